From an optimization exercise on the open Yosys and OpenROAD flow, aimed at small area, a short achievable clock period and few clock cycles per item; shortcuts taken in it are not production practice.
At most, simulation tests tie the RTL to the original design; equivalence was not proved.
Runs are listed by start time; runs that overlapped did not see each other's results, and the first one shown may already differ from the original design.
Some runs may be left out. An edit can pass the tests and still lose a function that they never use.
Only the layout flow was run in runs 2, 5, 6 and 8; the RTL was not checked for function there.
Power is estimated from default activity; no workload was simulated.

File: design/flow/run.sh
#!/bin/bash
# synth_recipe.tcl (not shown) runs the flow's synth.tcl, then flattens the netlist and writes it again
# the make line also repeats each setting of config.mk as NAME=value (left out here)
make -C /OpenROAD-flow-scripts/flow DESIGN_CONFIG=/design/flow/config.mk WORK_HOME=/design/flow/orfs CLKGATE_MAP_FILE= SYNTH_SCRIPT=/design/flow/synth_recipe.tcl finish
File: design/flow/constraint.sdc
create_clock -name core_clock -period 17.0 [get_ports {clk}]
set_input_delay 3.4000 -clock core_clock [delete_from_list [all_inputs] [get_ports {clk}]]
set_output_delay 3.4000 -clock core_clock [all_outputs]
set_load 0.01 [all_outputs]
File: design/flow/config.mk
export PLATFORM = sky130hd
export DESIGN_NAME = contone_block_enc
export DESIGN_NICKNAME = contone_block_enc
export VERILOG_FILES = /design/flow/design.v
export SDC_FILE = /design/flow/constraint.sdc
export NUM_CORES = 4
export LEC_CHECK = 0
export CAP_MARGIN = 20
export CORE_MARGIN = 2
export CORE_UTILIZATION = 40
export SLEW_MARGIN = 20
File: design/flow/design.v
module contone_block_enc (
    input  wire       clk,
    input  wire       rst,           
    input  wire       in_valid,
    output wire       in_ready,
    input  wire [7:0] in_cur,        
    input  wire [7:0] in_prev,       
    input  wire       in_sol,        
    output wire       out_valid,
    input  wire       out_ready,
    output wire [7:0] out_data,
    output wire       out_last       
);
    localparam [1:0] S_COLLECT = 2'd0,
                     S_CHOOSE  = 2'd1,
                     S_EMIT    = 2'd2;
    reg  [1:0] state;
    function [7:0] predict;
        input [1:0] p;
        input [7:0] w, n, nw;
        reg   [7:0] lo, hi;
        reg   [8:0] sum;
        begin
            lo  = (w < n) ? w : n;
            hi  = (w < n) ? n : w;
            sum = {1'b0, w} + {1'b0, n};
            case (p)
                2'd0: predict = w;
                2'd1: predict = n;
                2'd2: predict = sum[8:1];
                default: begin
                    if (nw >= hi)      predict = lo;
                    else if (nw <= lo) predict = hi;
                    else               predict = w + n - nw;
                end
            endcase
        end
    endfunction
    function [7:0] zigzag;
        input [7:0] cur, pred;
        reg   [7:0] e;
        begin
            e = cur - pred;
            if (e[7]) zigzag = ~{e[6:0], 1'b0};    
            else      zigzag = {e[6:0], 1'b0};     
        end
    endfunction
    function [5:0] rice_len;
        input [7:0] z;
        input [2:0] k;
        reg   [7:0] q;
        begin
            q = z >> k;
            if (q < 8'd24) rice_len = q[5:0] + 6'd1 + {3'd0, k};
            else           rice_len = 6'd32;
        end
    endfunction
    reg  [7:0]  buf_cur  [0:63];
    reg  [7:0]  buf_prev [0:63];
    reg  [5:0]  in_cnt;
    reg  [7:0]  last_cur, last_prev;    
    reg  [7:0]  blk_w0, blk_nw0;        
    reg  [11:0] cost [0:31];            
    reg  [3:0]  nonzero;                
    wire        in_fire = in_valid & in_ready;
    wire [7:0]  s_w  = in_sol ? in_prev : last_cur;
    wire [7:0]  s_nw = in_sol ? in_prev : last_prev;
    assign in_ready = (state == S_COLLECT);
    reg  [7:0]  s_z   [0:3];
    reg  [5:0]  s_len [0:31];
    integer     pi, ki;
    always @(*) begin
        for (pi = 0; pi < 4; pi = pi + 1) begin
            s_z[pi] = zigzag(in_cur, predict(pi[1:0], s_w, in_prev, s_nw));
            for (ki = 0; ki < 8; ki = ki + 1)
                s_len[8*pi+ki] = rice_len(s_z[pi], ki[2:0]);
        end
    end
    integer ci;
    always @(posedge clk) begin
        if (in_fire) begin
            buf_cur[in_cnt]  <= in_cur;
            buf_prev[in_cnt] <= in_prev;
            last_cur         <= in_cur;
            last_prev        <= in_prev;
            if (in_cnt == 6'd0) begin
                blk_w0  <= s_w;
                blk_nw0 <= s_nw;
            end
            for (ci = 0; ci < 32; ci = ci + 1)
                cost[ci] <= ((in_cnt == 6'd0) ? 12'd0 : cost[ci]) + {6'd0, s_len[ci]};
            for (pi = 0; pi < 4; pi = pi + 1)
                nonzero[pi] <= ((in_cnt == 6'd0) ? 1'b0 : nonzero[pi]) | (s_z[pi] != 8'd0);
        end
    end
    reg  [11:0] lvl_cost [0:62];
    reg  [4:0]  lvl_idx  [0:62];
    integer     li;
    always @(*) begin
        for (li = 0; li < 32; li = li + 1) begin
            lvl_cost[31+li] = cost[li];
            lvl_idx[31+li]  = li[4:0];
        end
        for (li = 30; li >= 0; li = li - 1) begin
            if (lvl_cost[2*li+2] < lvl_cost[2*li+1]) begin
                lvl_cost[li] = lvl_cost[2*li+2];
                lvl_idx[li]  = lvl_idx[2*li+2];
            end else begin
                lvl_cost[li] = lvl_cost[2*li+1];
                lvl_idx[li]  = lvl_idx[2*li+1];
            end
        end
    end
    wire [11:0] best_cost = lvl_cost[0];
    wire [4:0]  best_idx  = lvl_idx[0];
    localparam [1:0] K_CODED = 2'd0, K_ZERO = 2'd1, K_ESC = 2'd3;
    reg  [1:0]  kind;        
    reg  [1:0]  sel_p;
    reg  [2:0]  sel_k;
    reg  [63:0] acc;         
    reg  [6:0]  acc_n;       
    reg  [6:0]  code_idx;    
    wire [5:0]  ei   = code_idx[5:0];
    wire [7:0]  e_w  = (ei == 6'd0) ? blk_w0  : buf_cur[ei - 6'd1];
    wire [7:0]  e_nw = (ei == 6'd0) ? blk_nw0 : buf_prev[ei - 6'd1];
    wire [7:0]  e_n  = buf_prev[ei];
    wire [7:0]  e_z  = zigzag(buf_cur[ei], predict(sel_p, e_w, e_n, e_nw));
    wire [7:0]  e_q  = e_z >> sel_k;
    reg  [31:0] code_val;    
    reg  [5:0]  code_len;
    always @(*) begin
        if (kind == K_ESC) begin
            code_val = {24'd0, buf_cur[ei]};
            code_len = 6'd8;
        end else if (e_q < 8'd24) begin
            code_val = ((32'd2 << e_q[4:0]) - 32'd2) << sel_k
                       | ({24'd0, e_z} & ~(32'hFFFF_FFFF << sel_k));
            code_len = e_q[5:0] + 6'd1 + {3'd0, sel_k};
        end else begin
            code_val = {24'hFF_FFFF, e_z};
            code_len = 6'd32;
        end
    end
    wire        codes_left = (kind != K_ZERO) && !code_idx[6];
    assign out_valid = (state == S_EMIT) && (acc_n >= 7'd8 || (!codes_left && acc_n != 7'd0));
    assign out_data  = acc[63:56];
    assign out_last  = !codes_left && acc_n <= 7'd8;
    wire        out_fire = out_valid & out_ready;
    wire [63:0] acc_pop  = out_fire ? {acc[55:0], 8'd0} : acc;
    wire [6:0]  n_pop    = out_fire ? ((acc_n >= 7'd8) ? acc_n - 7'd8 : 7'd0) : acc_n;
    wire        push     = codes_left && n_pop <= 7'd32;
    wire [63:0] code_al  = {code_val, 32'd0} >> n_pop;    
    wire [63:0] code_sh  = code_al << (7'd32 - {1'b0, code_len});
    always @(posedge clk) begin
        if (rst) begin
            state  <= S_COLLECT;
            in_cnt <= 6'd0;
            acc_n  <= 7'd0;
        end else begin
            case (state)
                S_COLLECT: begin
                    if (in_fire) begin
                        in_cnt <= in_cnt + 6'd1;
                        if (in_cnt == 6'd63) state <= S_CHOOSE;
                    end
                end
                S_CHOOSE: begin
                    code_idx <= 7'd0;
                    acc_n    <= 7'd8;
                    if (nonzero != 4'hF) begin
                        kind  <= K_ZERO;
                        sel_p <= !nonzero[0] ? 2'd0 : !nonzero[1] ? 2'd1 :
                                 !nonzero[2] ? 2'd2 : 2'd3;
                        sel_k <= 3'd0;
                        acc   <= {2'b01,
                                  !nonzero[0] ? 2'd0 : !nonzero[1] ? 2'd1 :
                                  !nonzero[2] ? 2'd2 : 2'd3,
                                  4'd0, 56'd0};
                    end else if (best_cost <= 12'd504) begin
                        kind  <= K_CODED;
                        sel_p <= best_idx[4:3];
                        sel_k <= best_idx[2:0];
                        acc   <= {2'b00, best_idx[4:3], 1'b0, best_idx[2:0], 56'd0};
                    end else begin
                        kind  <= K_ESC;
                        sel_p <= 2'd0;
                        sel_k <= 3'd0;
                        acc   <= {8'hC0, 56'd0};
                    end
                    state <= S_EMIT;
                end
                S_EMIT: begin
                    acc   <= push ? (acc_pop | code_sh) : acc_pop;
                    acc_n <= push ? n_pop + {1'b0, code_len} : n_pop;
                    if (push) code_idx <= code_idx + 7'd1;
                    if (out_fire && out_last) state <= S_COLLECT;
                end
                default: state <= S_COLLECT;
            endcase
        end
    end
endmodule
==> results.toml, run 1 <==
[worst_setup_path]
worstReg2RegStart = "code_idx[1]$_DFFE_PP_"
crit_type = "reg -> reg"
endpoint_kind = "flop"
cpPeakStageDelay_ns = 0.67
required_ns = 17.70
critPathMaxFanout = 25
worstPathArrival_ns = 16.87
cpMaxStageDelayCell = "a221oi_1"
critPathLaunchType = "flop"
cp-startpoint = "code_idx[1]$_DFFE_PP_"
crit_top_cell = "a21oi_1"

[synthesis]
async_flop_share = 0
syn_nets = 10200
syn_avg_cell_area_um2 = 11.3
synth_top_area_share = 0.425
netlist_instances = 9485
ys_ff_latch = 1543
ys_warn_count = 6
syn-cell-area_mm2 = 0.107
yosys.cell_types.count = 120
synth_edf_count = 1522
ys_top_cells_by_area = "edfxtp_1 43%, mux4_2 13%, ha_1 8.1%"
ys_seq_area_frac = 0.429
yosys_most_used_dff = "edfxtp_1"
yosys.area.top_type = "edfxtp_1"

[timing]
finalSetupTns_ns = 0
finalSetupViolations = 0
finalMaxSlewViolations = 0
fin_crit_ns = 16.17
fin_skew_ns = 0.101
finalHoldViolCount = 0
period_share = 0.951
slew_headroom = 0.236
whs_ns = 0.514
max_freq_mhz = 61.9
rsz0062_at_grt = "no"
worst_pin_slew_ns = 1.15

[flow_run]
max_cap_violations = 0

[global_route]
grt_max_degree = 131
grt_pass1_vias = 79500
antenna_found_initial = 15
grt_pass1_wl_um = 526000
track_usage = 0.255
overflow = 0

[floorplan]
die-area_mm2 = 0.273
die_h_um = 522
io_pins = 32
die_w_um = 522
fp.coreArea_mm2 = 0.267
start_util = 0.402
row_count = 190

[clock_network]
cts_tree = "built"
clk_pin_slew_ns = 0.06
cts_made_buffers = 176
clkLatencyLatePin_ns = 0.91
root_buffer = "clkbuf_16"
clk_path_buf_depth = 3
cts.sinks = 1543
htree_levels = 4

[placement]
place_congestion = 1.04
dp.cells = 12800
port_buffers = 31
hpwl_um = 248000

[power_and_ir_drop]
finalPower_w = 0.0200
p_leak_nw = 43.8
powerDensity_mw_per_mm2 = 168
peakVddDrop_v = 0.000283

[routing]
drc = 0
first_iter_violations = 9652
drt_pre_antenna_iters = 7
dr_total_vias = 81400
viasPerCell = 6.20
wire_per_inst_um = 27.0
ant_nets = 0
drt-total-wl_um = 354000

[layout]
area_growth_pct = 10.6
fill_cells = 24500
post-route-util = 0.444
fin_nets = 10200
drive_above_1_share = 0.148
fin_cells = 13100

[min_path]
worstHoldPathType = "reg -> reg"
hold_path_startpoint = "acc_n[0]$_SDFFE_PP0N_"

[status]
status = "timing/DRC/antenna clean"
==> report_power, final <==
part           internal (W)  switching [W]  leakage [nW]
clock network       0.00214        0.00168          2.75
registers           0.00472       0.000188          14.2
logic               0.00399        0.00726          26.8
==> worst max-delay path, delay by kind of cell, from the launching register on <==
| family | cells | cell delay, ns |
|---|---|---|
| flip-flops | 1 | 0.46 |
| AND/OR/NAND/NOR | 11 | 2.12 |
| adder cells (fa/ha/maj) | 5 | 1.65 |
| multiplexers | 11 | 4.14 |
| buffers and inverters | 8 | 1.41 |
| AO/OA/AOI/OAI | 23 | 5.24 |
| XOR/XNOR | 3 | 0.97 |
==> repair_timing <==
action,CTS,global route
gates resized for setup,0,42
setup endpoints to repair,0,62
setup buffers,0,4
hold buffers,0,0
==> placed cells by master (no fill, tap or decap), drive strengths merged, types with 68 or more instances in the layout <==
cell type and count:
a21o 290, a21oi 639, and2 104, buf 251, clkbuf 215, clkinv 89
edfxtp 1522, ha 692, inv 595, mux2i 274, mux4 632, nand2 664
nand2b 96, nand3 237, nand4 98, nor2 971, nor2b 87, nor3 133
o211ai 68, o21ai 374, xnor2 293, xor2 166
==> state kept, by name (all words and copies together) (netlist names), 8 cells and up, named ones only <==
name	cells
last_prev	8
blk_nw0	8
cost	384
acc	64
buf_prev	512
last_cur	8
blk_w0	8
buf_cur	512
==> cell families (layout without fill, tap and decap cells) <==
| family | after synthesis | count (layout) | synth area share |
|---|---|---|---|
| flops | 1543 | 1543 | 0.429 |
| fa+ha+maj | 743 | 743 | 0.0901 |
| compound gates | 2095 | 2095 | 0.129 |
| buf+inv | 1098 | 1183 | 0.0395 |
| other cells | 0 | 3 | 0 |
| mux | 965 | 965 | 0.164 |
| xor+xnor | 462 | 462 | 0.0383 |
| simple gates | 2579 | 2579 | 0.109 |
==> Yosys cell counts (60+ instances only) <==
library cell	number
edfxtp_1	1522
nor2_1	970
ha_1	692
nand2_1	664
a21oi_1	635
mux4_2	632
inv_1	587
clkbuf_1	359
o21ai_0	331
xnor2_1	291
a21o_1	290
mux2i_1	274
nand3_1	237
xor2_1	164
nor3_1	131
and2_1	104
nand4_1	98
nand2b_1	96
buf_1	89
nor2b_1	87
o211ai_1	66
o21bai_1	62
o22ai_1	61
a31oi_1	60
==> area by class of cell <==
cell class              count  area, um2  area share
clock buffers             213       4540      0.0382
well taps                3552       4440      0.0374
diodes                      3       7.51   0.0000632
clock inverters           104       1200      0.0101
inverters                 598       2250      0.0190
flip-flops and latches   1543      46100       0.388
multi-input cells        6844      58000       0.488
repair buffers            268       2270      0.0191
==> routing by layer <==
metal	up-vias	GRT usage	routed length [um]
li1	35900	-	-
met1	40500	0.349	144000
met2	4293	0.398	161000
met3	703	0.0540	34400
met4	4	0.0934	13900
met5	-	0	27
==> stage by stage <==
| step | worst slack (ns) | area (um2) |
|---|---|---|
| final | 0.833 | 119000 |
| after global routing | 0.00554 | 119000 |
| after CTS | 0.635 | 118000 |
| after detailed placement | 0.705 | 113000 |
| after global placement | 0.614 | 113000 |
| after floorplan | 0.0285 | 107000 |
==> final timing paths <==
check,slack [ns],endpoint,cells after the start
worst max-delay path,0.83,acc[63]$_DFFE_PP_,61
worst min-delay path,0.51,acc_n[0]$_SDFFE_PP0N_,2
worst max register to register,0.83,acc[63]$_DFFE_PP_,61
worst min register to register,0.51,acc_n[0]$_SDFFE_PP0N_,2
Testbench counts, summed over its fixed seeds: cycles 281,226, blocks 2,560.
==> run 2, diff against run 1 <==
==> design/flow/design.v (replaced) <==
module contone_block_enc (
    input  wire       clk,
    input  wire       rst,           
    input  wire       in_valid,
    output wire       in_ready,
    input  wire [7:0] in_cur,        
    input  wire [7:0] in_prev,       
    input  wire       in_sol,        
    output wire       out_valid,
    input  wire       out_ready,
    output wire [7:0] out_data,
    output wire       out_last       
);
    localparam integer D     = 8;           
    localparam integer DEPTH = 64 + D;
    localparam integer PW    = 7;
    function [7:0] zigzag;
        input [7:0] cur, pred;
        reg   [7:0] e;
        begin
            e = cur - pred;
            zigzag = e[7] ? ~{e[6:0], 1'b0} : {e[6:0], 1'b0};
        end
    endfunction
    function [31:0] zig4;
        input [7:0] cur, w, n, nw;
        reg   [8:0] sum;
        reg   [7:0] z0, z1, zg;
        reg         w_lt_n, nw_ge_w, nw_ge_n, nw_le_w, nw_le_n;
        reg   [7:0] z3;
        begin
            sum     = {1'b0, w} + {1'b0, n};
            z0      = zigzag(cur, w);
            z1      = zigzag(cur, n);
            zg      = zigzag(cur, w + n - nw);
            w_lt_n  = w < n;
            nw_ge_w = nw >= w;
            nw_ge_n = nw >= n;
            nw_le_w = nw <= w;
            nw_le_n = nw <= n;
            if (nw_ge_w && nw_ge_n)      z3 = w_lt_n ? z0 : z1;    
            else if (nw_le_w && nw_le_n) z3 = w_lt_n ? z1 : z0;    
            else                         z3 = zg;
            zig4 = {z3, zigzag(cur, sum[8:1]), z1, z0};
        end
    endfunction
    reg        in_ready_r;
    reg        r_v, r_sol;
    reg [7:0]  r_cur, r_prev;
    assign in_ready = in_ready_r;
    always @(posedge clk) begin
        r_cur  <= in_cur;
        r_prev <= in_prev;
        r_sol  <= in_sol;
        r_v    <= !rst && in_valid && in_ready_r;
    end
    reg [15:0]   fifo [0:DEPTH-1];
    reg [PW-1:0] wr_ptr, rd_ptr;
    reg [PW-1:0] occ;                 
    always @(posedge clk)
        if (r_v) fifo[wr_ptr] <= {r_cur, r_prev};
    wire [15:0]  rd_data = fifo[rd_ptr];
    reg [7:0]  lc, lp;                
    reg [5:0]  ccnt;
    reg [31:0] zr;
    reg        z_v, z_first, z_last, z_sol;
    wire [7:0] c_w  = r_sol ? r_prev : lc;
    wire [7:0] c_nw = r_sol ? r_prev : lp;
    always @(posedge clk) begin
        zr      <= zig4(r_cur, c_w, r_prev, c_nw);
        z_first <= (ccnt == 6'd0);
        z_last  <= (ccnt == 6'd63);
        z_sol   <= r_sol;
        if (r_v) begin
            lc <= r_cur;
            lp <= r_prev;
        end
        if (rst) begin
            z_v  <= 1'b0;
            ccnt <= 6'd0;
        end else begin
            z_v <= r_v;
            if (r_v) ccnt <= ccnt + 6'd1;
        end
    end
    reg [8:0] acc [0:27];
    reg       a_done, a_sol;
    integer   ap, ak;
    always @(posedge clk) begin
        for (ap = 0; ap < 4; ap = ap + 1)
            for (ak = 0; ak < 7; ak = ak + 1)
                if (z_v) acc[7*ap+ak] <= cost_step(z_first ? 9'd64 * (ak + 1) : acc[7*ap+ak],
                                                   zr[8*ap +: 8], ak[2:0]);
        if (z_v && z_first) a_sol <= z_sol;
        a_done <= !rst && z_v && z_last;
    end
    function [8:0] cost_step;
        input [8:0] base;
        input [7:0] z;
        input [2:0] k;
        reg   [7:0] q;
        reg   [4:0] f;
        reg   [9:0] s;
        begin
            q = z >> k;
            f = (q >= 8'd24) ? 5'd31 - {2'd0, k} : q[4:0];
            s = {1'b0, base} + {5'd0, f};
            cost_step = s[9] ? 9'h1FF : s[8:0];
        end
    endfunction
    reg [8:0]  t1_cost [0:3];
    reg [2:0]  t1_k    [0:3];
    reg        t1_v, t1_sol;
    function [11:0] min2;
        input [11:0] a, b;
        min2 = (b[11:3] < a[11:3]) ? b : a;
    endfunction
    reg [11:0] m01, m23, m45, m03, m46, m06;
    integer    tp;
    always @(posedge clk) begin
        for (tp = 0; tp < 4; tp = tp + 1) begin
            m01 = min2({acc[7*tp+0], 3'd0}, {acc[7*tp+1], 3'd1});
            m23 = min2({acc[7*tp+2], 3'd2}, {acc[7*tp+3], 3'd3});
            m45 = min2({acc[7*tp+4], 3'd4}, {acc[7*tp+5], 3'd5});
            m03 = min2(m01, m23);
            m46 = min2(m45, {acc[7*tp+6], 3'd6});
            m06 = min2(m03, m46);
            t1_cost[tp] <= m06[11:3];
            t1_k[tp]    <= m06[2:0];
        end
        t1_sol <= a_sol;
        t1_v   <= !rst && a_done;
    end
    wire        s01   = t1_cost[1] < t1_cost[0];
    wire [8:0]  c01   = s01 ? t1_cost[1] : t1_cost[0];
    wire [2:0]  k01   = s01 ? t1_k[1] : t1_k[0];
    wire        s23   = t1_cost[3] < t1_cost[2];
    wire [8:0]  c23   = s23 ? t1_cost[3] : t1_cost[2];
    wire [2:0]  k23   = s23 ? t1_k[3] : t1_k[2];
    wire        sfin  = c23 < c01;
    wire [8:0]  bcost = sfin ? c23 : c01;
    wire [1:0]  bp    = sfin ? {1'b1, s23} : {1'b0, s01};
    wire [2:0]  bk    = sfin ? k23 : k01;
    localparam [1:0] K_CODED = 2'd0, K_ZERO = 2'd1, K_ESC = 2'd2;
    reg         pd_v, pd_sol;
    reg  [1:0]  pd_kind, pd_p;
    reg  [2:0]  pd_k;
    reg         take;                
    always @(posedge clk) begin
        if (t1_v) begin
            pd_sol  <= t1_sol;
            pd_p    <= bp;
            pd_k    <= bk;
            pd_kind <= (bcost == 9'd64)  ? K_ZERO :
                       (bcost <= 9'd504) ? K_CODED : K_ESC;
        end
        if (rst)       pd_v <= 1'b0;
        else if (t1_v) pd_v <= 1'b1;
        else if (take) pd_v <= 1'b0;
    end
    localparam [1:0] E_IDLE = 2'd0, E_HDR = 2'd1, E_SKIP = 2'd2, E_READ = 2'd3;
    reg  [1:0]  es;
    reg  [1:0]  eb_kind, eb_p;
    reg  [2:0]  eb_k;
    reg         eb_sol;
    reg  [5:0]  ecnt;
    reg         e0_v, e0_hdr, e0_esc, e0_first, e0_sol, e0_end;
    reg  [1:0]  e0_p;
    reg  [2:0]  e0_k;
    reg  [7:0]  e0_hval;
    reg  [7:0]  rc, rn, rw, rnw;
    reg         e1_v, e1_raw, e1_end;
    reg  [2:0]  e1_k;
    reg  [7:0]  e1_val;
    reg         c_v, c_end;
    reg  [4:0]  c_u;
    reg  [7:0]  c_tail;
    reg  [3:0]  c_t;
    reg  [15:0] a_acc;
    reg  [4:0]  a_n;
    reg         a_flush;             
    reg         o_v, o_l, s_v, s_l;
    reg  [7:0]  o_d, s_d;
    wire        pop      = !s_v && (a_n >= 5'd8 || (a_flush && a_n != 5'd0));
    wire        pop_last = a_flush && a_n <= 5'd8;
    wire [4:0]  n_pop    = !pop ? a_n : (a_n >= 5'd8 ? a_n - 5'd8 : 5'd0);
    wire        flush_stay = a_flush && !(pop && pop_last);
    wire        can_push = c_v && !flush_stay && n_pop <= 5'd8;
    wire [5:0]  ut       = {1'b0, c_u} + {2'd0, c_t};
    wire        fits     = ut <= 6'd8;
    wire [7:0]  ones_u   = (c_u >= 5'd8) ? 8'hFF : ~(8'hFF >> c_u[2:0]);
    wire [7:0]  chunk    = fits ? (ones_u | (c_tail >> c_u[2:0])) : ones_u;
    wire [4:0]  chunk_n  = fits ? ut[4:0] : (c_u >= 5'd8 ? 5'd8 : c_u);
    wire        push     = can_push;
    wire        c_done   = push && fits;
    wire [15:0] acc_pop  = pop ? {a_acc[7:0], 8'd0} : a_acc;
    wire [15:0] acc_ins  = {chunk, 8'd0} >> n_pop;
    wire        c_load   = !c_v || c_done;
    wire        e1_free  = !e1_v || c_load;
    wire        e0_free  = !e0_v || e1_free;
    wire [7:0]  e1_q     = e1_val >> e1_k;
    wire        e1_esc   = e1_q >= 8'd24;
    reg  [4:0]  n_u;
    reg  [7:0]  n_tail;
    reg  [3:0]  n_t;
    always @(*) begin
        if (e1_raw) begin
            n_u    = 5'd0;
            n_tail = e1_val;
            n_t    = 4'd8;
        end else if (e1_esc) begin
            n_u    = 5'd24;
            n_tail = e1_val;
            n_t    = 4'd8;
        end else begin
            n_u    = e1_q[4:0];
            n_tail = (e1_val << (3'd7 - e1_k)) & 8'h7F;
            n_t    = {1'b0, e1_k} + 4'd1;
        end
    end
    wire [7:0]  e0_w   = (e0_first && e0_sol) ? rn : rw;
    wire [7:0]  e0_nw  = (e0_first && e0_sol) ? rn : rnw;
    wire [31:0] e0_z4  = zig4(rc, e0_w, rn, e0_nw);
    wire [7:0]  e0_z   = e0_z4[8*e0_p +: 8];
    wire        rd_one = (es == E_READ) && e0_free;
    wire        rd_any = rd_one || (es == E_SKIP);
    wire [PW-1:0] rd_inc  = (rd_ptr == DEPTH - 1) ? {PW{1'b0}} : rd_ptr + 1'b1;
    wire [PW-1:0] rd_skip = (rd_ptr >= DEPTH - 63) ? rd_ptr - (DEPTH - 63) : rd_ptr + 7'd63;
    wire [PW-1:0] wr_inc  = (wr_ptr == DEPTH - 1) ? {PW{1'b0}} : wr_ptr + 1'b1;
    wire [PW-1:0] occ_n   = occ + {{(PW-1){1'b0}}, r_v}
                            - (es == E_SKIP ? 7'd64 : {{(PW-1){1'b0}}, rd_one});
    always @(*) take = (es == E_IDLE) && pd_v;
    always @(posedge clk) begin
        a_acc <= acc_pop | (push ? acc_ins : 16'd0);
        a_n   <= n_pop + (push ? chunk_n : 5'd0);
        if (push && fits && c_end)  a_flush <= 1'b1;
        else if (!flush_stay)       a_flush <= 1'b0;
        if (push && !fits) c_u <= (c_u >= 5'd8) ? c_u - 5'd8 : 5'd0;
        if (c_load) begin
            c_v    <= e1_v;
            c_u    <= n_u;
            c_tail <= n_tail;
            c_t    <= n_t;
            c_end  <= e1_end;
        end
        if (e1_free) begin
            e1_v   <= e0_v;
            e1_raw <= e0_hdr || e0_esc;
            e1_val <= e0_hdr ? e0_hval : e0_esc ? rc : e0_z;
            e1_end <= e0_end;
            e1_k   <= e0_k;
        end
        if (e0_free) e0_v <= 1'b0;
        if (take) begin
            eb_kind <= pd_kind;
            eb_p    <= pd_p;
            eb_k    <= pd_k;
            eb_sol  <= pd_sol;
            es      <= E_HDR;
        end
        if (es == E_HDR && e0_free) begin
            e0_v    <= 1'b1;
            e0_hdr  <= 1'b1;
            e0_end  <= (eb_kind == K_ZERO);
            e0_hval <= (eb_kind == K_ZERO)  ? {2'b01, eb_p, 4'b0000} :
                       (eb_kind == K_CODED) ? {2'b00, eb_p, 1'b0, eb_k} : 8'hC0;
            e0_k    <= eb_k;
            ecnt    <= 6'd0;
            if (eb_kind == K_ZERO) begin
                rd_ptr <= rd_skip;
                es     <= E_SKIP;
            end else
                es     <= E_READ;
        end
        if (es == E_SKIP) begin
            rc     <= rd_data[15:8];
            rn     <= rd_data[7:0];
            rd_ptr <= rd_inc;
            es     <= E_IDLE;
        end
        if (rd_one) begin
            rw       <= rc;
            rnw      <= rn;
            rc       <= rd_data[15:8];
            rn       <= rd_data[7:0];
            rd_ptr   <= rd_inc;
            e0_v     <= 1'b1;
            e0_hdr   <= 1'b0;
            e0_esc   <= (eb_kind == K_ESC);
            e0_first <= (ecnt == 6'd0);
            e0_sol   <= eb_sol;
            e0_end   <= (ecnt == 6'd63);
            e0_p     <= eb_p;
            e0_k     <= eb_k;
            ecnt     <= ecnt + 6'd1;
            if (ecnt == 6'd63) es <= E_IDLE;
        end
        if (r_v) wr_ptr <= wr_inc;
        occ        <= occ_n;
        in_ready_r <= ({1'b0, occ_n} + {7'd0, in_ready_r} + 8'd1) <= DEPTH;
        if (!o_v || out_ready) begin
            if (s_v) begin
                o_v <= 1'b1;
                o_d <= s_d;
                o_l <= s_l;
                s_v <= 1'b0;
            end else begin
                o_v <= pop;
                o_d <= a_acc[15:8];
                o_l <= pop_last;
            end
        end else if (pop) begin
            s_v <= 1'b1;
            s_d <= a_acc[15:8];
            s_l <= pop_last;
        end
        if (rst) begin
            es         <= E_IDLE;
            e0_v       <= 1'b0;
            e1_v       <= 1'b0;
            c_v        <= 1'b0;
            a_acc      <= 16'd0;
            a_n        <= 5'd0;
            a_flush    <= 1'b0;
            o_v        <= 1'b0;
            s_v        <= 1'b0;
            wr_ptr     <= {PW{1'b0}};
            rd_ptr     <= {PW{1'b0}};
            occ        <= {PW{1'b0}};
            in_ready_r <= 1'b1;
        end
    end
    assign out_valid = o_v;
    assign out_data  = o_d;
    assign out_last  = o_l;
endmodule
==> results.toml, run 2 <==
[status]
status = "timing/DRC/antenna clean"

[timing]
period_share = 0.430
finalSetupViolations = 0
fin_crit_ns = 7.31
finalHoldViolCount = 0
rsz0062_at_grt = "no"
max_freq_mhz = 137
finalSetupTns_ns = 0
fin_skew_ns = 0.0847
slew_headroom = 0.248
finalMaxSlewViolations = 0
worst_pin_slew_ns = 1.12

[synthesis]
synthSimpleGateAreaFrac = 0.0817
ys_warn_count = 4
synth_top_area_share = 0.531
syn_nets = 6878
syn_avg_cell_area_um2 = 13.8
ys_ff_latch = 1711
synth_xor_area_frac = 0.0267
syn-cell-area_mm2 = 0.0871
synth_comb_area_leader = "multiplexers"
synthMostInstantiatedCell = "edfxtp_1"
synth_common_cells = "1540 x edfxtp_1, 491 x ha_1, 460 x inv_1"
synth_mux_area_frac = 0.132
synth_compound_gate_area_share = 0.0734
yosys.area_share.adder = 0.0859
yosys.area.top_type = "edfxtp_1"
synth_edf_count = 1540
ys_top_cells_by_area = "edfxtp_1 53%, mux4_2 9.6%, ha_1 7.1%"
yosys_most_used_dff = "edfxtp_1"
yosys.cell_types.count = 109
async_flop_share = 0
ys_seq_area_frac = 0.570
netlist_instances = 6299

[layout]
area_growth_pct = 11.9
final_common_cell = "edfxtp_1"
drive_above_1_share = 0.145
max_flop_register = "fifo"
most-common-layout-cells = "1540 x edfxtp_1, 491 x ha_1, 459 x inv_1, 404 x nor2_1, 372 x mux4_2"
largest_reg_flops = 1152
reg_top3 = "fifo (1152), acc (252), t1_cost (36)"
fill_cells = 19100
fin_cells = 9442
fin_nets = 7003
final_area_mm2 = 0.0975

[floorplan]
die_h_um = 471
row_count = 171
fp.coreArea_mm2 = 0.217
io_pins = 32
die-area_mm2 = 0.221
die_w_um = 471
start_util = 0.402

[routing]
viasPerCell = 5.53
drt_pre_antenna_iters = 5
drc = 0
wire_per_inst_um = 22.3
ant_nets = 0
drt-total-wl_um = 210000
dr_total_vias = 52200
first_iter_violations = 4422

[power_and_ir_drop]
powerDensity_mw_per_mm2 = 127
finalPower_w = 0.0123
peakVddDrop_v = 0.000102
p_leak_nw = 35.4

[worst_setup_path]
r2r_slack_ns = 9.69
cp-startpoint = "acc[10][7]$_SDFFCE_PP1P_"
critPathMaxFanout = 12
worstReg2RegEnd = "t1_cost[1][5]$_DFF_P_"
worstReg2RegStart = "acc[10][7]$_SDFFCE_PP1P_"
worstPathArrival_ns = 8.03
crit_type = "reg -> reg"
required_ns = 17.72
critPathLaunchType = "flop"
endpoint_kind = "flop"
r2r_cells = 24

[clock_network]
cts.repair.resized = 0
cts.sinks = 1711
clkLatencyLatePin_ns = 0.87
cts_tree = "built"
cts_made_buffers = 182
root_buffer = "clkbuf_16"
hold_buffers = 0
cts_setup_buffers = 0
htree_levels = 4
clk_pin_slew_ns = 0.06
clk_path_buf_depth = 3

[min_path]
holdPathStages = 0
hold_path_end = "t1_sol$_DFF_P_"
worstHoldPathType = "reg -> reg"
hold_path_startpoint = "a_sol$_DFFE_PP_"

[global_route]
grt_pass1_vias = 52900
track_usage = 0.190
grt_max_degree = 129
grt_pass1_wl_um = 323000
overflow = 0
antenna_found_initial = 6

[placement]
placed_area_mm2 = 0.0912
dp.cells = 9092
place_congestion = 0.868
port_buffers = 31
hpwl_um = 139000

[flow_run]
max_cap_violations = 0
==> run 2: changes by cell type after synthesis, moves of 127 or more <==
cell and change:
mux4_2 -260, a21oi_1 -358, clkbuf_1 -207, dfxtp_1 +150
inv_1 -127, a21o_1 -176, nor2_1 -566, nand2_1 -321
ha_1 -201
==> run 2: worst max-delay path by stage <==
stage | slack (ns) | to
2_1_floorplan | 10.32 | a_sol$_DFFE_PP_
3_3_place_gp | 9.62 | t1_cost[1][4]$_DFF_P_
3_5_place_dp | 9.61 | t1_cost[1][5]$_DFF_P_
4_1_cts | 9.61 | t1_cost[1][5]$_DFF_P_
5_1_grt | 9.14 | t1_k[1][1]$_DFF_P_
6_report | 9.69 | t1_cost[1][5]$_DFF_P_
==> run 2: power by group <==
| group | total (W) | internal, W | switching, W |
|---|---|---|---|
| combinational | 0.00308 | 0.00130 | 0.00178 |
| sequential | 0.00516 | 0.00490 | 0.000263 |
| clock | 0.00409 | 0.00235 | 0.00174 |
==> run 2: metrics by stage <==
stage / setup slack (ns) / hold slack, ns / utilization
floorplan: 10.32 / 0.323 / -
global placement: 9.62 / 0.329 / 0.421
detailed placement: 9.61 / 0.338 / 0.421
CTS: 9.61 / 0.351 / 0.450
global route: 9.14 / 0.361 / 0.450
finish: 9.69 / 0.346 / 0.450
==> run 2: final cells by class <==
cell class | instances | area, um2 | area share
diodes | 2 | 5.00 | 0.0000513
clock buffers | 233 | 4880 | 0.0501
clock inverters | 113 | 1380 | 0.0141
inverters | 462 | 1740 | 0.0178
multi-input cells | 3902 | 34800 | 0.357
flip-flops and latches | 1711 | 49700 | 0.510
well taps | 2854 | 3570 | 0.0366
repair buffers | 165 | 1340 | 0.0138
==> run 2: metal layers <==
metal	track usage	share of wire	vias up
met5	0	0.00013	-
met4	0.0479	0.022	4
met3	0.0269	0.053	264
met2	0.310	0.48	1295
met1	0.266	0.45	26600
li1	-	-	24100
==> run 2: kinds of logic (layout without fill, tap and decap cells) <==
| group | count (synthesis) | after routing |
|---|---|---|
| simple gates | 1450 | 1450 |
| compound gates | 980 | 980 |
| xor+xnor | 247 | 247 |
| buf+inv | 686 | 973 |
| fa+ha+maj | 558 | 558 |
| other cells | 0 | 2 |
| mux | 667 | 667 |
| flops | 1711 | 1711 |
==> run 2: critical path, cell delays in order, from the launching register on <==
cell	delay [ns]
edfxtp_1	0.48
ha_1	0.36
and4_1	0.24
nand2_1	0.08
nor3_1	0.06
a2111oi_4	0.94
mux2i_1	0.41
inv_1	0.08
ha_1	0.32
a21o_1	0.16
a21o_1	0.17
a2111oi_0	0.47
o21ai_1	0.18
a221oi_2	0.58
buf_4	0.27
mux2i_1	0.36
inv_1	0.08
ha_1	0.29
nor2b_1	0.13
o21ai_0	0.16
a21oi_1	0.09
or3_1	0.32
a21oi_1	0.16
o211ai_2	0.38
mux2_4	0.42
==> run 3, diff against run 2 <==
==> design/flow/design.v (replaced) <==
module contone_block_enc (
    input  wire       clk,
    input  wire       rst,           
    input  wire       in_valid,
    output wire       in_ready,
    input  wire [7:0] in_cur,        
    input  wire [7:0] in_prev,       
    input  wire       in_sol,        
    output wire       out_valid,
    input  wire       out_ready,
    output wire [7:0] out_data,
    output wire       out_last       
);
    localparam integer L  = 91;          
    localparam integer T  = 24;          
    localparam integer WS = L - T;       
    function [7:0] zigzag;
        input [7:0] cur, pred;
        reg   [7:0] e;
        begin
            e = cur - pred;
            zigzag = e[7] ? ~{e[6:0], 1'b0} : {e[6:0], 1'b0};
        end
    endfunction
    function [31:0] zig4;
        input [7:0] cur, w, n, nw;
        reg   [8:0] sum;
        reg   [7:0] z0, z1, zg, z3;
        begin
            sum = {1'b0, w} + {1'b0, n};
            z0  = zigzag(cur, w);
            z1  = zigzag(cur, n);
            zg  = zigzag(cur, w + n - nw);
            if (nw >= w && nw >= n)      z3 = (w < n) ? z0 : z1;    
            else if (nw <= w && nw <= n) z3 = (w < n) ? z1 : z0;    
            else                         z3 = zg;
            zig4 = {z3, zigzag(cur, sum[8:1]), z1, z0};
        end
    endfunction
    function [7:0] zig1;
        input [1:0] p;
        input [7:0] cur, w, n, nw;
        reg   [8:0] sum;
        reg   [7:0] lo, hi, pr;
        begin
            sum = {1'b0, w} + {1'b0, n};
            lo  = (w < n) ? w : n;
            hi  = (w < n) ? n : w;
            case (p)
                2'd0: pr = w;
                2'd1: pr = n;
                2'd2: pr = sum[8:1];
                default: pr = (nw >= hi) ? lo : (nw <= lo) ? hi : w + n - nw;
            endcase
            zig1 = zigzag(cur, pr);
        end
    endfunction
    function [26:0] code_of;
        input       raw;
        input [7:0] v;
        input [2:0] k;
        reg   [7:0]  q;
        reg   [4:0]  u, ue, p1;
        reg   [15:0] tl;
        reg   [3:0]  t;
        reg   [5:0]  tot;
        reg          lg;
        reg   [15:0] ones;
        begin
            q = v >> k;
            if (raw) begin
                u = 5'd0;  tl = {v, 8'd0};  t = 4'd8;
            end else if (q >= 8'd24) begin
                u = 5'd24; tl = {v, 8'd0};  t = 4'd8;
            end else begin
                u = q[4:0];
                tl = ({8'd0, v} << (4'd15 - {1'b0, k})) & 16'h7FFF;
                t = {1'b0, k} + 4'd1;
            end
            tot  = {1'b0, u} + {2'd0, t};
            lg   = tot > 6'd16;
            ue   = !lg ? u : (u >= 5'd16 ? u - 5'd16 : 5'd0);
            p1   = (u >= 5'd16) ? 5'd16 : u;
            ones = ~(16'hFFFF >> ue);
            code_of = {lg, p1, ue + {1'b0, t}, ones | (tl >> ue)};
        end
    endfunction
    reg        in_ready_r;
    reg        r_v, r_sol;
    reg [7:0]  r_cur, r_prev;
    assign in_ready = in_ready_r;
    wire       acc_now = in_valid && in_ready_r;
    always @(posedge clk) begin
        r_cur  <= in_cur;
        r_prev <= in_prev;
        r_sol  <= in_sol;
        r_v    <= !rst && acc_now;
    end
    reg [15:0] ring [0:L-1];
    integer    ri;
    always @(posedge clk) begin
        ring[0] <= r_v ? {r_cur, r_prev} : ring[L-1];
        for (ri = 1; ri < L; ri = ri + 1)
            ring[ri] <= ring[ri-1];
    end
    reg [7:0]  lc, lp;                
    reg [5:0]  ccnt;
    reg        cpar;                  
    reg [15:0] w0q [0:1];             
    reg [31:0] zr;
    reg        z_v, z_first, z_last;
    wire [7:0] c_w  = r_sol ? r_prev : lc;
    wire [7:0] c_nw = r_sol ? r_prev : lp;
    always @(posedge clk) begin
        zr      <= zig4(r_cur, c_w, r_prev, c_nw);
        z_first <= (ccnt == 6'd0);
        z_last  <= (ccnt == 6'd63);
        if (r_v) begin
            lc <= r_cur;
            lp <= r_prev;
        end
        if (r_v && ccnt == 6'd0) w0q[cpar] <= {c_w, c_nw};
        if (rst) begin
            z_v  <= 1'b0;
            ccnt <= 6'd0;
            cpar <= 1'b0;
        end else begin
            z_v <= r_v;
            if (r_v) ccnt <= ccnt + 6'd1;
            if (r_v && ccnt == 6'd63) cpar <= !cpar;
        end
    end
    function [8:0] cost_step;
        input [8:0] base;
        input [7:0] z;
        input [2:0] k;
        reg   [7:0] q;
        reg   [4:0] f;
        reg   [9:0] s;
        begin
            q = z >> k;
            f = (q >= 8'd24) ? 5'd31 - {2'd0, k} : q[4:0];
            s = {1'b0, base} + {5'd0, f};
            cost_step = s[9] ? 9'h1FF : s[8:0];
        end
    endfunction
    reg [8:0] acc [0:27];
    reg       a_done;
    integer   ap, ak;
    always @(posedge clk) begin
        for (ap = 0; ap < 4; ap = ap + 1)
            for (ak = 0; ak < 7; ak = ak + 1)
                if (z_v) acc[7*ap+ak] <= cost_step(z_first ? 9'd64 * (ak + 1) : acc[7*ap+ak],
                                                   zr[8*ap +: 8], ak[2:0]);
        a_done <= !rst && z_v && z_last;
    end
    function [11:0] min2;                
        input [11:0] a, b;
        min2 = (b[11:3] < a[11:3]) ? b : a;
    endfunction
    reg [8:0]  t1_cost [0:3];
    reg [2:0]  t1_k    [0:3];
    reg        t1_v;
    reg [11:0] m01, m23, m45, m03, m46, m06;
    integer    tp;
    always @(posedge clk) begin
        for (tp = 0; tp < 4; tp = tp + 1) begin
            m01 = min2({acc[7*tp+0], 3'd0}, {acc[7*tp+1], 3'd1});
            m23 = min2({acc[7*tp+2], 3'd2}, {acc[7*tp+3], 3'd3});
            m45 = min2({acc[7*tp+4], 3'd4}, {acc[7*tp+5], 3'd5});
            m03 = min2(m01, m23);
            m46 = min2(m45, {acc[7*tp+6], 3'd6});
            m06 = min2(m03, m46);
            t1_cost[tp] <= m06[11:3];
            t1_k[tp]    <= m06[2:0];
        end
        t1_v <= !rst && a_done;
    end
    wire        s01   = t1_cost[1] < t1_cost[0];
    wire [8:0]  c01   = s01 ? t1_cost[1] : t1_cost[0];
    wire [2:0]  k01   = s01 ? t1_k[1] : t1_k[0];
    wire        s23   = t1_cost[3] < t1_cost[2];
    wire [8:0]  c23   = s23 ? t1_cost[3] : t1_cost[2];
    wire [2:0]  k23   = s23 ? t1_k[3] : t1_k[2];
    wire        sfin  = c23 < c01;
    wire [8:0]  bcost = sfin ? c23 : c01;
    wire [1:0]  bp    = sfin ? {1'b1, s23} : {1'b0, s01};
    wire [2:0]  bk    = sfin ? k23 : k01;
    localparam [1:0] K_CODED = 2'd0, K_ZERO = 2'd1, K_ESC = 2'd2;
    reg         pd_v;
    reg  [1:0]  pd_kind, pd_p;
    reg  [2:0]  pd_k;
    wire        take;                
    always @(posedge clk) begin
        if (t1_v) begin
            pd_p    <= bp;
            pd_k    <= bk;
            pd_kind <= (bcost == 9'd64)  ? K_ZERO :
                       (bcost <= 9'd504) ? K_CODED : K_ESC;
        end
        if (rst)       pd_v <= 1'b0;
        else if (t1_v) pd_v <= 1'b1;
        else if (take) pd_v <= 1'b0;
    end
    localparam [1:0] E_IDLE = 2'd0, E_HDR = 2'd1, E_READ = 2'd2;
    reg  [1:0]  es;
    reg  [1:0]  eb_kind, eb_p;
    reg  [2:0]  eb_k;
    reg         rpar;                
    reg  [5:0]  ecnt;                
    reg  [6:0]  pos_r;               
    reg         e0_v, e0_hdr, e0_esc, e0_b, e0_end, e0_first;
    reg  [1:0]  e0_p;
    reg  [2:0]  e0_k;
    reg  [7:0]  e0_hval;
    reg  [7:0]  ac, an, bc, bn, aw, anw;
    reg         e1_v, e1_b, e1_raw, e1_end;
    reg  [2:0]  e1_k;
    reg  [7:0]  e1_va, e1_vb;
    reg         sa_v, sa_lg, sa_end, sb_v, sb_lg, sb_end;
    reg  [4:0]  sa_p1, sa_len, sb_p1, sb_len;
    reg  [15:0] sa_code, sb_code;
    reg  [23:0] a_acc;
    reg  [4:0]  a_n;
    reg         a_flush;             
    reg         o_v, o_l, s_v, s_l;
    reg  [7:0]  o_d, s_d;
    wire        pop      = !s_v && (a_n >= 5'd8 || (a_flush && a_n != 5'd0));
    wire        pop_last = a_flush && a_n <= 5'd8;
    wire [4:0]  n_pop    = !pop ? a_n : (a_n >= 5'd8 ? a_n - 5'd8 : 5'd0);
    wire        flush_stay = a_flush && !(pop && pop_last);
    wire        push     = sa_v && !flush_stay && n_pop <= 5'd8;
    wire [5:0]  ab_len   = {1'b0, sa_len} + {1'b0, sb_len};
    wire        both     = !sa_lg && sb_v && !sb_lg && ab_len <= 6'd16;
    wire [15:0] ones_p1  = ~(16'hFFFF >> sa_p1);
    wire [15:0] chunk    = sa_lg ? ones_p1 :
                           both  ? (sa_code | (sb_code >> sa_len)) : sa_code;
    wire [4:0]  chunk_n  = sa_lg ? sa_p1 : both ? ab_len[4:0] : sa_len;
    wire        a_gone   = push && !sa_lg;                    
    wire        all_gone = a_gone && (both || !sb_v);         
    wire        end_sent = all_gone && (both ? sb_end : sa_end);
    wire [23:0] acc_pop  = pop ? {a_acc[15:0], 8'd0} : a_acc;
    wire [23:0] acc_ins  = {chunk, 8'd0} >> n_pop;
    wire        c_load   = !sa_v || all_gone;
    wire        e1_free  = !e1_v || c_load;
    wire        e0_free  = !e0_v || e1_free;
    wire [26:0] code_a   = code_of(e1_raw, e1_va, e1_k);
    wire [26:0] code_b   = code_of(e1_raw, e1_vb, e1_k);
    wire [7:0]  za       = zig1(e0_p, ac, aw, an, anw);
    wire [7:0]  zb       = zig1(e0_p, bc, ac, bn, an);
    wire        in_win   = pos_r >= WS;
    wire [4:0]  widx     = pos_r - WS;
    reg  [15:0] rd_a, rd_b;
    integer     wi;
    always @(*) begin
        rd_a = ring[WS];
        rd_b = ring[WS-1];
        for (wi = 0; wi < T; wi = wi + 1)
            if (widx == wi) begin
                rd_a = ring[WS+wi];
                rd_b = ring[WS+wi-1];
            end
    end
    wire        rd_go    = (es == E_READ) && e0_free && in_win;
    wire        rd_two   = ecnt != 6'd63;
    wire [1:0]  nread    = !rd_go ? 2'd0 : rd_two ? 2'd2 : 2'd1;
    wire        skip     = (es == E_HDR) && e0_free && (eb_kind == K_ZERO);
    wire [15:0] w0       = w0q[rpar];
    assign take = (es == E_IDLE) && pd_v;
    reg  [6:0]  occ;                 
    reg  [6:0]  ph;                  
    reg  [6:0]  freed;               
    wire [6:0]  occ_n    = occ + {6'd0, acc_now} - freed;
    wire        empty_n  = (occ - freed == 7'd0) && !acc_now;
    wire        space_n  = (occ - freed + 7'd2) <= L;
    wire [6:0]  pos_adv  = (pos_r == L - 1) ? 7'd0 : pos_r + 7'd1;
    wire [6:0]  pos_skip = (pos_r >= 7'd63) ? pos_r - 7'd63 : pos_r + (L - 63);
    always @(posedge clk) begin
        a_acc <= acc_pop | (push ? acc_ins : 24'd0);
        a_n   <= n_pop + (push ? chunk_n : 5'd0);
        if (push && end_sent)  a_flush <= 1'b1;
        else if (!flush_stay)  a_flush <= 1'b0;
        if (push && sa_lg) sa_lg <= 1'b0;
        if (c_load) begin
            sa_v    <= e1_v;
            sa_lg   <= code_a[26];
            sa_p1   <= code_a[25:21];
            sa_len  <= code_a[20:16];
            sa_code <= code_a[15:0];
            sa_end  <= e1_end && !e1_b;
            sb_v    <= e1_v && e1_b;
            sb_lg   <= code_b[26];
            sb_p1   <= code_b[25:21];
            sb_len  <= code_b[20:16];
            sb_code <= code_b[15:0];
            sb_end  <= e1_end;
        end else if (a_gone) begin
            sa_v    <= 1'b1;
            sa_lg   <= sb_lg;
            sa_p1   <= sb_p1;
            sa_len  <= sb_len;
            sa_code <= sb_code;
            sa_end  <= sb_end;
            sb_v    <= 1'b0;
        end
        if (e1_free) begin
            e1_v   <= e0_v;
            e1_b   <= e0_b && !e0_hdr;
            e1_raw <= e0_hdr || e0_esc;
            e1_va  <= e0_hdr ? e0_hval : e0_esc ? ac : za;
            e1_vb  <= e0_esc ? bc : zb;
            e1_end <= e0_end;
            e1_k   <= e0_k;
        end
        if (e0_free) e0_v <= 1'b0;
        if (take) begin
            eb_kind <= pd_kind;
            eb_p    <= pd_p;
            eb_k    <= pd_k;
            es      <= E_HDR;
        end
        if (es == E_HDR && e0_free) begin
            e0_v    <= 1'b1;
            e0_hdr  <= 1'b1;
            e0_b    <= 1'b0;
            e0_end  <= (eb_kind == K_ZERO);
            e0_hval <= (eb_kind == K_ZERO)  ? {2'b01, eb_p, 4'b0000} :
                       (eb_kind == K_CODED) ? {2'b00, eb_p, 1'b0, eb_k} : 8'hC0;
            e0_k    <= eb_k;
            ecnt    <= 6'd0;
            if (eb_kind == K_ZERO) begin
                rpar <= !rpar;
                es   <= E_IDLE;
            end else
                es   <= E_READ;
        end
        if (rd_go) begin
            aw       <= (ecnt == 6'd0) ? w0[15:8] : e0_b ? bc : ac;
            anw      <= (ecnt == 6'd0) ? w0[7:0]  : e0_b ? bn : an;
            ac       <= rd_a[15:8];
            an       <= rd_a[7:0];
            bc       <= rd_b[15:8];
            bn       <= rd_b[7:0];
            e0_v     <= 1'b1;
            e0_hdr   <= 1'b0;
            e0_b     <= rd_two;
            e0_esc   <= (eb_kind == K_ESC);
            e0_end   <= !rd_two || ecnt == 6'd62;
            e0_p     <= eb_p;
            e0_k     <= eb_k;
            ecnt     <= ecnt + (rd_two ? 6'd2 : 6'd1);
            if (!rd_two || ecnt == 6'd62) begin
                rpar <= !rpar;
                es   <= E_IDLE;
            end
        end
        freed <= skip ? 7'd64 : {5'd0, nread};
        occ   <= occ_n;
        if (acc_now)          ph <= 7'd0;
        else if (ph == L - 1) ph <= 7'd0;
        else                  ph <= ph + 7'd1;
        in_ready_r <= space_n && (acc_now || ph == L - 1 || empty_n);
        if (acc_now && occ == 7'd0 && freed == 7'd0)
            pos_r <= L - 1;                        
        else if (skip)
            pos_r <= pos_skip;
        else if (nread == 2'd2)
            pos_r <= (pos_r == 7'd0) ? L - 1 : pos_r - 7'd1;
        else if (nread == 2'd1)
            pos_r <= pos_r;
        else
            pos_r <= pos_adv;
        if (!o_v || out_ready) begin
            if (s_v) begin
                o_v <= 1'b1;
                o_d <= s_d;
                o_l <= s_l;
                s_v <= 1'b0;
            end else begin
                o_v <= pop;
                o_d <= a_acc[23:16];
                o_l <= pop_last;
            end
        end else if (pop) begin
            s_v <= 1'b1;
            s_d <= a_acc[23:16];
            s_l <= pop_last;
        end
        if (rst) begin
            es         <= E_IDLE;
            rpar       <= 1'b0;
            e0_v       <= 1'b0;
            e1_v       <= 1'b0;
            sa_v       <= 1'b0;
            sb_v       <= 1'b0;
            a_acc      <= 24'd0;
            a_n        <= 5'd0;
            a_flush    <= 1'b0;
            o_v        <= 1'b0;
            s_v        <= 1'b0;
            occ        <= 7'd0;
            freed      <= 7'd0;
            ph         <= 7'd0;
            pos_r      <= 7'd0;
            in_ready_r <= 1'b1;
        end
    end
    assign out_valid = o_v;
    assign out_data  = o_d;
    assign out_last  = o_l;
endmodule
==> results.toml, run 3 <==
[status]
status = "timing/DRC/antenna clean"

[timing]
fin_skew_ns = 0.0577
finalHoldViolCount = 0
fin_crit_ns = 7.46
finalSetupTns_ns = 0
max_freq_mhz = 134
rsz0062_at_grt = "no"
period_share = 0.439
finalSetupViolations = 0
slew_headroom = 0.285
setup_ws_ns = 9.54
finalMaxSlewViolations = 0
worst_pin_slew_ns = 1.07

[clock_network]
cts_tree = "built"
cts.repair.resized = 0
root_buffer = "clkbuf_16"
cts_made_buffers = 210
hold_buffers = 0
htree_levels = 4
clkLatencyLatePin_ns = 0.85
cts_setup_buffers = 0
clk_pin_slew_ns = 0.06
clk_path_buf_depth = 3
cts.sinks = 2111

[layout]
final_common_cell = "dfxtp_1"
fill_cells = 20100
reg_top3 = "ring (1456), acc (252), t1_cost (36)"
fin_cells = 11100
final_area_mm2 = 0.0988
most-common-layout-cells = "1629 x dfxtp_1, 569 x nand2_1, 553 x ha_1, 494 x inv_1, 479 x edfxtp_1"
area_growth_pct = 12.5
largest_reg_flops = 1456
drive_above_1_share = 0.0874
fin_nets = 8740
max_flop_register = "ring"

[worst_setup_path]
worstPathArrival_ns = 8.00
cpPeakStageDelay_ns = 0.69
endpoint_kind = "flop"
critPathLaunchType = "flop"
critPathMaxFanout = 18
worstReg2RegEnd = "e1_va[3]$_SDFFCE_PP0P_"
r2r_cells = 25
required_ns = 17.55
cpMaxStageDelayCell = "o31ai_1"
crit_type = "reg -> reg"
cp-startpoint = "an[2]$_DFFE_PP_"
r2r_slack_ns = 9.54
worstReg2RegStart = "an[2]$_DFFE_PP_"

[routing]
drc = 0
dr_total_vias = 60200
viasPerCell = 5.40
wire_per_inst_um = 19.3
drt-total-wl_um = 215000
drt_pre_antenna_iters = 6
first_iter_violations = 4356
ant_nets = 0

[floorplan]
io_pins = 32
die-area_mm2 = 0.223
die_w_um = 473
die_h_um = 473
row_count = 172
fp.coreArea_mm2 = 0.219
start_util = 0.401

[synthesis]
ys_seq_area_frac = 0.536
yosys.area_share.adder = 0.0958
yosys.area.top_type = "dfxtp_1"
syn_nets = 8701
synthSimpleGateAreaFrac = 0.106
synth_compound_gate_area_share = 0.140
async_flop_share = 0
ys_ff_latch = 2111
synth_edf_count = 479
synth_comb_area_leader = "compound AO/OA/AOI/OAI gates"
synth_common_cells = "1632 x dfxtp_1, 569 x nand2_1, 554 x ha_1"
synthMostInstantiatedCell = "dfxtp_1"
yosys.cell_types.count = 107
synth_mux_area_frac = 0.0599
syn-cell-area_mm2 = 0.0878
yosys_most_used_dff = "dfxtp_1"
syn_avg_cell_area_um2 = 10.9
ys_warn_count = 5
synth_top_area_share = 0.372
synth_xor_area_frac = 0.0266
ys_top_cells_by_area = "dfxtp_1 37%, edfxtp_1 16%, ha_1 7.9%"
netlist_instances = 8052

[placement]
place_congestion = 0.919
placed_area_mm2 = 0.0913
port_buffers = 31
hpwl_um = 153000
pre_cts_slack_ns = 9.47
dp.cells = 10700

[global_route]
overflow = 0
track_usage = 0.189
grt_pass1_wl_um = 339000
grt_max_degree = 137
grt_pass1_vias = 60300
antenna_found_initial = 12

[min_path]
holdPathStages = 0
hold_path_end = "ring[21][14]$_DFF_P_"
hold_path_startpoint = "ring[20][14]$_DFF_P_"
worstHoldPathType = "reg -> reg"

[power_and_ir_drop]
p_leak_nw = 40.7
powerDensity_mw_per_mm2 = 129
finalPower_w = 0.0128
peakVddDrop_v = 0.000108

[flow_run]
max_cap_violations = 0
[run 3: changes by cell type after synthesis, moves of 113 or more]
| cell | delta |
|---|---|
| dfxtp_1 | +1461 |
| o22ai_1 | +113 |
| nand2_1 | +226 |
| edfxtp_1 | -1061 |
| mux4_2 | -340 |
| o21ai_0 | +156 |
[run 3: per-layer routing]
layer / track usage / wire length [um]
met5: 0 / 60
met4: 0.0633 / 6720
met3: 0.0273 / 10700
met2: 0.312 / 100000
met1: 0.253 / 97500
[run 3: logic make-up after synthesis]
logic type	Yosys count
flip-flops	2111
AND/OR/NAND/NOR	1926
AO/OA/AOI/OAI	1840
adder cells (fa/ha/maj)	628
multiplexers	469
buffers and inverters	813
XOR/XNOR	265
[run 3: how the worst max path moves through the flow]
stage / to
after floorplan: acc[0][0]$_SDFFCE_PP1P_
after global placement: e1_va[3]$_SDFFCE_PP0P_
after detailed placement: e1_va[3]$_SDFFCE_PP0P_
after CTS: e1_va[3]$_SDFFCE_PP0P_
after global routing: e1_va[3]$_SDFFCE_PP0P_
final: e1_va[3]$_SDFFCE_PP0P_
[run 3: area by class of cell]
type / count / area, um2 / share of cell area
sequential: 2111 / 47100 / 0.476
multi-input combinational: 5128 / 37700 / 0.382
clock buffer: 294 / 6050 / 0.0612
tap: 2871 / 3590 / 0.0364
inverter: 505 / 1900 / 0.0192
clock inverter: 100 / 1330 / 0.0134
timing repair buffer: 135 / 1120 / 0.0113
antenna: 3 / 7.51 / 0.0000760
[run 3: stage by stage]
| step | hold WS (ns) | utilization |
|---|---|---|
| 2_1_floorplan | 0.310 | - |
| 3_3_place_gp | 0.310 | 0.417 |
| 3_5_place_dp | 0.312 | 0.417 |
| 4_1_cts | 0.300 | 0.451 |
| 5_1_grt | 0.314 | 0.451 |
| 6_report | 0.307 | 0.451 |
[run 3: critical path, delay by kind of cell (launching register included)]
family / cells / cell delay, ns
xor+xnor: 1 / 0.18
mux: 4 / 1.36
flops: 1 / 0.62
fa+ha+maj: 3 / 1.02
simple gates: 3 / 0.58
compound gates: 11 / 2.66
buf+inv: 3 / 0.78
[run 3: where the power goes]
group          total [W]  switching [W]  internal [W]
Sequential       0.00557       0.000201       0.00537
Combinational    0.00242        0.00150      0.000927
Clock            0.00479        0.00202       0.00276
Total             0.0128        0.00372       0.00906
Testbench counts for the RTL of run 3, summed over its fixed seeds: cycles 165,049, blocks 2,560.
==> run 4, diff against run 3 <==
==> design/flow/design.v (replaced) <==
module contone_block_enc (
    input  wire       clk,
    input  wire       rst,           
    input  wire       in_valid,
    output wire       in_ready,
    input  wire [7:0] in_cur,        
    input  wire [7:0] in_prev,       
    input  wire       in_sol,        
    output wire       out_valid,
    input  wire       out_ready,
    output wire [7:0] out_data,
    output wire       out_last       
);
    localparam integer T  = 16;          
    localparam integer WS = 66;          
    localparam integer L  = WS + T;      
    function [7:0] zz;                   
        input [7:0] e;
        zz = {e[6:0], 1'b0} ^ {8{e[7]}};
    endfunction
    function [31:0] res4;
        input [7:0] c, w, n, nw;
        reg   [7:0] dw, dn, da, dg;
        reg   [8:0] da9;
        reg         wltn, gew, gen, lew, len;
        begin
            dw   = c - w;
            dn   = c - n;
            da9  = {c, 1'b1} - {1'b0, w} - {1'b0, n};     
            da   = da9[8:1];                              
            dg   = c - w - n + nw;
            wltn = w < n;
            gew  = nw >= w;
            gen  = nw >= n;
            lew  = nw <= w;
            len  = nw <= n;
            res4[7:0]   = dw;
            res4[15:8]  = dn;
            res4[23:16] = da;
            res4[31:24] = (gew && gen) ? (wltn ? dw : dn) :
                          (lew && len) ? (wltn ? dn : dw) : dg;
        end
    endfunction
    function [26:0] code_of;
        input       raw;
        input [7:0] v;
        input [2:0] k;
        reg   [7:0]  q;
        reg   [15:0] tl, cs, cl;
        reg   [4:0]  qk;
        reg          esc, lg;
        begin
            q   = v >> k;
            esc = q >= 8'd24;
            tl  = ({8'd0, v} << (4'd15 - {1'b0, k})) & 16'h7FFF;
            qk  = q[4:0] + {2'd0, k};
            lg  = qk >= 5'd16;                            
            cs  = ~(16'hFFFF >> q[3:0]) | (tl >> q[3:0]);     
            cl  = q[4] ? (~(16'hFFFF >> q[2:0]) | (tl >> q[2:0])) : tl;
            if (raw)
                code_of = {1'b0, 5'd0, 5'd8, v, 8'd0};
            else if (esc)
                code_of = {1'b1, 5'd16, 5'd16, 8'hFF, v};
            else if (!lg)
                code_of = {1'b0, 5'd0, qk + 5'd1, cs};
            else
                code_of = {1'b1, q[4] ? 5'd16 : q[4:0],
                           (q[4] ? {2'd0, q[2:0]} : 5'd0) + {2'd0, k} + 5'd1, cl};
        end
    endfunction
    reg        in_ready_r;
    reg        r_v, r_sol, r_rebase;
    reg [7:0]  r_cur, r_prev;
    assign in_ready = in_ready_r;
    wire       acc_now = in_valid && in_ready_r;
    wire       empty_now;
    always @(posedge clk) begin
        r_cur    <= in_cur;
        r_prev   <= in_prev;
        r_sol    <= in_sol;
        r_v      <= !rst && acc_now;
        r_rebase <= !rst && acc_now && empty_now;
    end
    reg [15:0] ring [0:L-1];
    integer    ri;
    always @(posedge clk) begin
        ring[0] <= r_v ? {r_cur, r_prev} : ring[L-1];
        for (ri = 1; ri < L; ri = ri + 1)
            ring[ri] <= ring[ri-1];
    end
    reg [7:0]  lc, lp;                
    reg [5:0]  ccnt;
    reg        cpar;                  
    reg [15:0] w0q [0:1];             
    reg [31:0] zr;                    
    reg        z_v, z_first, z_last;
    wire [7:0]  c_w  = r_sol ? r_prev : lc;
    wire [7:0]  c_nw = r_sol ? r_prev : lp;
    wire [31:0] c_e  = res4(r_cur, c_w, r_prev, c_nw);
    always @(posedge clk) begin
        zr      <= r_v ? {zz(c_e[31:24]), zz(c_e[23:16]), zz(c_e[15:8]), zz(c_e[7:0])}
                       : 32'd0;
        z_first <= (ccnt == 6'd0);
        z_last  <= (ccnt == 6'd63);
        if (r_v) begin
            lc <= r_cur;
            lp <= r_prev;
        end
        if (r_v && ccnt == 6'd0) w0q[cpar] <= {c_w, c_nw};
        if (rst) begin
            z_v  <= 1'b0;
            ccnt <= 6'd0;
            cpar <= 1'b0;
        end else begin
            z_v <= r_v;
            if (r_v) ccnt <= ccnt + 6'd1;
            if (r_v && ccnt == 6'd63) cpar <= !cpar;
        end
    end
    function [8:0] cost_step;
        input [8:0] base;
        input [7:0] z;
        input [2:0] k;
        reg   [7:0] q;
        reg   [4:0] f;
        reg   [9:0] s;
        begin
            q = z >> k;
            f = (q >= 8'd24) ? 5'd31 - {2'd0, k} : q[4:0];
            s = {1'b0, base} + {5'd0, f};
            cost_step = s[9] ? 9'h1FF : s[8:0];
        end
    endfunction
    reg [8:0] acc [0:27];
    reg       a_done;
    integer   ap, ak;
    always @(posedge clk) begin
        for (ap = 0; ap < 4; ap = ap + 1)
            for (ak = 0; ak < 7; ak = ak + 1)
                acc[7*ap+ak] <= cost_step(z_first ? 9'd64 * (ak + 1) : acc[7*ap+ak],
                                          zr[8*ap +: 8], ak[2:0]);
        a_done <= !rst && z_v && z_last;
    end
    function [11:0] min2;                
        input [11:0] a, b;
        min2 = (b[11:3] < a[11:3]) ? b : a;
    endfunction
    reg [11:0] t1a [0:3];
    reg [11:0] t1b [0:3];
    reg        t1_v;
    integer    tp;
    always @(posedge clk) begin
        for (tp = 0; tp < 4; tp = tp + 1) begin
            t1a[tp] <= min2(min2({acc[7*tp+0], 3'd0}, {acc[7*tp+1], 3'd1}),
                            min2({acc[7*tp+2], 3'd2}, {acc[7*tp+3], 3'd3}));
            t1b[tp] <= min2(min2({acc[7*tp+4], 3'd4}, {acc[7*tp+5], 3'd5}),
                            {acc[7*tp+6], 3'd6});
        end
        t1_v <= !rst && a_done;
    end
    wire [11:0] m0 = min2(t1a[0], t1b[0]);
    wire [11:0] m1 = min2(t1a[1], t1b[1]);
    wire [11:0] m2 = min2(t1a[2], t1b[2]);
    wire [11:0] m3 = min2(t1a[3], t1b[3]);
    reg  [12:0] t2l, t2h;                
    reg         t2_v;
    always @(posedge clk) begin
        t2l  <= (m1[11:3] < m0[11:3]) ? {m1[11:3], 1'b1, m1[2:0]} : {m0[11:3], 1'b0, m0[2:0]};
        t2h  <= (m3[11:3] < m2[11:3]) ? {m3[11:3], 1'b1, m3[2:0]} : {m2[11:3], 1'b0, m2[2:0]};
        t2_v <= !rst && t1_v;
    end
    wire        sfin  = t2h[12:4] < t2l[12:4];
    wire [8:0]  bcost = sfin ? t2h[12:4] : t2l[12:4];
    wire [1:0]  bp    = sfin ? {1'b1, t2h[3]} : {1'b0, t2l[3]};
    wire [2:0]  bk    = sfin ? t2h[2:0] : t2l[2:0];
    localparam [1:0] K_CODED = 2'd0, K_ZERO = 2'd1, K_ESC = 2'd2;
    reg         pd_v;
    reg  [1:0]  pd_kind, pd_p;
    reg  [2:0]  pd_k;
    wire        take;                
    always @(posedge clk) begin
        if (t2_v) begin
            pd_p    <= bp;
            pd_k    <= bk;
            pd_kind <= (bcost == 9'd64)  ? K_ZERO :
                       (bcost <= 9'd504) ? K_CODED : K_ESC;
        end
        if (rst)       pd_v <= 1'b0;
        else if (t2_v) pd_v <= 1'b1;
        else if (take) pd_v <= 1'b0;
    end
    localparam [1:0] E_IDLE = 2'd0, E_HDR = 2'd1, E_READ = 2'd2;
    reg  [1:0]  es;
    reg  [1:0]  eb_kind, eb_p;
    reg  [2:0]  eb_k;
    reg         rpar;                
    reg  [5:0]  ecnt;                
    reg  [6:0]  rp;                  
    reg         e0_v, e0_hdr, e0_esc, e0_b, e0_end;
    reg  [1:0]  e0_p;
    reg  [2:0]  e0_k;
    reg  [7:0]  e0_hval;
    reg  [7:0]  ac, an, bc, bn, aw, anw;
    reg         e1_v, e1_b, e1_raw, e1_end;
    reg  [2:0]  e1_k;
    reg  [7:0]  e1_va, e1_vb;
    reg         sa_v, sa_lg, sa_end, sb_v, sb_lg, sb_end, s_both;
    reg  [4:0]  sa_p1, sa_len, sb_p1, sb_len, sab_len;
    reg  [15:0] sa_code, sb_code, sab_code;
    reg  [23:0] a_acc;
    reg  [4:0]  a_n;
    reg         a_flush;             
    reg         o_v, o_l, s_v, s_l;
    reg  [7:0]  o_d, s_d;
    wire        pop      = !s_v && (a_n >= 5'd8 || (a_flush && a_n != 5'd0));
    wire        pop_last = a_flush && a_n <= 5'd8;
    wire [4:0]  n_pop    = !pop ? a_n : (a_n >= 5'd8 ? a_n - 5'd8 : 5'd0);
    wire        flush_stay = a_flush && !(pop && pop_last);
    wire        push     = sa_v && !flush_stay && n_pop <= 5'd8;
    wire [15:0] chunk    = sa_lg ? ~(16'hFFFF >> sa_p1) : s_both ? sab_code : sa_code;
    wire [4:0]  chunk_n  = sa_lg ? sa_p1 : s_both ? sab_len : sa_len;
    wire        a_gone   = push && !sa_lg;                    
    wire        all_gone = a_gone && (s_both || !sb_v);       
    wire        end_sent = all_gone && (s_both ? sb_end : sa_end);
    wire [23:0] acc_pop  = pop ? {a_acc[15:0], 8'd0} : a_acc;
    wire [23:0] acc_ins  = {chunk, 8'd0} >> n_pop;
    wire        c_load   = !sa_v || all_gone;
    wire        e1_free  = !e1_v || c_load;
    wire        e0_free  = !e0_v || e1_free;
    wire [26:0] code_a   = code_of(e1_raw, e1_va, e1_k);
    wire [26:0] code_b   = code_of(e1_raw, e1_vb, e1_k);
    wire [5:0]  ab_len   = {1'b0, code_a[20:16]} + {1'b0, code_b[20:16]};
    wire        ab_fit   = !code_a[26] && !code_b[26] && ab_len <= 6'd16;
    wire [15:0] ab_code  = code_a[15:0] | (code_b[15:0] >> code_a[20:16]);
    wire [31:0] ea4      = res4(ac, aw, an, anw);
    wire [31:0] eb4      = res4(bc, ac, bn, an);
    wire [7:0]  za       = zz(ea4[8*e0_p +: 8]);
    wire [7:0]  zb       = zz(eb4[8*e0_p +: 8]);
    wire        in_win   = rp < T;
    reg  [15:0] rd_a, rd_b;
    integer     wi;
    always @(*) begin
        rd_a = ring[WS];
        rd_b = ring[WS-1];
        for (wi = 0; wi < T; wi = wi + 1)
            if (rp == wi) begin
                rd_a = ring[WS+wi];
                rd_b = ring[WS+wi-1];
            end
    end
    wire        rd_go    = (es == E_READ) && e0_free && in_win;
    wire        rd_two   = ecnt != 6'd63;
    wire [1:0]  nread    = !rd_go ? 2'd0 : rd_two ? 2'd2 : 2'd1;
    wire        skip     = (es == E_HDR) && e0_free && (eb_kind == K_ZERO);
    wire [15:0] w0       = w0q[rpar];
    assign take = (es == E_IDLE) && pd_v;
    reg  [6:0]  occ;                 
    reg  [6:0]  ph;                  
    reg  [6:0]  freed;               
    wire [6:0]  occ_r    = occ + {6'd0, r_v} - freed;    
    assign      empty_now = (occ_r == 7'd0);
    wire        space_n  = (occ_r + {6'd0, in_ready_r} + 7'd1) <= L;
    wire [6:0]  rp_inc   = (rp == L - 1) ? 7'd0 : rp + 7'd1;
    wire [6:0]  rp_dec   = (rp == 7'd0) ? L - 1 : rp - 7'd1;
    wire [6:0]  rp_skip  = (rp >= 7'd63) ? rp - 7'd63 : rp + (L - 63);
    always @(posedge clk) begin
        a_acc <= acc_pop | (push ? acc_ins : 24'd0);
        a_n   <= n_pop + (push ? chunk_n : 5'd0);
        if (push && end_sent)  a_flush <= 1'b1;
        else if (!flush_stay)  a_flush <= 1'b0;
        if (push && sa_lg) sa_lg <= 1'b0;
        if (c_load) begin
            sa_v     <= e1_v;
            sa_lg    <= code_a[26];
            sa_p1    <= code_a[25:21];
            sa_len   <= code_a[20:16];
            sa_code  <= code_a[15:0];
            sa_end   <= e1_end && !e1_b;
            sb_v     <= e1_v && e1_b;
            sb_lg    <= code_b[26];
            sb_p1    <= code_b[25:21];
            sb_len   <= code_b[20:16];
            sb_code  <= code_b[15:0];
            sb_end   <= e1_end;
            s_both   <= e1_b && ab_fit;
            sab_len  <= ab_len[4:0];
            sab_code <= ab_code;
        end else if (a_gone) begin
            sa_v     <= 1'b1;
            sa_lg    <= sb_lg;
            sa_p1    <= sb_p1;
            sa_len   <= sb_len;
            sa_code  <= sb_code;
            sa_end   <= sb_end;
            sb_v     <= 1'b0;
            s_both   <= 1'b0;
        end
        if (e1_free) begin
            e1_v   <= e0_v;
            e1_b   <= e0_b && !e0_hdr;
            e1_raw <= e0_hdr || e0_esc;
            e1_va  <= e0_hdr ? e0_hval : e0_esc ? ac : za;
            e1_vb  <= e0_esc ? bc : zb;
            e1_end <= e0_end;
            e1_k   <= e0_k;
        end
        if (e0_free) e0_v <= 1'b0;
        if (take) begin
            eb_kind <= pd_kind;
            eb_p    <= pd_p;
            eb_k    <= pd_k;
            es      <= E_HDR;
        end
        if (es == E_HDR && e0_free) begin
            e0_v    <= 1'b1;
            e0_hdr  <= 1'b1;
            e0_b    <= 1'b0;
            e0_end  <= (eb_kind == K_ZERO);
            e0_hval <= (eb_kind == K_ZERO)  ? {2'b01, eb_p, 4'b0000} :
                       (eb_kind == K_CODED) ? {2'b00, eb_p, 1'b0, eb_k} : 8'hC0;
            e0_k    <= eb_k;
            ecnt    <= 6'd0;
            if (eb_kind == K_ZERO) begin
                rpar <= !rpar;
                es   <= E_IDLE;
            end else
                es   <= E_READ;
        end
        if (rd_go) begin
            aw       <= (ecnt == 6'd0) ? w0[15:8] : e0_b ? bc : ac;
            anw      <= (ecnt == 6'd0) ? w0[7:0]  : e0_b ? bn : an;
            ac       <= rd_a[15:8];
            an       <= rd_a[7:0];
            bc       <= rd_b[15:8];
            bn       <= rd_b[7:0];
            e0_v     <= 1'b1;
            e0_hdr   <= 1'b0;
            e0_b     <= rd_two;
            e0_esc   <= (eb_kind == K_ESC);
            e0_end   <= !rd_two || ecnt == 6'd62;
            e0_p     <= eb_p;
            e0_k     <= eb_k;
            ecnt     <= ecnt + (rd_two ? 6'd2 : 6'd1);
            if (!rd_two || ecnt == 6'd62) begin
                rpar <= !rpar;
                es   <= E_IDLE;
            end
        end
        freed <= skip ? 7'd64 : {5'd0, nread};
        occ   <= occ_r;
        if (acc_now)          ph <= 7'd0;
        else if (ph == L - 1) ph <= 7'd0;
        else                  ph <= ph + 7'd1;
        in_ready_r <= space_n && (acc_now || ph == L - 1 || (empty_now && !r_v));
        if (r_rebase)
            rp <= L - WS;                        
        else if (skip)
            rp <= rp_skip;
        else if (nread == 2'd2)
            rp <= rp_dec;
        else if (nread == 2'd0)
            rp <= rp_inc;
        if (!o_v || out_ready) begin
            if (s_v) begin
                o_v <= 1'b1;
                o_d <= s_d;
                o_l <= s_l;
                s_v <= 1'b0;
            end else begin
                o_v <= pop;
                o_d <= a_acc[23:16];
                o_l <= pop_last;
            end
        end else if (pop) begin
            s_v <= 1'b1;
            s_d <= a_acc[23:16];
            s_l <= pop_last;
        end
        if (rst) begin
            es         <= E_IDLE;
            rpar       <= 1'b0;
            e0_v       <= 1'b0;
            e1_v       <= 1'b0;
            sa_v       <= 1'b0;
            sb_v       <= 1'b0;
            a_acc      <= 24'd0;
            a_n        <= 5'd0;
            a_flush    <= 1'b0;
            o_v        <= 1'b0;
            s_v        <= 1'b0;
            occ        <= 7'd0;
            freed      <= 7'd0;
            ph         <= 7'd0;
            rp         <= 7'd0;
            in_ready_r <= 1'b1;
        end
    end
    assign out_valid = o_v;
    assign out_data  = o_d;
    assign out_last  = o_l;
endmodule
==> design/flow/flow/run.sh (new file) <==
#!/bin/bash
# Standard layout, with timing repair aimed at a shorter period than the
# clock's (the clock and all constraints are unchanged).
set -euo pipefail
bash standard.sh SETUP_SLACK_MARGIN=12 finish > standard_flow.log 2>&1
==> design/flow/standard.sh (new file) <==
#!/bin/bash
# synth_recipe.tcl (not shown) runs the flow's synth.tcl, then flattens the netlist and writes it again
# the make line also repeats each setting of config.mk as NAME=value (left out here)
make -C /OpenROAD-flow-scripts/flow DESIGN_CONFIG=/design/flow/config.mk WORK_HOME=/design/flow/orfs CLKGATE_MAP_FILE= SYNTH_SCRIPT=/design/flow/synth_recipe.tcl "${@:-finish}"
removed: design/flow/run.sh
==> results.toml, run 4 <==
[status]
status = "timing/DRC/antenna clean"

[timing]
fin_crit_ns = 4.90
finalHoldViolCount = 0
max_freq_mhz = 204
rsz0062_at_grt = "yes"
fin_skew_ns = 0.0721
whs_ns = 0.298
slew_headroom = 0.265
finalSetupTns_ns = 0
worst_pin_slew_ns = 1.09
finalMaxSlewViolations = 0
finalSetupViolations = 0
setup_ws_ns = 12.10
period_share = 0.288

[global_route]
track_usage = 0.184
grt_max_degree = 72
antenna_found_initial = 4
grt_pass1_wl_um = 310000
grt_pass1_vias = 56000
overflow = 0

[routing]
drt-total-wl_um = 196000
dr_total_vias = 56400
ant_nets = 0
viasPerCell = 5.23
first_iter_violations = 3487
drc = 0
wire_per_inst_um = 18.2
drt_pre_antenna_iters = 6

[flow_run]
max_cap_violations = 0

[synthesis]
ys_seq_area_frac = 0.531
netlist_instances = 7834
synthMostInstantiatedCell = "dfxtp_1"
ys_warn_count = 5
async_flop_share = 0
synth_top_area_share = 0.440
yosys.area.top_type = "dfxtp_1"
syn-cell-area_mm2 = 0.0823
yosys_most_used_dff = "dfxtp_1"
syn_nets = 8494
ys_top_cells_by_area = "dfxtp_1 44%, edfxtp_1 9.1%, ha_1 8.4%"
synth_edf_count = 249
syn_avg_cell_area_um2 = 10.5
synth_common_cells = "1808 x dfxtp_1, 581 x nand2_1, 555 x ha_1"
ys_ff_latch = 2057
yosys.cell_types.count = 98

[worst_setup_path]
crit_type = "reg -> out"
endpoint_kind = "output pin"
crit_buf_inv = 1
critPathMaxFanout = 1
crit_family = "flip-flops"
r2r_slack_ns = 12.13
crit_chain = "dlygate4sd2_1"
worstReg2RegStart = "e1_k[2]$_DFFE_PP_"
r2r_cells = 18
required_ns = 13.60
cpPeakStageDelay_ns = 0.36
worstPathArrival_ns = 1.50
cpMaxStageDelayCell = "edfxtp_1"
critPathLaunchType = "flop"
worstReg2RegEnd = "s_both$_SDFFCE_PN0P_"

[power_and_ir_drop]
powerDensity_mw_per_mm2 = 131
p_leak_nw = 40.0
power.internal_w = 0.00888
switchingPower_w = 0.00334
p_clk_frac = 0.377
p_sw_frac = 0.274
finalPower_w = 0.0122
peakVddDrop_v = 0.000104
seqPwrFrac = 0.452
comb_power_share = 0.172

[clock_network]
clkLatencyLatePin_ns = 0.86
clk_pin_slew_ns = 0.06
htree_levels = 4
hold_buffers = 0
cts.sinks = 2057
cts_tree = "built"
root_buffer = "clkbuf_16"
cts_made_buffers = 202
clk_path_buf_depth = 3

[layout]
area_growth_pct = 13.7
most-common-layout-cells = "1803 x dfxtp_1, 574 x nand2_1, 551 x ha_1, 543 x nor2_1, 485 x a21oi_1"
fin_cells = 10800
final_common_cell = "dfxtp_1"
drive_above_1_share = 0.0847
reg_top3 = "ring (1312), acc (252)"
max_flop_register = "ring"
largest_reg_flops = 1312
fin_nets = 8576

[floorplan]
die-area_mm2 = 0.209
die_w_um = 458
start_util = 0.402
io_pins = 32
row_count = 166
fp.coreArea_mm2 = 0.205
die_h_um = 458

[placement]
place_congestion = 0.918
port_buffers = 31
pre_cts_slack_ns = 10.82
hpwl_um = 140000
dp.cells = 10300

[min_path]
hold_path_startpoint = "ring[21][10]$_DFF_P_"
holdPathStages = 0
hold_path_end = "ring[22][10]$_DFF_P_"
worstHoldPathType = "reg -> reg"
==> run 4: changes by cell type after synthesis, moves of 24 or more <==
cell,delta
xnor2_1,-25
clkbuf_1,+24
nor4_1,-25
nor2_1,+101
buf_2,-43
dfxtp_1,+176
mux2_2,-54
o22ai_1,-61
a21oi_1,+110
edfxtp_1,-230
or3_1,-25
a22oi_1,-36
nor3_1,-25
==> run 4: routing by layer <==
metal	GRT usage	routed length (um)	part of all wire
met2	0.309	92800	0.47
met4	0.0667	6710	0.034
met3	0.0265	8370	0.043
met1	0.240	88600	0.45
met5	0	0	0
==> run 4: cells by family after synthesis <==
| kind of cell | count (synthesis) | share of synthesized area |
|---|---|---|
| XOR/XNOR | 249 | 0.0268 |
| AND/OR/NAND/NOR | 2015 | 0.117 |
| buffers and inverters | 772 | 0.0360 |
| AO/OA/AOI/OAI | 1721 | 0.135 |
| multiplexers | 380 | 0.0495 |
| flip-flops | 2057 | 0.531 |
| adder cells (fa/ha/maj) | 640 | 0.105 |
==> run 4: worst max-delay path by stage <==
stage | slack, ns | endpoint | start | depth (start not counted)
6_report | 12.10 | out_data[0] | o_d[0]$_DFFE_PP_ | 1
5_1_grt | 11.82 | s_both$_SDFFCE_PN0P_ | e1_k[1]$_DFFE_PP_ | 24
4_1_cts | 11.83 | s_both$_SDFFCE_PN0P_ | e1_k[1]$_DFFE_PP_ | 21
3_5_place_dp | 10.82 | s_both$_SDFFCE_PN0P_ | e1_k[0]$_DFFE_PP_ | 21
3_3_place_gp | 10.89 | s_both$_SDFFCE_PN0P_ | e1_k[0]$_DFFE_PP_ | 24
2_1_floorplan | 11.92 | s_both$_SDFFCE_PN0P_ | e1_k[0]$_DFFE_PP_ | 27
==> run 4: power groups by stage <==
| stage | registers, W | logic, W | clock network [W] |
|---|---|---|---|
| CTS | 0.00553 | 0.00208 | 0.00473 |
| detailed placement | 0.00563 | 0.00205 | 0 |
| global route | 0.00556 | 0.00236 | 0.00493 |
| floorplan | 0.00551 | 0.00156 | 0 |
| global placement | 0.00562 | 0.00201 | 0 |
| finish | 0.00552 | 0.00210 | 0.00460 |
==> run 4: final cells by class <==
cell class	count	area (um2)
multi-input combinational	5006	36100
fill	18800	111000
antenna	1	2.50
tap	2688	3360
inverter	486	1840
timing repair buffer	163	1490
sequential	2057	43700
clock inverter	91	1220
clock buffer	281	5870
==> run 4: metrics by stage <==
step	cell area (um2)	utilization
6_report	93600	0.457
5_1_grt	93600	0.457
4_1_cts	93000	0.455
3_5_place_dp	85400	0.418
3_3_place_gp	85400	0.417
2_1_floorplan	82400	-
==> run 4: what timing repair did <==
| action | 4_1_cts | 5_1_grt |
|---|---|---|
| endpoints found under the setup margin | 76 | 62 |
| hold endpoints to repair | 0 | 0 |
| cloned | 4 | 2 |
| gates resized for setup | 52 | 46 |
| pin swaps | 6 | 14 |
| setup buffers | 29 | 34 |
Testbench counts for the RTL of run 4, summed over its fixed seeds: cycles 167,271, blocks 2,560.
==> run 5, diff against run 4 <==
--- a/design/flow/design.v
+++ b/design/flow/design.v
@@ -12,7 +12,7 @@
     output wire       out_last       
 );
     localparam integer T  = 16;          
-    localparam integer WS = 66;          
+    localparam integer WS = 65;          
     localparam integer L  = WS + T;      
     function [7:0] zz;                   
         input [7:0] e;
@@ -189,7 +189,7 @@
         else if (t2_v) pd_v <= 1'b1;
         else if (take) pd_v <= 1'b0;
     end
-    localparam [1:0] E_IDLE = 2'd0, E_HDR = 2'd1, E_READ = 2'd2;
+    localparam [1:0] E_IDLE = 2'd0, E_READ = 2'd2;
     reg  [1:0]  es;
     reg  [1:0]  eb_kind, eb_p;
     reg  [2:0]  eb_k;
@@ -251,9 +251,9 @@
     wire        rd_go    = (es == E_READ) && e0_free && in_win;
     wire        rd_two   = ecnt != 6'd63;
     wire [1:0]  nread    = !rd_go ? 2'd0 : rd_two ? 2'd2 : 2'd1;
-    wire        skip     = (es == E_HDR) && e0_free && (eb_kind == K_ZERO);
+    wire        skip     = take && (pd_kind == K_ZERO);
     wire [15:0] w0       = w0q[rpar];
-    assign take = (es == E_IDLE) && pd_v;
+    assign take = (es == E_IDLE) && pd_v && e0_free;
     reg  [6:0]  occ;                 
     reg  [6:0]  ph;                  
     reg  [6:0]  freed;               
@@ -309,21 +309,17 @@
             eb_kind <= pd_kind;
             eb_p    <= pd_p;
             eb_k    <= pd_k;
-            es      <= E_HDR;
-        end
-        if (es == E_HDR && e0_free) begin
             e0_v    <= 1'b1;
             e0_hdr  <= 1'b1;
             e0_b    <= 1'b0;
-            e0_end  <= (eb_kind == K_ZERO);
-            e0_hval <= (eb_kind == K_ZERO)  ? {2'b01, eb_p, 4'b0000} :
-                       (eb_kind == K_CODED) ? {2'b00, eb_p, 1'b0, eb_k} : 8'hC0;
-            e0_k    <= eb_k;
+            e0_end  <= (pd_kind == K_ZERO);
+            e0_hval <= (pd_kind == K_ZERO)  ? {2'b01, pd_p, 4'b0000} :
+                       (pd_kind == K_CODED) ? {2'b00, pd_p, 1'b0, pd_k} : 8'hC0;
+            e0_k    <= pd_k;
             ecnt    <= 6'd0;
-            if (eb_kind == K_ZERO) begin
+            if (pd_kind == K_ZERO)
                 rpar <= !rpar;
-                es   <= E_IDLE;
-            end else
+            else
                 es   <= E_READ;
         end
         if (rd_go) begin
==> design/flow/flow/run.sh (replaced) <==
#!/bin/bash
# Standard layout, with timing repair aimed at a shorter period than the
# clock's (the clock and all constraints are unchanged), gate sizing not
# tied to the cell footprint, and larger clock-sink clusters.
set -euo pipefail
bash standard.sh SETUP_SLACK_MARGIN=12.3 MATCH_CELL_FOOTPRINT=0 CTS_CLUSTER_SIZE=24 CTS_CLUSTER_DIAMETER=100 finish > standard_flow.log 2>&1
==> results.toml, run 5 <==
[status]
status = "timing/DRC/antenna clean"

[layout]
max_flop_register = "ring"
fin_cells = 10700
most-common-layout-cells = "1783 x dfxtp_1, 557 x nor2_1, 546 x ha_1, 543 x nand2_1, 499 x inv_1"
post-route-util = 0.445
largest_reg_flops = 1296
final_area_mm2 = 0.0912
register_area_mm2 = 0.0434
area_growth_pct = 10.4
final_common_cell = "dfxtp_1"
fin_nets = 8650
drive_above_1_share = 0.0856
multiInputGateArea_mm2 = 0.0372
reg_top3 = "ring (1296), acc (252)"
fill_cells = 19100

[power_and_ir_drop]
p_leak_nw = 39.0
peakVddDrop_v = 0.0000909
powerDensity_mw_per_mm2 = 116

[routing]
viasPerCell = 5.34
ant_nets = 0
drt-total-wl_um = 205000
drt_pre_antenna_iters = 5
dr_total_vias = 57300
first_iter_violations = 4478
wire_per_inst_um = 19.2
drc = 0

[synthesis]
syn-cell-area_mm2 = 0.0826
ys_warn_count = 5
netlist_instances = 7916
ys_top_cells_by_area = "dfxtp_1 43%, edfxtp_1 9.0%, ha_1 8.4%"
syn_avg_cell_area_um2 = 10.4
synth_top_area_share = 0.434
syn_nets = 8579
ys_seq_area_frac = 0.525
yosys.cell_types.count = 93
yosys.area.top_type = "dfxtp_1"
ys_ff_latch = 2041
synthMostInstantiatedCell = "dfxtp_1"
yosys_most_used_dff = "dfxtp_1"
synth_edf_count = 249
async_flop_share = 0
synth_common_cells = "1792 x dfxtp_1, 573 x nor2_1, 558 x ha_1"

[timing]
fin_skew_ns = 0.0522
period_share = 0.293
whs_ns = 0.313
finalHoldViolCount = 0
finalMaxSlewViolations = 0
worst_pin_slew_ns = 1.14
slew_headroom = 0.227
fin_crit_ns = 4.98
finalSetupViolations = 0
finalSetupTns_ns = 0
max_freq_mhz = 201
rsz0062_at_grt = "yes"

[clock_network]
cts_tree = "built"
clk_pin_slew_ns = 0.10
hold_buffers = 0
cts_made_buffers = 103
clkLatencyLatePin_ns = 0.78
root_buffer = "clkbuf_16"
clk_path_buf_depth = 3
htree_levels = 3
cts.sinks = 2041

[worst_setup_path]
required_ns = 17.60
r2r_cells = 20
cp-startpoint = "e1_k[0]$_DFFE_PP_"
crit_buf_inv = 5
crit_type = "reg -> reg"
crit_family = "adder cells"
crit_chain = "buf_12 -> mux2_4 -> mux2_4 -> a21boi_4 -> inv_2 -> ha_4 -> fa_2 -> a21oi_2 -> or2_4 -> ha_4 -> mux2_2 -> or3_4 -> clkinvlp_4 -> ha_4 -> inv_1 -> fa_2 -> inv_1 -> o41ai_2 -> nand3b_1 -> nor4b_2"
critPathLaunchType = "flop"
worstReg2RegStart = "e1_k[0]$_DFFE_PP_"
worstPathArrival_ns = 5.59
critPathMaxFanout = 6
crit_top_cell = "ha_4"
cpPeakStageDelay_ns = 0.51
cpMaxStageDelayCell = "fa_2"
r2r_slack_ns = 12.02
endpoint_kind = "flop"
worstReg2RegEnd = "s_both$_SDFFCE_PN0P_"

[min_path]
worstHoldPathType = "reg -> reg"
hold_path_startpoint = "ring[38][14]$_DFF_P_"
hold_path_end = "ring[39][14]$_DFF_P_"
holdPathStages = 0

[placement]
hpwl_um = 147000
place_congestion = 0.901
dp.cells = 10400
port_buffers = 31
placed_area_mm2 = 0.0858

[global_route]
overflow = 0
track_usage = 0.190
grt_pass1_wl_um = 319000
antenna_found_initial = 10
grt_max_degree = 75
grt_pass1_vias = 55100

[floorplan]
start_util = 0.403
die_h_um = 459
row_count = 166
die-area_mm2 = 0.210
fp.coreArea_mm2 = 0.205
die_w_um = 459
io_pins = 32

[flow_run]
max_cap_violations = 0
## run 5: per-stage QoR
step	setup WS (ns)	total power, W
final	12.02	0.0106
after global routing	11.79	0.0111
after CTS	11.98	0.0106
after detailed placement	10.27	0.00782
after global placement	10.31	0.00777
after floorplan	11.75	0.00715
## run 5: what timing repair did
action	4_1_cts	5_1_grt
setup endpoints to repair	136	99
resized for setup	126	133
pin swaps	34	42
setup buffers	93	58
cloned	4	2
## run 5: layout make-up
cell class	count	share of cell area
flip-flops and latches	2041	0.476
multi-input cells	5065	0.407
well taps	2688	0.0369
clock buffers	126	0.0297
repair buffers	254	0.0237
inverters	522	0.0220
clock inverters	27	0.00460
diodes	5	0.000137
## run 5: worst max path at each step
stage	end	slack [ns]	cells after the start
final	s_both$_SDFFCE_PN0P_	12.02	20
after global routing	s_both$_SDFFCE_PN0P_	11.79	18
after CTS	s_both$_SDFFCE_PN0P_	11.98	20
after detailed placement	s_both$_SDFFCE_PN0P_	10.27	23
after global placement	s_both$_SDFFCE_PN0P_	10.31	23
after floorplan	s_both$_SDFFCE_PN0P_	11.75	25
## run 5: power by group
group	internal, W	switching, W
sequential	0.00526	0.000234
combinational	0.000974	0.00133
clock	0.00120	0.00156
## run 5: kinds of logic after synthesis
group / after synthesis / synth area share
buffers and inverters: 811 / 0.0377
AO/OA/AOI/OAI: 1708 / 0.134
flip-flops: 2041 / 0.525
XOR/XNOR: 245 / 0.0260
adder cells (fa/ha/maj): 642 / 0.105
multiplexers: 439 / 0.0561
AND/OR/NAND/NOR: 2030 / 0.117
## run 5: worst register-to-register path, cell delays in order (launching register included)
cell and delay, ns:
edfxtp_1 0.46, buf_12 0.17, mux2_4 0.32, mux2_4 0.30, a21boi_4 0.20, inv_2 0.07, ha_4 0.17, fa_2 0.40
a21oi_2 0.12, or2_4 0.14, ha_4 0.16, mux2_2 0.33, or3_4 0.40, clkinvlp_4 0.13, ha_4 0.14, inv_1 0.04
fa_2 0.51, inv_1 0.05, o41ai_2 0.31, nand3b_1 0.16, nor4b_2 0.24
## run 5: routing by layer
layer / wire (um) / part of all wire / up-vias / GRT usage
met1: 99100 / 0.48 / 27800 / 0.276
met2: 90200 / 0.44 / 1468 / 0.295
met4: 4830 / 0.023 / 6 / 0.0498
li1: - / - / 27700 / -
met3: 11400 / 0.055 / 273 / 0.0264
met5: 35 / 0.00017 / - / 0
==> run 6, diff against run 5 <==
==> design/flow/flow/run.sh (replaced) <==
#!/bin/bash
# Standard layout, with timing repair aimed at a shorter period than the
# clock's (the clock and all constraints are unchanged) and gate sizing not
# tied to the cell footprint.
set -euo pipefail
bash standard.sh SETUP_SLACK_MARGIN=12 MATCH_CELL_FOOTPRINT=0 finish > standard_flow.log 2>&1
==> results.toml, run 6 <==
[worst_setup_path]
critPathMaxFanout = 13
r2r_slack_ns = 12.04
worstPathArrival_ns = 5.62
critPathLaunchType = "flop"
required_ns = 17.66
crit_type = "reg -> reg"
endpoint_kind = "flop"

[timing]
fin_crit_ns = 4.96
finalMaxSlewViolations = 0
fin_skew_ns = 0.0702
period_share = 0.292
finalSetupViolations = 0
slew_headroom = 0.278
max_freq_mhz = 202
rsz0062_at_grt = "yes"
worst_pin_slew_ns = 1.08
finalSetupTns_ns = 0
finalHoldViolCount = 0

[floorplan]
io_pins = 32
row_count = 166
die_h_um = 459
die_w_um = 459
die-area_mm2 = 0.210
fp.coreArea_mm2 = 0.205
start_util = 0.403

[clock_network]
clk_pin_slew_ns = 0.06
cts_tree = "built"
cts.sinks = 2041
clkLatencyLatePin_ns = 0.86
clk_path_buf_depth = 3
cts_made_buffers = 199
htree_levels = 4
root_buffer = "clkbuf_16"

[synthesis]
yosys_most_used_dff = "dfxtp_1"
synthSimpleGateAreaFrac = 0.117
yosys.area_share.adder = 0.105
netlist_instances = 7916
synthMostInstantiatedCell = "dfxtp_1"
synth_comb_area_leader = "compound AO/OA/AOI/OAI gates"
syn_avg_cell_area_um2 = 10.4
ys_top_cells_by_area = "dfxtp_1 43%, edfxtp_1 9.0%, ha_1 8.4%"
synth_edf_count = 249
syn-cell-area_mm2 = 0.0826
synth_common_cells = "1792 x dfxtp_1, 573 x nor2_1, 558 x ha_1"
ys_warn_count = 5
yosys.cell_types.count = 93
synth_top_area_share = 0.434
yosys.area.top_type = "dfxtp_1"
ys_seq_area_frac = 0.525
async_flop_share = 0
synth_compound_gate_area_share = 0.134
synth_mux_area_frac = 0.0561
synth_xor_area_frac = 0.0260
ys_ff_latch = 2041
syn_nets = 8579

[layout]
final_area_mm2 = 0.0941
most-common-layout-cells = "1787 x dfxtp_1, 566 x nor2_1, 550 x ha_1, 543 x nand2_1, 505 x inv_1"
drive_above_1_share = 0.0896
largest_reg_flops = 1296
reg_top3 = "ring (1296), acc (252)"
fill_cells = 18700
register_area_mm2 = 0.0434
max_flop_register = "ring"
final_common_cell = "dfxtp_1"
area_growth_pct = 13.9
multiInputGateArea_mm2 = 0.0367
fin_nets = 8664

[power_and_ir_drop]
peakVddDrop_v = 0.0000986
p_clk_frac = 0.373
powerDensity_mw_per_mm2 = 131
p_leak_nw = 40.6
comb_power_share = 0.181
power.internal_w = 0.00890
p_sw_frac = 0.280
seqPwrFrac = 0.445
switchingPower_w = 0.00346

[global_route]
grt_max_degree = 121
antenna_found_initial = 7
overflow = 0
grt_pass1_wl_um = 315000
grt_pass1_vias = 56700
track_usage = 0.187

[routing]
ant_nets = 0
drt-total-wl_um = 200000
wire_per_inst_um = 18.4
viasPerCell = 5.27
drt_pre_antenna_iters = 6
drc = 0
dr_total_vias = 57200
first_iter_violations = 3824

[placement]
hpwl_um = 142000
place_congestion = 0.916
port_buffers = 31
placed_area_mm2 = 0.0858

[status]
status = "timing/DRC/antenna clean"

[min_path]
worstHoldPathType = "reg -> reg"

[flow_run]
max_cap_violations = 0
[run 6: cell count changes in the layout (fill, tap and decap cells not counted), moves of 10 or more]
| cell | previous run | this run |
|---|---|---|
| clkbuf_8 | 0 | 35 |
| buf_4 | 196 | 128 |
| clkinv_2 | 1 | 37 |
| bufinv_16 | 2 | 22 |
| buf_6 | 15 | 2 |
| dlymetal6s2s_1 | 0 | 11 |
| clkbuf_16 | 110 | 202 |
| clkinvlp_4 | 6 | 20 |
| clkbuf_2 | 10 | 0 |
[run 6: power groups by stage]
stage          Clock, W  Combinational, W  Sequential (W)
4_1_cts         0.00474           0.00223         0.00551
3_5_place_dp          0           0.00221         0.00561
2_1_floorplan         0           0.00166         0.00549
6_report        0.00461           0.00224         0.00551
3_3_place_gp          0           0.00216         0.00561
5_1_grt         0.00493           0.00250         0.00555
[run 6: timing repair]
item | CTS | global route
gates resized for setup | 65 | 54
pin swaps | 15 | 27
setup buffers | 24 | 47
endpoints found under the setup margin | 92 | 72
cloned | 2 | 2
hold buffers | 0 | 0
[run 6: final timing paths]
path,cells after the start,to,from
setup / recovery,20,s_both$_SDFFCE_PN0P_,e1_k[0]$_DFFE_PP_
hold / removal,0,ring[46][6]$_DFF_P_,ring[45][6]$_DFF_P_
setup reg to reg,20,s_both$_SDFFCE_PN0P_,e1_k[0]$_DFFE_PP_
hold reg to reg,0,ring[46][6]$_DFF_P_,ring[45][6]$_DFF_P_
[run 6: cell type report]
class | instances | area share
diodes | 2 | 0.0000532
well taps | 2688 | 0.0357
repair buffers | 171 | 0.0160
inverters | 522 | 0.0211
clock buffers | 258 | 0.0592
clock inverters | 116 | 0.0166
flip-flops and latches | 2041 | 0.461
multi-input cells | 5066 | 0.390
[run 6: logic make-up after synthesis]
kind of cell	Yosys count
flip-flops	2041
XOR/XNOR	245
AO/OA/AOI/OAI	1708
adder cells (fa/ha/maj)	642
AND/OR/NAND/NOR	2030
multiplexers	439
buffers and inverters	811
[run 6: worst max-delay path: stages, from the launching register on]
cell,delay (ns)
edfxtp_1,0.44
buf_12,0.18
buf_4,0.13
mux2_4,0.31
mux2_4,0.30
o21ai_4,0.16
inv_2,0.14
fa_2,0.41
a21oi_2,0.12
or2_4,0.14
ha_4,0.20
inv_1,0.10
or2_2,0.42
nor2_4,0.18
o21ai_1,0.16
nand3_2,0.23
ha_1,0.31
xnor2_1,0.17
o41ai_2,0.28
nand3b_1,0.10
nor4b_1,0.30
[run 6: through the flow]
step           hold WS, ns  cells  worst slack (ns)   util  power, W
2_1_floorplan        0.310   7916             11.75      -   0.00715
3_3_place_gp         0.310  10400             10.42  0.418   0.00776
3_5_place_dp         0.312  10400             10.40  0.418   0.00782
4_1_cts              0.309  10800             11.78  0.456    0.0125
5_1_grt              0.315  10900             11.79  0.459    0.0130
6_report             0.308  10900             12.04  0.459    0.0124
[run 6: per-layer routing]
| layer | GRT usage | part of all wire | wire, um |
|---|---|---|---|
| met2 | 0.310 | 0.47 | 93800 |
| met5 | 0 | 0 | 0 |
| met3 | 0.0277 | 0.048 | 9570 |
| met4 | 0.0752 | 0.039 | 7710 |
| met1 | 0.243 | 0.44 | 88800 |
==> run 7, diff against run 6 <==
--- a/design/flow/design.v
+++ b/design/flow/design.v
@@ -51,10 +51,10 @@
         reg          esc, lg;
         begin
             q   = v >> k;
-            esc = q >= 8'd24;
+            esc = {1'b0, v} >= thr_esc(k);                
             tl  = ({8'd0, v} << (4'd15 - {1'b0, k})) & 16'h7FFF;
             qk  = q[4:0] + {2'd0, k};
-            lg  = qk >= 5'd16;                            
+            lg  = {1'b0, v} >= thr_lg(k);                 
             cs  = ~(16'hFFFF >> q[3:0]) | (tl >> q[3:0]);     
             cl  = q[4] ? (~(16'hFFFF >> q[2:0]) | (tl >> q[2:0])) : tl;
             if (raw)
@@ -68,10 +68,62 @@
                            (q[4] ? {2'd0, q[2:0]} : 5'd0) + {2'd0, k} + 5'd1, cl};
         end
     endfunction
+    function [8:0] thr_esc;
+        input [2:0] k;
+        case (k)
+            3'd0: thr_esc = 9'd24;
+            3'd1: thr_esc = 9'd48;
+            3'd2: thr_esc = 9'd96;
+            3'd3: thr_esc = 9'd192;
+            default: thr_esc = 9'd511;
+        endcase
+    endfunction
+    function [8:0] thr_lg;
+        input [2:0] k;
+        case (k)
+            3'd0: thr_lg = 9'd16;
+            3'd1: thr_lg = 9'd30;
+            3'd2: thr_lg = 9'd56;
+            3'd3: thr_lg = 9'd104;
+            3'd4: thr_lg = 9'd192;
+            default: thr_lg = 9'd511;
+        endcase
+    endfunction
+    function [8:0] thr_8;
+        input [2:0] k;
+        case (k)
+            3'd0: thr_8 = 9'd8;
+            3'd1: thr_8 = 9'd14;
+            3'd2: thr_8 = 9'd24;
+            3'd3: thr_8 = 9'd40;
+            3'd4: thr_8 = 9'd64;
+            3'd5: thr_8 = 9'd96;
+            3'd6: thr_8 = 9'd128;
+            default: thr_8 = 9'd0;
+        endcase
+    endfunction
+    function [7:0] pred;
+        input [1:0] p;
+        input [7:0] w, n, nw;
+        reg   [8:0] sum;
+        reg   [7:0] g;
+        begin
+            sum = {1'b0, w} + {1'b0, n};
+            g   = w + n - nw;
+            case (p)
+                2'd0: pred = w;
+                2'd1: pred = n;
+                2'd2: pred = sum[8:1];
+                default: pred = (nw >= w && nw >= n) ? ((w < n) ? w : n) :
+                                (nw <= w && nw <= n) ? ((w < n) ? n : w) : g;
+            endcase
+        end
+    endfunction
     reg        in_ready_r;
+    reg        in_ready_p;           
     reg        r_v, r_sol, r_rebase;
     reg [7:0]  r_cur, r_prev;
-    assign in_ready = in_ready_r;
+    assign in_ready = in_ready_p;
     wire       acc_now = in_valid && in_ready_r;
     wire       empty_now;
     always @(posedge clk) begin
@@ -197,11 +249,10 @@
     reg  [5:0]  ecnt;                
     reg  [6:0]  rp;                  
     reg         e0_v, e0_hdr, e0_esc, e0_b, e0_end;
-    reg  [1:0]  e0_p;
     reg  [2:0]  e0_k;
     reg  [7:0]  e0_hval;
-    reg  [7:0]  ac, an, bc, bn, aw, anw;
-    reg         e1_v, e1_b, e1_raw, e1_end;
+    reg  [7:0]  ac, an, bc, bn, pa, pb;   
+    reg         e1_v, e1_b, e1_raw, e1_end, e1_sh;
     reg  [2:0]  e1_k;
     reg  [7:0]  e1_va, e1_vb;
     reg         sa_v, sa_lg, sa_end, sb_v, sb_lg, sb_end, s_both;
@@ -229,30 +280,33 @@
     wire        e0_free  = !e0_v || e1_free;
     wire [26:0] code_a   = code_of(e1_raw, e1_va, e1_k);
     wire [26:0] code_b   = code_of(e1_raw, e1_vb, e1_k);
-    wire [5:0]  ab_len   = {1'b0, code_a[20:16]} + {1'b0, code_b[20:16]};
-    wire        ab_fit   = !code_a[26] && !code_b[26] && ab_len <= 6'd16;
-    wire [15:0] ab_code  = code_a[15:0] | (code_b[15:0] >> code_a[20:16]);
-    wire [31:0] ea4      = res4(ac, aw, an, anw);
-    wire [31:0] eb4      = res4(bc, ac, bn, an);
-    wire [7:0]  za       = zz(ea4[8*e0_p +: 8]);
-    wire [7:0]  zb       = zz(eb4[8*e0_p +: 8]);
-    wire        in_win   = rp < T;
+    wire [7:0]  q_a      = e1_va >> e1_k;
+    wire [4:0]  ab_len   = e1_raw ? 5'd16 : code_a[20:16] + code_b[20:16];
+    wire [15:0] ab_code  = e1_raw ? {e1_va, e1_vb} :
+                           code_a[15:0] | ((code_b[15:0] >> ({2'd0, e1_k} + 5'd1)) >> q_a[2:0]);
+    wire [7:0]  za       = zz(ac - pa);
+    wire [7:0]  zb       = zz(bc - pb);
+    wire        sh_a     = {1'b0, za} < thr_8(e0_k);
+    wire        sh_b     = {1'b0, zb} < thr_8(e0_k);
+    reg  [T-1:0] win;                
+    wire        in_win   = |win;
     reg  [15:0] rd_a, rd_b;
     integer     wi;
     always @(*) begin
-        rd_a = ring[WS];
-        rd_b = ring[WS-1];
-        for (wi = 0; wi < T; wi = wi + 1)
-            if (rp == wi) begin
-                rd_a = ring[WS+wi];
-                rd_b = ring[WS+wi-1];
-            end
+        rd_a = 16'd0;
+        rd_b = 16'd0;
+        for (wi = 0; wi < T; wi = wi + 1) begin
+            rd_a = rd_a | ({16{win[wi]}} & ring[WS+wi]);
+            rd_b = rd_b | ({16{win[wi]}} & ring[WS+wi-1]);
+        end
     end
     wire        rd_go    = (es == E_READ) && e0_free && in_win;
     wire        rd_two   = ecnt != 6'd63;
     wire [1:0]  nread    = !rd_go ? 2'd0 : rd_two ? 2'd2 : 2'd1;
     wire        skip     = take && (pd_kind == K_ZERO);
     wire [15:0] w0       = w0q[rpar];
+    wire [7:0]  rw_a     = (ecnt == 6'd0) ? w0[15:8] : e0_b ? bc : ac;
+    wire [7:0]  rnw_a    = (ecnt == 6'd0) ? w0[7:0]  : e0_b ? bn : an;
     assign take = (es == E_IDLE) && pd_v && e0_free;
     reg  [6:0]  occ;                 
     reg  [6:0]  ph;                  
@@ -263,6 +317,11 @@
     wire [6:0]  rp_inc   = (rp == L - 1) ? 7'd0 : rp + 7'd1;
     wire [6:0]  rp_dec   = (rp == 7'd0) ? L - 1 : rp - 7'd1;
     wire [6:0]  rp_skip  = (rp >= 7'd63) ? rp - 7'd63 : rp + (L - 63);
+    reg  [T-1:0] win_skip;
+    integer     wj;
+    always @(*)
+        for (wj = 0; wj < T; wj = wj + 1)
+            win_skip[wj] = (rp_skip == wj);
     always @(posedge clk) begin
         a_acc <= acc_pop | (push ? acc_ins : 24'd0);
         a_n   <= n_pop + (push ? chunk_n : 5'd0);
@@ -282,8 +341,8 @@
             sb_len   <= code_b[20:16];
             sb_code  <= code_b[15:0];
             sb_end   <= e1_end;
-            s_both   <= e1_b && ab_fit;
-            sab_len  <= ab_len[4:0];
+            s_both   <= e1_b && e1_sh;
+            sab_len  <= ab_len;
             sab_code <= ab_code;
         end else if (a_gone) begin
             sa_v     <= 1'b1;
@@ -302,6 +361,7 @@
             e1_va  <= e0_hdr ? e0_hval : e0_esc ? ac : za;
             e1_vb  <= e0_esc ? bc : zb;
             e1_end <= e0_end;
+            e1_sh  <= e0_hdr || e0_esc || (sh_a && sh_b);
             e1_k   <= e0_k;
         end
         if (e0_free) e0_v <= 1'b0;
@@ -323,8 +383,8 @@
                 es   <= E_READ;
         end
         if (rd_go) begin
-            aw       <= (ecnt == 6'd0) ? w0[15:8] : e0_b ? bc : ac;
-            anw      <= (ecnt == 6'd0) ? w0[7:0]  : e0_b ? bn : an;
+            pa       <= pred(eb_p, rw_a, rd_a[7:0], rnw_a);
+            pb       <= pred(eb_p, rd_a[15:8], rd_b[7:0], rd_a[7:0]);
             ac       <= rd_a[15:8];
             an       <= rd_a[7:0];
             bc       <= rd_b[15:8];
@@ -334,7 +394,6 @@
             e0_b     <= rd_two;
             e0_esc   <= (eb_kind == K_ESC);
             e0_end   <= !rd_two || ecnt == 6'd62;
-            e0_p     <= eb_p;
             e0_k     <= eb_k;
             ecnt     <= ecnt + (rd_two ? 6'd2 : 6'd1);
             if (!rd_two || ecnt == 6'd62) begin
@@ -348,14 +407,20 @@
         else if (ph == L - 1) ph <= 7'd0;
         else                  ph <= ph + 7'd1;
         in_ready_r <= space_n && (acc_now || ph == L - 1 || (empty_now && !r_v));
-        if (r_rebase)
-            rp <= L - WS;                        
-        else if (skip)
-            rp <= rp_skip;
-        else if (nread == 2'd2)
-            rp <= rp_dec;
-        else if (nread == 2'd0)
-            rp <= rp_inc;
+        in_ready_p <= space_n && ((in_valid && in_ready_p) || ph == L - 1 || (empty_now && !r_v));
+        if (r_rebase) begin
+            rp  <= L - WS;                       
+            win <= {T{1'b0}};
+        end else if (skip) begin
+            rp  <= rp_skip;
+            win <= win_skip;
+        end else if (nread == 2'd2) begin
+            rp  <= rp_dec;
+            win <= {rp == T, win[T-1:1]};
+        end else if (nread == 2'd0) begin
+            rp  <= rp_inc;
+            win <= {win[T-2:0], rp == L - 1};
+        end
         if (!o_v || out_ready) begin
             if (s_v) begin
                 o_v <= 1'b1;
@@ -388,7 +453,9 @@
             freed      <= 7'd0;
             ph         <= 7'd0;
             rp         <= 7'd0;
+            win        <= {{(T-1){1'b0}}, 1'b1};
             in_ready_r <= 1'b1;
+            in_ready_p <= 1'b1;
         end
     end
     assign out_valid = o_v;
==> design/flow/flow/run.sh (replaced) <==
#!/bin/bash
# Standard layout, with timing repair aimed at a shorter period than the
# clock's (the clock and all constraints are unchanged), gate sizing not
# tied to the cell footprint, and larger clock-sink clusters.
set -euo pipefail
bash standard.sh SETUP_SLACK_MARGIN=12.3 MATCH_CELL_FOOTPRINT=0 CTS_CLUSTER_SIZE=24 CTS_CLUSTER_DIAMETER=100 finish > standard_flow.log 2>&1
==> results.toml, run 7 <==
[worst_setup_path]
endpoint_kind = "output pin"
worstReg2RegEnd = "sab_code[4]$_DFFE_PN_"
crit_chain = "clkbuf_2"
r2r_slack_ns = 12.43
critPathLaunchType = "flop"
cpMaxStageDelayCell = "edfxtp_1"
cp-startpoint = "o_d[5]$_DFFE_PP_"
crit_cells = 1
required_ns = 13.60
r2r_cells = 21
crit_family = "flip-flops"
worstReg2RegStart = "e1_k[0]$_DFFE_PP_"
critPathMaxFanout = 1
cpPeakStageDelay_ns = 0.39
crit_type = "reg -> out"
worstPathArrival_ns = 1.28
crit_buf_inv = 1

[power_and_ir_drop]
peakVddDrop_v = 0.0000909
p_leak_nw = 39.6
powerDensity_mw_per_mm2 = 111
finalPower_w = 0.0101

[status]
status = "timing/DRC/antenna clean"

[routing]
met1Wirelength_um = 87000
viasPerCell = 5.26
ant_nets = 0
route.top_layer_used = "met4"
drt-total-wl_um = 195000
wire_per_inst_um = 18.6
drt_pre_antenna_iters = 8
dr_total_vias = 55100
first_iter_violations = 4066
dr_wl_met2_um = 89700
dr_wl_met3_um = 9490
drc = 0

[synthesis]
synthMostInstantiatedCell = "dfxtp_1"
yosys.cell_types.count = 103
async_flop_share = 0
netlist_instances = 7702
syn-cell-area_mm2 = 0.0825
synth_top_area_share = 0.439
ys_seq_area_frac = 0.529
synth_common_cells = "1809 x dfxtp_1, 572 x ha_1, 533 x inv_1"
ys_top_cells_by_area = "dfxtp_1 44%, edfxtp_1 9.0%, ha_1 8.7%"
syn_avg_cell_area_um2 = 10.7
synth_edf_count = 248
ys_ff_latch = 2057
yosys.area.top_type = "dfxtp_1"
ys_warn_count = 5
yosys_most_used_dff = "dfxtp_1"
syn_nets = 8364

[layout]
multiInputGateArea_mm2 = 0.0368
drive_above_1_share = 0.0905
largest_reg_flops = 1296
most-common-layout-cells = "1793 x dfxtp_1, 565 x ha_1, 522 x inv_1, 513 x nand2_1, 405 x nor2_1"
max_flop_register = "ring"
reg_top3 = "ring (1296), acc (252)"
register_area_mm2 = 0.0437
area_growth_pct = 10.2
final_common_cell = "dfxtp_1"
fin_nets = 8394
fill_cells = 19100

[timing]
period_share = 0.275
worst_pin_slew_ns = 1.11
finalHoldViolCount = 0
fin_skew_ns = 0.0390
fin_crit_ns = 4.68
rsz0062_at_grt = "yes"
setup_ws_ns = 12.32
slew_headroom = 0.249
finalSetupViolations = 0
finalSetupTns_ns = 0
max_freq_mhz = 214
finalMaxSlewViolations = 0
whs_ns = 0.318

[floorplan]
die_w_um = 458
die_h_um = 458
start_util = 0.403
io_pins = 32
row_count = 166
fp.coreArea_mm2 = 0.205
die-area_mm2 = 0.210

[min_path]
holdPathStages = 0
hold_path_startpoint = "ring[36][4]$_DFF_P_"
worstHoldPathType = "reg -> reg"
hold_path_end = "ring[37][4]$_DFF_P_"

[clock_network]
clk_pin_slew_ns = 0.11
cts.sinks = 2057
clkLatencyLatePin_ns = 0.77
htree_levels = 3
cts_made_buffers = 100
cts_tree = "built"
clk_path_buf_depth = 3
root_buffer = "clkbuf_16"
hold_buffers = 0

[global_route]
antenna_found_initial = 4
grt_pass1_vias = 54200
track_usage = 0.180
overflow = 0
grt_pass1_wl_um = 304000
grt_max_degree = 85

[placement]
place_congestion = 0.928
hpwl_um = 135000
pre_cts_slack_ns = 10.46
port_buffers = 31

[flow_run]
max_cap_violations = 0
[run 7: logic make-up (layout without fill, tap and decap cells)]
family                   Yosys count  in the layout  share of synthesized area
other                              0              1                          0
AO/OA/AOI/OAI                   1654           1659                      0.137
adder cells (fa/ha/maj)          642            642                      0.104
XOR/XNOR                         257            257                     0.0275
AND/OR/NAND/NOR                 1812           1815                      0.108
flip-flops                      2057           2057                      0.529
buffers and inverters            844            909                     0.0389
multiplexers                     436            436                     0.0557
[run 7: how the worst max path moves through the flow]
stage	to	slack [ns]
after detailed placement	sab_code[4]$_DFFE_PN_	10.46
final	out_data[5]	12.32
after global placement	sab_code[4]$_DFFE_PN_	10.41
after global routing	t1a[0][3]$_DFF_P_	12.23
after CTS	out_data[5]	12.24
after floorplan	zr[25]$_SDFF_PN0_	12.32
[run 7: area by class of cell]
| class | instances | share of cell area |
|---|---|---|
| repair buffers | 222 | 0.0218 |
| clock buffers | 126 | 0.0291 |
| clock inverters | 19 | 0.00392 |
| flip-flops and latches | 2057 | 0.481 |
| repair inverters | 2 | 0.000179 |
| multi-input cells | 4809 | 0.404 |
| diodes | 1 | 0.0000275 |
| well taps | 2688 | 0.0370 |
| inverters | 540 | 0.0229 |
[run 7: through the flow]
stage / util / area (um2) / instances
after floorplan: - / 82500 / 7702
after global placement: 0.418 / 85600 / 10200
after detailed placement: 0.418 / 85600 / 10200
after CTS: 0.435 / 89200 / 10400
after global routing: 0.444 / 90900 / 10500
final: 0.444 / 90900 / 10500
[run 7: report_power, final]
group          internal, W  switching [W]  leakage, nW
clock network      0.00115        0.00155         1.44
logic             0.000878        0.00106         21.0
registers          0.00527       0.000212         17.2
total              0.00729        0.00281         39.6
[run 7: per-layer routing]
metal	GRT usage	vias up
met5	0	-
met2	0.299	1416
met4	0.0714	0
met1	0.236	26300
met3	0.0239	375
li1	-	27000
[run 7: what timing repair did]
action                                  CTS  global route
endpoints found under the setup margin  148           115
cloned                                    4            13
setup buffers                            20            88
pin swaps                                10            64
resized for setup                       127           168
Testbench counts for the RTL of run 7, summed over its fixed seeds: cycles 167,146, blocks 2,560.
==> run 8, diff against run 7 <==
--- a/design/flow/design.v
+++ b/design/flow/design.v
@@ -181,6 +181,9 @@
             f = (q >= 8'd24) ? 5'd31 - {2'd0, k} : q[4:0];
             s = {1'b0, base} + {5'd0, f};
             cost_step = s[9] ? 9'h1FF : s[8:0];
+            if (k >= 3'd3) cost_step[8]   = 1'b1;
+            if (k >= 3'd5) cost_step[7]   = 1'b1;
+            if (k >= 3'd6) cost_step[6]   = 1'b1;
         end
     endfunction
     reg [8:0] acc [0:27];
==> results.toml, run 8 <==
[power_and_ir_drop]
peakVddDrop_v = 0.0000789
powerDensity_mw_per_mm2 = 113
p_leak_nw = 36.4

[routing]
viasPerCell = 5.26
drt_pre_antenna_iters = 10
drc = 0
dr_total_vias = 53300
ant_nets = 0
first_iter_violations = 4480
wire_per_inst_um = 18.6
drt-total-wl_um = 189000

[clock_network]
clk_pin_slew_ns = 0.10
clkLatencyLatePin_ns = 0.74
root_buffer = "clkbuf_16"
hold_buffers = 0
clk_path_buf_depth = 3
cts.sinks = 2025
cts_tree = "built"
htree_levels = 3
cts_made_buffers = 96

[floorplan]
fp.coreArea_mm2 = 0.198
io_pins = 32
die-area_mm2 = 0.203
die_h_um = 451
start_util = 0.403
die_w_um = 451
row_count = 163

[timing]
setup_ws_ns = 12.34
finalSetupViolations = 0
rsz0062_at_grt = "yes"
finalHoldViolCount = 0
slew_headroom = 0.231
fin_crit_ns = 4.66
period_share = 0.274
max_freq_mhz = 214
finalMaxSlewViolations = 0
worst_pin_slew_ns = 1.15
fin_skew_ns = 0.0368
finalSetupTns_ns = 0

[min_path]
worstHoldPathType = "reg -> reg"

[layout]
area_growth_pct = 8.96
fin_nets = 8094
drive_above_1_share = 0.0776
most-common-layout-cells = "1767 x dfxtp_1, 545 x ha_1, 496 x nand2_1, 478 x inv_1, 471 x nor2_1"
reg_top3 = "ring (1296), acc (224), t1a (44)"
largest_reg_flops = 1296
post-route-util = 0.440
max_flop_register = "ring"
final_common_cell = "dfxtp_1"

[synthesis]
syn_nets = 8100
ys_warn_count = 5
yosys.area.top_type = "dfxtp_1"
yosys_most_used_dff = "dfxtp_1"
synthMostInstantiatedCell = "dfxtp_1"
synth_top_area_share = 0.446
ys_top_cells_by_area = "dfxtp_1 45%, edfxtp_1 9.3%, ha_1 8.6%"
async_flop_share = 0
synth_edf_count = 248
ys_seq_area_frac = 0.539
syn_avg_cell_area_um2 = 10.7
ys_ff_latch = 2025
netlist_instances = 7464
yosys.cell_types.count = 107
synth_common_cells = "1777 x dfxtp_1, 546 x ha_1, 500 x nand2_1"
syn-cell-area_mm2 = 0.0798

[global_route]
track_usage = 0.180
grt_max_degree = 87
grt_pass1_vias = 52400
antenna_found_initial = 2
overflow = 0
grt_pass1_wl_um = 294000

[worst_setup_path]
crit_chain = "mux4_2 -> mux2_2 -> inv_4 -> mux2i_1 -> mux2i_1 -> mux2i_1 -> o31ai_4 -> a222oi_1 -> o21ai_1 -> o211ai_1 -> nand2_1 -> a2111oi_2 -> a31oi_1"
cpPeakStageDelay_ns = 0.76
endpoint_kind = "flop"
crit_family = "multiplexers"
critPathLaunchType = "flop"
worstPathArrival_ns = 5.12
crit_buf_inv = 1
required_ns = 17.45
cpMaxStageDelayCell = "edfxtp_1"
crit_top_cell = "mux2i_1"
critPathMaxFanout = 12
crit_type = "reg -> reg"

[flow_run]
max_cap_violations = 0

[placement]
hpwl_um = 133000
place_congestion = 0.932
port_buffers = 31
pre_cts_slack_ns = 11.37

[status]
status = "timing/DRC/antenna clean"
-- run 8: path summary, 6_finish.rpt --
path / from / to / slack (ns) / depth (start not counted)
worst max-delay path: e1_vb[4]$_DFFE_PP_ / sab_code[2]$_DFFE_PN_ / 12.34 / 13
worst min-delay path: ring[3][4]$_DFF_P_ / ring[4][4]$_DFF_P_ / 0.31 / 0
worst max register to register: e1_vb[4]$_DFFE_PP_ / sab_code[2]$_DFFE_PN_ / 12.34 / 13
worst min register to register: ring[3][4]$_DFF_P_ / ring[4][4]$_DFF_P_ / 0.31 / 0
-- run 8: cell type report --
type	instances	area, um2
clock inverters	12	164
diodes	1	2.50
repair inverters	2	10.0
multi-input cells	4651	34400
repair buffers	188	1620
well taps	2640	3300
clock buffers	114	2490
inverters	494	1880
flip-flops and latches	2025	43000
fillers	18700	111000
-- run 8: kinds of logic after synthesis --
kind of cell | synth area share
flops | 0.539
simple gates | 0.111
xor+xnor | 0.0259
buf+inv | 0.0381
compound gates | 0.138
fa+ha+maj | 0.103
mux | 0.0445
-- run 8: where the power goes --
part	total [W]	internal (W)	switching, W
Clock	0.00251	0.00105	0.00146
Combinational	0.00190	0.000850	0.00105
Sequential	0.00541	0.00520	0.000213
Total	0.00982	0.00710	0.00272
-- run 8: routing by layer --
metal | share of wire | vias to the layer above | wire [um] | track usage
met4 | 0.036 | 0 | 6880 | 0.0590
met1 | 0.44 | 25500 | 82900 | 0.236
met3 | 0.050 | 340 | 9420 | 0.0234
met5 | 0 | - | 0 | 0
li1 | - | 25900 | - | -
met2 | 0.47 | 1556 | 89300 | 0.306
-- run 8: stage by stage --
stage | instance area, um2 | total power (W) | hold WS, ns | instances
detailed placement | 82800 | 0.00737 | 0.312 | 9908
CTS | 86000 | 0.00990 | 0.316 | 10100
global placement | 82800 | 0.00731 | 0.310 | 9907
finish | 87000 | 0.00982 | 0.315 | 10100
floorplan | 79800 | 0.00684 | 0.310 | 7464
global route | 87000 | 0.0104 | 0.327 | 10100
-- run 8: timing repair --
action	4_1_cts	5_1_grt
pin swaps	10	29
gates resized for setup	104	126
setup buffers	32	51
endpoints found under the setup margin	114	106
cloned	3	6
-- run 8: worst register-to-register path, cell delays in order, from the launching register on --
cell and delay, ns:
edfxtp_1 0.76, mux4_2 0.61, mux2_2 0.39, inv_4 0.15, mux2i_1 0.26, mux2i_1 0.11
mux2i_1 0.43, o31ai_4 0.14, a222oi_1 0.41, o21ai_1 0.20, o211ai_1 0.26, nand2_1 0.14
a2111oi_2 0.40, a31oi_1 0.12
==> run 9, diff against run 8 <==
--- a/design/flow/design.v
+++ b/design/flow/design.v
@@ -143,7 +143,7 @@
     reg [7:0]  lc, lp;                
     reg [5:0]  ccnt;
     reg        cpar;                  
-    reg [15:0] w0q [0:1];             
+    reg        solq [0:1];            
     reg [31:0] zr;                    
     reg        z_v, z_first, z_last;
     wire [7:0]  c_w  = r_sol ? r_prev : lc;
@@ -158,7 +158,7 @@
             lc <= r_cur;
             lp <= r_prev;
         end
-        if (r_v && ccnt == 6'd0) w0q[cpar] <= {c_w, c_nw};
+        if (r_v && ccnt == 6'd0) solq[cpar] <= r_sol;
         if (rst) begin
             z_v  <= 1'b0;
             ccnt <= 6'd0;
@@ -244,7 +244,7 @@
         else if (t2_v) pd_v <= 1'b1;
         else if (take) pd_v <= 1'b0;
     end
-    localparam [1:0] E_IDLE = 2'd0, E_READ = 2'd2;
+    localparam [1:0] E_IDLE = 2'd0, E_LAST = 2'd1, E_READ = 2'd2;
     reg  [1:0]  es;
     reg  [1:0]  eb_kind, eb_p;
     reg  [2:0]  eb_k;
@@ -305,11 +305,12 @@
     end
     wire        rd_go    = (es == E_READ) && e0_free && in_win;
     wire        rd_two   = ecnt != 6'd63;
-    wire [1:0]  nread    = !rd_go ? 2'd0 : rd_two ? 2'd2 : 2'd1;
+    wire        last_go  = (es == E_LAST) && in_win;
+    wire [1:0]  nread    = rd_go ? (rd_two ? 2'd2 : 2'd1) : {1'b0, last_go};
     wire        skip     = take && (pd_kind == K_ZERO);
-    wire [15:0] w0       = w0q[rpar];
-    wire [7:0]  rw_a     = (ecnt == 6'd0) ? w0[15:8] : e0_b ? bc : ac;
-    wire [7:0]  rnw_a    = (ecnt == 6'd0) ? w0[7:0]  : e0_b ? bn : an;
+    wire        sol_a    = (ecnt == 6'd0) && solq[rpar];
+    wire [7:0]  rw_a     = sol_a ? rd_a[7:0] : e0_b ? bc : ac;
+    wire [7:0]  rnw_a    = sol_a ? rd_a[7:0] : e0_b ? bn : an;
     assign take = (es == E_IDLE) && pd_v && e0_free;
     reg  [6:0]  occ;                 
     reg  [6:0]  ph;                  
@@ -319,7 +320,7 @@
     wire        space_n  = (occ_r + {6'd0, in_ready_r} + 7'd1) <= L;
     wire [6:0]  rp_inc   = (rp == L - 1) ? 7'd0 : rp + 7'd1;
     wire [6:0]  rp_dec   = (rp == 7'd0) ? L - 1 : rp - 7'd1;
-    wire [6:0]  rp_skip  = (rp >= 7'd63) ? rp - 7'd63 : rp + (L - 63);
+    wire [6:0]  rp_skip  = (rp >= 7'd62) ? rp - 7'd62 : rp + (L - 62);
     reg  [T-1:0] win_skip;
     integer     wj;
     always @(*)
@@ -374,17 +375,23 @@
             eb_k    <= pd_k;
             e0_v    <= 1'b1;
             e0_hdr  <= 1'b1;
-            e0_b    <= 1'b0;
             e0_end  <= (pd_kind == K_ZERO);
             e0_hval <= (pd_kind == K_ZERO)  ? {2'b01, pd_p, 4'b0000} :
                        (pd_kind == K_CODED) ? {2'b00, pd_p, 1'b0, pd_k} : 8'hC0;
             e0_k    <= pd_k;
             ecnt    <= 6'd0;
-            if (pd_kind == K_ZERO)
+            if (pd_kind == K_ZERO) begin
                 rpar <= !rpar;
-            else
+                es   <= E_LAST;
+            end else
                 es   <= E_READ;
         end
+        if (last_go) begin
+            ac   <= rd_a[15:8];
+            an   <= rd_a[7:0];
+            e0_b <= 1'b0;
+            es   <= E_IDLE;
+        end
         if (rd_go) begin
             pa       <= pred(eb_p, rw_a, rd_a[7:0], rnw_a);
             pb       <= pred(eb_p, rd_a[15:8], rd_b[7:0], rd_a[7:0]);
@@ -404,7 +411,7 @@
                 es   <= E_IDLE;
             end
         end
-        freed <= skip ? 7'd64 : {5'd0, nread};
+        freed <= skip ? 7'd63 : {5'd0, nread};
         occ   <= occ_r;
         if (acc_now)          ph <= 7'd0;
         else if (ph == L - 1) ph <= 7'd0;
==> results.toml, run 9 <==
[status]
status = "timing/DRC/antenna clean"

[layout]
max_flop_register = "ring"
reg_top3 = "ring (1296), acc (224), t1a (44)"
most-common-layout-cells = "1770 x dfxtp_1, 545 x ha_1, 522 x nor2_1, 519 x nand2_1, 473 x inv_1"
post-route-util = 0.438
largest_reg_flops = 1296
drive_above_1_share = 0.0817
fin_nets = 8053
fin_cells = 10100
area_growth_pct = 9.22
final_common_cell = "dfxtp_1"

[worst_setup_path]
crit_family = "flip-flops"
cpMaxStageDelayCell = "edfxtp_1"
r2r_slack_ns = 12.41
required_ns = 13.60
crit_chain = "clkbuf_2"
worstPathArrival_ns = 1.26
cpPeakStageDelay_ns = 0.39
worstReg2RegEnd = "sab_code[5]$_DFFE_PN_"
r2r_cells = 17
critPathMaxFanout = 1
crit_buf_inv = 1
crit_type = "reg -> out"
worstReg2RegStart = "e1_k[1]$_DFFE_PP_"
endpoint_kind = "output pin"
critPathLaunchType = "flop"

[floorplan]
io_pins = 32
start_util = 0.401
die_w_um = 448
die_h_um = 448
row_count = 163
die-area_mm2 = 0.201
fp.coreArea_mm2 = 0.197

[power_and_ir_drop]
peakVddDrop_v = 0.0000890
finalPower_w = 0.00959
powerDensity_mw_per_mm2 = 111
p_leak_nw = 36.6

[min_path]
holdPathStages = 0
hold_path_startpoint = "ring[42][13]$_DFF_P_"
hold_path_end = "ring[43][13]$_DFF_P_"
worstHoldPathType = "reg -> reg"

[timing]
slew_headroom = 0.296
rsz0062_at_grt = "yes"
finalMaxSlewViolations = 0
finalSetupTns_ns = 0
max_freq_mhz = 214
fin_crit_ns = 4.66
period_share = 0.274
finalSetupViolations = 0
finalHoldViolCount = 0
fin_skew_ns = 0.0930
worst_pin_slew_ns = 1.05

[routing]
drc = 0
dr_total_vias = 53000
first_iter_violations = 4404
drt_pre_antenna_iters = 6
viasPerCell = 5.25
drt-total-wl_um = 187000
wire_per_inst_um = 18.5
ant_nets = 0

[global_route]
grt_max_degree = 73
grt_pass1_wl_um = 293000
antenna_found_initial = 4
overflow = 0
grt_pass1_vias = 52100
track_usage = 0.182

[placement]
port_buffers = 31
place_congestion = 0.910
hpwl_um = 130000
dp.cells = 9852

[synthesis]
syn-cell-area_mm2 = 0.0789
ys_seq_area_frac = 0.534
yosys.area_share.adder = 0.104
async_flop_share = 0
synthMostInstantiatedCell = "dfxtp_1"
synth_compound_gate_area_share = 0.135
netlist_instances = 7415
ys_warn_count = 5
syn_avg_cell_area_um2 = 10.6
yosys.cell_types.count = 112
synth_xor_area_frac = 0.0262
yosys_most_used_dff = "dfxtp_1"
synth_top_area_share = 0.451
yosys.area.top_type = "dfxtp_1"
synth_common_cells = "1777 x dfxtp_1, 547 x ha_1, 529 x nor2_1"
synth_mux_area_frac = 0.0490
synth_edf_count = 218
ys_top_cells_by_area = "dfxtp_1 45%, ha_1 8.7%, edfxtp_1 8.3%"
ys_ff_latch = 1995
syn_nets = 8052
synth_comb_area_leader = "compound AO/OA/AOI/OAI gates"
synthSimpleGateAreaFrac = 0.112

[clock_network]
hold_buffers = 0
cts_made_buffers = 95
cts_tree = "built"
htree_levels = 3
clk_pin_slew_ns = 0.10
clk_path_buf_depth = 3
cts.sinks = 1995
clkLatencyLatePin_ns = 0.79
root_buffer = "clkbuf_16"

[flow_run]
max_cap_violations = 0
==> run 9: cell count changes after synthesis, moves of 24 or more <==
cell,before,now
a211oi_1,54,29
a21oi_1,400,376
and2_1,71,45
buf_2,13,44
clkbuf_1,222,188
edfxtp_1,248,218
mux2i_1,216,256
nor2_1,485,529
o21ai_0,314,281
==> run 9: how the worst max path moves through the flow <==
stage | startpoint | endpoint | cells past startpoint
3_3_place_gp | e1_k[1]$_DFFE_PP_ | sab_code[4]$_DFFE_PN_ | 16
5_1_grt | o_d[2]$_DFFE_PP_ | out_data[2] | 1
4_1_cts | o_d[2]$_DFFE_PP_ | out_data[2] | 1
6_report | o_d[2]$_DFFE_PP_ | out_data[2] | 1
2_1_floorplan | e1_k[0]$_DFFE_PP_ | sab_len[4]$_SDFFCE_PP1N_ | 25
3_5_place_dp | e1_k[1]$_DFFE_PP_ | sab_code[4]$_DFFE_PN_ | 16
==> run 9: what timing repair did <==
item	4_1_cts	5_1_grt
pin swaps	22	40
endpoints found under the setup margin	103	119
resized for setup	109	98
cloned	7	4
setup buffers	32	64
==> run 9: layout make-up <==
| class | count | area [um2] |
|---|---|---|
| inverter | 492 | 1880 |
| clock buffer | 119 | 2490 |
| sequential | 1995 | 42100 |
| tap | 2640 | 3300 |
| timing repair inverter | 3 | 15.0 |
| fill | 18500 | 110000 |
| timing repair buffer | 202 | 1750 |
| multi-input combinational | 4627 | 34300 |
| antenna | 1 | 2.50 |
| clock inverter | 13 | 292 |
==> run 9: power breakdown <==
| part | internal (W) | leakage [nW] | switching (W) | total [W] |
|---|---|---|---|---|
| Sequential | 0.00510 | 16.6 | 0.000208 | 0.00531 |
| Clock | 0.00107 | 1.34 | 0.00147 | 0.00254 |
| Combinational | 0.000792 | 18.6 | 0.000947 | 0.00174 |
| Total | 0.00696 | 36.6 | 0.00263 | 0.00959 |
==> run 9: through the flow <==
stage | worst slack [ns] | hold slack [ns] | cell area, um2
2_1_floorplan | 12.26 | 0.310 | 79000
3_3_place_gp | 11.32 | 0.310 | 81800
3_5_place_dp | 11.28 | 0.312 | 81800
4_1_cts | 12.24 | 0.300 | 85200
5_1_grt | 12.22 | 0.304 | 86200
6_report | 12.34 | 0.293 | 86200
==> run 9: cells by family after synthesis <==
group / after synthesis
buffers and inverters: 795
muxes: 362
and+or+nand+nor: 1843
adders and majority gates: 617
xor gates and xnor gates: 236
DFF: 1995
AOI/OAI and AO/OA: 1567
==> run 9: worst reg2reg max path: stages, from the launching register on <==
cell	delay, ns
edfxtp_1	0.53
buf_12	0.19
buf_4	0.12
buf_4	0.19
o22ai_2	0.16
ha_1	0.29
a211oi_2	0.23
nor2_1	0.11
a211o_1	0.28
a311o_2	0.51
a22oi_1	0.30
a311oi_2	0.15
a211oi_2	0.39
nor3_1	0.12
a311oi_2	0.33
a211oi_2	0.15
mux2_4	0.29
a21oi_2	0.14
==> run 9: per-layer routing <==
layer | GRT usage | part of all wire | vias to the layer above
li1 | - | - | 25700
met1 | 0.241 | 0.45 | 25500
met3 | 0.0272 | 0.051 | 360
met2 | 0.306 | 0.47 | 1466
met4 | 0.0581 | 0.032 | 0
met5 | 0 | 0 | -
Testbench counts for the RTL of run 9, summed over its fixed seeds: cycles 167,146, blocks 2,560.
==> run 10, diff against run 9 <==
--- a/design/flow/design.v
+++ b/design/flow/design.v
@@ -251,10 +251,12 @@
     reg         rpar;                
     reg  [5:0]  ecnt;                
     reg  [6:0]  rp;                  
-    reg         e0_v, e0_hdr, e0_esc, e0_b, e0_end;
-    reg  [2:0]  e0_k;
-    reg  [7:0]  e0_hval;
-    reg  [7:0]  ac, an, bc, bn, pa, pb;   
+    reg         e0_v, e0_hdr, e0_b, e0_end;
+    reg  [7:0]  ac, bc, pa, pb;      
+    reg  [7:0]  ln;                  
+    wire        e0_esc   = (eb_kind == K_ESC);
+    wire [7:0]  e0_hval  = (eb_kind == K_ZERO)  ? {2'b01, eb_p, 4'b0000} :
+                           (eb_kind == K_CODED) ? {2'b00, eb_p, 1'b0, eb_k} : 8'hC0;
     reg         e1_v, e1_b, e1_raw, e1_end, e1_sh;
     reg  [2:0]  e1_k;
     reg  [7:0]  e1_va, e1_vb;
@@ -289,8 +291,8 @@
                            code_a[15:0] | ((code_b[15:0] >> ({2'd0, e1_k} + 5'd1)) >> q_a[2:0]);
     wire [7:0]  za       = zz(ac - pa);
     wire [7:0]  zb       = zz(bc - pb);
-    wire        sh_a     = {1'b0, za} < thr_8(e0_k);
-    wire        sh_b     = {1'b0, zb} < thr_8(e0_k);
+    wire        sh_a     = {1'b0, za} < thr_8(eb_k);
+    wire        sh_b     = {1'b0, zb} < thr_8(eb_k);
     reg  [T-1:0] win;                
     wire        in_win   = |win;
     reg  [15:0] rd_a, rd_b;
@@ -310,7 +312,7 @@
     wire        skip     = take && (pd_kind == K_ZERO);
     wire        sol_a    = (ecnt == 6'd0) && solq[rpar];
     wire [7:0]  rw_a     = sol_a ? rd_a[7:0] : e0_b ? bc : ac;
-    wire [7:0]  rnw_a    = sol_a ? rd_a[7:0] : e0_b ? bn : an;
+    wire [7:0]  rnw_a    = sol_a ? rd_a[7:0] : ln;
     assign take = (es == E_IDLE) && pd_v && e0_free;
     reg  [6:0]  occ;                 
     reg  [6:0]  ph;                  
@@ -366,7 +368,7 @@
             e1_vb  <= e0_esc ? bc : zb;
             e1_end <= e0_end;
             e1_sh  <= e0_hdr || e0_esc || (sh_a && sh_b);
-            e1_k   <= e0_k;
+            e1_k   <= eb_k;
         end
         if (e0_free) e0_v <= 1'b0;
         if (take) begin
@@ -376,9 +378,6 @@
             e0_v    <= 1'b1;
             e0_hdr  <= 1'b1;
             e0_end  <= (pd_kind == K_ZERO);
-            e0_hval <= (pd_kind == K_ZERO)  ? {2'b01, pd_p, 4'b0000} :
-                       (pd_kind == K_CODED) ? {2'b00, pd_p, 1'b0, pd_k} : 8'hC0;
-            e0_k    <= pd_k;
             ecnt    <= 6'd0;
             if (pd_kind == K_ZERO) begin
                 rpar <= !rpar;
@@ -388,7 +387,7 @@
         end
         if (last_go) begin
             ac   <= rd_a[15:8];
-            an   <= rd_a[7:0];
+            ln   <= rd_a[7:0];
             e0_b <= 1'b0;
             es   <= E_IDLE;
         end
@@ -396,15 +395,12 @@
             pa       <= pred(eb_p, rw_a, rd_a[7:0], rnw_a);
             pb       <= pred(eb_p, rd_a[15:8], rd_b[7:0], rd_a[7:0]);
             ac       <= rd_a[15:8];
-            an       <= rd_a[7:0];
+            ln       <= rd_two ? rd_b[7:0] : rd_a[7:0];
             bc       <= rd_b[15:8];
-            bn       <= rd_b[7:0];
             e0_v     <= 1'b1;
             e0_hdr   <= 1'b0;
             e0_b     <= rd_two;
-            e0_esc   <= (eb_kind == K_ESC);
             e0_end   <= !rd_two || ecnt == 6'd62;
-            e0_k     <= eb_k;
             ecnt     <= ecnt + (rd_two ? 6'd2 : 6'd1);
             if (!rd_two || ecnt == 6'd62) begin
                 rpar <= !rpar;
==> results.toml, run 10 <==
[global_route]
grt_pass1_vias = 51800
grt_max_degree = 84
track_usage = 0.183
antenna_found_initial = 5
overflow = 0
grt_pass1_wl_um = 292000

[clock_network]
clkLatencyLatePin_ns = 0.74
cts_made_buffers = 95
root_buffer = "clkbuf_16"
hold_buffers = 0
clk_pin_slew_ns = 0.10
clk_path_buf_depth = 3
cts.sinks = 1976
cts_tree = "built"
htree_levels = 3

[worst_setup_path]
cpPeakStageDelay_ns = 0.41
crit_chain = "clkbuf_2"
r2r_slack_ns = 12.42
worstReg2RegEnd = "sab_code[8]$_DFFE_PN_"
required_ns = 13.60
critPathMaxFanout = 1
crit_buf_inv = 1
crit_family = "flip-flops"
critPathLaunchType = "flop"
crit_type = "reg -> out"
cpMaxStageDelayCell = "edfxtp_1"
worstPathArrival_ns = 1.28
worstReg2RegStart = "e1_k[0]$_DFFE_PP_"
endpoint_kind = "output pin"
r2r_cells = 18

[timing]
max_freq_mhz = 214
finalSetupViolations = 0
finalSetupTns_ns = 0
worst_pin_slew_ns = 1.13
rsz0062_at_grt = "yes"
whs_ns = 0.301
fin_crit_ns = 4.68
period_share = 0.275
finalMaxSlewViolations = 0
fin_skew_ns = 0.0440
finalHoldViolCount = 0
slew_headroom = 0.244

[routing]
first_iter_violations = 4328
viasPerCell = 5.29
wire_per_inst_um = 18.7
drc = 0
drt_pre_antenna_iters = 8
drt-total-wl_um = 186000
dr_total_vias = 52700
ant_nets = 0

[synthesis]
synth_common_cells = "1777 x dfxtp_1, 544 x ha_1, 516 x nand2_1"
ys_seq_area_frac = 0.531
syn_nets = 8028
syn_avg_cell_area_um2 = 10.6
yosys.area.top_type = "dfxtp_1"
syn-cell-area_mm2 = 0.0782
yosys_most_used_dff = "dfxtp_1"
async_flop_share = 0
ys_warn_count = 5
synthMostInstantiatedCell = "dfxtp_1"
synth_edf_count = 199
ys_top_cells_by_area = "dfxtp_1 45%, ha_1 8.7%, edfxtp_1 7.6%"
netlist_instances = 7393
synth_top_area_share = 0.455
ys_ff_latch = 1976
yosys.cell_types.count = 101

[layout]
multiInputGateArea_mm2 = 0.0341
largest_reg_flops = 1296
fill_cells = 18200
max_flop_register = "ring"
most-common-layout-cells = "1770 x dfxtp_1, 544 x ha_1, 515 x nand2_1, 498 x nor2_1, 497 x inv_1"
fin_nets = 8027
final_common_cell = "dfxtp_1"
drive_above_1_share = 0.0761
area_growth_pct = 8.83
reg_top3 = "ring (1296), acc (224), t1a (44)"
register_area_mm2 = 0.0416

[power_and_ir_drop]
peakVddDrop_v = 0.0000780
p_leak_nw = 36.4
powerDensity_mw_per_mm2 = 112

[placement]
place_congestion = 0.910
hpwl_um = 131000
port_buffers = 31

[min_path]
holdPathStages = 0
hold_path_end = "ring[5][0]$_DFF_P_"
hold_path_startpoint = "ring[4][0]$_DFF_P_"
worstHoldPathType = "reg -> reg"

[floorplan]
fp.coreArea_mm2 = 0.195
die_h_um = 446
row_count = 162
io_pins = 32
die_w_um = 446
die-area_mm2 = 0.199
start_util = 0.402

[status]
status = "timing/DRC/antenna clean"

[flow_run]
max_cap_violations = 0
==> run 10: cell count changes after synthesis, sizes merged, moves of 10 or more <==
cell and delta:
nand3 -15, edfxtp -19, mux2i -15, and3 +19, buf -39, nor2 -17
nand4 +12, inv +17, o21ai -28, or3 -10, clkbuf +31
==> run 10: how the worst max path moves through the flow <==
stage	startpoint	end	slack [ns]	cells past startpoint
2_1_floorplan	e1_k[2]$_DFFE_PP_	sab_code[7]$_DFFE_PN_	12.31	23
3_3_place_gp	e1_k[1]$_DFFE_PP_	sab_code[2]$_DFFE_PN_	11.72	16
3_5_place_dp	e1_k[1]$_DFFE_PP_	sab_code[2]$_DFFE_PN_	11.66	16
4_1_cts	o_d[7]$_DFFE_PP_	out_data[7]	12.23	1
5_1_grt	o_d[7]$_DFFE_PP_	out_data[7]	12.23	1
6_report	o_d[7]$_DFFE_PP_	out_data[7]	12.32	1
==> run 10: stage by stage <==
step	setup WS (ns)	util	power, W	cells	cell area [um2]
after floorplan	12.31	-	0.00656	7393	78300
after global placement	11.72	0.418	0.00699	9756	81300
after detailed placement	11.66	0.418	0.00703	9756	81300
after CTS	12.23	0.433	0.00957	9899	84200
after global routing	12.23	0.437	0.0100	9969	85100
final	12.32	0.437	0.00949	9971	85100
==> run 10: layout make-up <==
class | instances | share of cell area
clock inverter | 12 | 0.00234
antenna | 2 | 0.0000588
multi-input combinational | 4617 | 0.401
inverter | 509 | 0.0225
clock buffer | 120 | 0.0297
timing repair buffer | 193 | 0.0191
sequential | 1976 | 0.488
tap | 2542 | 0.0374
==> run 10: timing repair <==
| item | 4_1_cts | 5_1_grt |
|---|---|---|
| pin swaps | 4 | 18 |
| hold endpoints to repair | 0 | 0 |
| endpoints found under the setup margin | 68 | 103 |
| setup buffers | 11 | 63 |
| gates resized for setup | 71 | 87 |
| gates cloned | 0 | 7 |
==> run 10: cells by family after synthesis <==
kind of cell / synth area share
fa+ha+maj: 0.105
compound gates: 0.135
buf+inv: 0.0393
simple gates: 0.112
flops: 0.531
mux: 0.0501
xor+xnor: 0.0272
==> run 10: where the power goes <==
part	internal, W	total (W)	switching (W)
registers	0.00504	0.00522	0.000185
clock network	0.00107	0.00252	0.00145
logic	0.000788	0.00175	0.000959
total	0.00689	0.00949	0.00260
==> run 10: routing by layer <==
metal,GRT usage,up-vias,wire [um]
li1,-,25600,-
met1,0.243,25500,84200
met2,0.307,1290,87600
met3,0.0250,311,8840
met4,0.0579,2,5760
met5,0,-,17
Testbench counts for the RTL of run 10, summed over its fixed seeds: cycles 167,146, blocks 2,560.
==> run 11, diff against run 10 <==
--- a/design/flow/design.v
+++ b/design/flow/design.v
@@ -266,8 +266,13 @@
     reg  [23:0] a_acc;
     reg  [4:0]  a_n;
     reg         a_flush;             
-    reg         o_v, o_l, s_v, s_l;
-    reg  [7:0]  o_d, s_d;
+    reg         o_v, s_v, s_l, ho_l;
+    reg  [7:0]  s_d, ho_d;
+    reg         po_v, po_l;
+    reg  [7:0]  po_d;
+    wire        o_load   = !o_v || out_ready;
+    wire        o_l_n    = s_v ? s_l : pop_last;
+    wire [7:0]  o_d_n    = s_v ? s_d : a_acc[23:16];
     wire        pop      = !s_v && (a_n >= 5'd8 || (a_flush && a_n != 5'd0));
     wire        pop_last = a_flush && a_n <= 5'd8;
     wire [4:0]  n_pop    = !pop ? a_n : (a_n >= 5'd8 ? a_n - 5'd8 : 5'd0);
@@ -427,17 +432,17 @@
             rp  <= rp_inc;
             win <= {win[T-2:0], rp == L - 1};
         end
-        if (!o_v || out_ready) begin
+        po_v <= !rst && (o_load ? (s_v || pop) : o_v);
+        po_l <= o_load ? o_l_n : !ho_l;
+        po_d <= o_load ? o_d_n : ~ho_d;
+        if (o_load) begin
+            ho_l <= !o_l_n;
+            ho_d <= ~o_d_n;
             if (s_v) begin
                 o_v <= 1'b1;
-                o_d <= s_d;
-                o_l <= s_l;
                 s_v <= 1'b0;
-            end else begin
+            end else
                 o_v <= pop;
-                o_d <= a_acc[23:16];
-                o_l <= pop_last;
-            end
         end else if (pop) begin
             s_v <= 1'b1;
             s_d <= a_acc[23:16];
@@ -464,7 +469,7 @@
             in_ready_p <= 1'b1;
         end
     end
-    assign out_valid = o_v;
-    assign out_data  = o_d;
-    assign out_last  = o_l;
+    assign out_valid = po_v;
+    assign out_data  = po_d;
+    assign out_last  = po_l;
 endmodule
==> design/flow/flow/run.sh (replaced) <==
#!/bin/bash
# Standard layout, with timing repair aimed at a shorter period than the
# clock's (the clock and all constraints are unchanged), gate sizing not
# tied to the cell footprint, and larger clock-sink clusters.
set -euo pipefail
bash standard.sh SETUP_SLACK_MARGIN=12.45 MATCH_CELL_FOOTPRINT=0 CTS_CLUSTER_SIZE=24 CTS_CLUSTER_DIAMETER=100 finish > standard_flow.log 2>&1
==> results.toml, run 11 <==
[worst_setup_path]
endpoint_kind = "output pin"
cpMaxStageDelayCell = "dfxtp_2"
crit_type = "reg -> out"
cpPeakStageDelay_ns = 0.36
crit_family = "flip-flops"
crit_buf_inv = 1
critPathLaunchType = "flop"
critPathMaxFanout = 1
worstPathArrival_ns = 1.20
required_ns = 13.60
crit_chain = "buf_6"

[synthesis]
yosys.cell_types.count = 106
ys_seq_area_frac = 0.534
synth_common_cells = "1787 x dfxtp_1, 544 x ha_1, 517 x nor2_1"
syn_nets = 8002
netlist_instances = 7367
synth_top_area_share = 0.458
ys_ff_latch = 1986
synthMostInstantiatedCell = "dfxtp_1"
ys_top_cells_by_area = "dfxtp_1 46%, ha_1 8.7%, edfxtp_1 7.6%"
ys_warn_count = 5
async_flop_share = 0
yosys_most_used_dff = "dfxtp_1"
syn_avg_cell_area_um2 = 10.6
synth_edf_count = 199
syn-cell-area_mm2 = 0.0782
yosys.area.top_type = "dfxtp_1"

[floorplan]
start_util = 0.402
die_w_um = 446
row_count = 162
die-area_mm2 = 0.199
io_pins = 32
die_h_um = 446
fp.coreArea_mm2 = 0.195

[layout]
multiInputGateArea_mm2 = 0.0345
max_flop_register = "ring"
drive_above_1_share = 0.0959
most-common-layout-cells = "1769 x dfxtp_1, 540 x ha_1, 502 x nor2_1, 495 x inv_1, 473 x nand2_1"
area_growth_pct = 10.8
fill_cells = 18200
final_common_cell = "dfxtp_1"
fin_nets = 8060
largest_reg_flops = 1296
register_area_mm2 = 0.0418
reg_top3 = "ring (1296), acc (224), t1a (44)"
final_area_mm2 = 0.0866

[timing]
finalSetupTns_ns = 0
finalHoldViolCount = 0
finalMaxSlewViolations = 0
period_share = 0.271
slew_headroom = 0.341
max_freq_mhz = 217
worst_pin_slew_ns = 0.987
rsz0062_at_grt = "yes"
finalSetupViolations = 0
setup_ws_ns = 12.40
fin_skew_ns = 0.0397
fin_crit_ns = 4.60

[clock_network]
cts_tree = "built"
htree_levels = 3
clkLatencyLatePin_ns = 0.75
cts.sinks = 1986
cts_made_buffers = 96
clk_pin_slew_ns = 0.10
hold_buffers = 0
root_buffer = "clkbuf_16"
clk_path_buf_depth = 3

[flow_run]
max_cap_violations = 0

[power_and_ir_drop]
peakVddDrop_v = 0.0000808
powerDensity_mw_per_mm2 = 113
p_leak_nw = 36.8

[routing]
first_iter_violations = 3608
wire_per_inst_um = 18.6
dr_total_vias = 52800
drt_pre_antenna_iters = 6
drc = 0
drt-total-wl_um = 186000
ant_nets = 0
viasPerCell = 5.27

[global_route]
grt_pass1_vias = 51600
grt_max_degree = 86
overflow = 0
track_usage = 0.181
antenna_found_initial = 6
grt_pass1_wl_um = 289000

[placement]
placed_area_mm2 = 0.0812
port_buffers = 31
place_congestion = 0.921
hpwl_um = 130000
pre_cts_slack_ns = 11.15

[status]
status = "timing/DRC/antenna clean"

[min_path]
worstHoldPathType = "reg -> reg"
==> run 11: cell count changes after synthesis, moves of 13 or more <==
| cell | delta |
|---|---|
| and2_1 | +28 |
| nand3b_1 | +13 |
| a31oi_1 | -15 |
| a21o_1 | -17 |
| nand2_1 | -40 |
| a221oi_1 | +15 |
| mux2_2 | -19 |
| a21oi_1 | +16 |
| nor3_1 | +16 |
==> run 11: kinds of logic (layout without fill, tap and decap cells) <==
| group | count (synthesis) | after routing | synth area share |
|---|---|---|---|
| simple gates | 1819 | 1819 | 0.113 |
| other cells | 0 | 10 | 0 |
| flops | 1986 | 1986 | 0.534 |
| fa+ha+maj | 614 | 614 | 0.105 |
| compound gates | 1572 | 1574 | 0.136 |
| xor+xnor | 242 | 242 | 0.0271 |
| buf+inv | 804 | 899 | 0.0397 |
| mux | 330 | 330 | 0.0454 |
==> run 11: per-layer routing <==
metal  part of all wire  track usage
met2               0.47        0.306
met1               0.44        0.239
met4              0.035       0.0613
met5                  0            0
met3              0.047       0.0234
==> run 11: path summary, 6_finish.rpt <==
path                                           start                     to  slack [ns]  cells after the start
worst min register to register  ring[56][12]$_DFF_P_   ring[57][12]$_DFF_P_        0.30                      0
worst max register to register     e1_k[0]$_DFFE_PP_  sab_code[3]$_DFFE_PN_       12.53                     17
worst max-delay path                 po_d[5]$_DFF_P_            out_data[5]       12.40                      1
worst min-delay path            ring[56][12]$_DFF_P_   ring[57][12]$_DFF_P_        0.30                      0
==> run 11: final cells by class <==
class                           instances  share of cell area
Antenna cell                           10            0.000289
Sequential cell                      1986               0.483
Clock inverter                         17             0.00353
Clock buffer                          120              0.0293
Multi-Input combinational cell       4579               0.398
Timing Repair inverter                  2            0.000188
Timing Repair Buffer                  246              0.0262
Inverter                              514              0.0232
Tap cell                             2542              0.0367
==> run 11: what timing repair did <==
item | in CTS | in global routing
gates resized for setup | 181 | 183
pin swaps | 10 | 51
setup buffers | 31 | 100
endpoints found under the setup margin | 141 | 151
cloned | 4 | 9
==> run 11: metrics by stage <==
step	std cells	hold WS [ns]	total power (W)	util
final	10000	0.302	0.00978	0.445
after global placement	9724	0.310	0.00712	0.417
after detailed placement	9725	0.312	0.00715	0.418
after CTS	9897	0.308	0.00980	0.436
after floorplan	7367	0.310	0.00666	-
after global routing	10000	0.327	0.0103	0.445
==> run 11: where the power goes <==
group	switching (W)	internal, W
Clock	0.00149	0.00110
Combinational	0.00102	0.000889
Sequential	0.000211	0.00508
Testbench counts for the RTL of run 11, summed over its fixed seeds: cycles 167,146, blocks 2,560.
==> run 12, diff against run 11 <==
==> design/flow/flow/run.sh (replaced) <==
#!/bin/bash
# Standard layout, with timing repair aimed at a shorter period than the
# clock's (the clock and all constraints are unchanged), gate sizing not
# tied to the cell footprint, and larger clock-sink clusters.
set -euo pipefail
bash standard.sh SETUP_SLACK_MARGIN=12.6 MATCH_CELL_FOOTPRINT=0 CTS_CLUSTER_SIZE=24 CTS_CLUSTER_DIAMETER=100 finish > standard_flow.log 2>&1
==> results.toml, run 12 <==
[layout]
most-common-layout-cells = "1762 x dfxtp_1, 527 x ha_1, 497 x nor2_1, 494 x inv_1, 468 x nand2_1"
largest_reg_flops = 1296
area_growth_pct = 11.7
final_common_cell = "dfxtp_1"
post-route-util = 0.449
drive_above_1_share = 0.109
max_flop_register = "ring"
reg_top3 = "ring (1296), acc (224), t1a (44)"
fin_cells = 10000
fin_nets = 8104

[global_route]
track_usage = 0.180
grt_util_met3 = 0.0219
grt_pass1_wl_um = 288000
grt_max_degree = 76
use_met1 = 0.237
grt_use_met2 = 0.305
grt_pass1_vias = 51900
busiest_layer = "met2"
overflow = 0
antenna_found_initial = 6

[timing]
whs_ns = 0.290
finalSetupTns_ns = 0
finalSetupViolations = 0
finalMaxSlewViolations = 0
slew_headroom = 0.288
max_freq_mhz = 220
worst_pin_slew_ns = 1.06
finalHoldViolCount = 0
rsz0062_at_grt = "yes"
fin_skew_ns = 0.0995
period_share = 0.267
fin_crit_ns = 4.54

[floorplan]
start_util = 0.402
die_h_um = 446
die_w_um = 446
io_pins = 32
fp.coreArea_mm2 = 0.195
die-area_mm2 = 0.199
row_count = 162

[routing]
drt_pre_antenna_iters = 9
drc = 0
drt-total-wl_um = 186000
viasPerCell = 5.28
dr_total_vias = 53000
wire_per_inst_um = 18.5
first_iter_violations = 3738
ant_nets = 0

[placement]
hpwl_um = 129000
place_congestion = 0.911
port_buffers = 31
dp.cells = 9713

[worst_setup_path]
critPathMaxFanout = 2
cpPeakStageDelay_ns = 0.33
worstPathArrival_ns = 1.14
crit_type = "reg -> out"
required_ns = 13.60
crit_chain = "buf_6"
cpMaxStageDelayCell = "dfxtp_2"
crit_family = "flip-flops"
crit_buf_inv = 1
critPathLaunchType = "flop"
endpoint_kind = "output pin"

[clock_network]
clk_path_buf_depth = 3
htree_levels = 3
cts.sinks = 1986
root_buffer = "clkbuf_16"
clk_pin_slew_ns = 0.10
cts_tree = "built"
hold_buffers = 0
cts_made_buffers = 94
clkLatencyLatePin_ns = 0.78

[power_and_ir_drop]
p_leak_nw = 37.1
finalPower_w = 0.00973
peakVddDrop_v = 0.0000919
powerDensity_mw_per_mm2 = 111

[synthesis]
async_flop_share = 0
ys_seq_area_frac = 0.534
ys_ff_latch = 1986
yosys.cell_types.count = 106
syn_nets = 8002
synth_comb_area_leader = "compound AO/OA/AOI/OAI gates"
synthSimpleGateAreaFrac = 0.113
synth_mux_area_frac = 0.0454
syn_avg_cell_area_um2 = 10.6
synthMostInstantiatedCell = "dfxtp_1"
synth_compound_gate_area_share = 0.136
syn-cell-area_mm2 = 0.0782
yosys.area.top_type = "dfxtp_1"
ys_warn_count = 5
synth_top_area_share = 0.458
yosys.area_share.adder = 0.105
yosys_most_used_dff = "dfxtp_1"
netlist_instances = 7367
synth_common_cells = "1787 x dfxtp_1, 544 x ha_1, 517 x nor2_1"
ys_top_cells_by_area = "dfxtp_1 46%, ha_1 8.7%, edfxtp_1 7.6%"
synth_edf_count = 199
synth_xor_area_frac = 0.0271

[flow_run]
max_cap_violations = 0

[min_path]
worstHoldPathType = "reg -> reg"

[status]
status = "timing/DRC/antenna clean"
==> run 12: cell counts after synthesis <==
Identical to the previous run, type by type.
==> run 12: per-layer routing <==
layer  up-vias  routed length, um
li1      25700                  -
met1     25600              82200
met2      1389              87800
met3       354               9000
met4         0               6860
met5         -                  0
==> run 12: worst paths after layout <==
| kind | start | end | slack [ns] | depth (start not counted) |
|---|---|---|---|---|
| worst max register to register | e1_k[1]$_DFFE_PP_ | sab_code[5]$_DFFE_PN_ | 12.52 | 19 |
| worst min register to register | ring[18][6]$_DFF_P_ | ring[19][6]$_DFF_P_ | 0.29 | 0 |
| worst min-delay path | ring[18][6]$_DFF_P_ | ring[19][6]$_DFF_P_ | 0.29 | 0 |
| worst max-delay path | in_ready_p$_SDFF_PP1_ | in_ready | 12.46 | 1 |
==> run 12: cell type report <==
class | instances | area [um2]
Clock buffer | 115 | 2440
Sequential cell | 1986 | 41800
Fill cell | 18200 | 107000
Tap cell | 2542 | 3180
Inverter | 514 | 2000
Multi-Input combinational cell | 4581 | 34900
Timing Repair Buffer | 291 | 2700
Antenna cell | 3 | 7.51
Clock inverter | 14 | 246
Timing Repair inverter | 1 | 11.3
==> run 12: per-stage QoR <==
step           setup slack, ns  area, um2
2_1_floorplan            12.46      78500
3_3_place_gp             11.30      81200
3_5_place_dp             11.19      81200
4_1_cts                  12.37      85100
5_1_grt                  12.33      87300
6_report                 12.46      87300
==> run 12: worst reg2reg max path, stage by stage, from the launching register on <==
cell and delay [ns]:
edfxtp_1 0.46, buf_12 0.19, clkinv_16 0.11, nand2_8 0.09, buf_4 0.11, nand2_1 0.12, ha_1 0.36, a21o_1 0.15
a31oi_2 0.05, o21ai_4 0.28, buf_4 0.19, nand3_2 0.20, o41ai_4 0.47, nor3_1 0.16, a211oi_2 0.29, o21ai_0 0.18
o311ai_2 0.17, a21oi_2 0.15, a211o_1 0.32, a31o_1 0.21
==> run 12: kinds of logic (layout without fill, tap and decap cells) <==
logic type	count (synthesis)	after routing
AO/OA/AOI/OAI	1572	1575
XOR/XNOR	242	242
adder cells (fa/ha/maj)	614	614
buffers and inverters	804	935
flip-flops	1986	1986
multiplexers	330	330
other	0	3
AND/OR/NAND/NOR	1819	1820
==> run 12: power breakdown <==
group          internal, W  total [W]  leakage [nW]  switching (W)
Sequential         0.00508    0.00530          16.5       0.000220
Combinational     0.000900    0.00192          19.3        0.00102
Clock              0.00105    0.00251          1.29        0.00146
==> run 12: what timing repair did <==
item,CTS,global route
endpoints found under the hold margin,0,0
gates cloned,3,16
setup endpoints to repair,163,151
gates resized for setup,223,233
setup buffers,60,123
pin swaps,32,93
==> run 13, diff against run 12 <==
==> design/flow/flow/run.sh (replaced) <==
#!/bin/bash
# Standard layout, with timing repair aimed at a shorter period than the
# clock's (the clock and all constraints are unchanged), gate sizing not
# tied to the cell footprint, and larger clock-sink clusters.
set -euo pipefail
bash standard.sh SETUP_SLACK_MARGIN=12.45 MATCH_CELL_FOOTPRINT=0 CORE_UTILIZATION=55 CTS_CLUSTER_SIZE=24 CTS_CLUSTER_DIAMETER=100 finish > standard_flow.log 2>&1
==> results.toml, run 13 <==
[floorplan]
die-area_mm2 = 0.145
row_count = 138
start_util = 0.553
io_pins = 32
die_h_um = 381
die_w_um = 381
fp.coreArea_mm2 = 0.141

[worst_setup_path]
required_ns = 13.60
r2r_slack_ns = 12.48
endpoint_kind = "output pin"
worstPathArrival_ns = 1.21
crit_chain = "buf_6"
cpMaxStageDelayCell = "dfxtp_2"
crit_family = "flip-flops"
crit_type = "reg -> out"
cpPeakStageDelay_ns = 0.36
crit_buf_inv = 1
critPathMaxFanout = 2
critPathLaunchType = "flop"

[synthesis]
ys_ff_latch = 1986
yosys.cell_types.count = 106
async_flop_share = 0
ys_top_cells_by_area = "dfxtp_1 46%, ha_1 8.7%, edfxtp_1 7.6%"
yosys.area.top_type = "dfxtp_1"
ys_warn_count = 5
syn_avg_cell_area_um2 = 10.6
netlist_instances = 7367
syn-cell-area_mm2 = 0.0782
syn_nets = 8002
synth_top_area_share = 0.458
yosys_most_used_dff = "dfxtp_1"
synth_common_cells = "1787 x dfxtp_1, 544 x ha_1, 517 x nor2_1"
synthMostInstantiatedCell = "dfxtp_1"
ys_seq_area_frac = 0.534
synth_edf_count = 199

[routing]
viasPerCell = 5.58
drt_pre_antenna_iters = 6
dr_total_vias = 52100
ant_nets = 0
wire_per_inst_um = 19.6
drt-total-wl_um = 183000
drc = 0
first_iter_violations = 3470

[timing]
finalMaxSlewViolations = 0
fin_skew_ns = 0.0694
period_share = 0.271
rsz0062_at_grt = "yes"
max_freq_mhz = 217
finalHoldViolCount = 0
finalSetupViolations = 0
finalSetupTns_ns = 0
fin_crit_ns = 4.61
slew_headroom = 0.333
worst_pin_slew_ns = 0.997

[global_route]
grt_pass1_vias = 51000
grt_pass1_wl_um = 286000
grt_max_degree = 80
overflow = 0
antenna_found_initial = 6
track_usage = 0.246

[placement]
dp.cells = 9070
hpwl_um = 128000
placed_area_mm2 = 0.0804
port_buffers = 31
place_congestion = 0.910

[layout]
max_flop_register = "ring"
register_area_mm2 = 0.0418
fin_nets = 8046
reg_top3 = "ring (1296), acc (224), t1a (44)"
final_area_mm2 = 0.0854
fin_cells = 9337
largest_reg_flops = 1296
area_growth_pct = 9.30
post-route-util = 0.605
final_common_cell = "dfxtp_1"
drive_above_1_share = 0.0913
multiInputGateArea_mm2 = 0.0345
most-common-layout-cells = "1768 x dfxtp_1, 538 x ha_1, 504 x nor2_1, 497 x inv_1, 471 x nand2_1"
fill_cells = 11900

[clock_network]
clkLatencyLatePin_ns = 0.79
clk_pin_slew_ns = 0.10
clk_path_buf_depth = 3
cts_made_buffers = 95
cts_tree = "built"
cts.sinks = 1986
htree_levels = 3
root_buffer = "clkbuf_16"

[flow_run]
max_cap_violations = 0

[power_and_ir_drop]
powerDensity_mw_per_mm2 = 113
p_leak_nw = 36.7
peakVddDrop_v = 0.000107

[status]
status = "timing/DRC/antenna clean"

[min_path]
worstHoldPathType = "reg -> reg"
-- run 13: cell counts after synthesis --
No cell type changed its count.
-- run 13: layer usage --
metal  part of all wire  global-route usage  up-vias
met5           0.000093                   0        -
met4              0.037              0.0854        2
met2               0.47               0.416     1302
met3              0.046              0.0272      351
li1                   -                   -    25600
met1               0.45               0.328    24800
-- run 13: cell families (layout without fill, tap and decap cells) --
logic type,Yosys count,in the layout,share of synthesized area
AOI/OAI and AO/OA,1572,1574,0.136
xor gates and xnor gates,242,242,0.0271
adders and majority gates,614,614,0.105
buffers and inverters,804,881,0.0397
DFF,1986,1986,0.534
muxes,330,330,0.0454
other,0,1,0
and+or+nand+nor,1819,1819,0.113
-- run 13: cell type report --
type	instances	share of cell area
diodes	1	0.0000293
clock buffers	118	0.0291
clock inverters	14	0.00302
inverters	514	0.0233
multi-input cells	4579	0.403
flip-flops and latches	1986	0.489
well taps	1890	0.0277
repair buffers	234	0.0245
repair inverters	1	0.0000586
-- run 13: final timing paths --
path         cells after the start                   from                        to
max                              1  in_ready_p$_SDFF_PP1_                  in_ready
min                              0    ring[16][9]$_DFF_P_       ring[17][9]$_DFF_P_
max reg2reg                     16      e1_k[0]$_DFFE_PP_  sab_len[4]$_SDFFCE_PP1N_
min reg2reg                      0    ring[16][9]$_DFF_P_       ring[17][9]$_DFF_P_
-- run 13: report_power, final --
group / total (W) / switching (W) / internal, W
Sequential: 0.00528 / 0.000206 / 0.00508
Combinational: 0.00184 / 0.000984 / 0.000860
Clock: 0.00253 / 0.00147 / 0.00106
-- run 13: through the flow --
step                      worst slack, ns  hold slack (ns)  power (W)
after floorplan                     12.45            0.310    0.00666
after global placement              11.13            0.310    0.00709
after detailed placement            11.07            0.312    0.00713
after CTS                           12.32            0.306    0.00968
after global routing                12.28            0.321     0.0102
final                               12.39            0.306    0.00965
-- run 13: repair_timing --
item | CTS | global route
hold buffers | 0 | 0
gates cloned | 3 | 9
resized for setup | 154 | 161
setup buffers | 34 | 88
pin swaps | 10 | 40
setup endpoints to repair | 147 | 125
==> run 14, diff against run 13 <==
==> design/flow/flow/run.sh (replaced) <==
#!/bin/bash
# Standard layout, with timing repair aimed at a shorter period than the
# clock's (the clock and all constraints are unchanged), gate sizing not
# tied to the cell footprint, and larger clock-sink clusters.
set -euo pipefail
bash standard.sh SETUP_SLACK_MARGIN=12.45 MATCH_CELL_FOOTPRINT=0 CORE_UTILIZATION=65 CTS_CLUSTER_SIZE=24 CTS_CLUSTER_DIAMETER=100 finish > standard_flow.log 2>&1
==> results.toml, run 14 <==
[layout]
area_growth_pct = 8.70
fill_cells = 8880
max_flop_register = "ring"
fin_nets = 8063
final_common_cell = "dfxtp_1"
largest_reg_flops = 1296
most-common-layout-cells = "1776 x dfxtp_1, 541 x ha_1, 503 x nor2_1, 498 x inv_1, 473 x nand2_1"
reg_top3 = "ring (1296), acc (224), t1a (44)"
drive_above_1_share = 0.0897

[worst_setup_path]
critPathLaunchType = "flop"
r2r_cells = 24
cpMaxStageDelayCell = "dfxtp_2"
worstPathArrival_ns = 1.20
crit_type = "reg -> out"
r2r_slack_ns = 12.52
cpPeakStageDelay_ns = 0.36
crit_buf_inv = 1
crit_chain = "buf_6"
worstReg2RegEnd = "sab_len[4]$_SDFFCE_PP1N_"
required_ns = 13.60
crit_family = "flip-flops"
endpoint_kind = "output pin"
critPathMaxFanout = 2
worstReg2RegStart = "e1_k[1]$_DFFE_PP_"

[timing]
rsz0062_at_grt = "yes"
finalMaxSlewViolations = 0
finalSetupViolations = 0
period_share = 0.270
finalSetupTns_ns = 0
slew_headroom = 0.278
fin_skew_ns = 0.0799
setup_ws_ns = 12.40
finalHoldViolCount = 0
worst_pin_slew_ns = 1.08
fin_crit_ns = 4.60
max_freq_mhz = 218

[flow_run]
max_cap_violations = 0

[synthesis]
yosys.area.top_type = "dfxtp_1"
synth_common_cells = "1787 x dfxtp_1, 544 x ha_1, 517 x nor2_1"
syn_nets = 8002
synth_edf_count = 199
ys_ff_latch = 1986
synth_top_area_share = 0.458
yosys.cell_types.count = 106
ys_top_cells_by_area = "dfxtp_1 46%, ha_1 8.7%, edfxtp_1 7.6%"
async_flop_share = 0
synthMostInstantiatedCell = "dfxtp_1"
netlist_instances = 7367
yosys_most_used_dff = "dfxtp_1"
syn-cell-area_mm2 = 0.0782
ys_warn_count = 5
syn_avg_cell_area_um2 = 10.6
ys_seq_area_frac = 0.534

[placement]
port_buffers = 31
pre_cts_slack_ns = 11.04
place_congestion = 0.933
hpwl_um = 124000

[power_and_ir_drop]
p_leak_nw = 36.7
peakVddDrop_v = 0.000108
powerDensity_mw_per_mm2 = 114

[floorplan]
row_count = 127
fp.coreArea_mm2 = 0.120
die-area_mm2 = 0.123
die_h_um = 351
start_util = 0.653
die_w_um = 351
io_pins = 32

[clock_network]
root_buffer = "clkbuf_16"
cts.sinks = 1986
clkLatencyLatePin_ns = 0.76
cts_made_buffers = 94
clk_path_buf_depth = 3
htree_levels = 3
cts_tree = "built"
clk_pin_slew_ns = 0.09

[routing]
viasPerCell = 5.82
wire_per_inst_um = 20.0
drc = 0
drt_pre_antenna_iters = 6
ant_nets = 0
dr_total_vias = 52800
drt-total-wl_um = 181000
first_iter_violations = 4519

[global_route]
grt_pass1_vias = 51000
track_usage = 0.289
overflow = 0
grt_pass1_wl_um = 282000
antenna_found_initial = 3
grt_max_degree = 176

[min_path]
hold_path_end = "ring[15][3]$_DFF_P_"
holdPathStages = 0
worstHoldPathType = "reg -> reg"
hold_path_startpoint = "ring[14][3]$_DFF_P_"

[status]
status = "timing/DRC/antenna clean"
## run 14: cell counts after synthesis
Identical to the previous run, type by type.
## run 14: worst max-delay path by stage
stage | from | end | slack [ns] | cells after the start
detailed placement | e1_k[1]$_DFFE_PP_ | sab_len[4]$_SDFFCE_PP1N_ | 11.04 | 24
global route | e1_k[1]$_DFFE_PP_ | sab_code[0]$_DFFE_PN_ | 12.29 | 18
CTS | e1_k[0]$_DFFE_PP_ | sab_code[3]$_DFFE_PN_ | 12.33 | 18
global placement | e1_k[1]$_DFFE_PP_ | sab_len[4]$_SDFFCE_PP1N_ | 11.19 | 24
finish | in_ready_p$_SDFF_PP1_ | in_ready | 12.40 | 1
floorplan | e1_k[1]$_DFFE_PP_ | sab_len[4]$_SDFFCE_PP1N_ | 12.45 | 20
## run 14: area by class of cell
type	instances	area, um2	area share
Sequential cell	1986	41800	0.492
Multi-Input combinational cell	4581	34300	0.404
Clock buffer	116	2470	0.0290
Timing Repair Buffer	249	2140	0.0251
Tap cell	1612	2020	0.0237
Inverter	514	2010	0.0237
Clock inverter	11	244	0.00287
Timing Repair inverter	2	20.0	0.000236
Antenna cell	1	2.50	0.0000294
## run 14: power breakdown
part / total (W) / internal [W] / switching (W) / leakage, nW
combinational: 0.00188 / 0.000877 / 0.000999 / 18.9
clock: 0.00251 / 0.00105 / 0.00147 / 1.31
sequential: 0.00529 / 0.00508 / 0.000217 / 16.5
total: 0.00969 / 0.00700 / 0.00268 / 36.7
## run 14: per-layer routing
layer | share of wire | wire, um | GRT usage | up-vias
met1 | 0.44 | 79400 | 0.385 | 25200
met3 | 0.056 | 10100 | 0.0384 | 392
met5 | 0 | 0 | 0 | -
met4 | 0.042 | 7540 | 0.114 | 0
met2 | 0.46 | 84300 | 0.480 | 1670
li1 | - | - | - | 25600
## run 14: timing repair
action / 4_1_cts / 5_1_grt
pin swaps: 11 / 31
setup endpoints to repair: 146 / 113
hold buffers: 0 / 0
setup buffers: 30 / 117
cloned: 3 / 13
resized for setup: 128 / 129
## run 14: logic make-up after synthesis
family / count (synthesis) / synth area share
AO/OA/AOI/OAI: 1572 / 0.136
XOR/XNOR: 242 / 0.0271
adder cells (fa/ha/maj): 614 / 0.105
buffers and inverters: 804 / 0.0397
flip-flops: 1986 / 0.534
multiplexers: 330 / 0.0454
AND/OR/NAND/NOR: 1819 / 0.113
## run 14: through the flow
step | total power (W) | cell area, um2 | utilization | hold WS (ns) | cells
final | 0.00969 | 85000 | 0.710 | 0.276 | 9072
after global routing | 0.0102 | 85000 | 0.710 | 0.282 | 9072
after CTS | 0.00964 | 83300 | 0.696 | 0.269 | 8941
after detailed placement | 0.00713 | 80000 | 0.669 | 0.312 | 8781
after global placement | 0.00707 | 80000 | 0.668 | 0.310 | 8781
after floorplan | 0.00666 | 78400 | - | 0.310 | 7367
==> run 15, diff against run 14 <==
--- a/design/flow/design.v
+++ b/design/flow/design.v
@@ -11,8 +11,8 @@
     output wire [7:0] out_data,
     output wire       out_last       
 );
-    localparam integer T  = 16;          
-    localparam integer WS = 65;          
+    localparam integer T  = 13;          
+    localparam integer WS = 63;          
     localparam integer L  = WS + T;      
     function [7:0] zz;                   
         input [7:0] e;
@@ -277,14 +277,14 @@
     wire        pop_last = a_flush && a_n <= 5'd8;
     wire [4:0]  n_pop    = !pop ? a_n : (a_n >= 5'd8 ? a_n - 5'd8 : 5'd0);
     wire        flush_stay = a_flush && !(pop && pop_last);
-    wire        push     = sa_v && !flush_stay && n_pop <= 5'd8;
+    wire        push     = sa_v && !flush_stay && {1'b0, n_pop} + {1'b0, chunk_n} <= 6'd24;
     wire [15:0] chunk    = sa_lg ? ~(16'hFFFF >> sa_p1) : s_both ? sab_code : sa_code;
     wire [4:0]  chunk_n  = sa_lg ? sa_p1 : s_both ? sab_len : sa_len;
     wire        a_gone   = push && !sa_lg;                    
     wire        all_gone = a_gone && (s_both || !sb_v);       
     wire        end_sent = all_gone && (s_both ? sb_end : sa_end);
     wire [23:0] acc_pop  = pop ? {a_acc[15:0], 8'd0} : a_acc;
-    wire [23:0] acc_ins  = {chunk, 8'd0} >> n_pop;
+    wire [23:0] acc_ins  = {chunk, 8'd0} >> n_pop;    
     wire        c_load   = !sa_v || all_gone;
     wire        e1_free  = !e1_v || c_load;
     wire        e0_free  = !e0_v || e1_free;
==> design/flow/flow/run.sh (replaced) <==
#!/bin/bash
# Standard layout, with timing repair aimed at a shorter period than the
# clock's (the clock and all constraints are unchanged), gate sizing not
# tied to the cell footprint, and larger clock-sink clusters.
set -euo pipefail
bash standard.sh SETUP_SLACK_MARGIN=12.45 MATCH_CELL_FOOTPRINT=0 CTS_CLUSTER_SIZE=24 CTS_CLUSTER_DIAMETER=100 finish > standard_flow.log 2>&1
==> results.toml, run 15 <==
[status]
status = "timing/DRC/antenna clean"

[worst_setup_path]
crit_type = "reg -> out"
cpPeakStageDelay_ns = 0.39
worstReg2RegEnd = "pa[6]$_DFFE_PN_"
critPathLaunchType = "flop"
endpoint_kind = "output pin"
r2r_slack_ns = 12.52
crit_chain = "buf_6"
r2r_cells = 17
worstPathArrival_ns = 1.29
cpMaxStageDelayCell = "dfxtp_4"
critPathMaxFanout = 2
crit_family = "flip-flops"
crit_buf_inv = 1
worstReg2RegStart = "win[1]$_SDFFE_PP0P_"
required_ns = 13.60

[global_route]
grt_pass1_vias = 50100
grt_util_met3 = 0.0213
antenna_found_initial = 4
track_usage = 0.177
grt_use_met2 = 0.290
overflow = 0
grt_max_degree = 79
busiest_layer = "met2"
use_met1 = 0.243
grt_pass1_wl_um = 277000

[synthesis]
syn-cell-area_mm2 = 0.0761
ys_top_cells_by_area = "dfxtp_1 45%, ha_1 9.2%, edfxtp_1 7.8%"
yosys.cell_types.count = 105
ys_warn_count = 5
syn_avg_cell_area_um2 = 10.6
yosys_most_used_dff = "dfxtp_1"
yosys.area.top_type = "dfxtp_1"
ys_seq_area_frac = 0.527
async_flop_share = 0
synth_top_area_share = 0.448
syn_nets = 7866
netlist_instances = 7216
synth_common_cells = "1704 x dfxtp_1, 558 x ha_1, 510 x inv_1"
synthMostInstantiatedCell = "dfxtp_1"
synth_edf_count = 199
ys_ff_latch = 1903

[clock_network]
cts_made_buffers = 93
cts_tree = "built"
hold_buffers = 0
clk_pin_slew_ns = 0.09
root_buffer = "clkbuf_16"
clk_path_buf_depth = 3
cts.sinks = 1903
clkLatencyLatePin_ns = 0.78
htree_levels = 3

[layout]
fin_cells = 9893
drive_above_1_share = 0.115
final_common_cell = "dfxtp_1"
largest_reg_flops = 1216
max_flop_register = "ring"
area_growth_pct = 12.1
most-common-layout-cells = "1676 x dfxtp_1, 549 x ha_1, 498 x inv_1, 461 x nor2_1, 458 x nand2_1"
reg_top3 = "ring (1216), acc (224), t1a (44)"
fin_nets = 7996

[floorplan]
die_w_um = 440
die_h_um = 440
io_pins = 32
die-area_mm2 = 0.194
fp.coreArea_mm2 = 0.190
row_count = 160
start_util = 0.402

[placement]
hpwl_um = 120000
dp.cells = 9546
pre_cts_slack_ns = 9.92
port_buffers = 31
place_congestion = 0.900

[timing]
finalSetupTns_ns = 0
period_share = 0.276
setup_ws_ns = 12.31
finalHoldViolCount = 0
slew_headroom = 0.308
fin_crit_ns = 4.69
fin_skew_ns = 0.0521
rsz0062_at_grt = "yes"
finalMaxSlewViolations = 0
finalSetupViolations = 0
worst_pin_slew_ns = 1.04
max_freq_mhz = 213

[routing]
dr_total_vias = 51500
drc = 0
drt_pre_antenna_iters = 19
viasPerCell = 5.21
ant_nets = 0
wire_per_inst_um = 17.8
first_iter_violations = 3662
drt-total-wl_um = 176000

[power_and_ir_drop]
p_leak_nw = 36.6
powerDensity_mw_per_mm2 = 111
peakVddDrop_v = 0.0000994

[min_path]
holdPathStages = 0
worstHoldPathType = "reg -> reg"
hold_path_startpoint = "ring[41][12]$_DFF_P_"
hold_path_end = "ring[42][12]$_DFF_P_"

[flow_run]
max_cap_violations = 0
## run 15: kinds of logic after synthesis
family | share of synthesized area
multiplexers | 0.0474
XOR/XNOR | 0.0263
flip-flops | 0.527
AND/OR/NAND/NOR | 0.114
buffers and inverters | 0.0400
AO/OA/AOI/OAI | 0.135
adder cells (fa/ha/maj) | 0.111
## run 15: where the power goes
group          switching, W  internal, W  total (W)
Combinational       0.00101     0.000885    0.00189
Clock               0.00144      0.00108    0.00252
Sequential         0.000194      0.00488    0.00507
Total               0.00264      0.00684    0.00948
## run 15: routing by layer
metal / vias up / part of all wire
li1: 25300 / -
met1: 24600 / 0.46
met2: 1279 / 0.46
met3: 301 / 0.048
met4: 0 / 0.030
met5: - / 0
## run 15: worst max path at each step
stage / startpoint / endpoint / slack (ns) / depth (start not counted)
2_1_floorplan: e1_k[0]$_DFFE_PP_ / sab_code[0]$_DFFE_PP_ / 12.41 / 22
3_3_place_gp: s_v$_SDFFE_PP0N_ / rp[5]$_SDFFE_PP0P_ / 9.94 / 16
3_5_place_dp: s_v$_SDFFE_PP0N_ / rp[5]$_SDFFE_PP0P_ / 9.92 / 16
4_1_cts: in_ready_p$_SDFF_PP1_ / in_ready / 12.22 / 1
5_1_grt: in_ready_p$_SDFF_PP1_ / in_ready / 12.26 / 1
6_report: in_ready_p$_SDFF_PP1_ / in_ready / 12.31 / 1
## run 15: layout make-up
cell class                 instances  area, um2
fill                           17500     104000
inverter                         521       2010
tap                             2511       3140
timing repair inverter             2       15.0
antenna                            3       7.51
timing repair buffer             298       2690
clock inverter                    20        344
sequential                      1903      40200
clock buffer                     108       2450
multi-input combinational       4527      34600
## run 15: repair_timing
action                     in CTS  in global routing
pin swaps                      24                 80
cloned                          9                 11
gates resized for setup       214                221
setup endpoints to repair     372                228
setup buffers                  63                133
## run 15: worst reg2reg max path, stage by stage (launching register included)
cell and delay [ns]:
dfxtp_2 0.41, buf_8 0.22, a222oi_1 0.36, nand3_1 0.11, nor2_1 0.39, inv_1 0.32
nor2_1 0.23, a21oi_1 0.13, inv_1 0.12, ha_1 0.25, nand4_1 0.14, nor2_1 0.07
a211oi_2 0.40, xnor2_2 0.13, or3_4 0.48, buf_4 0.18, o221ai_2 0.16, a21oi_2 0.10
## run 15: per-stage QoR
stage | util | total power (W) | instance area [um2] | hold slack [ns]
after global routing | 0.450 | 0.0100 | 85400 | 0.309
after floorplan | - | 0.00645 | 76400 | 0.310
after CTS | 0.439 | 0.00947 | 83200 | 0.300
after global placement | 0.417 | 0.00687 | 79100 | 0.310
final | 0.450 | 0.00948 | 85400 | 0.302
after detailed placement | 0.417 | 0.00691 | 79100 | 0.312
Testbench counts for the RTL of run 15, summed over its fixed seeds: cycles 167,102, blocks 2,560.
==> run 16, diff against run 15 <==
--- a/design/flow/design.v
+++ b/design/flow/design.v
@@ -11,8 +11,8 @@
     output wire [7:0] out_data,
     output wire       out_last       
 );
-    localparam integer T  = 13;          
-    localparam integer WS = 63;          
+    localparam integer T  = 16;          
+    localparam integer WS = 65;          
     localparam integer L  = WS + T;      
     function [7:0] zz;                   
         input [7:0] e;
==> results.toml, run 16 <==
[clock_network]
cts.sinks = 1986
htree_levels = 3
clkLatencyLatePin_ns = 0.78
clk_path_buf_depth = 3
cts_made_buffers = 95
cts_tree = "built"
root_buffer = "clkbuf_16"
clk_pin_slew_ns = 0.10

[routing]
drc = 0
viasPerCell = 5.28
dr_total_vias = 53900
wire_per_inst_um = 18.5
first_iter_violations = 3950
drt_pre_antenna_iters = 6
ant_nets = 0
drt-total-wl_um = 189000

[global_route]
grt_pass1_vias = 52500
grt_util_met3 = 0.0249
use_met1 = 0.238
busiest_layer = "met2"
grt_use_met2 = 0.305
grt_max_degree = 90
antenna_found_initial = 3
grt_pass1_wl_um = 293000
track_usage = 0.182
overflow = 0

[placement]
hpwl_um = 130000
pre_cts_slack_ns = 9.88
place_congestion = 0.914
port_buffers = 31

[synthesis]
synthMostInstantiatedCell = "dfxtp_1"
ys_seq_area_frac = 0.532
yosys.area.top_type = "dfxtp_1"
netlist_instances = 7412
async_flop_share = 0
synth_edf_count = 199
yosys_most_used_dff = "dfxtp_1"
synth_common_cells = "1787 x dfxtp_1, 549 x ha_1, 504 x nor2_1"
syn_avg_cell_area_um2 = 10.6
syn-cell-area_mm2 = 0.0785
ys_top_cells_by_area = "dfxtp_1 46%, ha_1 8.7%, edfxtp_1 7.6%"
yosys.cell_types.count = 111
ys_warn_count = 5
syn_nets = 8051
synth_top_area_share = 0.455
ys_ff_latch = 1986

[worst_setup_path]
cpMaxStageDelayCell = "dfxtp_2"
critPathLaunchType = "flop"
worstReg2RegStart = "e1_k[1]$_DFFE_PP_"
crit_chain = "buf_6"
endpoint_kind = "output pin"
critPathMaxFanout = 2
cpPeakStageDelay_ns = 0.36
crit_type = "reg -> out"
cp-startpoint = "in_ready_p$_SDFF_PP1_"
crit_buf_inv = 1
required_ns = 13.60
worstPathArrival_ns = 1.25
crit_family = "flip-flops"

[layout]
area_growth_pct = 12.0
max_flop_register = "ring"
reg_top3 = "ring (1296), acc (224), t1a (44)"
largest_reg_flops = 1296
fin_nets = 8178
final_common_cell = "dfxtp_1"
most-common-layout-cells = "1766 x dfxtp_1, 542 x ha_1, 485 x inv_1, 479 x nor2_1, 473 x nand2_1"
drive_above_1_share = 0.112
post-route-util = 0.451

[floorplan]
start_util = 0.403
die-area_mm2 = 0.200
io_pins = 32
die_w_um = 447
die_h_um = 447
fp.coreArea_mm2 = 0.195
row_count = 162

[timing]
slew_headroom = 0.265
finalMaxSlewViolations = 0
rsz0062_at_grt = "yes"
period_share = 0.274
finalHoldViolCount = 0
finalSetupViolations = 0
fin_crit_ns = 4.65
worst_pin_slew_ns = 1.09
finalSetupTns_ns = 0
setup_ws_ns = 12.35
max_freq_mhz = 215
fin_skew_ns = 0.0689

[power_and_ir_drop]
peakVddDrop_v = 0.0000855
seqPwrFrac = 0.541
power.internal_w = 0.00704
switchingPower_w = 0.00268
powerDensity_mw_per_mm2 = 110
p_clk_frac = 0.261
p_leak_nw = 37.4
p_sw_frac = 0.276
comb_power_share = 0.198

[min_path]
worstHoldPathType = "reg -> reg"
hold_path_startpoint = "ring[56][3]$_DFF_P_"

[status]
status = "timing/DRC/antenna clean"

[flow_run]
max_cap_violations = 0
[run 16: timing repair]
item,4_1_cts,5_1_grt
hold endpoints to repair,0,0
pin swaps,24,106
hold buffers,0,0
cloned,6,13
setup buffers,66,134
setup endpoints to repair,386,226
gates resized for setup,207,244
[run 16: logic make-up after synthesis]
group	share of synthesized area
adders and majority gates	0.105
DFF	0.532
xor gates and xnor gates	0.0263
buffers and inverters	0.0392
and+or+nand+nor	0.113
AOI/OAI and AO/OA	0.138
muxes	0.0460
[run 16: metrics by stage]
step / cells / power (W) / hold WS [ns] / cell area (um2)
final: 10200 / 0.00972 / 0.296 / 88000
after global routing: 10200 / 0.0103 / 0.316 / 88000
after CTS: 10000 / 0.00974 / 0.293 / 85700
after detailed placement: 9847 / 0.00712 / 0.312 / 81700
after global placement: 9847 / 0.00708 / 0.311 / 81700
after floorplan: 7412 / 0.00664 / 0.310 / 78900
[run 16: final timing paths]
path	end	slack, ns	cells after the start
hold / removal	ring[57][3]$_DFF_P_	0.30	0
setup / recovery	in_ready	12.35	1
setup reg to reg	sab_code[4]$_DFFE_PP_	12.40	19
hold reg to reg	ring[57][3]$_DFF_P_	0.30	0
[run 16: power by group through the flow]
stage	registers [W]	logic, W	clock network [W]
2_1_floorplan	0.00528	0.00137	0
4_1_cts	0.00527	0.00184	0.00263
3_5_place_dp	0.00537	0.00175	0
5_1_grt	0.00530	0.00216	0.00279
6_report	0.00526	0.00192	0.00254
3_3_place_gp	0.00537	0.00171	0
[run 16: area by class of cell]
class,count,area (um2)
well taps,2624,3280
clock inverters,14,298
repair inverters,2,12.5
fillers,18200,107000
multi-input cells,4631,35300
repair buffers,316,2830
clock buffers,114,2480
flip-flops and latches,1986,41800
diodes,2,5.00
inverters,507,1970
[run 16: metal layers]
| metal | part of all wire | vias to the layer above |
|---|---|---|
| li1 | - | 26000 |
| met1 | 0.44 | 25900 |
| met2 | 0.47 | 1537 |
| met3 | 0.050 | 385 |
| met4 | 0.040 | 2 |
| met5 | 0.000069 | - |
Testbench counts for the RTL of run 16, summed over its fixed seeds: cycles 165,119, blocks 2,560.
==> run 17, diff against run 16 <==
--- a/design/flow/design.v
+++ b/design/flow/design.v
@@ -11,8 +11,8 @@
     output wire [7:0] out_data,
     output wire       out_last       
 );
-    localparam integer T  = 16;          
-    localparam integer WS = 65;          
+    localparam integer T  = 13;          
+    localparam integer WS = 63;          
     localparam integer L  = WS + T;      
     function [7:0] zz;                   
         input [7:0] e;
@@ -277,9 +277,12 @@
     wire        pop_last = a_flush && a_n <= 5'd8;
     wire [4:0]  n_pop    = !pop ? a_n : (a_n >= 5'd8 ? a_n - 5'd8 : 5'd0);
     wire        flush_stay = a_flush && !(pop && pop_last);
-    wire        push     = sa_v && !flush_stay && {1'b0, n_pop} + {1'b0, chunk_n} <= 6'd24;
     wire [15:0] chunk    = sa_lg ? ~(16'hFFFF >> sa_p1) : s_both ? sab_code : sa_code;
     wire [4:0]  chunk_n  = sa_lg ? sa_p1 : s_both ? sab_len : sa_len;
+    wire [5:0]  n_plus   = {1'b0, a_n} + {1'b0, chunk_n};
+    wire        fits     = !pop ? n_plus <= 6'd24 :
+                           (a_n >= 5'd8) ? n_plus <= 6'd32 : 1'b1;
+    wire        push     = sa_v && !flush_stay && fits;
     wire        a_gone   = push && !sa_lg;                    
     wire        all_gone = a_gone && (s_both || !sb_v);       
     wire        end_sent = all_gone && (s_both ? sb_end : sa_end);
==> results.toml, run 17 <==
[status]
status = "timing/DRC/antenna clean"

[synthesis]
synth_top_area_share = 0.449
syn-cell-area_mm2 = 0.0759
synth_common_cells = "1704 x dfxtp_1, 552 x ha_1, 512 x nand2_1"
syn_nets = 7830
ys_warn_count = 5
yosys.area.top_type = "dfxtp_1"
ys_top_cells_by_area = "dfxtp_1 45%, ha_1 9.1%, edfxtp_1 7.9%"
yosys.cell_types.count = 110
ys_seq_area_frac = 0.528
synthMostInstantiatedCell = "dfxtp_1"
yosys_most_used_dff = "dfxtp_1"
async_flop_share = 0
syn_avg_cell_area_um2 = 10.6
netlist_instances = 7187
ys_ff_latch = 1903
synth_edf_count = 199

[timing]
finalMaxSlewViolations = 0
rsz0062_at_grt = "yes"
fin_skew_ns = 0.0470
finalSetupTns_ns = 0
max_freq_mhz = 219
period_share = 0.269
fin_crit_ns = 4.57
finalSetupViolations = 0
finalHoldViolCount = 0
slew_headroom = 0.228
worst_pin_slew_ns = 1.13

[layout]
max_flop_register = "ring"
fill_cells = 17700
reg_top3 = "ring (1216), acc (224), t1a (44)"
area_growth_pct = 9.94
multiInputGateArea_mm2 = 0.0336
largest_reg_flops = 1216
drive_above_1_share = 0.0893
register_area_mm2 = 0.0401
final_common_cell = "dfxtp_1"
fin_cells = 9757
fin_nets = 7872
most-common-layout-cells = "1689 x dfxtp_1, 551 x ha_1, 503 x nand2_1, 487 x nor2_1, 477 x inv_1"

[global_route]
track_usage = 0.179
grt_pass1_vias = 49900
busiest_layer = "met2"
grt_pass1_wl_um = 279000
antenna_found_initial = 1
grt_max_degree = 80
use_met1 = 0.238
overflow = 0
grt_use_met2 = 0.305
grt_util_met3 = 0.0227

[clock_network]
cts.sinks = 1903
hold_buffers = 0
clkLatencyLatePin_ns = 0.74
clk_pin_slew_ns = 0.10
htree_levels = 3
cts_made_buffers = 91
clk_path_buf_depth = 3
root_buffer = "clkbuf_16"
cts_tree = "built"

[routing]
viasPerCell = 5.22
ant_nets = 0
drc = 0
drt-total-wl_um = 178000
drt_pre_antenna_iters = 7
wire_per_inst_um = 18.3
first_iter_violations = 3779
dr_total_vias = 50900

[floorplan]
fp.coreArea_mm2 = 0.188
row_count = 159
die_h_um = 440
die-area_mm2 = 0.193
start_util = 0.403
die_w_um = 440
io_pins = 32

[placement]
place_congestion = 0.906
port_buffers = 31
hpwl_um = 125000
dp.cells = 9501

[worst_setup_path]
critPathMaxFanout = 2
cpMaxStageDelayCell = "dfxtp_2"
crit_buf_inv = 1
endpoint_kind = "output pin"
crit_type = "reg -> out"
cpPeakStageDelay_ns = 0.35
crit_chain = "buf_6"
required_ns = 13.60
crit_family = "flip-flops"
worstPathArrival_ns = 1.17
critPathLaunchType = "flop"

[power_and_ir_drop]
p_leak_nw = 35.9
seqPwrFrac = 0.537
comb_power_share = 0.208
p_sw_frac = 0.286
switchingPower_w = 0.00271
powerDensity_mw_per_mm2 = 114
finalPower_w = 0.00950
p_clk_frac = 0.255
power.internal_w = 0.00678
peakVddDrop_v = 0.0000919

[flow_run]
max_cap_violations = 0

[min_path]
worstHoldPathType = "reg -> reg"
[run 17: cell types whose count changed in the layout (fill, tap and decap cells not counted), moves of 18 or more]
| cell | before | now |
|---|---|---|
| a22o_1 | 105 | 18 |
| dfxtp_1 | 1766 | 1689 |
| buf_4 | 229 | 161 |
| a221oi_1 | 109 | 47 |
| nand3_1 | 90 | 125 |
| a222oi_1 | 7 | 39 |
| and2_1 | 66 | 36 |
| nand2_1 | 473 | 503 |
| a22oi_1 | 118 | 140 |
| a21oi_2 | 46 | 28 |
| nor2b_1 | 173 | 155 |
[run 17: final timing paths]
path | start | to | slack (ns) | depth (start not counted)
worst min register to register | ring[2][9]$_DFF_P_ | ring[3][9]$_DFF_P_ | 0.31 | 0
worst max-delay path | in_ready_p$_SDFF_PP1_ | in_ready | 12.43 | 1
worst min-delay path | ring[2][9]$_DFF_P_ | ring[3][9]$_DFF_P_ | 0.31 | 0
worst max register to register | e1_k[1]$_DFFE_PP_ | sab_code[5]$_DFFE_PP_ | 12.46 | 18
[run 17: cells by family (layout without fill, tap and decap cells)]
family                     Yosys count  after routing  share of synthesized area
buffers and inverters              774            846                     0.0418
muxes                              346            346                     0.0489
adders and majority gates          623            623                      0.110
xor gates and xnor gates           239            239                     0.0276
and+or+nand+nor                   1795           1795                      0.113
AOI/OAI and AO/OA                 1507           1508                      0.131
other                                0              2                          0
DFF                               1903           1903                      0.528
[run 17: layer usage]
metal  vias up  wire, um
li1      24900         -
met1     24600     80800
met2      1166     84500
met3       273      8030
met4         0      4910
met5         -         0
[run 17: layout make-up]
cell class	instances	share of cell area
multi-input combinational	4511	0.403
clock inverter	17	0.00300
tap	2495	0.0374
antenna	2	0.0000600
timing repair inverter	1	0.0000600
sequential	1903	0.481
timing repair buffer	222	0.0242
inverter	499	0.0235
clock buffer	107	0.0284
[run 17: what timing repair did]
action / CTS / global route
gates cloned: 5 / 7
hold endpoints to repair: 0 / 0
pin swaps: 17 / 44
endpoints found under the setup margin: 342 / 257
setup buffers: 40 / 77
resized for setup: 168 / 155
[run 17: power by group through the flow]
| stage | logic (W) | clock network [W] | registers (W) |
|---|---|---|---|
| 2_1_floorplan | 0.00146 | 0 | 0.00510 |
| 3_3_place_gp | 0.00183 | 0 | 0.00521 |
| 5_1_grt | 0.00222 | 0.00267 | 0.00514 |
| 3_5_place_dp | 0.00187 | 0 | 0.00520 |
| 6_report | 0.00198 | 0.00242 | 0.00510 |
| 4_1_cts | 0.00191 | 0.00252 | 0.00511 |
[run 17: stage by stage]
step                setup WS [ns]  utilization  instance area, um2  hold slack, ns
floorplan                   12.46            -               76000           0.310
global placement            10.32        0.418               78600           0.311
detailed placement          10.31        0.418               78600           0.312
CTS                         12.35        0.436               82100           0.303
global route                12.30        0.443               83500           0.310
finish                      12.43        0.443               83500           0.306
Testbench counts for the RTL of run 17, summed over its fixed seeds: cycles 167,102, blocks 2,560.
==> run 18, diff against run 17 <==
--- a/design/flow/design.v
+++ b/design/flow/design.v
@@ -119,8 +119,9 @@
             endcase
         end
     endfunction
-    reg        in_ready_r;
+    reg        in_ready_n;           
     reg        in_ready_p;           
+    wire       in_ready_r = !in_ready_n;
     reg        r_v, r_sol, r_rebase;
     reg [7:0]  r_cur, r_prev;
     assign in_ready = in_ready_p;
@@ -420,8 +421,8 @@
         if (acc_now)          ph <= 7'd0;
         else if (ph == L - 1) ph <= 7'd0;
         else                  ph <= ph + 7'd1;
-        in_ready_r <= space_n && (acc_now || ph == L - 1 || (empty_now && !r_v));
-        in_ready_p <= space_n && ((in_valid && in_ready_p) || ph == L - 1 || (empty_now && !r_v));
+        in_ready_n <= !(space_n && (acc_now || ph == L - 1 || (empty_now && !r_v)));
+        in_ready_p <= space_n && (acc_now || ph == L - 1 || (empty_now && !r_v));
         if (r_rebase) begin
             rp  <= L - WS;                       
             win <= {T{1'b0}};
@@ -468,7 +469,7 @@
             ph         <= 7'd0;
             rp         <= 7'd0;
             win        <= {{(T-1){1'b0}}, 1'b1};
-            in_ready_r <= 1'b1;
+            in_ready_n <= 1'b0;
             in_ready_p <= 1'b1;
         end
     end
==> results.toml, run 18 <==
[power_and_ir_drop]
p_sw_frac = 0.287
power.internal_w = 0.00686
p_clk_frac = 0.257
comb_power_share = 0.209
powerDensity_mw_per_mm2 = 114
seqPwrFrac = 0.535
p_leak_nw = 36.6
switchingPower_w = 0.00276
peakVddDrop_v = 0.000102

[placement]
port_buffers = 31
placed_area_mm2 = 0.0792
place_congestion = 0.920
dp.cells = 9568
pre_cts_slack_ns = 11.38
hpwl_um = 126000

[status]
status = "timing/DRC/antenna clean"

[synthesis]
ys_ff_latch = 1903
async_flop_share = 0
synth_top_area_share = 0.448
syn_nets = 7889
ys_top_cells_by_area = "dfxtp_1 45%, ha_1 9.0%, edfxtp_1 7.8%"
ys_seq_area_frac = 0.526
ys_warn_count = 5
yosys_most_used_dff = "dfxtp_1"
syn_avg_cell_area_um2 = 10.5
synthMostInstantiatedCell = "dfxtp_1"
netlist_instances = 7247
synth_common_cells = "1704 x dfxtp_1, 550 x ha_1, 504 x inv_1"
yosys.area.top_type = "dfxtp_1"
syn-cell-area_mm2 = 0.0762
yosys.cell_types.count = 90
synth_edf_count = 199

[layout]
final_common_cell = "dfxtp_1"
largest_reg_flops = 1216
most-common-layout-cells = "1684 x dfxtp_1, 546 x ha_1, 495 x inv_1, 484 x nand2_1, 463 x nor2_1"
area_growth_pct = 10.9
fill_cells = 17600
reg_top3 = "ring (1216), acc (224), t1a (44)"
post-route-util = 0.446
drive_above_1_share = 0.0966
fin_cells = 9851
final_area_mm2 = 0.0845
fin_nets = 7948
diodes = 0
max_flop_register = "ring"

[timing]
rsz0062_at_grt = "yes"
finalHoldViolCount = 0
finalSetupViolations = 0
fin_skew_ns = 0.0715
worst_pin_slew_ns = 1.19
finalMaxSlewViolations = 0
fin_crit_ns = 4.61
max_freq_mhz = 217
period_share = 0.271
finalSetupTns_ns = 0
slew_headroom = 0.202
setup_ws_ns = 12.39

[clock_network]
clk_pin_slew_ns = 0.10
clk_path_buf_depth = 3
cts_made_buffers = 93
clkLatencyLatePin_ns = 0.79
cts.sinks = 1903
root_buffer = "clkbuf_16"
cts_tree = "built"
htree_levels = 3

[worst_setup_path]
crit_type = "reg -> reg"
critPathMaxFanout = 7
required_ns = 17.52
worstPathArrival_ns = 5.13
endpoint_kind = "flop"
critPathLaunchType = "flop"

[global_route]
track_usage = 0.183
grt_util_met3 = 0.0262
grt_pass1_wl_um = 284000
busiest_layer = "met2"
grt_use_met2 = 0.300
antenna_found_initial = 2
grt_pass1_vias = 51300
overflow = 0
use_met1 = 0.239
grt_max_degree = 112

[routing]
first_iter_violations = 4051
viasPerCell = 5.29
drc = 0
dr_total_vias = 52100
ant_nets = 0
drt-total-wl_um = 181000
wire_per_inst_um = 18.3
drt_pre_antenna_iters = 8

[floorplan]
die-area_mm2 = 0.194
row_count = 160
die_w_um = 440
start_util = 0.402
io_pins = 32
die_h_um = 440
fp.coreArea_mm2 = 0.190

[min_path]
worstHoldPathType = "reg -> reg"

[flow_run]
max_cap_violations = 0
## run 18: cell count changes in the layout (fill, tap and decap cells not counted), moves of 17 or more
cell	before	now
nor2_1	487	463
and2_1	36	66
o21ai_0	257	238
a21oi_1	367	342
buf_4	161	180
nand2_1	503	484
nor2b_1	155	172
inv_1	477	495
## run 18: what timing repair did
item / CTS / global route
setup buffers: 83 / 62
pin swaps: 30 / 51
hold buffers: 0 / 0
setup endpoints to repair: 221 / 165
gates resized for setup: 193 / 172
gates cloned: 6 / 3
## run 18: metrics by stage
step	hold WS, ns	power [W]
after floorplan	0.310	0.00663
after global placement	0.310	0.00714
after global routing	0.298	0.0102
after detailed placement	0.312	0.00718
final	0.294	0.00963
after CTS	0.288	0.00970
## run 18: cell families after synthesis
group,after synthesis,share of synthesized area
buf+inv,802,0.0400
fa+ha+maj,621,0.109
mux,351,0.0491
xor+xnor,235,0.0272
simple gates,1826,0.116
compound gates,1509,0.133
flops,1903,0.526
## run 18: layout make-up
| cell class | instances | area (um2) | area share |
|---|---|---|---|
| clock buffers | 111 | 2420 | 0.0286 |
| clock inverters | 18 | 324 | 0.00384 |
| inverters | 512 | 1990 | 0.0235 |
| multi-input cells | 4543 | 34200 | 0.405 |
| flip-flops and latches | 1903 | 40100 | 0.475 |
| well taps | 2511 | 3140 | 0.0372 |
| repair buffers | 251 | 2290 | 0.0271 |
| repair inverters | 2 | 12.5 | 0.000148 |
## run 18: worst paths after layout
kind	startpoint	to	slack, ns	cells after the start
max reg2reg	e1_k[0]$_DFFE_PP_	sab_code[0]$_DFFE_PP_	12.39	18
min	ring[16][11]$_DFF_P_	ring[17][11]$_DFF_P_	0.29	0
min reg2reg	ring[16][11]$_DFF_P_	ring[17][11]$_DFF_P_	0.29	0
max	e1_k[0]$_DFFE_PP_	sab_code[0]$_DFFE_PP_	12.39	18
## run 18: routing by layer
layer	part of all wire	wire (um)	up-vias
met1	0.44	80400	25000
li1	-	-	25300
met3	0.053	9660	392
met4	0.044	7930	0
met5	0	0	-
met2	0.46	82700	1455
## run 18: worst max-delay path: stages (launching register included)
cell and delay [ns]:
edfxtp_1 0.44, buf_12 0.17, buf_4 0.15, or2_4 0.29
nand2_1 0.11, ha_1 0.15, nand4_1 0.20, o311a_4 0.45
buf_4 0.16, buf_4 0.15, o21ai_4 0.24, nand3_1 0.22
o221ai_2 0.27, nor2_1 0.08, mux4_2 0.50, or3_1 0.33
o211ai_1 0.13, o221a_2 0.23, o21ai_1 0.05
## run 18: power by group through the flow
stage / registers [W] / logic [W] / clock network (W)
floorplan: 0.00513 / 0.00150 / 0
detailed placement: 0.00525 / 0.00193 / 0
global route: 0.00519 / 0.00226 / 0.00273
CTS: 0.00515 / 0.00197 / 0.00258
finish: 0.00515 / 0.00201 / 0.00247
global placement: 0.00525 / 0.00189 / 0
Testbench counts for the RTL of run 18, summed over its fixed seeds: cycles 167,102, blocks 2,560.
==> run 19, diff against run 18 <==
==> design/flow/flow/run.sh (replaced) <==
#!/bin/bash
# Standard layout, with timing repair aimed at a shorter period than the
# clock's (the clock and all constraints are unchanged), gate sizing not
# tied to the cell footprint, and larger clock-sink clusters.
set -euo pipefail
bash standard.sh SETUP_SLACK_MARGIN=12.45 MATCH_CELL_FOOTPRINT=0 GPL_TIMING_DRIVEN=1 CTS_CLUSTER_SIZE=24 CTS_CLUSTER_DIAMETER=100 finish > standard_flow.log 2>&1
==> results.toml, run 19 <==
[worst_setup_path]
r2r_cells = 18
critPathCapture = "sab_code[0]$_DFFE_PP_"
required_ns = 17.52
endpoint_kind = "flop"
worstReg2RegEnd = "sab_code[0]$_DFFE_PP_"
critPathLaunchType = "flop"
worstPathArrival_ns = 5.13
critPathMaxFanout = 7
crit_type = "reg -> reg"
worstReg2RegStart = "e1_k[0]$_DFFE_PP_"
cp-startpoint = "e1_k[0]$_DFFE_PP_"
r2r_slack_ns = 12.39

[global_route]
grt_pass1_wl_um = 284000
grt_pass1_vias = 51300
antenna_found_initial = 2
overflow = 0
grt_max_degree = 112
track_usage = 0.183

[routing]
drt_pre_antenna_iters = 8
drc = 0
ant_nets = 0
drt-total-wl_um = 181000
viasPerCell = 5.29
dr_total_vias = 52100
wire_per_inst_um = 18.3
first_iter_violations = 4051

[synthesis]
ys_seq_area_frac = 0.526
syn_avg_cell_area_um2 = 10.5
yosys.area.top_type = "dfxtp_1"
async_flop_share = 0
ys_ff_latch = 1903
syn_nets = 7889
synth_common_cells = "1704 x dfxtp_1, 550 x ha_1, 504 x inv_1"
ys_warn_count = 5
synthMostInstantiatedCell = "dfxtp_1"
netlist_instances = 7247
yosys.cell_types.count = 90
synth_top_area_share = 0.448
yosys_most_used_dff = "dfxtp_1"
ys_top_cells_by_area = "dfxtp_1 45%, ha_1 9.0%, edfxtp_1 7.8%"
synth_edf_count = 199
syn-cell-area_mm2 = 0.0762

[layout]
fin_nets = 7948
final_common_cell = "dfxtp_1"
max_flop_register = "ring"
multiInputGateArea_mm2 = 0.0342
reg_top3 = "ring (1216), acc (224), t1a (44)"
fin_cells = 9851
fill_cells = 17600
largest_reg_flops = 1216
diodes = 0
most-common-layout-cells = "1684 x dfxtp_1, 546 x ha_1, 495 x inv_1, 484 x nand2_1, 463 x nor2_1"
drive_above_1_share = 0.0966
register_area_mm2 = 0.0401
area_growth_pct = 10.9

[clock_network]
cts_tree = "built"
cts.sinks = 1903
root_buffer = "clkbuf_16"
cts_made_buffers = 93
clkLatencyLatePin_ns = 0.79
clk_pin_slew_ns = 0.10
htree_levels = 3
clk_path_buf_depth = 3

[timing]
fin_crit_ns = 4.61
finalMaxSlewViolations = 0
finalHoldViolCount = 0
finalSetupViolations = 0
finalSetupTns_ns = 0
worst_pin_slew_ns = 1.19
whs_ns = 0.294
fin_skew_ns = 0.0715
period_share = 0.271
slew_headroom = 0.202
max_freq_mhz = 217
rsz0062_at_grt = "yes"

[floorplan]
row_count = 160
start_util = 0.402
die_h_um = 440
die_w_um = 440
die-area_mm2 = 0.194
fp.coreArea_mm2 = 0.190
io_pins = 32

[power_and_ir_drop]
powerDensity_mw_per_mm2 = 114
peakVddDrop_v = 0.000102
p_leak_nw = 36.6

[min_path]
worstHoldPathType = "reg -> reg"

[flow_run]
max_cap_violations = 0

[placement]
place_congestion = 0.920
port_buffers = 31
dp.cells = 9568
hpwl_um = 126000

[status]
status = "timing/DRC/antenna clean"
## run 19: through the flow
stage,util,setup slack (ns),total power (W),cell area [um2]
floorplan,-,12.23,0.00663,76400
global placement,0.418,11.19,0.00714,79200
detailed placement,0.418,11.38,0.00718,79200
CTS,0.439,12.21,0.00970,83300
global route,0.446,12.23,0.0102,84500
finish,0.446,12.39,0.00963,84500
## run 19: cell families (layout without fill, tap and decap cells)
kind of cell,Yosys count,after routing,share of synthesized area
flip-flops,1903,1903,0.526
AND/OR/NAND/NOR,1826,1827,0.116
AO/OA/AOI/OAI,1509,1509,0.133
buffers and inverters,802,894,0.0400
adder cells (fa/ha/maj),621,621,0.109
multiplexers,351,351,0.0491
XOR/XNOR,235,235,0.0272
## run 19: final cells by class
type                            instances  area share
Clock inverter                         18     0.00384
Inverter                              512      0.0235
Timing Repair inverter                  2    0.000148
Timing Repair Buffer                  251      0.0271
Multi-Input combinational cell       4543       0.405
Clock buffer                          111      0.0286
Sequential cell                      1903       0.475
Tap cell                             2511      0.0372
## run 19: metal layers
metal / up-vias / part of all wire / global-route usage
li1: 25300 / - / -
met3: 392 / 0.053 / 0.0262
met5: - / 0 / 0
met4: 0 / 0.044 / 0.0798
met1: 25000 / 0.44 / 0.239
met2: 1455 / 0.46 / 0.300
## run 19: worst min-delay path by stage
| stage | cells after the start | endpoint | startpoint | slack (ns) |
|---|---|---|---|---|
| 6_report | 0 | ring[17][11]$_DFF_P_ | ring[16][11]$_DFF_P_ | 0.29 |
| 5_1_grt | 0 | ring[10][8]$_DFF_P_ | ring[9][8]$_DFF_P_ | 0.30 |
| 4_1_cts | 0 | ring[14][9]$_DFF_P_ | ring[13][9]$_DFF_P_ | 0.29 |
| 3_5_place_dp | 0 | ring[42][12]$_DFF_P_ | ring[41][12]$_DFF_P_ | 0.31 |
| 3_3_place_gp | 0 | ring[11][14]$_DFF_P_ | ring[10][14]$_DFF_P_ | 0.31 |
| 2_1_floorplan | 0 | ring[10][0]$_DFF_P_ | ring[9][0]$_DFF_P_ | 0.31 |
## run 19: worst max-delay path, stage by stage, from the launching register on
cell,delay [ns]
edfxtp_1,0.44
buf_12,0.17
buf_4,0.15
or2_4,0.29
nand2_1,0.11
ha_1,0.15
nand4_1,0.20
o311a_4,0.45
buf_4,0.16
buf_4,0.15
o21ai_4,0.24
nand3_1,0.22
o221ai_2,0.27
nor2_1,0.08
mux4_2,0.50
or3_1,0.33
o211ai_1,0.13
o221a_2,0.23
o21ai_1,0.05
## run 19: what timing repair did
| action | 4_1_cts | 5_1_grt |
|---|---|---|
| pin swaps | 30 | 51 |
| cloned | 6 | 3 |
| endpoints found under the setup margin | 221 | 165 |
| setup buffers | 83 | 62 |
| hold buffers | 0 | 0 |
| gates resized for setup | 193 | 172 |
## run 19: power by group
| group | leakage [nW] | switching [W] | internal, W | total, W |
|---|---|---|---|---|
| registers | 15.9 | 0.000229 | 0.00492 | 0.00515 |
| clock network | 1.32 | 0.00143 | 0.00104 | 0.00247 |
| logic | 19.4 | 0.00111 | 0.000901 | 0.00201 |
| total | 36.6 | 0.00276 | 0.00686 | 0.00963 |
==> run 20, diff against run 19 <==
--- a/design/flow/design.v
+++ b/design/flow/design.v
@@ -119,9 +119,8 @@
             endcase
         end
     endfunction
-    reg        in_ready_n;           
+    reg        in_ready_r;
     reg        in_ready_p;           
-    wire       in_ready_r = !in_ready_n;
     reg        r_v, r_sol, r_rebase;
     reg [7:0]  r_cur, r_prev;
     assign in_ready = in_ready_p;
@@ -295,9 +294,11 @@
     wire [26:0] code_a   = code_of(e1_raw, e1_va, e1_k);
     wire [26:0] code_b   = code_of(e1_raw, e1_vb, e1_k);
     wire [7:0]  q_a      = e1_va >> e1_k;
-    wire [4:0]  ab_len   = e1_raw ? 5'd16 : code_a[20:16] + code_b[20:16];
+    wire [7:0]  q_b      = e1_vb >> e1_k;
+    wire [4:0]  k2       = {1'b0, e1_k, 1'b0} + 5'd2;            
+    wire [4:0]  ab_len   = e1_raw ? 5'd16 : ({2'd0, q_a[2:0]} + {2'd0, q_b[2:0]}) + k2;
     wire [15:0] ab_code  = e1_raw ? {e1_va, e1_vb} :
-                           code_a[15:0] | ((code_b[15:0] >> ({2'd0, e1_k} + 5'd1)) >> q_a[2:0]);
+                           code_a[15:0] | (((code_b[15:0] >> 1) >> e1_k) >> q_a[2:0]);
     wire [7:0]  za       = zz(ac - pa);
     wire [7:0]  zb       = zz(bc - pb);
     wire        sh_a     = {1'b0, za} < thr_8(eb_k);
@@ -421,8 +422,8 @@
         if (acc_now)          ph <= 7'd0;
         else if (ph == L - 1) ph <= 7'd0;
         else                  ph <= ph + 7'd1;
-        in_ready_n <= !(space_n && (acc_now || ph == L - 1 || (empty_now && !r_v)));
-        in_ready_p <= space_n && (acc_now || ph == L - 1 || (empty_now && !r_v));
+        in_ready_r <= space_n && (acc_now || ph == L - 1 || (empty_now && !r_v));
+        in_ready_p <= space_n && ((in_valid && in_ready_p) || ph == L - 1 || (empty_now && !r_v));
         if (r_rebase) begin
             rp  <= L - WS;                       
             win <= {T{1'b0}};
@@ -469,7 +470,7 @@
             ph         <= 7'd0;
             rp         <= 7'd0;
             win        <= {{(T-1){1'b0}}, 1'b1};
-            in_ready_n <= 1'b0;
+            in_ready_r <= 1'b1;
             in_ready_p <= 1'b1;
         end
     end
==> design/flow/flow/run.sh (replaced) <==
#!/bin/bash
# Standard layout, with timing repair aimed at a shorter period than the
# clock's (the clock and all constraints are unchanged), gate sizing not
# tied to the cell footprint, and larger clock-sink clusters.
set -euo pipefail
bash standard.sh SETUP_SLACK_MARGIN=12.45 MATCH_CELL_FOOTPRINT=0 CTS_CLUSTER_SIZE=24 CTS_CLUSTER_DIAMETER=100 finish > standard_flow.log 2>&1
==> results.toml, run 20 <==
[clock_network]
cts_made_buffers = 91
hold_buffers = 0
root_buffer = "clkbuf_16"
htree_levels = 3
clk_path_buf_depth = 3
cts.sinks = 1903
clkLatencyLatePin_ns = 0.75
cts_tree = "built"
clk_pin_slew_ns = 0.10

[worst_setup_path]
r2r_cells = 18
critPathMaxFanout = 5
critPathLaunchType = "flop"
worstPathArrival_ns = 5.27
required_ns = 17.60
crit_type = "reg -> reg"
endpoint_kind = "flop"

[power_and_ir_drop]
peakVddDrop_v = 0.0000827
p_leak_nw = 36.4
powerDensity_mw_per_mm2 = 112

[placement]
hpwl_um = 125000
place_congestion = 0.922
port_buffers = 31
pre_cts_slack_ns = 10.90

[synthesis]
syn-cell-area_mm2 = 0.0762
syn_avg_cell_area_um2 = 10.6
ys_warn_count = 5
netlist_instances = 7213
synth_top_area_share = 0.447
ys_seq_area_frac = 0.526
synth_common_cells = "1704 x dfxtp_1, 555 x ha_1, 505 x inv_1"
ys_top_cells_by_area = "dfxtp_1 45%, ha_1 9.1%, edfxtp_1 7.8%"
yosys.cell_types.count = 105
syn_nets = 7861
yosys_most_used_dff = "dfxtp_1"
async_flop_share = 0
synthMostInstantiatedCell = "dfxtp_1"
ys_ff_latch = 1903
synth_edf_count = 199
yosys.area.top_type = "dfxtp_1"

[timing]
finalHoldViolCount = 0
finalSetupTns_ns = 0
slew_headroom = 0.173
finalSetupViolations = 0
fin_skew_ns = 0.0513
rsz0062_at_grt = "yes"
finalMaxSlewViolations = 0
setup_ws_ns = 12.33
period_share = 0.275
max_freq_mhz = 214
worst_pin_slew_ns = 1.23
fin_crit_ns = 4.67

[global_route]
track_usage = 0.181
use_met1 = 0.237
grt_pass1_wl_um = 282000
grt_pass1_vias = 50800
grt_use_met2 = 0.306
grt_util_met3 = 0.0215
grt_max_degree = 154
overflow = 0
antenna_found_initial = 4
busiest_layer = "met2"

[layout]
reg_top3 = "ring (1216), acc (224), t1a (44)"
most-common-layout-cells = "1686 x dfxtp_1, 547 x ha_1, 498 x inv_1, 477 x nand2_1, 452 x nor2_1"
multiInputGateArea_mm2 = 0.0343
register_area_mm2 = 0.0401
fin_nets = 7957
max_flop_register = "ring"
largest_reg_flops = 1216
fill_cells = 17700
drive_above_1_share = 0.101
area_growth_pct = 11.3
final_common_cell = "dfxtp_1"

[routing]
drt_pre_antenna_iters = 8
drc = 0
viasPerCell = 5.23
first_iter_violations = 3949
wire_per_inst_um = 18.3
dr_total_vias = 51600
ant_nets = 0
drt-total-wl_um = 180000

[floorplan]
die_w_um = 441
fp.coreArea_mm2 = 0.190
die_h_um = 441
row_count = 160
io_pins = 32
start_util = 0.402
die-area_mm2 = 0.194

[min_path]
worstHoldPathType = "reg -> reg"
holdPathStages = 0

[flow_run]
max_cap_violations = 0

[status]
status = "timing/DRC/antenna clean"
-- run 20: cell count changes after synthesis, sizes merged, moves of 16 or more --
cell / change
nor3: -34
a31oi: +18
a211oi: +16
a21oi: +16
-- run 20: metrics by stage --
stage / area (um2) / utilization / cells / total power (W) / hold slack (ns)
4_1_cts: 83000 / 0.437 / 9726 / 0.00947 / 0.312
3_5_place_dp: 79200 / 0.417 / 9531 / 0.00701 / 0.312
3_3_place_gp: 79200 / 0.417 / 9531 / 0.00696 / 0.311
2_1_floorplan: 76500 / - / 7213 / 0.00652 / 0.310
5_1_grt: 84800 / 0.447 / 9852 / 0.0100 / 0.318
6_report: 84800 / 0.447 / 9854 / 0.00947 / 0.302
-- run 20: worst paths after layout --
path / startpoint / endpoint / slack [ns]
min reg2reg: ring[24][0]$_DFF_P_ / ring[25][0]$_DFF_P_ / 0.30
max: s_both$_SDFFCE_PN0P_ / rp[4]$_SDFFE_PP0P_ / 12.33
min: ring[24][0]$_DFF_P_ / ring[25][0]$_DFF_P_ / 0.30
max reg2reg: s_both$_SDFFCE_PN0P_ / rp[4]$_SDFFE_PP0P_ / 12.33
-- run 20: power breakdown --
part	switching [W]	leakage [nW]	total (W)	internal, W
registers	0.000197	15.9	0.00508	0.00488
clock network	0.00142	1.25	0.00243	0.00101
logic	0.00106	19.3	0.00197	0.000909
total	0.00268	36.4	0.00947	0.00680
-- run 20: final cells by class --
cell class,count,area share
well taps,2511,0.0370
clock inverters,14,0.00279
inverters,515,0.0239
multi-input cells,4516,0.405
repair inverters,2,0.000266
repair buffers,280,0.0305
diodes,3,0.0000885
flip-flops and latches,1903,0.473
clock buffers,110,0.0278
-- run 20: cells by family (layout without fill, tap and decap cells) --
kind of cell | Yosys count | after routing | share of synthesized area
other | 0 | 3 | 0
flip-flops | 1903 | 1903 | 0.526
buffers and inverters | 798 | 921 | 0.0405
adder cells (fa/ha/maj) | 627 | 627 | 0.110
multiplexers | 347 | 347 | 0.0491
XOR/XNOR | 231 | 231 | 0.0265
AO/OA/AOI/OAI | 1522 | 1526 | 0.134
AND/OR/NAND/NOR | 1785 | 1785 | 0.114
-- run 20: repair_timing --
item | CTS | global route
pin swaps | 15 | 76
setup buffers | 59 | 119
hold endpoints to repair | 0 | 0
gates resized for setup | 184 | 170
setup endpoints to repair | 308 | 178
gates cloned | 12 | 6
-- run 20: routing by layer --
metal | vias to the layer above | wire length (um)
met3 | 323 | 8180
met1 | 24800 | 79500
met2 | 1281 | 85500
li1 | 25200 | -
met5 | - | 0
met4 | 0 | 6740
-- run 20: critical path, cell delays in order (launching register included) --
cell	delay, ns
edfxtp_1	0.44
buf_12	0.16
mux2i_1	0.11
o21ai_1	0.21
ha_2	0.25
fa_2	0.43
or3_4	0.40
or2_1	0.22
o31ai_2	0.22
a22oi_2	0.13
o41a_1	0.48
or3_4	0.37
clkinv_4	0.06
buf_12	0.12
nand2_8	0.08
inv_16	0.07
mux4_2	0.49
a221oi_2	0.21
nor2_1	0.07
Testbench counts for the RTL of run 20, summed over its fixed seeds: cycles 167,102, blocks 2,560.

static timing again, ports no longer ideal:
How much do the figures lean on ideal ports? The routed layouts below were timed once more, with nothing changed but the port constraints.
Step 1 assumes that a clkbuf_16 drives the clock port and a buf_2 every other input.
Step 2, shift: input delay + t, output delay - t, t = (earliest + latest rising clock arrival at the registers) / 2. This alone moves slack from input paths to output paths.
Slacks: ideal ports / drivers / drivers and shift; pairs: ideal ports / drivers.
| run | shift t [ns] | slack for setup (ns) | worst setup path at the end | latest minus earliest clock arrival (ns) |
|---|---|---|---|---|
| run 1 | 0.943 | 0.833 / 0.833 / 0.833 | register to register | 0.128 / 0.128 |
| run 2 | 0.923 | 9.688 / 9.688 / 9.688 | register to register | 0.105 / 0.105 |
| run 3 | 0.908 | 9.545 / 9.545 / 9.545 | register to register | 0.060 / 0.060 |
| run 4 | 0.908 | 12.103 / 12.017 / 11.581 | input to register | 0.074 / 0.075 |
| run 5 | 0.828 | 12.017 / 12.017 / 11.736 | input to register | 0.067 / 0.067 |
| run 6 | 0.904 | 12.040 / 12.040 / 11.750 | input to register | 0.073 / 0.073 |
| run 7 | 0.847 | 12.323 / 12.228 / 11.780 | input to register | 0.067 / 0.068 |
| run 8 | 0.792 | 12.338 / 12.287 / 11.743 | input to register | 0.052 / 0.052 |
| run 9 | 0.826 | 12.336 / 12.254 / 11.729 | input to register | 0.105 / 0.105 |
| run 10 | 0.798 | 12.320 / 12.241 / 11.775 | input to register | 0.056 / 0.056 |
| run 11 | 0.827 | 12.400 / 12.305 / 12.231 | input to register | 0.043 / 0.043 |
| run 12 | 0.831 | 12.457 / 12.361 / 11.998 | input to register | 0.100 / 0.099 |
| run 13 | 0.828 | 12.390 / 12.315 / 11.996 | input to register | 0.081 / 0.082 |
| run 14 | 0.799 | 12.404 / 12.329 / 11.982 | input to register | 0.088 / 0.088 |
| run 15 | 0.837 | 12.313 / 12.232 / 11.779 | input to register | 0.060 / 0.060 |
| run 16 | 0.821 | 12.345 / 12.271 / 12.063 | input to register | 0.083 / 0.083 |
| run 17 | 0.808 | 12.426 / 12.340 / 12.088 | input to register | 0.070 / 0.070 |
| run 18 | 0.839 | 12.386 / 12.317 / 12.002 | input to register | 0.071 / 0.071 |
| run 19 | 0.839 | 12.386 / 12.317 / 12.002 | input to register | 0.071 / 0.071 |
| run 20 | 0.811 | 12.326 / 12.326 / 11.829 | input to register | 0.060 / 0.059 |
After both steps setup and hold are still met in every run listed. The setup slack of run 9, which loses most, moves by -0.082 ns with the drivers and by -0.607 ns with both steps.
